What follows belongs to an exercise in optimizing a design on an open flow for small area, a short achievable clock period and few clock cycles; a production flow would make more cautious choices. In this exercise RTL edits were held to simulation tests only and were not proved equivalent to the original. The runs stand in the order in which they began. Some may have run side by side, so a run need not build on the results above it, and the first need not be the original design. The series may have gaps, and a smaller design here may also do less where the tests do not look. Power is estimated from default activity; no workload was simulated.

==> flow/config.mk <==
export PLATFORM = sky130hd
export DESIGN_NAME = edge_place
export DESIGN_NICKNAME = edge_place
export VERILOG_FILES = /design/flow/design.v
export SDC_FILE = /design/flow/constraint.sdc
export NUM_CORES = 4
export LEC_CHECK = 0
export CAP_MARGIN = 20
export CORE_MARGIN = 2
export CORE_UTILIZATION = 40
export PLACE_DENSITY = 0.6
export SLEW_MARGIN = 20
==> flow/constraint.sdc <==
create_clock -name core_clock -period 14.0 [get_ports {clk}]
set_input_delay 2.8000 -clock core_clock [delete_from_list [all_inputs] [get_ports {clk}]]
set_output_delay 2.8000 -clock core_clock [all_outputs]
set_load 0.01 [all_outputs]
==> flow/design.v <==
module edge_place (
    input  wire         clk,
    input  wire         rst,
    input  wire         cfg_we,
    input  wire [3:0]   cfg_addr,
    input  wire [63:0]  cfg_data,
    input  wire         vec_valid,
    output wire         vec_ready,
    input  wire         vec_first,
    input  wire [31:0]  vec_launch,
    input  wire [41:0]  vec_period,
    input  wire [263:0] vec_offset,
    input  wire [23:0]  vec_nano,
    output reg          ev_valid,
    input  wire         ev_ready,
    output reg  [3:0]   ev_code,
    output reg  [2:0]   ev_slot,
    output reg  [51:0]  ev_nominal,
    output reg  [41:0]  ev_tick_a,
    output reg  [9:0]   ev_tap_a,
    output reg  [41:0]  ev_tick_b,
    output reg  [9:0]   ev_tap_b
);
    reg [12:0]  deskew [0:3];    
    reg [127:0] fdlin  [0:3];    
    integer i;
    always @(posedge clk) begin
        if (rst) begin
            for (i = 0; i < 4; i = i + 1) begin
                deskew[i] <= 13'd0;
                fdlin[i]  <= 128'd0;
            end
        end else if (cfg_we) begin
            if (cfg_addr == 4'd8) begin
                deskew[0] <= cfg_data[12:0];
                deskew[1] <= cfg_data[28:16];
                deskew[2] <= cfg_data[44:32];
                deskew[3] <= cfg_data[60:48];
            end else if (cfg_addr < 4'd8) begin
                if (cfg_addr[0])
                    fdlin[cfg_addr[2:1]][127:64] <= cfg_data;
                else
                    fdlin[cfg_addr[2:1]][63:0]   <= cfg_data;
            end
        end
    end
    reg         busy;
    reg [2:0]   slot;
    reg [51:0]  cstart;
    reg [41:0]  prev_period;
    reg [263:0] off_r;
    reg [23:0]  nano_r;
    assign vec_ready = !busy;
    wire accept = vec_valid && vec_ready;
    wire [51:0] nominal_next = cstart + {10'd0, prev_period};
    reg  [51:0] cstart_next;
    always @(*) begin
        if (vec_first)
            cstart_next = {10'd0, vec_launch, 10'd0};
        else if (vec_period == prev_period)
            cstart_next = nominal_next;
        else if (nominal_next[9:0] != 10'd0)
            cstart_next = {nominal_next[51:10] + 42'd1, 10'd0};
        else
            cstart_next = nominal_next;
    end
    wire [3:0]  code    = nano_r[slot*4 +: 4];
    wire        is_ev   = (code != 4'd0) && (code <= 4'hB);
    wire        is_drv  = (code <= 4'd3);
    wire [43:0] offset  = off_r[slot*44 +: 44];
    wire [51:0] nominal = cstart + {8'd0, offset};
    wire [1:0]  path_a = is_drv ? 2'd0 : 2'd2;
    wire [1:0]  path_b = is_drv ? 2'd1 : 2'd3;
    wire [51:0] time_a = nominal + {39'd0, deskew[path_a]};
    wire [51:0] time_b = nominal + {39'd0, deskew[path_b]};
    wire [41:0] tick_a, tick_b;
    wire [9:0]  tap_a, tap_b;
    edge_fine u_fine_a (.t(time_a), .points(fdlin[path_a]), .tick(tick_a), .tap(tap_a));
    edge_fine u_fine_b (.t(time_b), .points(fdlin[path_b]), .tick(tick_b), .tap(tap_b));
    wire advance = busy && (!ev_valid || ev_ready);
    always @(posedge clk) begin
        if (rst) begin
            busy        <= 1'b0;
            slot        <= 3'd0;
            cstart      <= 52'd0;
            prev_period <= 42'd0;
            off_r       <= 264'd0;
            nano_r      <= 24'd0;
            ev_valid    <= 1'b0;
            ev_code     <= 4'd0;
            ev_slot     <= 3'd0;
            ev_nominal  <= 52'd0;
            ev_tick_a   <= 42'd0;
            ev_tap_a    <= 10'd0;
            ev_tick_b   <= 42'd0;
            ev_tap_b    <= 10'd0;
        end else begin
            if (accept) begin
                busy        <= 1'b1;
                slot        <= 3'd0;
                cstart      <= cstart_next;
                prev_period <= vec_period;
                off_r       <= vec_offset;
                nano_r      <= vec_nano;
            end
            if (advance) begin
                ev_valid <= is_ev;
                if (is_ev) begin
                    ev_code    <= code;
                    ev_slot    <= slot;
                    ev_nominal <= nominal;
                    ev_tick_a  <= tick_a;
                    ev_tap_a   <= tap_a;
                    ev_tick_b  <= tick_b;
                    ev_tap_b   <= tap_b;
                end
                if (slot == 3'd5)
                    busy <= 1'b0;
                else
                    slot <= slot + 3'd1;
            end else if (ev_ready) begin
                ev_valid <= 1'b0;
            end
        end
    end
endmodule
module edge_fine (
    input  wire [51:0]  t,
    input  wire [127:0] points,
    output reg  [41:0]  tick,
    output reg  [9:0]   tap
);
    wire [9:0] f = t[9:0];
    wire [3:0] k = f[9:6];
    wire [5:0] r = f[5:0];
    wire [3:0] k1 = k + 4'd1;           
    wire signed [7:0]  lk  = points[k*8 +: 8];
    wire signed [7:0]  lk1 = points[k1*8 +: 8];
    wire signed [8:0]  d   = lk1 - lk;
    wire signed [15:0] num = (lk * 16'sd64) + (d * $signed({1'b0, r})) + 16'sd32;
    wire signed [9:0]  c   = num >>> 6;
    wire signed [11:0] tp  = $signed({2'b00, f}) + c;
    always @(*) begin
        tap = tp[9:0];
        if (tp < 0)
            tick = t[51:10] - 42'd1;
        else if (tp > 12'sd1023)
            tick = t[51:10] + 42'd1;
        else
            tick = t[51:10];
    end
endmodule
==> flow/run.sh <==
#!/bin/bash
# synth_recipe.tcl (not shown) runs the flow's synth.tcl, then flattens the netlist and writes it again
# the make line also repeats each setting of config.mk as NAME=value (left out here)
make -C /OpenROAD-flow-scripts/flow DESIGN_CONFIG=/design/flow/config.mk WORK_HOME=/design/flow/orfs CLKGATE_MAP_FILE= SYNTH_SCRIPT=/design/flow/synth_recipe.tcl finish
==> results.sh, run 1 <==
export IMPL_outcome="timing/DRC/antenna clean"
export IMPL_synth_cells=8271
export IMPL_ys_types=107
export IMPL_nFillCells=16606
export IMPL_whs_ns=0.450
export IMPL_cp_data_arrival_time_ns=14.16
export IMPL_grt_max_degree=192
export IMPL_hpwl_um=211000
export IMPL_drcViolationCount=0
export IMPL_fmax_ghz=0.0743
export IMPL_yosysSeqAreaShare_pct=39.1
export IMPL_place_ws_ns=-0.0110
export IMPL_timing_slew_headroom_pct=25.8
export IMPL_avgSynthCellArea_um2=8.47
export IMPL_period_minus_slack_ns=13.46
export IMPL_gp_congestion=1.05
export IMPL_fin_nets=9417
export IMPL_grt_pass1_wl_um=404000
export IMPL_hold_viol_final=0
export IMPL_insertion_delay_ns=0.79
export IMPL_required_ns=14.70
export IMPL_grt_total_usage_pct=30.1
export IMPL_final_setup_tns_ns=0
export IMPL_synth_edff_count=512
export IMPL_place_inst=10848
export IMPL_regArea_mm2=0.0274
export IMPL_placed_area_mm2=0.0789
export IMPL_crit_type="register to register"
export IMPL_cp_start_kind="register"
export IMPL_critical_path_max_fanout=9
export IMPL_antenna_found_initial=24
export IMPL_cts_htree_levels=3
export IMPL_ys_seq_elements=1114
export IMPL_power_density_mw_per_mm2=177
export IMPL_cts_made_buffers=120
export IMPL_clock_sinks=1114
export IMPL_initial_core_util_pct=40.3
export IMPL_wirelength_um=279000
export IMPL_die_x_um=423
export IMPL_synth_async_reset_ratio_pct=0
export IMPL_design_die_area_mm2=0.179
export IMPL_vias_per_cell=5.80
export IMPL_dr_pass1_iters=7
export IMPL_synth_fp_nets=9025
export IMPL_fin_ws_ns=0.542
export IMPL_max_stage_delay_ns=0.57
export IMPL_drtIter0Drc=7021
export IMPL_final_cells=11097
export IMPL_cp_slowest_cell="fa_1"
export IMPL_power_leakage_nw=31.8
export IMPL_ir_drop_uv=288
export IMPL_netlist_area_mm2=0.0701
export IMPL_dieHeight_um=423
export IMPL_endpoint_kind="register"
export IMPL_min_path_type="register to register"
export IMPL_period_share_pct=96.1
export IMPL_multi_input_area_mm2=0.0401
export IMPL_port_buffers=600
export IMPL_cap_violations=0
export IMPL_cts_tree="done"
export IMPL_cts_max_path_buffers=3
export IMPL_clk_pin_slew_ns=0.06
export IMPL_core_mm2=0.174
export IMPL_synth_main_ff_cell="dfxtp_1"
export IMPL_tightestPinTransition_ns=1.09
export IMPL_synthToLayoutAreaGrowth_pct=19.2
export IMPL_avgRoutedWirePerCell_um=25.1
export IMPL_drive_gt1_share_pct=7.84
export IMPL_gr_total_overflow=0
export IMPL_ios=601
export IMPL_setup_violations=0
export IMPL_ant_nets=0
export IMPL_first_global_vias=61109
export IMPL_finalInstanceArea_mm2=0.0835
export IMPL_clock_skew_ns=0.0347
export IMPL_hold_buffers=0
export IMPL_utilization_pct=48.0
export IMPL_yosys_warnings=4
export IMPL_maxSlewViolCount=0
export IMPL_totalPowerFinal_mw=14.8
export IMPL_cts_root_buf="clkbuf_16"
export IMPL_num_rows=153
export IMPL_vias=64364
==> registers in the layout, summed over array words and instances (netlist names) <==
name / count
slot: 3
ev_tick_b: 42
ev_slot: 3
prev_period: 42
cstart: 52
busy: 1
ev_tap_b: 10
ev_valid: 1
ev_tick_a: 42
ev_code: 4
off_r: 264
ev_nominal: 52
deskew: 52
fdlin: 512
nano_r: 24
ev_tap_a: 10
==> power breakdown <==
group	leakage (nW)	switching (mW)	internal, mW	total [mW]
Clock	2.01	1.41	1.89	3.30
Combinational	20.0	4.60	3.16	7.76
Sequential	9.81	0.138	3.61	3.75
==> synthesized netlist by cell type (all sizes together) (15+ instances only) <==
| master | count | area [µm²] |
|---|---|---|
| a22oi | 19 | 143 |
| nand3b | 22 | 165 |
| and3 | 146 | 913 |
| nor4b | 20 | 203 |
| a211oi | 138 | 1070 |
| edfxtp | 512 | 15400 |
| o21a | 24 | 188 |
| mux4 | 82 | 1850 |
| and2 | 147 | 920 |
| xor2 | 136 | 1190 |
| ha | 220 | 2750 |
| and4 | 18 | 158 |
| or3 | 43 | 274 |
| nand3 | 288 | 1450 |
| clkbuf | 428 | 1610 |
| a311oi | 98 | 876 |
| o22ai | 56 | 350 |
| xnor2 | 227 | 2000 |
| o21bai | 27 | 203 |
| o21ai | 166 | 838 |
| or2 | 31 | 194 |
| fa | 98 | 1960 |
| inv | 332 | 1250 |
| nor4 | 68 | 478 |
| mux2i | 290 | 2900 |
| a311o | 20 | 200 |
| nor2 | 634 | 2380 |
| o211ai | 50 | 395 |
| a211o | 15 | 131 |
| nor3 | 132 | 718 |
| nand2b | 37 | 231 |
| o31ai | 16 | 120 |
| a31oi | 55 | 344 |
| nand2 | 1864 | 7000 |
| a21oi | 697 | 3500 |
| nand4 | 90 | 563 |
| nor2b | 31 | 194 |
| a21o | 91 | 683 |
| dfxtp | 602 | 12100 |
| or4 | 21 | 165 |
| buf | 97 | 409 |
==> worst max-delay path: cells and delay by family (launching register included) <==
kind	cells	cell delay (ns)
compound gates	19	3.19
xor+xnor	3	0.58
fa+ha+maj	13	4.91
buf+inv	6	0.43
mux	2	0.72
simple gates	17	3.14
flops	1	0.40
==> area by class of cell <==
cell class	count	share of cell area [%]
multi-input combinational	6299	48.0
sequential	1114	32.8
timing repair buffer	795	9.28
clock buffer	169	4.13
tap	2325	3.48
inverter	333	1.50
clock inverter	55	0.749
antenna	7	0.0210
==> kinds of logic (layout without fill, tap and decap cells) <==
family          count (synthesis)  after routing  share of synthesized area, %
other cells                     0              7                             0
simple gates                 3627           3627                          23.3
xor+xnor                      364            364                          4.59
compound gates               1609           1609                          14.7
mux                           378            378                          6.87
fa+ha+maj                     321            321                          6.77
flops                        1114           1114                          39.1
buf+inv                       858           1352                          4.66
==> path summary, 6_finish.rpt <==
kind                          start                    endpoint  slack (ns)  depth (start not counted)
max              slot[0]$_SDFF_PP0_  ev_tick_a[34]$_SDFFE_PP0P_        0.54                         60
min          nano_r[9]$_SDFFE_PP0P_      nano_r[9]$_SDFFE_PP0P_        0.45                          2
max reg2reg      slot[0]$_SDFF_PP0_  ev_tick_a[34]$_SDFFE_PP0P_        0.54                         60
min reg2reg  nano_r[9]$_SDFFE_PP0P_      nano_r[9]$_SDFFE_PP0P_        0.45                          2
==> layout by cell type, fill, tap and decap left out, types with 20 or more instances in the layout <==
cell type,n
edfxtp_1,512
dfxtp_1,599
nor3_1,118
buf_4,171
clkbuf_16,123
o21a_1,23
mux2i_1,289
a31oi_1,54
nand2_1,1860
o22ai_1,55
a211oi_1,128
clkbuf_1,24
a21o_1,90
nand4_1,90
or2_2,28
clkinv_2,24
xnor2_1,214
a21oi_1,679
o211ai_1,46
clkbuf_8,24
nand3b_1,22
a311o_1,20
nand3_1,285
a311oi_1,94
nor2b_1,25
and2_1,142
nand2b_1,32
clkdlybuf4s50_1,598
o21ai_0,135
or3_1,42
o21ai_1,27
nor2_1,629
and3_1,146
fa_1,95
nor4_1,55
inv_1,330
mux4_2,82
o21bai_1,25
xor2_1,130
ha_1,213
==> metal layers <==
metal | wire length [µm] | vias to the layer above | track usage (%)
li1 | - | 29925 | -
met1 | 111000 | 30876 | 38.4
met2 | 124000 | 2923 | 47.0
met3 | 22300 | 616 | 5.14
met4 | 21100 | 24 | 19.6
met5 | 142 | - | 0
==> repair_timing <==
| item | CTS | global route |
|---|---|---|
| resized for setup | 2 | 73 |
| setup buffers | 0 | 16 |
| pin swaps | 0 | 21 |
| cloned | 0 | 2 |
| hold endpoints to repair | 0 | 0 |
| endpoints found under the setup margin | 2 | 81 |
Testbench counts, summed over its fixed seeds: cycles 33,605.
==> run 2, diff against run 1 <==
==> flow/design.v (replaced) <==
module edge_place (
    input  wire         clk,
    input  wire         rst,
    input  wire         cfg_we,
    input  wire [3:0]   cfg_addr,
    input  wire [63:0]  cfg_data,
    input  wire         vec_valid,
    output wire         vec_ready,
    input  wire         vec_first,
    input  wire [31:0]  vec_launch,
    input  wire [41:0]  vec_period,
    input  wire [263:0] vec_offset,
    input  wire [23:0]  vec_nano,
    output reg          ev_valid,
    input  wire         ev_ready,
    output reg  [3:0]   ev_code,
    output reg  [2:0]   ev_slot,
    output reg  [51:0]  ev_nominal,
    output reg  [41:0]  ev_tick_a,
    output reg  [9:0]   ev_tap_a,
    output reg  [41:0]  ev_tick_b,
    output reg  [9:0]   ev_tap_b
);
    reg [12:0]  deskew [0:3];    
    reg [127:0] fdlin  [0:3];    
    integer i;
    always @(posedge clk) begin
        if (rst) begin
            for (i = 0; i < 4; i = i + 1) begin
                deskew[i] <= 13'd0;
                fdlin[i]  <= 128'd0;
            end
        end else if (cfg_we) begin
            if (cfg_addr == 4'd8) begin
                deskew[0] <= cfg_data[12:0];
                deskew[1] <= cfg_data[28:16];
                deskew[2] <= cfg_data[44:32];
                deskew[3] <= cfg_data[60:48];
            end else if (cfg_addr < 4'd8) begin
                if (cfg_addr[0])
                    fdlin[cfg_addr[2:1]][127:64] <= cfg_data;
                else
                    fdlin[cfg_addr[2:1]][63:0]   <= cfg_data;
            end
        end
    end
    wire advance = !ev_valid || ev_ready;
    reg [263:0] vr_off;
    reg [23:0]  vr_nano;
    reg [5:0]   vr_rem;      
    reg         sk_v;        
    reg [51:0]  sk_nom;
    reg [3:0]   sk_code;
    reg [2:0]   sk_slot;
    reg [51:0]  c_cur;       
    reg [41:0]  p_last;      
    reg         s1_v;
    reg [51:0]  s1_nom;
    reg [3:0]   s1_code;
    reg [2:0]   s1_slot;
    wire rem_le1 = (vr_rem & (vr_rem - 6'd1)) == 6'd0;
    assign vec_ready = rem_le1 && !sk_v;
    wire accept = vec_valid && vec_ready;
    reg [5:0] nano_ev;
    integer s;
    always @(*) begin
        for (s = 0; s < 6; s = s + 1)
            nano_ev[s] = (vec_nano[4*s +: 4] != 4'd0) && (vec_nano[4*s+3 -: 2] != 2'b11);
    end
    wire [5:0] pick = vr_rem & ~(vr_rem - 6'd1);        
    reg [43:0] pick_e;
    reg [3:0]  pick_code;
    reg [2:0]  pick_slot;
    always @(*) begin
        pick_e    = 44'd0;
        pick_code = 4'd0;
        pick_slot = 3'd0;
        for (s = 0; s < 6; s = s + 1) begin
            pick_e    = pick_e    | ({44{pick[s]}} & vr_off[44*s +: 44]);
            pick_code = pick_code | ({4{pick[s]}}  & vr_nano[4*s +: 4]);
            pick_slot = pick_slot | ({3{pick[s]}}  & s[2:0]);
        end
    end
    wire [51:0] pick_nom = c_cur + {8'd0, pick_e};
    wire [51:0] cn     = c_cur + {10'd0, p_last};
    wire [51:0] cn_up  = {cn[51:10] + 42'd1, 10'd0};
    wire        cn_z   = (cn[9:0] == 10'd0);
    wire        p_eq   = (vec_period == p_last);
    wire [51:0] c_alt  = vec_first ? {10'd0, vec_launch, 10'd0} : cn_up;
    wire [51:0] c_new  = ((p_eq || cn_z) && !vec_first) ? cn : c_alt;
    always @(posedge clk) begin
        if (rst) begin
            vr_rem <= 6'd0;
            sk_v   <= 1'b0;
            s1_v   <= 1'b0;
        end else begin
            if (advance) begin
                if (sk_v) begin
                    s1_v    <= 1'b1;
                    s1_nom  <= sk_nom;
                    s1_code <= sk_code;
                    s1_slot <= sk_slot;
                    sk_v    <= 1'b0;
                end else begin
                    s1_v    <= |vr_rem;
                    s1_nom  <= pick_nom;
                    s1_code <= pick_code;
                    s1_slot <= pick_slot;
                    vr_rem  <= vr_rem & ~pick;
                end
            end else if (vec_ready && vr_rem != 6'd0) begin
                sk_v    <= 1'b1;
                sk_nom  <= pick_nom;
                sk_code <= pick_code;
                sk_slot <= pick_slot;
            end
            if (vec_ready)
                vr_rem <= vec_valid ? nano_ev : 6'd0;
        end
        if (vec_ready) begin
            vr_off  <= vec_offset;
            vr_nano <= vec_nano;
        end
        if (accept) begin
            c_cur  <= c_new;
            p_last <= vec_period;
        end
    end
    wire        s1_drv = (s1_code <= 4'd3);
    wire [51:0] nom    = s1_nom;
    wire [12:0] dsk_a  = s1_drv ? deskew[0] : deskew[2];
    wire [12:0] dsk_b  = s1_drv ? deskew[1] : deskew[3];
    wire [10:0] lo_a   = {1'b0, nom[9:0]} + {1'b0, dsk_a[9:0]};
    wire [10:0] lo_b   = {1'b0, nom[9:0]} + {1'b0, dsk_b[9:0]};
    wire [127:0] pts_a = s1_drv ? fdlin[0] : fdlin[2];
    wire [127:0] pts_b = s1_drv ? fdlin[1] : fdlin[3];
    wire [7:0] lk_a, lk_b;
    wire [8:0] d_a, d_b;
    edge_pts u_pts_a (.k(lo_a[9:6]), .points(pts_a), .lk(lk_a), .d(d_a));
    edge_pts u_pts_b (.k(lo_b[9:6]), .points(pts_b), .lk(lk_b), .d(d_b));
    reg        s2_v;
    reg [3:0]  s2_code;
    reg [2:0]  s2_slot;
    reg [51:0] s2_nom;
    reg [9:0]  s2_f_a, s2_f_b;
    reg [3:0]  s2_hi_a, s2_hi_b;    
    reg [7:0]  s2_lk_a, s2_lk_b;
    reg [8:0]  s2_d_a, s2_d_b;
    always @(posedge clk) begin
        if (rst)
            s2_v <= 1'b0;
        else if (advance)
            s2_v <= s1_v;
        if (advance) begin
            s2_code <= s1_code;
            s2_slot <= s1_slot;
            s2_nom  <= nom;
            s2_f_a  <= lo_a[9:0];
            s2_f_b  <= lo_b[9:0];
            s2_hi_a <= {1'b0, dsk_a[12:10]} + {3'd0, lo_a[10]};
            s2_hi_b <= {1'b0, dsk_b[12:10]} + {3'd0, lo_b[10]};
            s2_lk_a <= lk_a;
            s2_lk_b <= lk_b;
            s2_d_a  <= d_a;
            s2_d_b  <= d_b;
        end
    end
    wire [9:0] tap_a, tap_b;
    wire [1:0] cy_a, cy_b;       
    wire [3:0] tl_a, tl_b;
    edge_tap u_tap_a (.f(s2_f_a), .lk(s2_lk_a), .d(s2_d_a), .hi(s2_hi_a),
                      .nlo(s2_nom[13:10]), .tap(tap_a), .tl(tl_a), .cy(cy_a));
    edge_tap u_tap_b (.f(s2_f_b), .lk(s2_lk_b), .d(s2_d_b), .hi(s2_hi_b),
                      .nlo(s2_nom[13:10]), .tap(tap_b), .tl(tl_b), .cy(cy_b));
    wire [37:0] up   = s2_nom[51:14];
    wire [37:0] up_p = up + 38'd1;
    wire [37:0] up_m = up - 38'd1;
    wire [37:0] th_a = cy_a[1] ? up_m : (cy_a[0] ? up_p : up);
    wire [37:0] th_b = cy_b[1] ? up_m : (cy_b[0] ? up_p : up);
    always @(posedge clk) begin
        if (rst)
            ev_valid <= 1'b0;
        else if (advance)
            ev_valid <= s2_v;
        if (advance) begin
            ev_code    <= s2_code;
            ev_slot    <= s2_slot;
            ev_nominal <= s2_nom;
            ev_tick_a  <= {th_a, tl_a};
            ev_tap_a   <= tap_a;
            ev_tick_b  <= {th_b, tl_b};
            ev_tap_b   <= tap_b;
        end
    end
endmodule
module edge_pts (
    input  wire [3:0]   k,
    input  wire [127:0] points,
    output wire [7:0]   lk,
    output wire [8:0]   d
);
    wire [2:0] ke = k[3:1] + {2'd0, k[0]};    
    wire [2:0] ko = k[3:1];
    wire [7:0] pe = points[{ke, 1'b0}*8 +: 8];
    wire [7:0] po = points[{ko, 1'b1}*8 +: 8];
    wire [7:0] lk1 = k[0] ? pe : po;
    assign lk = k[0] ? po : pe;
    assign d  = {lk1[7], lk1} - {lk[7], lk};
endmodule
module edge_tap (
    input  wire [9:0] f,
    input  wire [7:0] lk,
    input  wire [8:0] d,
    input  wire [3:0] hi,        
    input  wire [3:0] nlo,       
    output wire [9:0] tap,
    output wire [3:0] tl,
    output wire [1:0] cy
);
    wire signed [7:0]  slk = lk;
    wire signed [8:0]  sd  = d;
    wire signed [15:0] num = (slk * 16'sd64) + (sd * $signed({1'b0, f[5:0]})) + 16'sd32;
    wire signed [9:0]  c   = num >>> 6;
    wire signed [11:0] tp  = $signed({2'b00, f}) + c;
    assign tap = tp[9:0];
    wire neg = tp[11];
    wire ovf = !tp[11] && tp[10];
    wire [5:0] t = {2'b00, nlo} + {2'b00, hi} - {5'd0, neg} + {5'd0, ovf};
    assign tl = t[3:0];
    assign cy = t[5:4];
endmodule
==> run 2 against run 1 <==
Flip-flop and latch count rose by 244. Core utilization about the same. Die area shrank 3.1%. Clock skew up 0.010 ns. Synthesized cell count down 37%. Sequential share of layout area increased by 17 points. Clock-buffer cell count rose by 29. Critical path type unchanged. Non-clock buffer count fell by 129.
==> results.sh, run 2 <==
export IMPL_outcome="timing/DRC/antenna clean"
export IMPL_regMostFlops="fdlin"
export IMPL_yosys_warnings=2
export IMPL_drcViolationCount=0
export IMPL_avgSynthCellArea_um2=13.0
export IMPL_wirelength_um=203000
export IMPL_cts_tree="done"
export IMPL_die_x_um=416
export IMPL_critical_path_max_fanout=43
export IMPL_first_global_vias=44957
export IMPL_dr_pass1_iters=6
export IMPL_synth_fp_nets=6011
export IMPL_yosysSeqAreaShare_pct=59.2
export IMPL_synth_main_ff_cell="edfxtp_1"
export IMPL_cp_data_arrival_time_ns=9.59
export IMPL_synth_edff_count=1296
export IMPL_reg2reg_from="s2_f_b[3]$_DFFE_PN_"
export IMPL_crit_path_end="ev_tick_b[35]$_DFFE_PN_"
export IMPL_num_rows=151
export IMPL_cts_htree_levels=4
export IMPL_ys_types=91
export IMPL_cp_slowest_cell="o41ai_1"
export IMPL_required_ns=14.53
export IMPL_hp_start="s1_nom[16]$_DFFE_PP_"
export IMPL_r2r_setup_slack_ns=4.94
export IMPL_yosysTopAreaCell="edfxtp_1"
export IMPL_synth_async_reset_ratio_pct=0
export IMPL_clock_sinks=1358
export IMPL_clk_pin_slew_ns=0.06
export IMPL_ys_seq_elements=1358
export IMPL_max_stage_delay_ns=0.57
export IMPL_core_mm2=0.169
export IMPL_r2r_end="ev_tick_b[35]$_DFFE_PN_"
export IMPL_grt_max_degree=156
export IMPL_drtIter0Drc=3154
export IMPL_vias=44356
export IMPL_clock_skew_ns=0.0447
export IMPL_gr_total_overflow=0
export IMPL_cts_root_buf="clkbuf_16"
export IMPL_synthToLayoutAreaGrowth_pct=19.5
export IMPL_ys_top_cells_by_count="edfxtp_1, nand2_1, nor2_1, inv_1, ha_1"
export IMPL_maxSlewViolCount=0
export IMPL_startpoint="s2_f_b[3]$_DFFE_PN_"
export IMPL_fin_nets=6583
export IMPL_dieHeight_um=416
export IMPL_synth_most_common_cell="edfxtp_1"
export IMPL_layout_commonest_cell="edfxtp_1"
export IMPL_netlist_area_mm2=0.0679
export IMPL_drive_gt1_share_pct=10.5
export IMPL_hold_buffers=0
export IMPL_cts_made_buffers=149
export IMPL_synthTopCellsByArea="edfxtp_1, mux4_2, ha_1, fa_1, nand2_1"
export IMPL_ant_nets=0
export IMPL_largest_reg_flops=512
export IMPL_design_die_area_mm2=0.173
export IMPL_cp_start_kind="register"
export IMPL_port_buffers=600
export IMPL_final_setup_tns_ns=0
export IMPL_cts_setup_buffers=0
export IMPL_grt_total_usage_pct=23.3
export IMPL_netlist_area_leader_share_pct=57.3
export IMPL_fmax_ghz=0.110
export IMPL_hold_viol_final=0
export IMPL_insertion_delay_ns=0.82
export IMPL_top_regs="fdlin: 512 flops, vr_off: 264 flops"
export IMPL_avgRoutedWirePerCell_um=24.9
export IMPL_antenna_found_initial=13
export IMPL_period_minus_slack_ns=9.06
export IMPL_cts_resized=0
export IMPL_rsz0062_at_grt="false"
export IMPL_ios=601
export IMPL_synth_cells=5236
export IMPL_cap_violations=0
export IMPL_period_share_pct=64.7
export IMPL_setup_violations=0
export IMPL_crit_type="register to register"
export IMPL_timing_slew_headroom_pct=24.9
export IMPL_cpMostUsedCell="a21oi_1"
export IMPL_min_path_type="register to register"
export IMPL_layout_cells_most_common_list="edfxtp_1, clkdlybuf4s50_1, nand2_1, nor2_1, inv_1"
export IMPL_hpwl_um=148000
export IMPL_cts_max_path_buffers=3
export IMPL_grt_pass1_wl_um=297000
export IMPL_initial_core_util_pct=40.2
export IMPL_rr_worst_depth=33
export IMPL_vias_per_cell=5.44
export IMPL_gp_congestion=0.905
export IMPL_tightestPinTransition_ns=1.13
export IMPL_endpoint_kind="register"
-- run 2: changes by cell type in the layout (fill, tap and decap cells not counted), moves of 62 or more --
cell	change
buf_4	-107
nor2_1	-231
a211oi_1	-106
mux2i_1	-216
a311oi_1	-91
mux2_2	+112
nand2_1	-1350
edfxtp_1	+784
nand3_1	-199
a21oi_1	-449
mux4_2	+62
dfxtp_1	-540
-- run 2: through the flow --
stage | instances | area (µm²) | utilization (%) | hold WS, ns | setup WS (ns)
after floorplan | 5236 | 67900 | - | 0.400 | 2.85
after global placement | 7875 | 76300 | 45.2 | 0.401 | 5.12
after detailed placement | 7875 | 76300 | 45.2 | 0.405 | 5.05
after CTS | 8149 | 81100 | 48.0 | 0.388 | 5.04
after global routing | 8153 | 81100 | 48.0 | 0.400 | 4.32
final | 8154 | 81100 | 48.0 | 0.396 | 4.94
-- run 2: metal layers --
metal  global-route usage (%)  routed length, µm  vias to the layer above
met5                        0                 27                        -
met4                     11.5              10400                        4
met3                     3.63              10400                      317
met2                     40.9             104000                     1386
met1                     27.7              78000                    22234
li1                         -                  -                    20415
-- run 2: final cells by class --
cell class	instances	area, µm²
clock buffers	198	4010
clock inverters	76	732
flip-flops and latches	1358	40200
inverters	306	1160
well taps	2218	2780
multi-input cells	3327	25800
repair buffers	666	6510
fillers	14873	87800
diodes	5	12.5
-- run 2: how the worst min path moves through the flow --
stage	cells after the start	end	slack (ns)
6_report	0	s2_nom[16]$_DFFE_PN_	0.40
3_5_place_dp	0	s2_nom[42]$_DFFE_PN_	0.40
4_1_cts	0	s2_nom[16]$_DFFE_PN_	0.39
5_1_grt	0	s2_nom[16]$_DFFE_PN_	0.40
2_1_floorplan	0	ev_code[0]$_DFFE_PN_	0.40
3_3_place_gp	0	s2_nom[46]$_DFFE_PN_	0.40
-- run 2: logic make-up (layout without fill, tap and decap cells) --
family | count (synthesis) | in the layout | share of synthesized area, %
compound gates | 781 | 781 | 7.32
xor+xnor | 320 | 320 | 4.13
fa+ha+maj | 340 | 340 | 7.44
buf+inv | 551 | 1246 | 3.22
flops | 1358 | 1358 | 59.2
mux | 334 | 334 | 7.80
other cells | 0 | 5 | 0
simple gates | 1552 | 1552 | 10.9
-- run 2: worst max-delay path, delay by kind of cell (launching register included) --
family | cells | cell delay, ns
AO/OA/AOI/OAI | 14 | 3.30
adder cells (fa/ha/maj) | 7 | 2.82
AND/OR/NAND/NOR | 5 | 0.84
flip-flops | 1 | 0.55
buffers and inverters | 3 | 0.50
XOR/XNOR | 3 | 0.50
multiplexers | 1 | 0.28
Testbench counts for the RTL of run 2, summed over its fixed seeds: cycles 14,526.
Power of run 2 is not shown: default switching activity piles up to over one toggle a cycle in this logic, so the estimate is an artifact.
==> run 3, diff against run 2 <==
==> flow/design.v (replaced) <==
module edge_place (
    input  wire         clk,
    input  wire         rst,
    input  wire         cfg_we,
    input  wire [3:0]   cfg_addr,
    input  wire [63:0]  cfg_data,
    input  wire         vec_valid,
    output wire         vec_ready,
    input  wire         vec_first,
    input  wire [31:0]  vec_launch,
    input  wire [41:0]  vec_period,
    input  wire [263:0] vec_offset,
    input  wire [23:0]  vec_nano,
    output reg          ev_valid,
    input  wire         ev_ready,
    output reg  [3:0]   ev_code,
    output reg  [2:0]   ev_slot,
    output reg  [51:0]  ev_nominal,
    output reg  [41:0]  ev_tick_a,
    output reg  [9:0]   ev_tap_a,
    output reg  [41:0]  ev_tick_b,
    output reg  [9:0]   ev_tap_b
);
    reg [12:0]  deskew [0:3];    
    reg [127:0] fdlin  [0:3];    
    wire [63:0] cfg_wd = cfg_data & {64{!rst}};
    wire        cfg_wr = cfg_we && !rst;
    wire        en_dsk = rst || (cfg_wr && cfg_addr == 4'd8);
    reg  [7:0]  en_fd;
    integer i;
    always @(*) begin
        for (i = 0; i < 8; i = i + 1)
            en_fd[i] = rst || (cfg_wr && cfg_addr == i);
    end
    always @(posedge clk) begin
        if (en_dsk) begin
            deskew[0] <= cfg_wd[12:0];
            deskew[1] <= cfg_wd[28:16];
            deskew[2] <= cfg_wd[44:32];
            deskew[3] <= cfg_wd[60:48];
        end
        for (i = 0; i < 4; i = i + 1) begin
            if (en_fd[2*i])   fdlin[i][63:0]   <= cfg_wd;
            if (en_fd[2*i+1]) fdlin[i][127:64] <= cfg_wd;
        end
    end
    wire advance = !ev_valid || ev_ready;
    reg [263:0] vr_off;
    reg [23:0]  vr_nano;
    reg [5:0]   vr_rem;      
    reg         vr_ready;    
    reg         s1_v,  sk_v;
    reg [51:0]  s1_nom, sk_nom;
    reg [3:0]   s1_code, sk_code;
    reg [2:0]   s1_slot, sk_slot;
    reg [9:0]   s1_fa, s1_fb, sk_fa, sk_fb;
    reg         s1_ca, s1_cb, sk_ca, sk_cb;    
    reg [51:0]  c_base;
    reg         c_rnd;
    reg [41:0]  p_last;      
    assign vec_ready = vr_ready;
    wire accept = vec_valid && vr_ready;
    reg [5:0] nano_ev;
    integer s;
    always @(*) begin
        for (s = 0; s < 6; s = s + 1)
            nano_ev[s] = (vec_nano[4*s +: 4] != 4'd0) && (vec_nano[4*s+3 -: 2] != 2'b11);
    end
    wire [5:0] pick = vr_rem & ~(vr_rem - 6'd1);        
    reg [43:0] pick_e;
    reg [3:0]  pick_code;
    reg [2:0]  pick_slot;
    always @(*) begin
        pick_e    = 44'd0;
        pick_code = 4'd0;
        pick_slot = 3'd0;
        for (s = 0; s < 6; s = s + 1) begin
            pick_e    = pick_e    | ({44{pick[s]}} & vr_off[44*s +: 44]);
            pick_code = pick_code | ({4{pick[s]}}  & vr_nano[4*s +: 4]);
            pick_slot = pick_slot | ({3{pick[s]}}  & s[2:0]);
        end
    end
    wire [9:0]  c_lo   = c_rnd ? 10'h3FF : c_base[9:0];
    wire [52:0] n2     = {c_base[51:10], c_lo, 1'b1} + {8'd0, pick_e, c_rnd};
    wire [51:0] pick_nom = n2[52:1];
    wire [11:0] lo_n   = {2'b0, c_lo} + {2'b0, pick_e[9:0]} + {11'd0, c_rnd};
    wire        pick_drv = (pick_code <= 4'd3);
    wire [9:0]  dsk_a = pick_drv ? deskew[0][9:0] : deskew[2][9:0];
    wire [9:0]  dsk_b = pick_drv ? deskew[1][9:0] : deskew[3][9:0];
    wire [11:0] lo_a  = {2'b0, c_lo} + {2'b0, pick_e[9:0]} + {2'b0, dsk_a} + {11'd0, c_rnd};
    wire [11:0] lo_b  = {2'b0, c_lo} + {2'b0, pick_e[9:0]} + {2'b0, dsk_b} + {11'd0, c_rnd};
    wire        ca    = lo_a[11:10] != {1'b0, lo_n[10]};
    wire        cb    = lo_b[11:10] != {1'b0, lo_n[10]};
    wire [52:0] cn2  = {c_base[51:10], c_lo, 1'b1} + {10'd0, p_last, c_rnd};
    wire [51:0] cn   = cn2[52:1];
    wire        cn_z = (cn[9:0] == 10'd0);
    wire        p_eq = (vec_period == p_last);
    wire [5:0] rem_adv = sk_v ? vr_rem : (vr_rem & ~pick);
    wire       sk_hold = sk_v || (vr_ready && vr_rem != 6'd0);
    wire [5:0] rem_in  = vec_valid ? nano_ev : 6'd0;
    wire       le1_in  = (rem_in & (rem_in - 6'd1)) == 6'd0;
    wire       le1_adv = (rem_adv & (rem_adv - 6'd1)) == 6'd0;
    wire [5:0] rem_nx  = vr_ready ? rem_in : (advance ? rem_adv : vr_rem);
    wire       sk_nx   = advance ? 1'b0 : sk_hold;
    wire       rdy_adv = vr_ready ? le1_in : le1_adv;
    wire       rdy_hld = vr_ready ? (le1_in && vr_rem == 6'd0) : 1'b0;
    wire       ready_nx = advance ? rdy_adv : rdy_hld;
    always @(posedge clk) begin
        if (rst) begin
            vr_rem   <= 6'd0;
            vr_ready <= 1'b1;
            sk_v     <= 1'b0;
            s1_v     <= 1'b0;
        end else begin
            vr_rem   <= rem_nx;
            vr_ready <= ready_nx;
            sk_v     <= sk_nx;
            if (advance)
                s1_v <= sk_v || (vr_rem != 6'd0);
        end
        if (advance) begin
            if (sk_v) begin
                s1_nom  <= sk_nom;
                s1_code <= sk_code;
                s1_slot <= sk_slot;
                s1_fa   <= sk_fa;
                s1_fb   <= sk_fb;
                s1_ca   <= sk_ca;
                s1_cb   <= sk_cb;
            end else begin
                s1_nom  <= pick_nom;
                s1_code <= pick_code;
                s1_slot <= pick_slot;
                s1_fa   <= lo_a[9:0];
                s1_fb   <= lo_b[9:0];
                s1_ca   <= ca;
                s1_cb   <= cb;
            end
        end
        if (!sk_v) begin
            sk_nom  <= pick_nom;
            sk_code <= pick_code;
            sk_slot <= pick_slot;
            sk_fa   <= lo_a[9:0];
            sk_fb   <= lo_b[9:0];
            sk_ca   <= ca;
            sk_cb   <= cb;
        end
        if (vr_ready) begin
            vr_off  <= vec_offset;
            vr_nano <= vec_nano;
        end
        if (accept) begin
            c_base <= vec_first ? {10'd0, vec_launch, 10'd0} : cn;
            c_rnd  <= !vec_first && !p_eq && !cn_z;
            p_last <= vec_period;
        end
    end
    wire        s1_drv = (s1_code <= 4'd3);
    wire [127:0] pts_a = s1_drv ? fdlin[0] : fdlin[2];
    wire [127:0] pts_b = s1_drv ? fdlin[1] : fdlin[3];
    wire [7:0] lk_a, lk_b;
    wire [8:0] d_a, d_b;
    edge_pts u_pts_a (.k(s1_fa[9:6]), .points(pts_a), .lk(lk_a), .d(d_a));
    edge_pts u_pts_b (.k(s1_fb[9:6]), .points(pts_b), .lk(lk_b), .d(d_b));
    reg        s2_v;
    reg [3:0]  s2_code;
    reg [2:0]  s2_slot;
    reg [51:0] s2_nom;
    reg [9:0]  s2_f_a, s2_f_b;
    reg [4:0]  s2_s0_a, s2_s0_b;    
    reg [7:0]  s2_lk_a, s2_lk_b;
    reg [8:0]  s2_d_a, s2_d_b;
    always @(posedge clk) begin
        if (rst)
            s2_v <= 1'b0;
        else if (advance)
            s2_v <= s1_v;
        if (advance) begin
            s2_code <= s1_code;
            s2_slot <= s1_slot;
            s2_nom  <= s1_nom;
            s2_f_a  <= s1_fa;
            s2_f_b  <= s1_fb;
            s2_s0_a <= {1'b0, s1_nom[13:10]} + {2'b0, s1_drv ? deskew[0][12:10] : deskew[2][12:10]} + {4'd0, s1_ca};
            s2_s0_b <= {1'b0, s1_nom[13:10]} + {2'b0, s1_drv ? deskew[1][12:10] : deskew[3][12:10]} + {4'd0, s1_cb};
            s2_lk_a <= lk_a;
            s2_lk_b <= lk_b;
            s2_d_a  <= d_a;
            s2_d_b  <= d_b;
        end
    end
    wire [11:0] xs_a, xc_a, xs_b, xc_b;
    wire        xl_a, xl_b;
    edge_tap u_tap_a (.f(s2_f_a), .lk(s2_lk_a), .d(s2_d_a), .xs(xs_a), .xc(xc_a), .xl(xl_a));
    edge_tap u_tap_b (.f(s2_f_b), .lk(s2_lk_b), .d(s2_d_b), .xs(xs_b), .xc(xc_b), .xl(xl_b));
    reg        s3_v;
    reg [3:0]  s3_code;
    reg [2:0]  s3_slot;
    reg [51:0] s3_nom;
    reg [11:0] s3_xs_a, s3_xc_a, s3_xs_b, s3_xc_b;
    reg        s3_xl_a, s3_xl_b;
    reg [4:0]  s3_s0_a, s3_s0_b;
    always @(posedge clk) begin
        if (rst)
            s3_v <= 1'b0;
        else if (advance)
            s3_v <= s2_v;
        if (advance) begin
            s3_code <= s2_code;
            s3_slot <= s2_slot;
            s3_nom  <= s2_nom;
            s3_xs_a <= xs_a;
            s3_xc_a <= xc_a;
            s3_xl_a <= xl_a;
            s3_xs_b <= xs_b;
            s3_xc_b <= xc_b;
            s3_xl_b <= xl_b;
            s3_s0_a <= s2_s0_a;
            s3_s0_b <= s2_s0_b;
        end
    end
    wire [12:0] tp2_a = {s3_xs_a, 1'b1} + {s3_xc_a, s3_xl_a};
    wire [12:0] tp2_b = {s3_xs_b, 1'b1} + {s3_xc_b, s3_xl_b};
    wire [11:0] tp_a  = tp2_a[12:1];
    wire [11:0] tp_b  = tp2_b[12:1];
    wire [5:0]  t_a   = {1'b0, s3_s0_a} - {5'd0, tp_a[11]} + {5'd0, !tp_a[11] && tp_a[10]};
    wire [5:0]  t_b   = {1'b0, s3_s0_b} - {5'd0, tp_b[11]} + {5'd0, !tp_b[11] && tp_b[10]};
    wire [37:0] up   = s3_nom[51:14];
    wire [37:0] up_p = up + 38'd1;
    wire [37:0] up_m = up - 38'd1;
    wire [37:0] th_a = t_a[5] ? up_m : (t_a[4] ? up_p : up);
    wire [37:0] th_b = t_b[5] ? up_m : (t_b[4] ? up_p : up);
    always @(posedge clk) begin
        if (rst)
            ev_valid <= 1'b0;
        else if (advance)
            ev_valid <= s3_v;
        if (advance) begin
            ev_code    <= s3_code;
            ev_slot    <= s3_slot;
            ev_nominal <= s3_nom;
            ev_tick_a  <= {th_a, t_a[3:0]};
            ev_tap_a   <= tp_a[9:0];
            ev_tick_b  <= {th_b, t_b[3:0]};
            ev_tap_b   <= tp_b[9:0];
        end
    end
endmodule
module edge_pts (
    input  wire [3:0]   k,
    input  wire [127:0] points,
    output wire [7:0]   lk,
    output wire [8:0]   d
);
    wire [2:0] ke = k[3:1] + {2'd0, k[0]};    
    wire [2:0] ko = k[3:1];
    wire [7:0] pe = points[{ke, 1'b0}*8 +: 8];
    wire [7:0] po = points[{ko, 1'b1}*8 +: 8];
    wire [7:0] lk1 = k[0] ? pe : po;
    assign lk = k[0] ? po : pe;
    assign d  = {lk1[7], lk1} - {lk[7], lk};
endmodule
module edge_tap (
    input  wire [9:0]  f,
    input  wire [7:0]  lk,
    input  wire [8:0]  d,
    output wire [11:0] xs,
    output wire [11:0] xc,
    output wire        xl
);
    wire [5:0] r = f[5:0];
    wire [17:0] p0 = {9'd0, ~(r[0] & d[8]), {8{r[0]}} & d[7:0]};
    wire [17:0] p1 = {8'd0, ~(r[1] & d[8]), {8{r[1]}} & d[7:0], 1'd0};
    wire [17:0] p2 = {7'd0, ~(r[2] & d[8]), {8{r[2]}} & d[7:0], 2'd0};
    wire [17:0] p3 = {6'd0, ~(r[3] & d[8]), {8{r[3]}} & d[7:0], 3'd0};
    wire [17:0] p4 = {5'd0, ~(r[4] & d[8]), {8{r[4]}} & d[7:0], 4'd0};
    wire [17:0] p5 = {4'd0, ~(r[5] & d[8]), {8{r[5]}} & d[7:0], 5'd0};
    wire [17:0] pf = {2'd0, f, 6'd0};
    wire [17:0] pl = {4'd0, ~lk[7], lk[6:0], 6'd0};
    localparam [17:0] K0 = 18'd32 - 18'd16128 - 18'd8192;
    wire [17:0] a1s = pf ^ pl ^ K0,  a1c = ((pf & pl) | (pf & K0) | (pl & K0)) << 1;
    wire [17:0] b1s = p0 ^ p1 ^ p2,  b1c = ((p0 & p1) | (p0 & p2) | (p1 & p2)) << 1;
    wire [17:0] c1s = p3 ^ p4 ^ p5,  c1c = ((p3 & p4) | (p3 & p5) | (p4 & p5)) << 1;
    wire [17:0] a2s = a1s ^ a1c ^ b1s, a2c = ((a1s & a1c) | (a1s & b1s) | (a1c & b1s)) << 1;
    wire [17:0] b2s = b1c ^ c1s ^ c1c, b2c = ((b1c & c1s) | (b1c & c1c) | (c1s & c1c)) << 1;
    wire [17:0] a3s = a2s ^ a2c ^ b2s, a3c = ((a2s & a2c) | (a2s & b2s) | (a2c & b2s)) << 1;
    wire [17:0] a4s = a3s ^ a3c ^ b2c, a4c = ((a3s & a3c) | (a3s & b2c) | (a3c & b2c)) << 1;
    wire [6:0]  low = {1'b0, a4s[5:0]} + {1'b0, a4c[5:0]};
    assign xs = a4s[17:6];
    assign xc = a4c[17:6];
    assign xl = low[6];
endmodule
==> run 3 against run 2 <==
Register-to-register slack gained 3.3 ns. Routed wire length down 14%. Hold slack improved by 0.012 ns. Critical path depth shrank 27. Clock skew shrank 0.020 ns. Critical endpoint is now ev_nominal[39]$_DFFE_PP_.
==> results.sh, run 3 <==
export IMPL_ir_drop_uv=206
export IMPL_design_die_area_mm2=0.173
export IMPL_highest_layer="met5"
export IMPL_p_sw_share_pct=34.7
export IMPL_nFillCells=14526
export IMPL_p_comb_share_pct=39.3
export IMPL_die_x_um=417
export IMPL_first_global_vias=39693
export IMPL_top_regs="fdlin: 512 flops, vr_off: 264 flops"
export IMPL_min_path_type="register to register"
export IMPL_cts_max_path_buffers=3
export IMPL_synth_cells=4468
export IMPL_final_setup_tns_ns=0
export IMPL_place_inst=7139
export IMPL_hp_start="s2_nom[26]$_DFFE_PP_"
export IMPL_gr_total_overflow=0
export IMPL_critical_path_max_fanout=178
export IMPL_regMostFlops="fdlin"
export IMPL_tightestPinTransition_ns=1.10
export IMPL_wl_met1_um=71600
export IMPL_timing_slew_headroom_pct=27.0
export IMPL_clock_sinks=1526
export IMPL_whs_ns=0.408
export IMPL_synth_most_common_cell="edfxtp_1"
export IMPL_clk_pin_slew_ns=0.06
export IMPL_period_minus_slack_ns=5.99
export IMPL_gp_congestion=0.910
export IMPL_layout_commonest_cell="edfxtp_1"
export IMPL_power_density_mw_per_mm2=236
export IMPL_rsz0062_at_grt="false"
export IMPL_synth_async_reset_ratio_pct=0
export IMPL_grt_pass1_wl_um=258000
export IMPL_crit_type="input pin to register"
export IMPL_hold_viol_final=0
export IMPL_vias=39544
export IMPL_wirelength_um=174000
export IMPL_avgSynthCellArea_um2=15.2
export IMPL_outcome="timing/DRC/antenna clean"
export IMPL_antenna_found_initial=30
export IMPL_cts_htree_levels=4
export IMPL_period_share_pct=42.8
export IMPL_cts_root_buf="clkbuf_16"
export IMPL_ys_top_cells_by_count="edfxtp_1, nand2_1, inv_1, ha_1, o21ai_0"
export IMPL_p_seq_share_pct=38.7
export IMPL_cap_violations=0
export IMPL_core_mm2=0.169
export IMPL_largest_reg_flops=512
export IMPL_multi_input_area_mm2=0.0217
export IMPL_cp_data_arrival_time_ns=6.40
export IMPL_cts_made_buffers=161
export IMPL_drcViolationCount=0
export IMPL_wl_met3_um=9700
export IMPL_setup_violations=0
export IMPL_cts_tree="done"
export IMPL_grt_total_usage_pct=20.0
export IMPL_synth_main_ff_cell="edfxtp_1"
export IMPL_dieHeight_um=417
export IMPL_initial_core_util_pct=40.2
export IMPL_drtIter0Drc=3284
export IMPL_yosys_warnings=3
export IMPL_grt_max_degree=179
export IMPL_maxSlewViolCount=0
export IMPL_num_rows=151
export IMPL_hpwl_um=124000
export IMPL_power_leakage_nw=29.6
export IMPL_yosysTopAreaCell="edfxtp_1"
export IMPL_synthTopCellsByArea="edfxtp_1, mux4_2, ha_1, fa_1, dfxtp_1"
export IMPL_netlist_area_mm2=0.0681
export IMPL_p_clk_share_pct=22.0
export IMPL_hold_buffers=0
export IMPL_required_ns=14.41
export IMPL_cp_start_kind="input pin"
export IMPL_avgRoutedWirePerCell_um=23.4
export IMPL_synth_fp_nets=5225
export IMPL_final_cells=7445
export IMPL_vias_per_cell=5.31
export IMPL_ys_types=102
export IMPL_synthToLayoutAreaGrowth_pct=20.2
export IMPL_cts_resized=0
export IMPL_ios=601
export IMPL_ant_nets=0
export IMPL_netlist_area_leader_share_pct=63.2
export IMPL_wl_met2_um=85500
export IMPL_drive_gt1_share_pct=11.5
export IMPL_ys_seq_elements=1526
export IMPL_fmax_ghz=0.167
export IMPL_internal_power_mw=12.6
export IMPL_layout_cells_most_common_list="edfxtp_1, clkdlybuf4s50_1, nand2_1, inv_1, ha_1"
export IMPL_synth_edff_count=1433
export IMPL_reg2reg_from="vr_rem[2]$_SDFFE_PP0P_"
export IMPL_insertion_delay_ns=0.79
export IMPL_endpoint_kind="register"
export IMPL_fin_nets=5841
export IMPL_clock_skew_ns=0.0243
export IMPL_cts_setup_buffers=0
export IMPL_p_switching_mw=6.69
export IMPL_dr_pass1_iters=8
export IMPL_regArea_mm2=0.0449
export IMPL_startpoint="ev_ready"
export IMPL_yosysSeqAreaShare_pct=66.0
export IMPL_port_buffers=600
-- run 3: cell count changes in the layout (fill, tap and decap cells not counted), sizes merged, moves of 68 or more --
cell	change
a21oi	-76
nor2b	+68
edfxtp	+137
nand2	-221
nor2	-261
inv	-82
-- run 3: final timing paths --
kind              depth (start not counted)  slack, ns                        to
hold reg to reg                           0       0.41      s3_nom[26]$_DFFE_PP_
setup / recovery                          6       8.01  ev_nominal[39]$_DFFE_PP_
hold / removal                            0       0.41      s3_nom[26]$_DFFE_PP_
setup reg to reg                         19       8.24           s1_cb$_DFFE_PP_
-- run 3: power by group through the flow --
stage,clock network [mW],logic [mW],registers (mW)
floorplan,0,5.14,7.30
global placement,0,7.59,7.54
detailed placement,0,7.70,7.57
CTS,4.33,7.74,7.48
global route,4.50,8.62,7.57
finish,4.24,7.58,7.47
-- run 3: cell type report --
| type | count | area share [%] |
|---|---|---|
| Inverter | 222 | 1.02 |
| Clock inverter | 98 | 1.16 |
| Sequential cell | 1526 | 54.9 |
| Timing Repair Buffer | 646 | 7.79 |
| Clock buffer | 199 | 5.26 |
| Antenna cell | 9 | 0.0275 |
| Tap cell | 2218 | 3.39 |
| Multi-Input combinational cell | 2527 | 26.5 |
-- run 3: logic make-up after synthesis --
logic type | share of synthesized area (%)
DFF | 66.0
and+or+nand+nor | 6.92
muxes | 6.54
adders and majority gates | 7.11
xor gates and xnor gates | 3.54
buffers and inverters | 2.35
AOI/OAI and AO/OA | 7.58
-- run 3: through the flow --
step	cell area, µm²	util (%)	setup slack (ns)	power (mW)
6_report	81800	48.3	8.01	19.3
5_1_grt	81800	48.3	7.75	20.7
4_1_cts	81800	48.3	8.03	19.6
3_5_place_dp	76600	45.2	7.15	15.3
3_3_place_gp	76600	45.2	7.21	15.1
2_1_floorplan	68100	-	2.98	12.4
-- run 3: critical path, stage by stage --
cell and delay, ns:
clkdlybuf4s50_1 0.53, nor2b_1 0.15, clkinvlp_4 0.39, buf_12 0.60, buf_4 0.75, buf_4 0.90
-- run 3: layer usage --
| layer | vias up | global-route usage [%] |
|---|---|---|
| met5 | - | 0 |
| met4 | 22 | 7.95 |
| met3 | 316 | 3.64 |
| met2 | 1175 | 33.3 |
| met1 | 19725 | 25.8 |
| li1 | 18306 | - |
Testbench counts for the RTL of run 3, summed over its fixed seeds: cycles 14,534.
==> run 4, diff against run 3 <==
--- a/flow/design.v
+++ b/flow/design.v
@@ -45,5 +45,9 @@
         end
     end
-    wire advance = !ev_valid || ev_ready;
+    localparam NG = 8;
+    reg  [NG-1:0] evc;
+    wire [NG-1:0] adv = ~evc | {NG{ev_ready}};
+    wire advance = adv[0];
+    integer g;
     reg [263:0] vr_off;
     reg [23:0]  vr_nano;
@@ -67,5 +71,5 @@
             nano_ev[s] = (vec_nano[4*s +: 4] != 4'd0) && (vec_nano[4*s+3 -: 2] != 2'b11);
     end
-    wire [5:0] pick = vr_rem & ~(vr_rem - 6'd1);        
+    reg  [5:0] pick;         
     reg [43:0] pick_e;
     reg [3:0]  pick_code;
@@ -88,6 +92,12 @@
     wire [9:0]  dsk_a = pick_drv ? deskew[0][9:0] : deskew[2][9:0];
     wire [9:0]  dsk_b = pick_drv ? deskew[1][9:0] : deskew[3][9:0];
-    wire [11:0] lo_a  = {2'b0, c_lo} + {2'b0, pick_e[9:0]} + {2'b0, dsk_a} + {11'd0, c_rnd};
-    wire [11:0] lo_b  = {2'b0, c_lo} + {2'b0, pick_e[9:0]} + {2'b0, dsk_b} + {11'd0, c_rnd};
+    wire [9:0]  ce_s  = c_lo ^ pick_e[9:0];
+    wire [9:0]  ce_c  = c_lo & pick_e[9:0];
+    wire [9:0]  sa_s  = ce_s ^ dsk_a, sa_c = ce_c | (ce_s & dsk_a);
+    wire [9:0]  sb_s  = ce_s ^ dsk_b, sb_c = ce_c | (ce_s & dsk_b);
+    wire [12:0] lo_a2 = {2'b0, sa_s, 1'b1} + {1'b0, sa_c, 1'b0, c_rnd};
+    wire [12:0] lo_b2 = {2'b0, sb_s, 1'b1} + {1'b0, sb_c, 1'b0, c_rnd};
+    wire [11:0] lo_a  = lo_a2[12:1];
+    wire [11:0] lo_b  = lo_b2[12:1];
     wire        ca    = lo_a[11:10] != {1'b0, lo_n[10]};
     wire        cb    = lo_b[11:10] != {1'b0, lo_n[10]};
@@ -106,7 +116,9 @@
     wire       rdy_hld = vr_ready ? (le1_in && vr_rem == 6'd0) : 1'b0;
     wire       ready_nx = advance ? rdy_adv : rdy_hld;
+    wire [5:0] pick_nx  = rem_nx & ~(rem_nx - 6'd1);
     always @(posedge clk) begin
         if (rst) begin
             vr_rem   <= 6'd0;
+            pick     <= 6'd0;
             vr_ready <= 1'b1;
             sk_v     <= 1'b0;
@@ -114,4 +126,5 @@
         end else begin
             vr_rem   <= rem_nx;
+            pick     <= pick_nx;
             vr_ready <= ready_nx;
             sk_v     <= sk_nx;
@@ -119,5 +132,5 @@
                 s1_v <= sk_v || (vr_rem != 6'd0);
         end
-        if (advance) begin
+        if (adv[1]) begin
             if (sk_v) begin
                 s1_nom  <= sk_nom;
@@ -177,8 +190,10 @@
         else if (advance)
             s2_v <= s1_v;
-        if (advance) begin
+        if (adv[2]) begin
             s2_code <= s1_code;
             s2_slot <= s1_slot;
             s2_nom  <= s1_nom;
+        end
+        if (adv[3]) begin
             s2_f_a  <= s1_fa;
             s2_f_b  <= s1_fb;
@@ -207,8 +222,10 @@
         else if (advance)
             s3_v <= s2_v;
-        if (advance) begin
+        if (adv[4]) begin
             s3_code <= s2_code;
             s3_slot <= s2_slot;
             s3_nom  <= s2_nom;
+        end
+        if (adv[5]) begin
             s3_xs_a <= xs_a;
             s3_xc_a <= xc_a;
@@ -233,12 +250,19 @@
     wire [37:0] th_b = t_b[5] ? up_m : (t_b[4] ? up_p : up);
     always @(posedge clk) begin
-        if (rst)
+        if (rst) begin
             ev_valid <= 1'b0;
-        else if (advance)
-            ev_valid <= s3_v;
-        if (advance) begin
+            evc      <= {NG{1'b0}};
+        end else begin
+            if (adv[0])
+                ev_valid <= s3_v;
+            for (g = 0; g < NG; g = g + 1)
+                if (adv[g]) evc[g] <= s3_v;
+        end
+        if (adv[6]) begin
             ev_code    <= s3_code;
             ev_slot    <= s3_slot;
             ev_nominal <= s3_nom;
+        end
+        if (adv[7]) begin
             ev_tick_a  <= {th_a, t_a[3:0]};
             ev_tap_a   <= tp_a[9:0];
==> run 4 against run 3 <==
Flip-flop and latch count up 12. Synthesized cell count up 3.1%. Clock power down 2%. Register-to-register slack better by 0.37 ns. Final cell count up 3.2%. Critical path depth up 9. Non-clock buffer count up 1. Fmax up 11%. Die area up 1.1%. Setup slack better by 0.60 ns. Critical endpoint is now s2_d_a[8]$_DFFE_PP_.
==> results.sh, run 4 <==
export IMPL_outcome="timing/DRC/antenna clean"
export IMPL_fmax_ghz=0.186
export IMPL_die_x_um=419
export IMPL_dr_pass1_iters=6
export IMPL_synth_async_reset_ratio_pct=0
export IMPL_cp_start_kind="register"
export IMPL_cts_root_buf="clkbuf_16"
export IMPL_setup_violations=0
export IMPL_r2r_setup_slack_ns=8.61
export IMPL_ys_seq_elements=1538
export IMPL_yosysTopAreaCell="edfxtp_1"
export IMPL_synthToLayoutAreaGrowth_pct=20.1
export IMPL_hold_buffers=0
export IMPL_reg2reg_from="s1_code[3]$_DFFE_PP_"
export IMPL_layout_cells_most_common_list="edfxtp_1, clkdlybuf4s50_1, inv_1, nand2_1, ha_1"
export IMPL_cts_resized=0
export IMPL_top_regs="fdlin: 512 flops, vr_off: 264 flops"
export IMPL_ys_top_cells_by_count="edfxtp_1, inv_1, nand2_1, ha_1, o21ai_0"
export IMPL_power_leakage_nw=30.3
export IMPL_r2r_end="s2_d_a[8]$_DFFE_PP_"
export IMPL_design_die_area_mm2=0.175
export IMPL_required_ns=14.55
export IMPL_vias_per_cell=5.27
export IMPL_hpwl_um=131000
export IMPL_wirelength_um=181000
export IMPL_ys_types=76
export IMPL_avgSynthCellArea_um2=14.9
export IMPL_ir_drop_uv=156
export IMPL_port_buffers=600
export IMPL_rr_worst_depth=15
export IMPL_tightestPinTransition_ns=1.13
export IMPL_yosysSeqAreaShare_pct=65.6
export IMPL_netlist_area_mm2=0.0688
export IMPL_yosys_warnings=3
export IMPL_crit_path_end="s2_d_a[8]$_DFFE_PP_"
export IMPL_synth_cells=4605
export IMPL_num_rows=152
export IMPL_synth_edff_count=1433
export IMPL_min_path_type="register to register"
export IMPL_cts_max_path_buffers=3
export IMPL_placed_area_mm2=0.0775
export IMPL_hold_viol_final=0
export IMPL_finalInstanceArea_mm2=0.0827
export IMPL_grt_max_degree=199
export IMPL_clock_skew_ns=0.0292
export IMPL_cts_htree_levels=4
export IMPL_maxSlewViolCount=0
export IMPL_cts_setup_buffers=0
export IMPL_rsz0062_at_grt="false"
export IMPL_critical_path_max_fanout=70
export IMPL_layout_commonest_cell="edfxtp_1"
export IMPL_period_share_pct=38.5
export IMPL_period_minus_slack_ns=5.39
export IMPL_multi_input_area_mm2=0.0220
export IMPL_gr_total_overflow=0
export IMPL_antenna_found_initial=28
export IMPL_cts_made_buffers=161
export IMPL_ios=601
export IMPL_first_global_vias=40325
export IMPL_crit_type="register to register"
export IMPL_avgRoutedWirePerCell_um=23.6
export IMPL_netlist_area_leader_share_pct=62.5
export IMPL_regArea_mm2=0.0451
export IMPL_initial_core_util_pct=40.2
export IMPL_synth_fp_nets=5381
export IMPL_cap_violations=0
export IMPL_nFillCells=14703
export IMPL_clock_sinks=1538
export IMPL_cts_tree="done"
export IMPL_vias=40460
export IMPL_startpoint="s1_code[3]$_DFFE_PP_"
export IMPL_final_setup_tns_ns=0
export IMPL_endpoint_kind="register"
export IMPL_insertion_delay_ns=0.81
export IMPL_fin_nets=6007
export IMPL_power_density_mw_per_mm2=236
export IMPL_clk_pin_slew_ns=0.06
export IMPL_regMostFlops="fdlin"
export IMPL_synthTopCellsByArea="edfxtp_1, mux4_2, ha_1, fa_1, dfxtp_1"
export IMPL_cp_data_arrival_time_ns=5.94
export IMPL_gp_congestion=0.903
export IMPL_dieHeight_um=419
export IMPL_grt_pass1_wl_um=267000
export IMPL_synth_most_common_cell="edfxtp_1"
export IMPL_drcViolationCount=0
export IMPL_core_mm2=0.171
export IMPL_timing_slew_headroom_pct=24.5
export IMPL_drtIter0Drc=3060
export IMPL_drive_gt1_share_pct=10.4
export IMPL_largest_reg_flops=512
export IMPL_ant_nets=0
export IMPL_grt_total_usage_pct=20.5
export IMPL_synth_main_ff_cell="edfxtp_1"
==> run 4: how the worst min path moves through the flow <==
stage | cells after the start | start | endpoint | slack [ns]
after floorplan | 0 | s3_code[0]$_DFFE_PP_ | ev_code[0]$_DFFE_PP_ | 0.40
after global placement | 0 | s1_nom[34]$_DFFE_PP_ | s2_nom[34]$_DFFE_PP_ | 0.40
after detailed placement | 0 | s3_slot[2]$_DFFE_PP_ | ev_slot[2]$_DFFE_PP_ | 0.40
after CTS | 0 | s1_nom[18]$_DFFE_PP_ | s2_nom[18]$_DFFE_PP_ | 0.40
after global routing | 0 | s3_nom[11]$_DFFE_PP_ | ev_nominal[11]$_DFFE_PP_ | 0.41
final | 0 | s1_nom[18]$_DFFE_PP_ | s2_nom[18]$_DFFE_PP_ | 0.41
==> run 4: layer usage <==
| layer | wire length (µm) | global-route usage, % |
|---|---|---|
| met1 | 77500 | 27.5 |
| met2 | 87100 | 33.3 |
| met3 | 9880 | 3.84 |
| met4 | 6660 | 7.67 |
| met5 | 158 | 0 |
==> run 4: power by group <==
group | leakage [nW] | internal, mW | switching [mW]
clock | 2.47 | 2.38 | 1.78
sequential | 15.4 | 6.79 | 0.728
combinational | 12.5 | 3.47 | 4.36
==> run 4: critical path, stage by stage, from the launching register on <==
cell and delay [ns]:
edfxtp_1 0.43, nor2_4 0.12, buf_4 0.73, buf_4 0.93, mux4_2 0.41, mux4_2 0.49, mux2_2 0.32, ha_1 0.25
fa_1 0.47, nor2b_1 0.12, o21ai_0 0.08, nand2b_1 0.11, a21o_1 0.13, a21o_1 0.14, a211oi_1 0.07, mux2_2 0.26
==> run 4: area by class of cell <==
| class | instances | share of cell area [%] |
|---|---|---|
| timing repair buffer | 647 | 7.72 |
| tap | 2310 | 3.50 |
| inverter | 286 | 1.30 |
| clock inverter | 83 | 0.922 |
| antenna | 10 | 0.0303 |
| multi-input combinational | 2597 | 26.7 |
| clock buffer | 211 | 5.25 |
| sequential | 1538 | 54.6 |
==> run 4: cells by family after synthesis <==
group | share of synthesized area [%]
DFF | 65.6
adders and majority gates | 7.47
buffers and inverters | 2.58
AOI/OAI and AO/OA | 7.54
and+or+nand+nor | 7.10
muxes | 6.55
xor gates and xnor gates | 3.21
==> run 4: stage by stage <==
step	hold WS, ns	cells	setup slack [ns]	total power [mW]	util, %
2_1_floorplan	0.400	4605	4.17	12.6	-
3_3_place_gp	0.401	7377	8.59	15.4	45.2
3_5_place_dp	0.405	7378	8.57	15.6	45.2
4_1_cts	0.404	7672	8.58	19.8	48.2
5_1_grt	0.409	7678	8.05	20.9	48.2
6_report	0.408	7682	8.61	19.5	48.2
Testbench counts for the RTL of run 4, summed over its fixed seeds: cycles 14,534.
==> run 5, diff against run 4 <==
--- a/flow/design.v
+++ b/flow/design.v
@@ -210,38 +210,14 @@
     edge_tap u_tap_a (.f(s2_f_a), .lk(s2_lk_a), .d(s2_d_a), .xs(xs_a), .xc(xc_a), .xl(xl_a));
     edge_tap u_tap_b (.f(s2_f_b), .lk(s2_lk_b), .d(s2_d_b), .xs(xs_b), .xc(xc_b), .xl(xl_b));
-    reg        s3_v;
-    reg [3:0]  s3_code;
-    reg [2:0]  s3_slot;
-    reg [51:0] s3_nom;
-    reg [11:0] s3_xs_a, s3_xc_a, s3_xs_b, s3_xc_b;
-    reg        s3_xl_a, s3_xl_b;
-    reg [4:0]  s3_s0_a, s3_s0_b;
-    always @(posedge clk) begin
-        if (rst)
-            s3_v <= 1'b0;
-        else if (advance)
-            s3_v <= s2_v;
-        if (adv[4]) begin
-            s3_code <= s2_code;
-            s3_slot <= s2_slot;
-            s3_nom  <= s2_nom;
-        end
-        if (adv[5]) begin
-            s3_xs_a <= xs_a;
-            s3_xc_a <= xc_a;
-            s3_xl_a <= xl_a;
-            s3_xs_b <= xs_b;
-            s3_xc_b <= xc_b;
-            s3_xl_b <= xl_b;
-            s3_s0_a <= s2_s0_a;
-            s3_s0_b <= s2_s0_b;
-        end
-    end
-    wire [12:0] tp2_a = {s3_xs_a, 1'b1} + {s3_xc_a, s3_xl_a};
-    wire [12:0] tp2_b = {s3_xs_b, 1'b1} + {s3_xc_b, s3_xl_b};
+    wire        s3_v    = s2_v;
+    wire [3:0]  s3_code = s2_code;
+    wire [2:0]  s3_slot = s2_slot;
+    wire [51:0] s3_nom  = s2_nom;
+    wire [12:0] tp2_a = {xs_a, 1'b1} + {xc_a, xl_a};
+    wire [12:0] tp2_b = {xs_b, 1'b1} + {xc_b, xl_b};
     wire [11:0] tp_a  = tp2_a[12:1];
     wire [11:0] tp_b  = tp2_b[12:1];
-    wire [5:0]  t_a   = {1'b0, s3_s0_a} - {5'd0, tp_a[11]} + {5'd0, !tp_a[11] && tp_a[10]};
-    wire [5:0]  t_b   = {1'b0, s3_s0_b} - {5'd0, tp_b[11]} + {5'd0, !tp_b[11] && tp_b[10]};
+    wire [5:0]  t_a   = {1'b0, s2_s0_a} - {5'd0, tp_a[11]} + {5'd0, !tp_a[11] && tp_a[10]};
+    wire [5:0]  t_b   = {1'b0, s2_s0_b} - {5'd0, tp_b[11]} + {5'd0, !tp_b[11] && tp_b[10]};
     wire [37:0] up   = s3_nom[51:14];
     wire [37:0] up_p = up + 38'd1;
==> run 5 against run 4 <==
Setup slack worse by 2.6 ns. Cell area decreased by 4.7%. Via count shrank 2.4%. Synthesized area fell by 5.1%.
==> results.sh, run 5 <==
export IMPL_die_x_um=408
export IMPL_ant_nets=0
export IMPL_netlist_area_mm2=0.0653
export IMPL_clock_skew_ns=0.0345
export IMPL_yosysSeqAreaShare_pct=63.5
export IMPL_max_stage_delay_ns=0.86
export IMPL_cts_htree_levels=4
export IMPL_yosysTopAreaCell="edfxtp_1"
export IMPL_maxSlewViolCount=0
export IMPL_period_minus_slack_ns=8.03
export IMPL_fin_ws_ns=5.97
export IMPL_num_rows=148
export IMPL_top_regs="fdlin: 512 flops, vr_off: 264 flops"
export IMPL_core_mm2=0.162
export IMPL_wl_met2_um=86200
export IMPL_gr_total_overflow=0
export IMPL_avgRoutedWirePerCell_um=24.3
export IMPL_r2r_setup_slack_ns=5.97
export IMPL_synth_async_reset_ratio_pct=0
export IMPL_fin_nets=5866
export IMPL_wl_met1_um=76500
export IMPL_first_global_vias=39494
export IMPL_place_inst=7111
export IMPL_initial_core_util_pct=40.2
export IMPL_largest_reg_flops=512
export IMPL_synthToLayoutAreaGrowth_pct=20.6
export IMPL_hold_buffers=0
export IMPL_timing_slew_headroom_pct=27.8
export IMPL_synth_most_common_cell="edfxtp_1"
export IMPL_layout_cells_most_common_list="edfxtp_1, clkdlybuf4s50_1, inv_1, nand2_1, ha_1"
export IMPL_cp_slowest_cell="xor2_1"
export IMPL_dr_pass1_iters=6
export IMPL_required_ns=14.53
export IMPL_tightestPinTransition_ns=1.08
export IMPL_critical_path_max_fanout=10
export IMPL_endpoint_kind="register"
export IMPL_wirelength_um=180000
export IMPL_grt_max_degree=135
export IMPL_synth_edff_count=1314
export IMPL_clock_sinks=1416
export IMPL_drcViolationCount=0
export IMPL_cts_resized=0
export IMPL_vias_per_cell=5.34
export IMPL_period_share_pct=57.4
export IMPL_crit_type="register to register"
export IMPL_netlist_area_leader_share_pct=60.4
export IMPL_cts_made_buffers=153
export IMPL_port_buffers=600
export IMPL_synth_cells=4492
export IMPL_ys_types=82
export IMPL_drtIter0Drc=2990
export IMPL_highest_layer="met5"
export IMPL_cts_root_buf="clkbuf_16"
export IMPL_gp_congestion=0.902
export IMPL_cap_violations=0
export IMPL_grt_pass1_wl_um=264000
export IMPL_min_path_type="register to register"
export IMPL_cts_setup_buffers=0
export IMPL_yosys_warnings=3
export IMPL_hpwl_um=130000
export IMPL_rr_worst_depth=32
export IMPL_insertion_delay_ns=0.79
export IMPL_final_setup_tns_ns=0
export IMPL_ys_seq_elements=1416
export IMPL_reg2reg_from="s2_f_a[5]$_DFFE_PP_"
export IMPL_vias=39508
export IMPL_avgSynthCellArea_um2=14.5
export IMPL_cts_tree="done"
export IMPL_dieHeight_um=408
export IMPL_cp_data_arrival_time_ns=8.56
export IMPL_ios=601
export IMPL_layout_commonest_cell="edfxtp_1"
export IMPL_wl_met3_um=10300
export IMPL_setup_violations=0
export IMPL_synth_main_ff_cell="edfxtp_1"
export IMPL_final_cells=7397
export IMPL_cts_max_path_buffers=3
export IMPL_synth_fp_nets=5266
export IMPL_ys_top_cells_by_count="edfxtp_1, inv_1, nand2_1, ha_1, o21ai_0"
export IMPL_startpoint="s2_f_a[5]$_DFFE_PP_"
export IMPL_design_die_area_mm2=0.167
export IMPL_r2r_end="ev_tick_a[38]$_DFFE_PP_"
export IMPL_rsz0062_at_grt="false"
export IMPL_hold_viol_final=0
export IMPL_antenna_found_initial=38
export IMPL_clk_pin_slew_ns=0.06
export IMPL_place_ws_ns=5.94
export IMPL_regMostFlops="fdlin"
export IMPL_grt_total_usage_pct=21.3
export IMPL_fmax_ghz=0.124
export IMPL_synthTopCellsByArea="edfxtp_1, mux4_2, ha_1, fa_1, dfxtp_1"
export IMPL_crit_path_end="ev_tick_a[38]$_DFFE_PP_"
export IMPL_drive_gt1_share_pct=10.6
export IMPL_outcome="timing/DRC/antenna clean"
export IMPL_cp_start_kind="register"
run 5: cell types whose count changed in the layout (fill, tap and decap cells not counted), sizes merged, moves of 8 or more:
| cell | previous run | this run |
|---|---|---|
| and2 | 97 | 78 |
| clkbuf | 211 | 190 |
| edfxtp | 1433 | 1314 |
| inv | 291 | 275 |
| nand2 | 235 | 264 |
| nand4 | 46 | 38 |
| nor3 | 76 | 49 |
| nor4 | 25 | 44 |
| o21ai | 191 | 209 |
| xor2 | 91 | 109 |
run 5: worst max-delay path: cells and delay by family (launching register included):
kind / cells / cell delay [ns]
fa+ha+maj: 8 / 3.17
simple gates: 8 / 1.07
compound gates: 8 / 1.49
buf+inv: 5 / 0.28
xor+xnor: 3 / 1.26
flops: 1 / 0.52
run 5: how the worst min path moves through the flow:
| stage | startpoint | end | slack (ns) | depth (start not counted) |
|---|---|---|---|---|
| 2_1_floorplan | s2_code[0]$_DFFE_PP_ | ev_code[0]$_DFFE_PP_ | 0.40 | 0 |
| 3_3_place_gp | s1_nom[42]$_DFFE_PP_ | s2_nom[42]$_DFFE_PP_ | 0.40 | 0 |
| 3_5_place_dp | s2_nom[2]$_DFFE_PP_ | ev_nominal[2]$_DFFE_PP_ | 0.40 | 0 |
| 4_1_cts | s1_nom[32]$_DFFE_PP_ | s2_nom[32]$_DFFE_PP_ | 0.40 | 0 |
| 5_1_grt | s1_nom[1]$_DFFE_PP_ | s2_nom[1]$_DFFE_PP_ | 0.42 | 0 |
| 6_report | s1_nom[1]$_DFFE_PP_ | s2_nom[1]$_DFFE_PP_ | 0.40 | 0 |
run 5: logic make-up after synthesis:
kind of cell / share of synthesized area [%]
AND/OR/NAND/NOR: 7.52
XOR/XNOR: 3.61
flip-flops: 63.5
AO/OA/AOI/OAI: 7.89
multiplexers: 6.88
buffers and inverters: 2.72
adder cells (fa/ha/maj): 7.85
run 5: through the flow:
step	cell area (µm²)	hold WS, ns	utilization, %
floorplan	65300	0.400	-
global placement	73700	0.401	45.4
detailed placement	73700	0.405	45.4
CTS	78700	0.404	48.5
global route	78700	0.422	48.5
finish	78800	0.395	48.5
run 5: layout make-up:
cell class | count | area, µm²
Tap cell | 2175 | 2720
Clock inverter | 86 | 880
Antenna cell | 9 | 22.5
Inverter | 267 | 1000
Fill cell | 14084 | 83700
Multi-Input combinational cell | 2609 | 22100
Sequential cell | 1416 | 41500
Timing Repair Buffer | 645 | 6360
Clock buffer | 190 | 4110
run 5: layer usage:
layer  GRT usage [%]  vias to the layer above
met1            28.2                    19705
met2            34.7                     1268
li1                -                    18221
met4            8.12                       26
met5               0                        -
met3            4.35                      288
Testbench counts for the RTL of run 5, summed over its fixed seeds: cycles 14,526.
Power of run 5 is not shown: the default activity estimate is doubtful for this run.
==> run 6, diff against run 5 <==
--- a/flow/design.v
+++ b/flow/design.v
@@ -210,14 +210,38 @@
     edge_tap u_tap_a (.f(s2_f_a), .lk(s2_lk_a), .d(s2_d_a), .xs(xs_a), .xc(xc_a), .xl(xl_a));
     edge_tap u_tap_b (.f(s2_f_b), .lk(s2_lk_b), .d(s2_d_b), .xs(xs_b), .xc(xc_b), .xl(xl_b));
-    wire        s3_v    = s2_v;
-    wire [3:0]  s3_code = s2_code;
-    wire [2:0]  s3_slot = s2_slot;
-    wire [51:0] s3_nom  = s2_nom;
-    wire [12:0] tp2_a = {xs_a, 1'b1} + {xc_a, xl_a};
-    wire [12:0] tp2_b = {xs_b, 1'b1} + {xc_b, xl_b};
+    reg        s3_v;
+    reg [3:0]  s3_code;
+    reg [2:0]  s3_slot;
+    reg [51:0] s3_nom;
+    reg [11:0] s3_xs_a, s3_xc_a, s3_xs_b, s3_xc_b;
+    reg        s3_xl_a, s3_xl_b;
+    reg [4:0]  s3_s0_a, s3_s0_b;
+    always @(posedge clk) begin
+        if (rst)
+            s3_v <= 1'b0;
+        else if (advance)
+            s3_v <= s2_v;
+        if (adv[4]) begin
+            s3_code <= s2_code;
+            s3_slot <= s2_slot;
+            s3_nom  <= s2_nom;
+        end
+        if (adv[5]) begin
+            s3_xs_a <= xs_a;
+            s3_xc_a <= xc_a;
+            s3_xl_a <= xl_a;
+            s3_xs_b <= xs_b;
+            s3_xc_b <= xc_b;
+            s3_xl_b <= xl_b;
+            s3_s0_a <= s2_s0_a;
+            s3_s0_b <= s2_s0_b;
+        end
+    end
+    wire [12:0] tp2_a = {s3_xs_a, 1'b1} + {s3_xc_a, s3_xl_a};
+    wire [12:0] tp2_b = {s3_xs_b, 1'b1} + {s3_xc_b, s3_xl_b};
     wire [11:0] tp_a  = tp2_a[12:1];
     wire [11:0] tp_b  = tp2_b[12:1];
-    wire [5:0]  t_a   = {1'b0, s2_s0_a} - {5'd0, tp_a[11]} + {5'd0, !tp_a[11] && tp_a[10]};
-    wire [5:0]  t_b   = {1'b0, s2_s0_b} - {5'd0, tp_b[11]} + {5'd0, !tp_b[11] && tp_b[10]};
+    wire [5:0]  t_a   = {1'b0, s3_s0_a} - {5'd0, tp_a[11]} + {5'd0, !tp_a[11] && tp_a[10]};
+    wire [5:0]  t_b   = {1'b0, s3_s0_b} - {5'd0, tp_b[11]} + {5'd0, !tp_b[11] && tp_b[10]};
     wire [37:0] up   = s3_nom[51:14];
     wire [37:0] up_p = up + 38'd1;
==> flow/flow/run.sh (new file) <==
#!/bin/bash
# The standard layout, with the port buffers that global placement puts on
# every input and output made sky130_fd_sc_hd__buf_2 cells instead of the
# default choice.
set -o pipefail
cp standard.sh standard_sh_copy.log 2>/dev/null
export BUFFER_PORTS_ARGS="-buffer_cell sky130_fd_sc_hd__buf_2"
bash standard.sh 2>&1 | tee standard.log
==> flow/standard.sh (new file) <==
#!/bin/bash
# synth_recipe.tcl (not shown) runs the flow's synth.tcl, then flattens the netlist and writes it again
# the make line also repeats each setting of config.mk as NAME=value (left out here)
make -C /OpenROAD-flow-scripts/flow DESIGN_CONFIG=/design/flow/config.mk WORK_HOME=/design/flow/orfs CLKGATE_MAP_FILE= SYNTH_SCRIPT=/design/flow/synth_recipe.tcl "${@:-finish}"
removed: flow/run.sh
==> run 6 against run 5 <==
Die area rose by 5.4%. First-iteration DRC count is 22% higher. Clock skew rose by 0.020 ns. Register-to-register slack better by 2.7 ns. Sequential share of layout area up 3.7 points. Critical endpoint is now s1_nom[45]$_DFFE_PP_. Flip-flop and latch count increased by 122. Core utilization down 1.8 points. Global-route usage decreased by 1.2 points. Non-clock buffer count is 1 higher. Via count increased by 2.8%. Routed wire length is 0.51% lower. Still clean on timing, DRC and antenna.
==> results.sh, run 6 <==
export IMPL_cts_max_path_buffers=3
export IMPL_final_setup_tns_ns=0
export IMPL_synthToLayoutAreaGrowth_pct=16.2
export IMPL_ant_nets=0
export IMPL_fmax_ghz=0.189
export IMPL_synth_main_ff_cell="edfxtp_1"
export IMPL_top_regs="fdlin: 512 flops, vr_off: 264 flops"
export IMPL_hp_start="s2_s0_a[1]$_DFFE_PP_"
export IMPL_cts_htree_levels=4
export IMPL_crit_type="register to register"
export IMPL_cp_start_kind="register"
export IMPL_period_minus_slack_ns=5.29
export IMPL_final_cells=7692
export IMPL_gr_total_overflow=0
export IMPL_grt_max_degree=135
export IMPL_r2r_setup_slack_ns=8.71
export IMPL_cts_setup_buffers=0
export IMPL_place_inst=7377
export IMPL_synth_cells=4605
export IMPL_critical_path_top_delay_family="compound AO/OA/AOI/OAI gates"
export IMPL_clock_skew_ns=0.0543
export IMPL_drive_gt1_share_pct=22.0
export IMPL_die_x_um=419
export IMPL_antenna_found_initial=37
export IMPL_cts_made_buffers=158
export IMPL_rsz0062_at_grt="false"
export IMPL_maxSlewViolCount=0
export IMPL_dieHeight_um=419
export IMPL_layout_commonest_cell="edfxtp_1"
export IMPL_avgRoutedWirePerCell_um=23.2
export IMPL_wirelength_um=179000
export IMPL_hold_end="s3_s0_a[1]$_DFFE_PP_"
export IMPL_regMostFlops="fdlin"
export IMPL_cts_tree="done"
export IMPL_power_leakage_nw=30.5
export IMPL_grt_pass1_wl_um=262000
export IMPL_dr_pass1_iters=6
export IMPL_synth_fp_nets=5381
export IMPL_power_density_mw_per_mm2=242
export IMPL_timing_slew_headroom_pct=28.0
export IMPL_placed_area_mm2=0.0745
export IMPL_grt_total_usage_pct=20.2
export IMPL_synth_most_common_cell="edfxtp_1"
export IMPL_place_ws_ns=8.68
export IMPL_clock_sinks=1538
export IMPL_synth_async_reset_ratio_pct=0
export IMPL_endpoint_kind="register"
export IMPL_core_mm2=0.171
export IMPL_layout_cells_most_common_list="edfxtp_1, buf_2, inv_1, nand2_1, ha_1"
export IMPL_synthTopCellsByArea="edfxtp_1, mux4_2, ha_1, fa_1, dfxtp_1"
export IMPL_vias=40632
export IMPL_design_die_area_mm2=0.175
export IMPL_ys_top_cells_by_count="edfxtp_1, inv_1, nand2_1, ha_1, o21ai_0"
export IMPL_insertion_delay_ns=0.83
export IMPL_initial_core_util_pct=40.2
export IMPL_fin_nets=6003
export IMPL_num_rows=152
export IMPL_finalInstanceArea_mm2=0.0800
export IMPL_drtIter0Drc=3657
export IMPL_crit_buf_inv=2
export IMPL_cts_resized=0
export IMPL_vias_per_cell=5.28
export IMPL_r2r_end="s1_nom[45]$_DFFE_PP_"
export IMPL_avgSynthCellArea_um2=14.9
export IMPL_yosys_warnings=3
export IMPL_cap_violations=0
export IMPL_outcome="timing/DRC/antenna clean"
export IMPL_cp_slowest_cell="a2111oi_0"
export IMPL_setup_violations=0
export IMPL_yosysTopAreaCell="edfxtp_1"
export IMPL_hold_viol_final=0
export IMPL_cp_data_arrival_time_ns=5.84
export IMPL_cp_cell_sequence="buf_4 -> a22oi_1 -> nand3_1 -> inv_1 -> fa_1 -> nor2b_1 -> o211ai_1 -> a31oi_1 -> o2111ai_1 -> a2111oi_0 -> nor3_2 -> a211o_1 -> and3_1 -> o31a_1"
export IMPL_period_share_pct=37.8
export IMPL_synth_edff_count=1433
export IMPL_whs_ns=0.416
export IMPL_fin_ws_ns=8.71
export IMPL_netlist_area_mm2=0.0688
export IMPL_drcViolationCount=0
export IMPL_required_ns=14.55
export IMPL_cts_root_buf="clkbuf_16"
export IMPL_min_path_type="register to register"
export IMPL_gp_congestion=0.902
export IMPL_tightestPinTransition_ns=1.08
export IMPL_critical_path_max_fanout=44
export IMPL_max_stage_delay_ns=0.80
export IMPL_hold_buffers=0
export IMPL_yosysSeqAreaShare_pct=65.6
export IMPL_hpwl_um=129000
export IMPL_largest_reg_flops=512
export IMPL_ir_drop_uv=149
export IMPL_hold_depth=0
export IMPL_clk_pin_slew_ns=0.06
export IMPL_reg2reg_from="pick[1]$_SDFF_PP0_"
export IMPL_port_buffers=600
export IMPL_first_global_vias=40347
export IMPL_netlist_area_leader_share_pct=62.5
export IMPL_ios=601
export IMPL_ys_types=76
export IMPL_ys_seq_elements=1538
export IMPL_rr_worst_depth=14
## run 6: changes by cell type after synthesis, moves of 7 or more
| cell | previous run | this run |
|---|---|---|
| nand2_1 | 264 | 235 |
| nor4_1 | 41 | 25 |
| a221oi_1 | 9 | 2 |
| and2_1 | 78 | 97 |
| nand4_1 | 38 | 46 |
| nor3_1 | 48 | 74 |
| inv_1 | 267 | 285 |
| o31ai_1 | 12 | 19 |
| edfxtp_1 | 1314 | 1433 |
| o21ai_0 | 205 | 188 |
| xor2_1 | 109 | 91 |
| clkbuf_1 | 161 | 148 |
## run 6: power by group
group	internal (mW)	leakage [nW]	switching (mW)	total [mW]
logic	3.19	12.5	4.29	7.49
registers	6.79	15.4	0.759	7.55
clock network	2.53	2.65	1.83	4.35
total	12.5	30.5	6.88	19.4
## run 6: final cells by class
cell class	count	area, µm²
antenna	19	47.5
clock buffer	199	4270
clock inverter	97	1140
fill	15023	91400
inverter	286	1070
multi-input combinational	2597	22000
sequential	1538	45100
tap	2310	2890
timing repair buffer	646	3360
## run 6: through the flow
| step | total power, mW | utilization (%) |
|---|---|---|
| finish | 19.4 | 46.7 |
| global placement | 15.1 | 43.5 |
| global route | 20.7 | 46.7 |
| CTS | 19.6 | 46.6 |
| detailed placement | 15.2 | 43.5 |
| floorplan | 12.6 | - |
## run 6: kinds of logic (layout without fill, tap and decap cells)
group           Yosys count  count (layout)  synth area share [%]
simple gates            955             955                  7.10
fa+ha+maj               340             340                  7.47
flops                  1538            1538                  65.6
xor+xnor                252             252                  3.21
mux                     243             243                  6.55
buf+inv                 470            1228                  2.58
compound gates          807             807                  7.54
other cells               0              19                     0
## run 6: layer usage
metal	GRT usage, %	up-vias	part of all wire (%)	wire length, µm
met5	0	-	0.077	137
met4	8.22	26	4.2	7440
met3	3.49	303	5.4	9620
met2	32.2	1300	47	84400
met1	27.3	20257	43	77200
li1	-	18746	-	-
## run 6: worst max-delay path by stage
stage | startpoint | to | slack (ns) | depth (start not counted)
3_3_place_gp | pick[1]$_SDFF_PP0_ | s1_nom[45]$_DFFE_PP_ | 8.70 | 14
6_report | pick[1]$_SDFF_PP0_ | s1_nom[45]$_DFFE_PP_ | 8.71 | 14
5_1_grt | s3_xs_b[0]$_DFFE_PP_ | ev_tick_b[36]$_DFFE_PP_ | 8.09 | 22
2_1_floorplan | vr_ready$_SDFF_PP1_ | c_base[0]$_SDFFCE_PP0P_ | 4.17 | 2
3_5_place_dp | s3_xs_a[0]$_DFFE_PP_ | ev_tick_a[27]$_DFFE_PP_ | 8.68 | 21
4_1_cts | s3_xs_a[0]$_DFFE_PP_ | ev_tick_a[27]$_DFFE_PP_ | 8.67 | 21
## run 6: worst register-to-register path: stages, from the launching register on
cell and delay [ns]:
dfxtp_2 0.43, buf_4 0.54, a22oi_1 0.22, nand3_1 0.26, inv_1 0.17, fa_1 0.44
nor2b_1 0.15, o211ai_1 0.12, a31oi_1 0.40, o2111ai_1 0.35, a2111oi_0 0.80, nor3_2 0.27
a211o_1 0.40, and3_1 0.18, o31a_1 0.28
Testbench counts for the RTL of run 6, summed over its fixed seeds: cycles 14,534.
==> run 7, diff against run 6 <==
--- a/flow/design.v
+++ b/flow/design.v
@@ -86,6 +86,8 @@
     end
     wire [9:0]  c_lo   = c_rnd ? 10'h3FF : c_base[9:0];
-    wire [52:0] n2     = {c_base[51:10], c_lo, 1'b1} + {8'd0, pick_e, c_rnd};
-    wire [51:0] pick_nom = n2[52:1];
+    wire [27:0] n2l    = {1'b0, c_base[25:10], c_lo, 1'b1} + {1'b0, pick_e[25:0], c_rnd};
+    wire [25:0] n2h0   = c_base[51:26] + {8'd0, pick_e[43:26]};
+    wire [25:0] n2h1   = c_base[51:26] + {8'd0, pick_e[43:26]} + 26'd1;
+    wire [51:0] pick_nom = {n2l[27] ? n2h1 : n2h0, n2l[26:1]};
     wire [11:0] lo_n   = {2'b0, c_lo} + {2'b0, pick_e[9:0]} + {11'd0, c_rnd};
     wire        pick_drv = (pick_code <= 4'd3);
@@ -171,10 +173,8 @@
     end
     wire        s1_drv = (s1_code <= 4'd3);
-    wire [127:0] pts_a = s1_drv ? fdlin[0] : fdlin[2];
-    wire [127:0] pts_b = s1_drv ? fdlin[1] : fdlin[3];
     wire [7:0] lk_a, lk_b;
     wire [8:0] d_a, d_b;
-    edge_pts u_pts_a (.k(s1_fa[9:6]), .points(pts_a), .lk(lk_a), .d(d_a));
-    edge_pts u_pts_b (.k(s1_fb[9:6]), .points(pts_b), .lk(lk_b), .d(d_b));
+    edge_pts u_pts_a (.k(s1_fa[9:6]), .drv(s1_drv), .pd(fdlin[0]), .pc(fdlin[2]), .lk(lk_a), .d(d_a));
+    edge_pts u_pts_b (.k(s1_fb[9:6]), .drv(s1_drv), .pd(fdlin[1]), .pc(fdlin[3]), .lk(lk_b), .d(d_b));
     reg        s2_v;
     reg [3:0]  s2_code;
@@ -242,6 +242,10 @@
     wire [11:0] tp_a  = tp2_a[12:1];
     wire [11:0] tp_b  = tp2_b[12:1];
-    wire [5:0]  t_a   = {1'b0, s3_s0_a} - {5'd0, tp_a[11]} + {5'd0, !tp_a[11] && tp_a[10]};
-    wire [5:0]  t_b   = {1'b0, s3_s0_b} - {5'd0, tp_b[11]} + {5'd0, !tp_b[11] && tp_b[10]};
+    wire [5:0]  tm_a = {1'b0, s3_s0_a} - 6'd1, tp1_a = {1'b0, s3_s0_a} + 6'd1;
+    wire [5:0]  tm_b = {1'b0, s3_s0_b} - 6'd1, tp1_b = {1'b0, s3_s0_b} + 6'd1;
+    wire        neg_a = tp_a[11], ovf_a = !tp_a[11] && tp_a[10];
+    wire        neg_b = tp_b[11], ovf_b = !tp_b[11] && tp_b[10];
+    wire [5:0]  t_a   = neg_a ? tm_a : (ovf_a ? tp1_a : {1'b0, s3_s0_a});
+    wire [5:0]  t_b   = neg_b ? tm_b : (ovf_b ? tp1_b : {1'b0, s3_s0_b});
     wire [37:0] up   = s3_nom[51:14];
     wire [37:0] up_p = up + 38'd1;
@@ -274,5 +278,7 @@
 module edge_pts (
     input  wire [3:0]   k,
-    input  wire [127:0] points,
+    input  wire         drv,
+    input  wire [127:0] pd,
+    input  wire [127:0] pc,
     output wire [7:0]   lk,
     output wire [8:0]   d
@@ -280,6 +286,6 @@
     wire [2:0] ke = k[3:1] + {2'd0, k[0]};    
     wire [2:0] ko = k[3:1];
-    wire [7:0] pe = points[{ke, 1'b0}*8 +: 8];
-    wire [7:0] po = points[{ko, 1'b1}*8 +: 8];
+    wire [7:0] pe = drv ? pd[{ke, 1'b0}*8 +: 8] : pc[{ke, 1'b0}*8 +: 8];
+    wire [7:0] po = drv ? pd[{ko, 1'b1}*8 +: 8] : pc[{ko, 1'b1}*8 +: 8];
     wire [7:0] lk1 = k[0] ? pe : po;
     assign lk = k[0] ? po : pe;
==> flow/run.sh (new file) <==
#!/bin/bash
# synth_recipe.tcl (not shown) runs the flow's synth.tcl, then flattens the netlist and writes it again
# the make line also repeats each setting of config.mk as NAME=value (left out here)
make -C /OpenROAD-flow-scripts/flow DESIGN_CONFIG=/design/flow/config.mk WORK_HOME=/design/flow/orfs CLKGATE_MAP_FILE= SYNTH_SCRIPT=/design/flow/synth_recipe.tcl finish
removed: flow/flow/run.sh
removed: flow/standard.sh
==> run 7 against run 6 <==
Still clean on timing, DRC and antenna. First-iteration DRC count decreased by 8.3%. Synthesized cell count is 0.52% lower. Core utilization is 1.8 points higher. Hold slack worse by 0.032 ns. Clock skew down 0.0068 ns. Power fell by 0.35%. Non-clock buffer count is 2 lower. Sequential share of layout area fell by 2.0 points. Largest cell class unchanged. Highest routed layer unchanged.
==> results.sh, run 7 <==
export IMPL_first_global_vias=40435
export IMPL_r2r_setup_slack_ns=8.29
export IMPL_wirelength_um=185000
export IMPL_synth_edff_count=1433
export IMPL_dieHeight_um=419
export IMPL_cp_start_kind="register"
export IMPL_netlist_area_leader_share_pct=62.4
export IMPL_ys_seq_elements=1538
export IMPL_vias_per_cell=5.31
export IMPL_hp_start="s1_nom[2]$_DFFE_PP_"
export IMPL_synthToLayoutAreaGrowth_pct=20.4
export IMPL_endpoint_kind="register"
export IMPL_grt_pass1_wl_um=270000
export IMPL_power_leakage_nw=30.5
export IMPL_antenna_found_initial=23
export IMPL_cts_resized=0
export IMPL_yosys_warnings=5
export IMPL_hold_buffers=0
export IMPL_hold_end="s2_nom[2]$_DFFE_PP_"
export IMPL_period_share_pct=40.8
export IMPL_netlist_area_mm2=0.0689
export IMPL_fin_nets=5998
export IMPL_avgRoutedWirePerCell_um=24.1
export IMPL_cp_data_arrival_time_ns=6.31
export IMPL_synth_main_ff_cell="edfxtp_1"
export IMPL_cts_max_path_buffers=3
export IMPL_period_minus_slack_ns=5.71
export IMPL_timing_slew_headroom_pct=29.1
export IMPL_synth_most_common_cell="edfxtp_1"
export IMPL_grt_max_degree=174
export IMPL_nFillCells=14730
export IMPL_place_inst=7372
export IMPL_final_cells=7687
export IMPL_utilization_pct=48.4
export IMPL_cap_violations=0
export IMPL_ir_drop_uv=187
export IMPL_ys_types=84
export IMPL_clk_pin_slew_ns=0.06
export IMPL_startpoint="pick[5]$_SDFF_PP0_"
export IMPL_core_mm2=0.171
export IMPL_synth_async_reset_ratio_pct=0
export IMPL_hold_viol_final=0
export IMPL_port_buffers=600
export IMPL_drcViolationCount=0
export IMPL_layout_cells_most_common_list="edfxtp_1, clkdlybuf4s50_1, inv_1, nand2_1, ha_1"
export IMPL_drive_gt1_share_pct=10.7
export IMPL_power_density_mw_per_mm2=233
export IMPL_design_die_area_mm2=0.176
export IMPL_synthTopCellsByArea="edfxtp_1, mux4_2, ha_1, fa_1, dfxtp_1"
export IMPL_die_x_um=419
export IMPL_cts_htree_levels=4
export IMPL_cts_root_buf="clkbuf_16"
export IMPL_clock_sinks=1538
export IMPL_crit_type="register to register"
export IMPL_top_regs="fdlin: 512 flops, vr_off: 264 flops"
export IMPL_reg2reg_from="pick[5]$_SDFF_PP0_"
export IMPL_grt_total_usage_pct=21.0
export IMPL_setup_violations=0
export IMPL_totalPowerFinal_mw=19.3
export IMPL_clock_skew_ns=0.0474
export IMPL_hpwl_um=134000
export IMPL_yosysTopAreaCell="edfxtp_1"
export IMPL_vias=40821
export IMPL_critical_path_max_fanout=42
export IMPL_rsz0062_at_grt="false"
export IMPL_final_setup_tns_ns=0
export IMPL_cts_setup_buffers=0
export IMPL_r2r_end="s1_nom[50]$_DFFE_PP_"
export IMPL_cts_made_buffers=163
export IMPL_gr_total_overflow=0
export IMPL_outcome="timing/DRC/antenna clean"
export IMPL_num_rows=152
export IMPL_ios=601
export IMPL_cts_tree="done"
export IMPL_layout_commonest_cell="edfxtp_1"
export IMPL_synth_fp_nets=5351
export IMPL_largest_reg_flops=512
export IMPL_whs_ns=0.384
export IMPL_drtIter0Drc=3355
export IMPL_hold_depth=0
export IMPL_dr_pass1_iters=5
export IMPL_insertion_delay_ns=0.82
export IMPL_fmax_ghz=0.175
export IMPL_required_ns=14.60
export IMPL_yosysSeqAreaShare_pct=65.5
export IMPL_min_path_type="register to register"
export IMPL_ys_top_cells_by_count="edfxtp_1, inv_1, nand2_1, ha_1, o21ai_0"
export IMPL_ant_nets=0
export IMPL_rr_worst_depth=15
export IMPL_initial_core_util_pct=40.2
export IMPL_maxSlewViolCount=0
export IMPL_synth_cells=4581
export IMPL_avgSynthCellArea_um2=15.0
export IMPL_tightestPinTransition_ns=1.06
export IMPL_gp_congestion=0.885
export IMPL_regMostFlops="fdlin"
==> run 7: changes by cell type after synthesis, moves of 18 or more <==
| cell | delta |
|---|---|
| a21oi_1 | -43 |
| nand3_1 | +24 |
| xor2_1 | +24 |
| and3_1 | +22 |
| clkbuf_1 | -19 |
| nand4_1 | -18 |
==> run 7: worst max-delay path by stage <==
stage / endpoint / slack (ns) / cells past startpoint
floorplan: c_base[0]$_SDFFCE_PP0P_ / 4.17 / 2
global placement: p_last[28]$_DFFE_PP_ / 8.59 / 3
detailed placement: s1_nom[50]$_DFFE_PP_ / 8.42 / 15
CTS: s1_nom[50]$_DFFE_PP_ / 8.38 / 15
global route: s1_nom[50]$_DFFE_PP_ / 7.82 / 15
finish: s1_nom[50]$_DFFE_PP_ / 8.29 / 15
==> run 7: metal layers <==
layer  vias to the layer above  track usage, %  part of all wire (%)
met5                         -               0                 0.036
met4                         4            6.53                   2.5
met1                     20562            29.3                    44
met2                      1251            33.8                    48
li1                      18764               -                     -
met3                       240            3.18                   5.6
==> run 7: worst max-delay path, cell delays in order, from the launching register on <==
cell and delay, ns:
dfxtp_2 0.68, buf_4 0.62, a22oi_1 0.16, nand3_1 0.26, ha_1 0.26, fa_1 0.26, a211oi_1 0.11, o211a_1 0.27
o211ai_1 0.35, nand2_1 0.17, o311ai_0 0.67, nand4_1 0.24, nor4b_1 0.68, nand3_1 0.19, o21a_1 0.22, o31ai_1 0.33
==> run 7: metrics by stage <==
step,instance area (µm²),worst slack [ns]
floorplan,68900,4.17
global route,83000,7.82
detailed placement,77600,8.42
finish,83000,8.29
CTS,82900,8.38
global placement,77600,8.59
==> run 7: cells by family after synthesis <==
family | Yosys count | share of synthesized area (%)
AO/OA/AOI/OAI | 778 | 7.41
AND/OR/NAND/NOR | 987 | 7.42
buffers and inverters | 430 | 2.37
multiplexers | 240 | 6.49
XOR/XNOR | 273 | 3.47
flip-flops | 1538 | 65.5
adder cells (fa/ha/maj) | 335 | 7.35
==> run 7: layout make-up <==
| cell class | instances | area (µm²) | share of cell area [%] |
|---|---|---|---|
| diodes | 16 | 40.0 | 0.0483 |
| clock buffers | 210 | 4400 | 5.30 |
| clock inverters | 88 | 892 | 1.08 |
| inverters | 268 | 1010 | 1.21 |
| multi-input cells | 2613 | 22300 | 26.8 |
| flip-flops and latches | 1538 | 45100 | 54.4 |
| well taps | 2310 | 2890 | 3.48 |
| repair buffers | 644 | 6340 | 7.64 |
==> run 7: power by group <==
group	total [mW]	internal, mW	switching (mW)
clock	4.27	2.43	1.84
combinational	7.58	3.41	4.17
sequential	7.48	6.76	0.718
total	19.3	12.6	6.72
Testbench counts for the RTL of run 7, summed over its fixed seeds: cycles 14,534.
==> run 8, diff against run 7 <==
==> flow/design.v: back to that of run 4 <==
==> flow/flow/run.sh (new file) <==
#!/bin/bash
# The standard layout, with the port buffers that global placement puts on
# every input and output made sky130_fd_sc_hd__buf_2 cells instead of the
# default choice.
set -o pipefail
cp standard.sh standard_sh_copy.log 2>/dev/null
export BUFFER_PORTS_ARGS="-buffer_cell sky130_fd_sc_hd__buf_2"
bash standard.sh 2>&1 | tee standard.log
==> flow/standard.sh (new file) <==
#!/bin/bash
# synth_recipe.tcl (not shown) runs the flow's synth.tcl, then flattens the netlist and writes it again
# the make line also repeats each setting of config.mk as NAME=value (left out here)
make -C /OpenROAD-flow-scripts/flow DESIGN_CONFIG=/design/flow/config.mk WORK_HOME=/design/flow/orfs CLKGATE_MAP_FILE= SYNTH_SCRIPT=/design/flow/synth_recipe.tcl "${@:-finish}"
--- a/flow/config.mk
+++ b/flow/config.mk
@@ -6,7 +6,7 @@
 export NUM_CORES = 4
 export LEC_CHECK = 0
-export CAP_MARGIN = 20
+export CAP_MARGIN = 60
 export CORE_MARGIN = 2
 export CORE_UTILIZATION = 40
 export PLACE_DENSITY = 0.6
-export SLEW_MARGIN = 20
+export SLEW_MARGIN = 60
removed: flow/run.sh
==> run 8 against run 7 <==
Still clean on timing, DRC and antenna. Cell area fell by 2.6%. Sequential power barely moved. Register-to-register slack improved by 0.55 ns. Flip-flop and latch count did not move. Die area fell by 0.10%. Combinational power rose by 0.5%. Clock-buffer cell count fell by 6. First-iteration DRC count fell by 0.66%. Fmax rose by 11%. Via count fell by 0.24%. Global-route usage fell by 0.82 points. Hold slack improved by 0.027 ns. Critical path type unchanged. Critical endpoint is now ev_tick_b[24]$_DFFE_PP_. Highest routed layer unchanged.
==> results.sh, run 8 <==
export IMPL_outcome="timing/DRC/antenna clean"
export IMPL_ant_nets=0
export IMPL_ys_top_cells_by_count="edfxtp_1, inv_1, nand2_1, ha_1, o21ai_0"
export IMPL_die_x_um=419
export IMPL_drcViolationCount=0
export IMPL_drtIter0Drc=3333
export IMPL_synth_main_ff_cell="edfxtp_1"
export IMPL_power_density_mw_per_mm2=239
export IMPL_yosys_warnings=3
export IMPL_fmax_ghz=0.194
export IMPL_cts_setup_buffers=0
export IMPL_layout_commonest_cell="edfxtp_1"
export IMPL_vias_per_cell=5.28
export IMPL_ys_seq_elements=1538
export IMPL_endpoint_kind="register"
export IMPL_synth_most_common_cell="edfxtp_1"
export IMPL_period_share_pct=36.9
export IMPL_synthTopCellsByArea="edfxtp_1, mux4_2, ha_1, fa_1, dfxtp_1"
export IMPL_core_mm2=0.171
export IMPL_crit_buf_inv=2
export IMPL_first_global_vias=40586
export IMPL_cp_data_arrival_time_ns=5.71
export IMPL_tightestPinTransition_ns=0.605
export IMPL_hold_buffers=0
export IMPL_fin_nets=6037
export IMPL_clock_skew_ns=0.0489
export IMPL_cp_start_kind="register"
export IMPL_regArea_mm2=0.0451
export IMPL_power_leakage_nw=30.9
export IMPL_cts_htree_levels=4
export IMPL_critical_path_max_fanout=15
export IMPL_ys_types=76
export IMPL_drive_gt1_share_pct=24.0
export IMPL_cts_made_buffers=159
export IMPL_place_ws_ns=8.68
export IMPL_cts_max_path_buffers=3
export IMPL_critical_path_top_delay_family="compound AO/OA/AOI/OAI gates"
export IMPL_fin_ws_ns=8.84
export IMPL_synth_edff_count=1433
export IMPL_avgRoutedWirePerCell_um=23.2
export IMPL_netlist_area_mm2=0.0688
export IMPL_top_regs="fdlin: 512 flops, vr_off: 264 flops"
export IMPL_hold_viol_final=0
export IMPL_regMostFlops="fdlin"
export IMPL_num_rows=152
export IMPL_maxSlewViolCount=0
export IMPL_min_path_type="register to register"
export IMPL_gp_congestion=0.902
export IMPL_synthToLayoutAreaGrowth_pct=17.4
export IMPL_hpwl_um=131000
export IMPL_cts_tree="done"
export IMPL_grt_total_usage_pct=20.2
export IMPL_cts_root_buf="clkbuf_16"
export IMPL_placed_area_mm2=0.0753
export IMPL_period_minus_slack_ns=5.16
export IMPL_ios=601
export IMPL_grt_pass1_wl_um=263000
export IMPL_synth_async_reset_ratio_pct=0
export IMPL_synth_fp_nets=5381
export IMPL_largest_reg_flops=512
export IMPL_timing_slew_headroom_pct=59.2
export IMPL_cp_slowest_cell="fa_1"
export IMPL_cp_cell_sequence="inv_1 -> fa_1 -> nor2b_1 -> o21ai_0 -> a21boi_0 -> o21ai_0 -> a21boi_0 -> o2111ai_1 -> a31oi_1 -> xnor2_1 -> nand2_1 -> ha_1 -> fa_1 -> a21oi_1 -> nor2_1 -> nor2_1 -> xnor2_1 -> buf_4 -> nand2_1 -> nor2_1 -> and3_1 -> a21oi_1 -> xnor2_1"
export IMPL_setup_violations=0
export IMPL_cap_violations=0
export IMPL_required_ns=14.55
export IMPL_gr_total_overflow=0
export IMPL_multi_input_area_mm2=0.0223
export IMPL_design_die_area_mm2=0.175
export IMPL_layout_cells_most_common_list="edfxtp_1, buf_2, inv_1, nand2_1, ha_1"
export IMPL_clock_sinks=1538
export IMPL_yosysTopAreaCell="edfxtp_1"
export IMPL_port_buffers=600
export IMPL_vias=40723
export IMPL_insertion_delay_ns=0.82
export IMPL_antenna_found_initial=37
export IMPL_final_setup_tns_ns=0
export IMPL_ir_drop_uv=197
export IMPL_clk_pin_slew_ns=0.06
export IMPL_initial_core_util_pct=40.2
export IMPL_dieHeight_um=419
export IMPL_max_stage_delay_ns=0.45
export IMPL_wirelength_um=179000
export IMPL_avgSynthCellArea_um2=14.9
export IMPL_synth_cells=4605
export IMPL_cts_resized=0
export IMPL_finalInstanceArea_mm2=0.0808
export IMPL_nFillCells=14874
export IMPL_yosysSeqAreaShare_pct=65.6
export IMPL_crit_type="register to register"
export IMPL_rsz0062_at_grt="false"
export IMPL_dr_pass1_iters=7
export IMPL_grt_max_degree=87
export IMPL_netlist_area_leader_share_pct=62.5
-- run 8: cell families (layout without fill, tap and decap cells) --
logic type | count (synthesis) | count (layout) | synth area share (%)
other | 0 | 12 | 0
AND/OR/NAND/NOR | 955 | 955 | 7.10
buffers and inverters | 470 | 1257 | 2.58
multiplexers | 243 | 243 | 6.55
adder cells (fa/ha/maj) | 340 | 340 | 7.47
AO/OA/AOI/OAI | 807 | 807 | 7.54
XOR/XNOR | 252 | 252 | 3.21
flip-flops | 1538 | 1538 | 65.6
-- run 8: worst paths after layout --
kind                        start                       to  slack, ns  depth (start not counted)
max          s3_xs_b[0]$_DFFE_PP_  ev_tick_b[24]$_DFFE_PP_       8.84                         23
min          s1_nom[33]$_DFFE_PP_     s2_nom[33]$_DFFE_PP_       0.41                          0
max reg2reg  s3_xs_b[0]$_DFFE_PP_  ev_tick_b[24]$_DFFE_PP_       8.84                         23
min reg2reg  s1_nom[33]$_DFFE_PP_     s2_nom[33]$_DFFE_PP_       0.41                          0
-- run 8: per-stage QoR --
| stage | hold WS [ns] | utilization [%] | std cells | total power [mW] |
|---|---|---|---|---|
| floorplan | 0.400 | - | 4605 | 12.6 |
| global placement | 0.402 | 43.5 | 7377 | 15.1 |
| detailed placement | 0.405 | 44.0 | 7404 | 15.3 |
| CTS | 0.410 | 47.0 | 7696 | 19.5 |
| global route | 0.415 | 47.2 | 7710 | 20.7 |
| finish | 0.411 | 47.2 | 7714 | 19.3 |
-- run 8: report_power, final --
group | internal (mW) | total (mW) | switching (mW)
combinational | 3.27 | 7.62 | 4.35
sequential | 6.79 | 7.51 | 0.722
clock | 2.37 | 4.19 | 1.82
total | 12.4 | 19.3 | 6.89
-- run 8: layer usage --
layer	vias up	GRT usage, %	wire, µm	share of wire, %
met5	-	0	188	0.11
met4	30	8.63	8150	4.6
met3	349	3.68	9990	5.6
met2	1323	32.3	84000	47
met1	20225	27.0	76600	43
li1	18796	-	-	-
-- run 8: final cells by class --
class	count	area share, %
Inverter	286	1.33
Clock buffer	204	5.33
Tap cell	2310	3.58
Antenna cell	12	0.0372
Timing Repair Buffer	679	5.12
Multi-Input combinational cell	2597	27.6
Sequential cell	1538	55.9
Clock inverter	88	1.09
Testbench counts for the RTL of run 8, summed over its fixed seeds: cycles 14,534.
==> run 9, diff against run 8 <==
--- a/flow/config.mk
+++ b/flow/config.mk
@@ -6,7 +6,7 @@
 export NUM_CORES = 4
 export LEC_CHECK = 0
-export CAP_MARGIN = 60
+export CAP_MARGIN = 85
 export CORE_MARGIN = 2
 export CORE_UTILIZATION = 40
 export PLACE_DENSITY = 0.6
-export SLEW_MARGIN = 60
+export SLEW_MARGIN = 85
==> run 9 against run 8 <==
Fmax shrank 57%. Synthesized cell count is the same. Largest power group unchanged. Die area is the same. Largest cell class unchanged. Final cell count rose by 8.9%.
==> results.sh, run 9 <==
export IMPL_setup_violations=0
export IMPL_largest_reg_flops=512
export IMPL_clock_skew_ns=0.0407
export IMPL_drive_gt1_share_pct=36.8
export IMPL_cp_start_kind="register"
export IMPL_crit_type="register to register"
export IMPL_yosysSeqAreaShare_pct=65.6
export IMPL_regMostFlops="fdlin"
export IMPL_final_setup_tns_ns=0
export IMPL_ios=601
export IMPL_core_mm2=0.171
export IMPL_cts_max_path_buffers=3
export IMPL_timing_slew_headroom_pct=79.2
export IMPL_cts_root_buf="clkbuf_16"
export IMPL_first_global_vias=43567
export IMPL_clk_pin_slew_ns=0.06
export IMPL_cp_slowest_cell="clkdlybuf4s50_1"
export IMPL_ant_nets=0
export IMPL_grt_max_degree=26
export IMPL_insertion_delay_ns=0.80
export IMPL_rsz0062_at_grt="false"
export IMPL_internal_power_mw=13.4
export IMPL_drcViolationCount=0
export IMPL_synthTopCellsByArea="edfxtp_1, mux4_2, ha_1, fa_1, dfxtp_1"
export IMPL_p_comb_share_pct=45.1
export IMPL_synth_cells=4605
export IMPL_drtIter0Drc=3569
export IMPL_grt_pass1_wl_um=275000
export IMPL_synthToLayoutAreaGrowth_pct=32.0
export IMPL_wirelength_um=189000
export IMPL_cp_data_arrival_time_ns=12.46
export IMPL_gr_total_overflow=0
export IMPL_cts_htree_levels=4
export IMPL_cts_made_buffers=158
export IMPL_gp_congestion=0.902
export IMPL_tightestPinTransition_ns=0.312
export IMPL_fmax_ghz=0.0840
export IMPL_vias=43879
export IMPL_dieHeight_um=419
export IMPL_hold_viol_final=0
export IMPL_p_switching_mw=7.54
export IMPL_nFillCells=13839
export IMPL_yosysTopAreaCell="edfxtp_1"
export IMPL_period_minus_slack_ns=11.91
export IMPL_cts_setup_buffers=0
export IMPL_grt_total_usage_pct=21.0
export IMPL_synth_async_reset_ratio_pct=0
export IMPL_min_path_type="register to register"
export IMPL_netlist_area_mm2=0.0688
export IMPL_power_density_mw_per_mm2=231
export IMPL_netlist_area_leader_share_pct=62.5
export IMPL_endpoint_kind="register"
export IMPL_critical_path_max_fanout=7
export IMPL_required_ns=14.55
export IMPL_max_stage_delay_ns=0.53
export IMPL_avgRoutedWirePerCell_um=22.5
export IMPL_cpMostUsedCell="clkdlybuf4s50_1"
export IMPL_synth_most_common_cell="edfxtp_1"
export IMPL_ys_types=76
export IMPL_p_sw_share_pct=35.9
export IMPL_vias_per_cell=5.23
export IMPL_synth_edff_count=1433
export IMPL_num_rows=152
export IMPL_design_die_area_mm2=0.175
export IMPL_yosys_warnings=3
export IMPL_cts_tree="done"
export IMPL_avgSynthCellArea_um2=14.9
export IMPL_synth_main_ff_cell="edfxtp_1"
export IMPL_power_leakage_nw=34.9
export IMPL_die_x_um=419
export IMPL_cts_resized=0
export IMPL_place_inst=7972
export IMPL_p_clk_share_pct=20.2
export IMPL_layout_cells_most_common_list="edfxtp_1, buf_2, inv_1, nand2_1, clkbuf_16"
export IMPL_hpwl_um=146000
export IMPL_outcome="timing/DRC/antenna clean"
export IMPL_initial_core_util_pct=40.2
export IMPL_hold_buffers=0
export IMPL_final_cells=8397
export IMPL_antenna_found_initial=44
export IMPL_port_buffers=600
export IMPL_cap_violations=0
export IMPL_p_seq_share_pct=34.7
export IMPL_ys_top_cells_by_count="edfxtp_1, inv_1, nand2_1, ha_1, o21ai_0"
export IMPL_layout_commonest_cell="edfxtp_1"
export IMPL_top_regs="fdlin: 512 flops, vr_off: 264 flops"
export IMPL_maxSlewViolCount=0
export IMPL_clock_sinks=1538
export IMPL_ys_seq_elements=1538
export IMPL_synth_fp_nets=5381
export IMPL_period_share_pct=85.0
export IMPL_fin_nets=6704
export IMPL_dr_pass1_iters=6
export IMPL_ir_drop_uv=155
[run 9: area by class of cell]
cell class              count  area, µm²  share of cell area [%]
flip-flops and latches   1538      45200                    49.7
multi-input cells        2597      26700                    29.4
repair buffers           1347       9740                    10.7
clock buffers             202       4280                    4.71
well taps                2310       2890                    3.18
inverters                 286       1080                    1.19
clock inverters            94        980                    1.08
diodes                     23       57.6                  0.0633
[run 9: metrics by stage]
stage               worst slack (ns)  hold WS, ns  area (µm²)  util, %  total power [mW]
floorplan                       4.17        0.400       68800        -              12.6
global placement                8.70        0.402       74500     43.5              15.1
detailed placement              6.52        0.405       83200     48.5              16.5
CTS                             6.56        0.412       88400     51.6              20.7
global route                    1.72        0.422       90900     53.0              22.4
finish                          2.09        0.412       90900     53.0              21.0
[run 9: power by group through the flow]
stage	sequential (mW)	clock (mW)	combinational (mW)
detailed placement	7.40	0	9.06
global placement	7.64	0	7.44
floorplan	7.35	0	5.25
global route	7.39	4.50	10.5
finish	7.29	4.23	9.47
CTS	7.31	4.32	9.10
[run 9: critical path: cells and delay by family, from the launching register on]
family	cells	cell delay, ns
buffers and inverters	23	8.66
AOI/OAI and AO/OA	5	1.21
and+or+nand+nor	4	0.74
adders and majority gates	1	0.38
DFF	1	0.35
muxes	1	0.33
[run 9: worst paths after layout]
path | from | endpoint | slack (ns) | depth (start not counted)
max | c_rnd$_DFFE_PP_ | c_base[47]$_SDFFCE_PP0P_ | 2.09 | 34
min reg2reg | s2_s0_a[1]$_DFFE_PP_ | s3_s0_a[1]$_DFFE_PP_ | 0.41 | 0
max reg2reg | c_rnd$_DFFE_PP_ | c_base[47]$_SDFFCE_PP0P_ | 2.09 | 34
min | s2_s0_a[1]$_DFFE_PP_ | s3_s0_a[1]$_DFFE_PP_ | 0.41 | 0
[run 9: logic make-up (layout without fill, tap and decap cells)]
| group | count (synthesis) | after routing | share of synthesized area [%] |
|---|---|---|---|
| multiplexers | 243 | 243 | 6.55 |
| XOR/XNOR | 252 | 252 | 3.21 |
| buffers and inverters | 470 | 1929 | 2.58 |
| other | 0 | 23 | 0 |
| flip-flops | 1538 | 1538 | 65.6 |
| adder cells (fa/ha/maj) | 340 | 340 | 7.47 |
| AO/OA/AOI/OAI | 807 | 807 | 7.54 |
| AND/OR/NAND/NOR | 955 | 955 | 7.10 |
[run 9: per-layer routing]
metal	routed length, µm	GRT usage [%]	share of wire [%]	vias to the layer above
met3	9960	3.50	5.3	387
met5	192	0	0.10	-
met4	8310	8.60	4.4	32
met1	78400	27.7	41	21918
li1	-	-	-	20135
met2	92200	34.5	49	1407
==> run 10, diff against run 9 <==
--- a/flow/design.v
+++ b/flow/design.v
@@ -174,7 +174,7 @@
     wire [127:0] pts_b = s1_drv ? fdlin[1] : fdlin[3];
     wire [7:0] lk_a, lk_b;
-    wire [8:0] d_a, d_b;
-    edge_pts u_pts_a (.k(s1_fa[9:6]), .points(pts_a), .lk(lk_a), .d(d_a));
-    edge_pts u_pts_b (.k(s1_fb[9:6]), .points(pts_b), .lk(lk_b), .d(d_b));
+    wire [7:0] l1_a, l1_b;
+    edge_pts u_pts_a (.k(s1_fa[9:6]), .points(pts_a), .lk(lk_a), .lk1(l1_a));
+    edge_pts u_pts_b (.k(s1_fb[9:6]), .points(pts_b), .lk(lk_b), .lk1(l1_b));
     reg        s2_v;
     reg [3:0]  s2_code;
@@ -184,5 +184,5 @@
     reg [4:0]  s2_s0_a, s2_s0_b;    
     reg [7:0]  s2_lk_a, s2_lk_b;
-    reg [8:0]  s2_d_a, s2_d_b;
+    reg [7:0]  s2_l1_a, s2_l1_b;
     always @(posedge clk) begin
         if (rst)
@@ -202,12 +202,14 @@
             s2_lk_a <= lk_a;
             s2_lk_b <= lk_b;
-            s2_d_a  <= d_a;
-            s2_d_b  <= d_b;
+            s2_l1_a <= l1_a;
+            s2_l1_b <= l1_b;
         end
     end
     wire [11:0] xs_a, xc_a, xs_b, xc_b;
     wire        xl_a, xl_b;
-    edge_tap u_tap_a (.f(s2_f_a), .lk(s2_lk_a), .d(s2_d_a), .xs(xs_a), .xc(xc_a), .xl(xl_a));
-    edge_tap u_tap_b (.f(s2_f_b), .lk(s2_lk_b), .d(s2_d_b), .xs(xs_b), .xc(xc_b), .xl(xl_b));
+    wire [8:0] d_a = {s2_l1_a[7], s2_l1_a} - {s2_lk_a[7], s2_lk_a};
+    wire [8:0] d_b = {s2_l1_b[7], s2_l1_b} - {s2_lk_b[7], s2_lk_b};
+    edge_tap u_tap_a (.f(s2_f_a), .lk(s2_lk_a), .d(d_a), .xs(xs_a), .xc(xc_a), .xl(xl_a));
+    edge_tap u_tap_b (.f(s2_f_b), .lk(s2_lk_b), .d(d_b), .xs(xs_b), .xc(xc_b), .xl(xl_b));
     reg        s3_v;
     reg [3:0]  s3_code;
@@ -242,6 +244,10 @@
     wire [11:0] tp_a  = tp2_a[12:1];
     wire [11:0] tp_b  = tp2_b[12:1];
-    wire [5:0]  t_a   = {1'b0, s3_s0_a} - {5'd0, tp_a[11]} + {5'd0, !tp_a[11] && tp_a[10]};
-    wire [5:0]  t_b   = {1'b0, s3_s0_b} - {5'd0, tp_b[11]} + {5'd0, !tp_b[11] && tp_b[10]};
+    wire [5:0]  tm_a = {1'b0, s3_s0_a} - 6'd1, tp1_a = {1'b0, s3_s0_a} + 6'd1;
+    wire [5:0]  tm_b = {1'b0, s3_s0_b} - 6'd1, tp1_b = {1'b0, s3_s0_b} + 6'd1;
+    wire        neg_a = tp_a[11], ovf_a = !tp_a[11] && tp_a[10];
+    wire        neg_b = tp_b[11], ovf_b = !tp_b[11] && tp_b[10];
+    wire [5:0]  t_a   = neg_a ? tm_a : (ovf_a ? tp1_a : {1'b0, s3_s0_a});
+    wire [5:0]  t_b   = neg_b ? tm_b : (ovf_b ? tp1_b : {1'b0, s3_s0_b});
     wire [37:0] up   = s3_nom[51:14];
     wire [37:0] up_p = up + 38'd1;
@@ -276,5 +282,5 @@
     input  wire [127:0] points,
     output wire [7:0]   lk,
-    output wire [8:0]   d
+    output wire [7:0]   lk1
 );
     wire [2:0] ke = k[3:1] + {2'd0, k[0]};    
@@ -282,7 +288,6 @@
     wire [7:0] pe = points[{ke, 1'b0}*8 +: 8];
     wire [7:0] po = points[{ko, 1'b1}*8 +: 8];
-    wire [7:0] lk1 = k[0] ? pe : po;
-    assign lk = k[0] ? po : pe;
-    assign d  = {lk1[7], lk1} - {lk[7], lk};
+    assign lk1 = k[0] ? pe : po;
+    assign lk  = k[0] ? po : pe;
 endmodule
 module edge_tap (
--- a/flow/config.mk
+++ b/flow/config.mk
@@ -6,7 +6,7 @@
 export NUM_CORES = 4
 export LEC_CHECK = 0
-export CAP_MARGIN = 85
+export CAP_MARGIN = 60
 export CORE_MARGIN = 2
 export CORE_UTILIZATION = 40
 export PLACE_DENSITY = 0.6
-export SLEW_MARGIN = 85
+export SLEW_MARGIN = 60
==> run 10 against run 9 <==
Sequential share of layout area grew 6.2 points. Hold slack lost 0.0087 ns. Routed wire length shrank 5.2%. Critical endpoint is now s1_nom[31]$_DFFE_PP_. Global-route usage shrank 0.71 points. Final cell count shrank 8.9%. Cell area shrank 11%. Flip-flop and latch count shrank 2. Die area shrank 0.27%.
==> results.sh, run 10 <==
export IMPL_cts_setup_buffers=0
export IMPL_synthTopCellsByArea="edfxtp_1, mux4_2, ha_1, fa_1, dfxtp_1"
export IMPL_port_buffers=600
export IMPL_synthToLayoutAreaGrowth_pct=17.6
export IMPL_grt_pass1_wl_um=264000
export IMPL_synth_most_common_cell="edfxtp_1"
export IMPL_critical_path_top_delay_family="compound AO/OA/AOI/OAI gates"
export IMPL_maxSlewViolCount=0
export IMPL_final_setup_tns_ns=0
export IMPL_totalPowerFinal_mw=20.6
export IMPL_r2r_end="s1_nom[31]$_DFFE_PP_"
export IMPL_drtIter0Drc=3300
export IMPL_synth_async_reset_ratio_pct=0
export IMPL_crit_type="register to register"
export IMPL_yosysTopAreaCell="edfxtp_1"
export IMPL_rsz0062_at_grt="false"
export IMPL_required_ns=14.53
export IMPL_path_depth=15
export IMPL_drive_gt1_share_pct=23.6
export IMPL_wirelength_um=179000
export IMPL_whs_ns=0.403
export IMPL_muxShareOfSynthArea_pct=6.31
export IMPL_synth_comb_area_leader="compound AO/OA/AOI/OAI gates"
export IMPL_layout_commonest_cell="edfxtp_1"
export IMPL_vias_per_cell=5.36
export IMPL_p_clk_share_pct=20.5
export IMPL_largest_reg_flops=512
export IMPL_hp_start="s2_nom[29]$_DFFE_PP_"
export IMPL_cp_cell_sequence="buf_4 -> a22oi_1 -> nand3_1 -> inv_1 -> fa_1 -> nor2b_1 -> o211ai_1 -> a21o_1 -> o311a_1 -> a311o_1 -> a31oi_1 -> nor2_1 -> o311a_1 -> xor2_1 -> o21ai_0"
export IMPL_vias=40969
export IMPL_cts_max_path_buffers=3
export IMPL_ir_drop_uv=233
export IMPL_avgSynthCellArea_um2=14.9
export IMPL_drcViolationCount=0
export IMPL_cts_tree="done"
export IMPL_yosys_warnings=3
export IMPL_cap_violations=0
export IMPL_use_met3_pct=3.92
export IMPL_ys_top_cells_by_count="edfxtp_1, inv_1, nand2_1, a21oi_1, ha_1"
export IMPL_grt_max_degree=109
export IMPL_power_leakage_nw=30.7
export IMPL_ant_nets=0
export IMPL_fin_nets=6035
export IMPL_r2r_setup_slack_ns=9.11
export IMPL_layout_cells_most_common_list="edfxtp_1, buf_2, inv_1, nand2_1, a21oi_1"
export IMPL_hold_viol_final=0
export IMPL_yosysSeqAreaShare_pct=65.6
export IMPL_synth_xor_xnor_area_share_pct=3.38
export IMPL_hold_buffers=0
export IMPL_synth_compound_area_share_pct=8.02
export IMPL_p_seq_share_pct=36.9
export IMPL_synth_simple_area_share_pct=6.66
export IMPL_gr_max_usage_layer="met2"
export IMPL_grt_total_usage_pct=20.3
export IMPL_critical_path_max_fanout=31
export IMPL_synth_main_ff_cell="edfxtp_1"
export IMPL_hold_end="s3_nom[29]$_DFFE_PP_"
export IMPL_netlist_area_mm2=0.0687
export IMPL_p_switching_mw=7.52
export IMPL_die_x_um=418
export IMPL_min_path_type="register to register"
export IMPL_gr_total_overflow=0
export IMPL_first_global_vias=40978
export IMPL_cts_root_buf="clkbuf_16"
export IMPL_ys_seq_elements=1536
export IMPL_internal_power_mw=13.0
export IMPL_setup_violations=0
export IMPL_cts_htree_levels=4
export IMPL_design_die_area_mm2=0.175
export IMPL_outcome="timing/DRC/antenna clean"
export IMPL_synth_edff_count=1431
export IMPL_synth_adder_area_share_pct=7.33
export IMPL_dr_pass1_iters=6
export IMPL_use_met2_pct=33.5
export IMPL_dieHeight_um=418
export IMPL_insertion_delay_ns=0.81
export IMPL_hold_depth=0
export IMPL_period_minus_slack_ns=4.89
export IMPL_num_rows=152
export IMPL_p_sw_share_pct=36.5
export IMPL_hpwl_um=131000
export IMPL_clock_sinks=1536
export IMPL_synth_fp_nets=5374
export IMPL_crit_buf_inv=2
export IMPL_cp_slowest_cell="dfxtp_2"
export IMPL_fmax_ghz=0.205
export IMPL_rr_worst_depth=15
export IMPL_grt_use_met1_pct=26.9
export IMPL_max_stage_delay_ns=0.64
export IMPL_antenna_found_initial=41
export IMPL_cts_made_buffers=159
export IMPL_cts_resized=0
export IMPL_cp_data_arrival_time_ns=5.42
export IMPL_gp_congestion=0.923
export IMPL_ios=601
export IMPL_clk_pin_slew_ns=0.06
export IMPL_avgRoutedWirePerCell_um=23.4
export IMPL_reg2reg_from="pick[4]$_SDFF_PP0_"
export IMPL_clock_skew_ns=0.0425
export IMPL_regMostFlops="fdlin"
export IMPL_period_share_pct=34.9
export IMPL_top_regs="fdlin: 512 flops, vr_off: 264 flops"
export IMPL_endpoint_kind="register"
export IMPL_power_density_mw_per_mm2=255
export IMPL_p_comb_share_pct=42.6
export IMPL_core_mm2=0.171
export IMPL_ys_types=77
export IMPL_initial_core_util_pct=40.1
export IMPL_netlist_area_leader_share_pct=62.6
export IMPL_synth_cells=4606
export IMPL_cpMostUsedCell="o311a_1"
export IMPL_tightestPinTransition_ns=0.593
export IMPL_timing_slew_headroom_pct=60.1
export IMPL_cp_start_kind="register"
[run 10: cell types whose count changed after synthesis, sizes merged, moves of 10 or more]
cell	change
a21oi	+43
xnor2	+33
nand2	+32
and2	-29
a31oi	+25
nor2	-25
nor3	-25
xor2	-20
and3	+14
a32oi	+12
nand3	-11
mux2	-10
nor4	-10
[run 10: power by group through the flow]
stage | logic (mW) | registers [mW] | clock network, mW
2_1_floorplan | 6.18 | 7.48 | 0
3_3_place_gp | 8.51 | 7.73 | 0
3_5_place_dp | 8.87 | 7.70 | 0
4_1_cts | 8.93 | 7.61 | 4.31
5_1_grt | 10.2 | 7.69 | 4.49
6_report | 8.76 | 7.58 | 4.22
[run 10: worst max-delay path by stage]
stage / startpoint / end / slack (ns)
floorplan: vr_ready$_SDFF_PP1_ / c_base[0]$_SDFFCE_PP0P_ / 4.15
global placement: pick[2]$_SDFF_PP0_ / s1_nom[43]$_DFFE_PP_ / 8.84
detailed placement: vec_period[2] / c_rnd$_DFFE_PP_ / 8.96
CTS: pick[4]$_SDFF_PP0_ / s1_ca$_DFFE_PP_ / 9.14
global route: pick[4]$_SDFF_PP0_ / s1_cb$_DFFE_PP_ / 8.81
finish: pick[4]$_SDFF_PP0_ / s1_nom[31]$_DFFE_PP_ / 9.11
[run 10: cell type report]
type / count / area, µm²
Clock buffer: 209 / 4250
Timing Repair Buffer: 689 / 4330
Sequential cell: 1536 / 45100
Fill cell: 14801 / 90400
Tap cell: 2233 / 2790
Multi-Input combinational cell: 2590 / 22100
Antenna cell: 16 / 40.0
Inverter: 291 / 1090
Clock inverter: 83 / 998
[run 10: through the flow]
| stage | cell area [µm²] | setup slack, ns | util [%] | std cells |
|---|---|---|---|---|
| after floorplan | 68700 | 4.15 | - | 4606 |
| after global placement | 74200 | 8.84 | 43.4 | 7297 |
| after detailed placement | 75200 | 8.96 | 43.9 | 7331 |
| after CTS | 80400 | 9.14 | 47.0 | 7623 |
| after global routing | 80700 | 8.81 | 47.2 | 7637 |
| final | 80700 | 9.11 | 47.2 | 7647 |
[run 10: cells by family (layout without fill, tap and decap cells)]
group / count (synthesis) / count (layout)
xor+xnor: 265 / 265
flops: 1536 / 1536
other cells: 0 / 16
compound gates: 866 / 866
simple gates: 899 / 899
buf+inv: 480 / 1272
fa+ha+maj: 333 / 333
mux: 227 / 227
[run 10: layer usage]
layer / vias up / part of all wire (%)
met5: - / 0.13
met3: 328 / 5.9
met2: 1373 / 49
li1: 18839 / -
met4: 36 / 3.4
met1: 20393 / 42
[run 10: worst reg2reg max path, delay by kind of cell, from the launching register on]
family | cells | cell delay [ns]
flops | 1 | 0.64
xor+xnor | 1 | 0.26
fa+ha+maj | 1 | 0.46
buf+inv | 2 | 0.69
simple gates | 3 | 0.52
compound gates | 8 | 2.05
Testbench counts for the RTL of run 10, summed over its fixed seeds: cycles 14,534.
==> run 11, diff against run 10 <==
==> flow/design.v: back to that of run 4 <==
--- a/flow/config.mk
+++ b/flow/config.mk
@@ -8,5 +8,5 @@
 export CAP_MARGIN = 60
 export CORE_MARGIN = 2
-export CORE_UTILIZATION = 40
-export PLACE_DENSITY = 0.6
+export CORE_UTILIZATION = 55
+export PLACE_DENSITY = 0.7
 export SLEW_MARGIN = 60
==> run 11 against run 10 <==
Non-clock buffer count is 5 lower. Global-route usage is 6.2 points higher. First-iteration DRC count is 25% higher. Fmax is 2.9% lower. Power is 5.8% lower. Sequential power is 2% lower. Final cell count is 7.9% lower. Core utilization is 17 points higher. Synthesized area is 0.27% higher. Sequential share of layout area is 0.63 points higher. Cell area is 0.99% lower. Critical path type unchanged.
==> results.sh, run 11 <==
export IMPL_regMostFlops="fdlin"
export IMPL_avgSynthCellArea_um2=14.9
export IMPL_largest_reg_flops=512
export IMPL_nFillCells=8887
export IMPL_synth_main_ff_cell="edfxtp_1"
export IMPL_required_ns=14.54
export IMPL_avgRoutedWirePerCell_um=24.2
export IMPL_finalInstanceArea_mm2=0.0799
export IMPL_die_x_um=358
export IMPL_design_die_area_mm2=0.128
export IMPL_period_minus_slack_ns=5.04
export IMPL_fin_nets=6038
export IMPL_clk_pin_slew_ns=0.06
export IMPL_hold_depth=0
export IMPL_synthToLayoutAreaGrowth_pct=16.1
export IMPL_hpwl_um=121000
export IMPL_netlist_area_leader_share_pct=62.5
export IMPL_synth_edff_count=1433
export IMPL_endpoint_kind="register"
export IMPL_startpoint="s3_xc_a[0]$_DFFE_PP_"
export IMPL_cts_resized=0
export IMPL_hold_buffers=0
export IMPL_vias=41368
export IMPL_p_clk_share_pct=21.6
export IMPL_synth_async_reset_ratio_pct=0
export IMPL_cp_data_arrival_time_ns=5.57
export IMPL_grt_total_usage_pct=26.5
export IMPL_r2r_end="ev_tick_a[41]$_DFFE_PP_"
export IMPL_placed_area_mm2=0.0743
export IMPL_yosysTopAreaCell="edfxtp_1"
export IMPL_cts_tree="done"
export IMPL_tightestPinTransition_ns=0.617
export IMPL_dr_pass1_iters=6
export IMPL_outcome="timing/DRC/antenna clean"
export IMPL_cts_root_buf="clkbuf_16"
export IMPL_min_path_type="register to register"
export IMPL_synth_fp_nets=5381
export IMPL_internal_power_mw=12.5
export IMPL_gr_total_overflow=0
export IMPL_ant_nets=0
export IMPL_rr_worst_depth=20
export IMPL_core_mm2=0.124
export IMPL_ys_top_cells_by_count="edfxtp_1, inv_1, nand2_1, ha_1, o21ai_0"
export IMPL_clock_skew_ns=0.0288
export IMPL_ir_drop_uv=175
export IMPL_place_ws_ns=8.77
export IMPL_cts_made_buffers=155
export IMPL_vias_per_cell=5.87
export IMPL_drtIter0Drc=4133
export IMPL_clock_sinks=1538
export IMPL_p_comb_share_pct=39.9
export IMPL_synth_cells=4605
export IMPL_layout_commonest_cell="edfxtp_1"
export IMPL_setup_violations=0
export IMPL_fmax_ghz=0.199
export IMPL_power_density_mw_per_mm2=242
export IMPL_port_buffers=600
export IMPL_ios=601
export IMPL_cp_start_kind="register"
export IMPL_grt_max_degree=90
export IMPL_rsz0062_at_grt="false"
export IMPL_grt_pass1_wl_um=252000
export IMPL_critical_path_max_fanout=59
export IMPL_first_global_vias=40286
export IMPL_crit_type="register to register"
export IMPL_p_sw_share_pct=35.3
export IMPL_drcViolationCount=0
export IMPL_cap_violations=0
export IMPL_hold_end="s2_nom[23]$_DFFE_PP_"
export IMPL_period_share_pct=36.0
export IMPL_insertion_delay_ns=0.79
export IMPL_yosys_warnings=3
export IMPL_drive_gt1_share_pct=23.5
export IMPL_maxSlewViolCount=0
export IMPL_cts_setup_buffers=0
export IMPL_synthTopCellsByArea="edfxtp_1, mux4_2, ha_1, fa_1, dfxtp_1"
export IMPL_yosysSeqAreaShare_pct=65.6
export IMPL_timing_slew_headroom_pct=58.8
export IMPL_ys_seq_elements=1538
export IMPL_layout_cells_most_common_list="edfxtp_1, buf_2, inv_1, nand2_1, ha_1"
export IMPL_reg2reg_from="s3_xc_a[0]$_DFFE_PP_"
export IMPL_antenna_found_initial=37
export IMPL_r2r_setup_slack_ns=8.96
export IMPL_num_rows=129
export IMPL_ys_types=76
export IMPL_initial_core_util_pct=55.5
export IMPL_hold_viol_final=0
export IMPL_p_seq_share_pct=38.5
export IMPL_cts_htree_levels=4
export IMPL_fin_ws_ns=8.96
export IMPL_p_switching_mw=6.84
export IMPL_power_leakage_nw=30.9
export IMPL_final_setup_tns_ns=0
export IMPL_cts_max_path_buffers=3
export IMPL_netlist_area_mm2=0.0688
export IMPL_synth_most_common_cell="edfxtp_1"
export IMPL_hp_start="s1_nom[23]$_DFFE_PP_"
export IMPL_top_regs="fdlin: 512 flops, vr_off: 264 flops"
export IMPL_wirelength_um=171000
export IMPL_gp_congestion=0.952
export IMPL_dieHeight_um=358
## run 11: cell types whose count changed after synthesis, sizes merged, moves of 20 or more
cell   change
a31oi     -25
and2      +29
nand2     -32
a21oi     -43
nor3      +25
nor2      +25
xnor2     -33
xor2      +20
## run 11: metrics by stage
step | hold WS (ns) | total power [mW] | util, % | cells
6_report | 0.402 | 19.4 | 64.5 | 7046
3_3_place_gp | 0.401 | 14.9 | 59.4 | 6708
3_5_place_dp | 0.405 | 15.2 | 60.0 | 6726
4_1_cts | 0.400 | 19.4 | 64.1 | 7014
5_1_grt | 0.415 | 20.7 | 64.5 | 7043
2_1_floorplan | 0.400 | 12.6 | - | 4605
## run 11: per-layer routing
layer / global-route usage, % / share of wire [%] / up-vias
met2: 42.3 / 48 / 1674
met1: 37.5 / 42 / 20565
met5: 0 / 0.091 / -
met3: 4.70 / 6.8 / 305
met4: 8.13 / 3.0 / 26
li1: - / - / 18798
## run 11: power by group through the flow
stage          Clock, mW  Sequential [mW]  Combinational, mW
2_1_floorplan          0             7.35               5.25
3_3_place_gp           0             7.55               7.37
3_5_place_dp           0             7.55               7.65
4_1_cts             4.25             7.47               7.72
5_1_grt             4.43             7.55               8.72
6_report            4.18             7.46               7.74
## run 11: layout make-up
cell class,instances,area (µm²),share of cell area (%)
antenna,16,40.0,0.0501
clock buffer,198,4160,5.21
clock inverter,90,1010,1.26
inverter,286,1070,1.34
multi-input combinational,2597,22300,27.9
sequential,1538,45100,56.5
tap,1637,2050,2.56
timing repair buffer,684,4190,5.24
## run 11: how the worst max path moves through the flow
stage | cells after the start | slack [ns] | to
floorplan | 2 | 4.17 | c_base[0]$_SDFFCE_PP0P_
finish | 20 | 8.96 | ev_tick_a[41]$_DFFE_PP_
global placement | 15 | 8.61 | s2_d_a[8]$_DFFE_PP_
CTS | 20 | 8.79 | ev_tick_a[41]$_DFFE_PP_
detailed placement | 20 | 8.77 | ev_tick_a[41]$_DFFE_PP_
global route | 23 | 8.50 | ev_tick_a[36]$_DFFE_PP_
## run 11: cells by family after synthesis
group / synth area share, %
simple gates: 7.10
mux: 6.55
flops: 65.6
buf+inv: 2.58
compound gates: 7.54
xor+xnor: 3.21
fa+ha+maj: 7.47
## run 11: critical path, cell delays in order (launching register included)
cell	delay (ns)
edfxtp_1	0.40
ha_1	0.29
a21o_1	0.17
a21oi_1	0.21
o21ai_0	0.11
a21oi_1	0.22
o21ai_0	0.15
a41o_1	0.28
o41ai_1	0.38
xor2_1	0.18
nand3_1	0.15
ha_1	0.23
a21o_1	0.15
a21oi_1	0.23
o21bai_1	0.09
a21oi_1	0.30
xnor2_2	0.16
buf_6	0.37
nand2_1	0.27
o21ai_0	0.31
xor2_1	0.11
Testbench counts for the RTL of run 11, summed over its fixed seeds: cycles 14,534.
==> run 12, diff against run 11 <==
--- a/flow/design.v
+++ b/flow/design.v
@@ -72,4 +72,6 @@
     end
     reg  [5:0] pick;         
+    reg  [5:0] pick_h;       
+    reg  [5:0] vr_drv;       
     reg [43:0] pick_e;
     reg [3:0]  pick_code;
@@ -80,7 +82,7 @@
         pick_slot = 3'd0;
         for (s = 0; s < 6; s = s + 1) begin
-            pick_e    = pick_e    | ({44{pick[s]}} & vr_off[44*s +: 44]);
-            pick_code = pick_code | ({4{pick[s]}}  & vr_nano[4*s +: 4]);
-            pick_slot = pick_slot | ({3{pick[s]}}  & s[2:0]);
+            pick_e    = pick_e    | ({{22{pick_h[s]}}, {22{pick[s]}}} & vr_off[44*s +: 44]);
+            pick_code = pick_code | ({4{pick_h[s]}}  & vr_nano[4*s +: 4]);
+            pick_slot = pick_slot | ({3{pick_h[s]}}  & s[2:0]);
         end
     end
@@ -89,5 +91,5 @@
     wire [51:0] pick_nom = n2[52:1];
     wire [11:0] lo_n   = {2'b0, c_lo} + {2'b0, pick_e[9:0]} + {11'd0, c_rnd};
-    wire        pick_drv = (pick_code <= 4'd3);
+    wire        pick_drv = |(pick & vr_drv);
     wire [9:0]  dsk_a = pick_drv ? deskew[0][9:0] : deskew[2][9:0];
     wire [9:0]  dsk_b = pick_drv ? deskew[1][9:0] : deskew[3][9:0];
@@ -117,8 +119,15 @@
     wire       ready_nx = advance ? rdy_adv : rdy_hld;
     wire [5:0] pick_nx  = rem_nx & ~(rem_nx - 6'd1);
+    reg  [5:0] pick_h_nx;
+    always @(*) begin
+        pick_h_nx[0] = rem_nx[0];
+        for (s = 1; s < 6; s = s + 1)
+            pick_h_nx[s] = rem_nx[s] && !(|(rem_nx & ((6'd1 << s) - 6'd1)));
+    end
     always @(posedge clk) begin
         if (rst) begin
             vr_rem   <= 6'd0;
             pick     <= 6'd0;
+            pick_h   <= 6'd0;
             vr_ready <= 1'b1;
             sk_v     <= 1'b0;
@@ -127,4 +136,5 @@
             vr_rem   <= rem_nx;
             pick     <= pick_nx;
+            pick_h   <= pick_h_nx;
             vr_ready <= ready_nx;
             sk_v     <= sk_nx;
@@ -163,4 +173,6 @@
             vr_off  <= vec_offset;
             vr_nano <= vec_nano;
+            for (s = 0; s < 6; s = s + 1)
+                vr_drv[s] <= (vec_nano[4*s+3 -: 2] == 2'b00);
         end
         if (accept) begin
@@ -174,7 +186,7 @@
     wire [127:0] pts_b = s1_drv ? fdlin[1] : fdlin[3];
     wire [7:0] lk_a, lk_b;
-    wire [8:0] d_a, d_b;
-    edge_pts u_pts_a (.k(s1_fa[9:6]), .points(pts_a), .lk(lk_a), .d(d_a));
-    edge_pts u_pts_b (.k(s1_fb[9:6]), .points(pts_b), .lk(lk_b), .d(d_b));
+    wire [7:0] l1_a, l1_b;
+    edge_pts u_pts_a (.k(s1_fa[9:6]), .points(pts_a), .lk(lk_a), .lk1(l1_a));
+    edge_pts u_pts_b (.k(s1_fb[9:6]), .points(pts_b), .lk(lk_b), .lk1(l1_b));
     reg        s2_v;
     reg [3:0]  s2_code;
@@ -184,5 +196,5 @@
     reg [4:0]  s2_s0_a, s2_s0_b;    
     reg [7:0]  s2_lk_a, s2_lk_b;
-    reg [8:0]  s2_d_a, s2_d_b;
+    reg [7:0]  s2_l1_a, s2_l1_b;
     always @(posedge clk) begin
         if (rst)
@@ -202,12 +214,14 @@
             s2_lk_a <= lk_a;
             s2_lk_b <= lk_b;
-            s2_d_a  <= d_a;
-            s2_d_b  <= d_b;
+            s2_l1_a <= l1_a;
+            s2_l1_b <= l1_b;
         end
     end
     wire [11:0] xs_a, xc_a, xs_b, xc_b;
     wire        xl_a, xl_b;
-    edge_tap u_tap_a (.f(s2_f_a), .lk(s2_lk_a), .d(s2_d_a), .xs(xs_a), .xc(xc_a), .xl(xl_a));
-    edge_tap u_tap_b (.f(s2_f_b), .lk(s2_lk_b), .d(s2_d_b), .xs(xs_b), .xc(xc_b), .xl(xl_b));
+    wire [8:0] d_a = {s2_l1_a[7], s2_l1_a} - {s2_lk_a[7], s2_lk_a};
+    wire [8:0] d_b = {s2_l1_b[7], s2_l1_b} - {s2_lk_b[7], s2_lk_b};
+    edge_tap u_tap_a (.f(s2_f_a), .lk(s2_lk_a), .d(d_a), .xs(xs_a), .xc(xc_a), .xl(xl_a));
+    edge_tap u_tap_b (.f(s2_f_b), .lk(s2_lk_b), .d(d_b), .xs(xs_b), .xc(xc_b), .xl(xl_b));
     reg        s3_v;
     reg [3:0]  s3_code;
@@ -242,6 +256,10 @@
     wire [11:0] tp_a  = tp2_a[12:1];
     wire [11:0] tp_b  = tp2_b[12:1];
-    wire [5:0]  t_a   = {1'b0, s3_s0_a} - {5'd0, tp_a[11]} + {5'd0, !tp_a[11] && tp_a[10]};
-    wire [5:0]  t_b   = {1'b0, s3_s0_b} - {5'd0, tp_b[11]} + {5'd0, !tp_b[11] && tp_b[10]};
+    wire [5:0]  tm_a = {1'b0, s3_s0_a} - 6'd1, tp1_a = {1'b0, s3_s0_a} + 6'd1;
+    wire [5:0]  tm_b = {1'b0, s3_s0_b} - 6'd1, tp1_b = {1'b0, s3_s0_b} + 6'd1;
+    wire        neg_a = tp_a[11], ovf_a = !tp_a[11] && tp_a[10];
+    wire        neg_b = tp_b[11], ovf_b = !tp_b[11] && tp_b[10];
+    wire [5:0]  t_a   = neg_a ? tm_a : (ovf_a ? tp1_a : {1'b0, s3_s0_a});
+    wire [5:0]  t_b   = neg_b ? tm_b : (ovf_b ? tp1_b : {1'b0, s3_s0_b});
     wire [37:0] up   = s3_nom[51:14];
     wire [37:0] up_p = up + 38'd1;
@@ -276,5 +294,5 @@
     input  wire [127:0] points,
     output wire [7:0]   lk,
-    output wire [8:0]   d
+    output wire [7:0]   lk1
 );
     wire [2:0] ke = k[3:1] + {2'd0, k[0]};    
@@ -282,7 +300,6 @@
     wire [7:0] pe = points[{ke, 1'b0}*8 +: 8];
     wire [7:0] po = points[{ko, 1'b1}*8 +: 8];
-    wire [7:0] lk1 = k[0] ? pe : po;
-    assign lk = k[0] ? po : pe;
-    assign d  = {lk1[7], lk1} - {lk[7], lk};
+    assign lk1 = k[0] ? pe : po;
+    assign lk  = k[0] ? po : pe;
 endmodule
 module edge_tap (
==> run 12 against run 11 <==
Largest cell class unchanged. Cell area increased by 0.22%. Die area increased by 0.55%. Sequential share of layout area increased by 0.13 points. Critical endpoint is now s3_xs_b[2]$_DFFE_PP_. Register-to-register slack improved by 0.27 ns. Sequential power increased by 1%. Non-clock buffer count decreased by 7. Clock skew increased by 0.013 ns. Setup slack improved by 0.27 ns.
==> results.sh, run 12 <==
export IMPL_netlist_area_mm2=0.0692
export IMPL_setup_violations=0
export IMPL_largest_reg_flops=512
export IMPL_hpwl_um=125000
export IMPL_avgSynthCellArea_um2=14.9
export IMPL_vias_per_cell=5.87
export IMPL_cts_root_buf="clkbuf_16"
export IMPL_fin_nets=6062
export IMPL_insertion_delay_ns=0.81
export IMPL_tightestPinTransition_ns=0.628
export IMPL_ys_seq_elements=1546
export IMPL_cp_data_arrival_time_ns=5.27
export IMPL_timing_slew_headroom_pct=57.7
export IMPL_rr_worst_depth=17
export IMPL_period_share_pct=34.0
export IMPL_power_density_mw_per_mm2=258
export IMPL_cts_setup_buffers=0
export IMPL_vias=41553
export IMPL_grt_total_usage_pct=26.5
export IMPL_cap_violations=0
export IMPL_ys_types=80
export IMPL_layout_commonest_cell="edfxtp_1"
export IMPL_hold_buffers=0
export IMPL_regMostFlops="fdlin"
export IMPL_cts_htree_levels=4
export IMPL_num_rows=130
export IMPL_dieHeight_um=359
export IMPL_cts_made_buffers=154
export IMPL_grt_pass1_wl_um=252000
export IMPL_min_path_type="register to register"
export IMPL_synth_most_common_cell="edfxtp_1"
export IMPL_fmax_ghz=0.210
export IMPL_regArea_mm2=0.0454
export IMPL_period_minus_slack_ns=4.76
export IMPL_synth_edff_count=1437
export IMPL_ant_nets=0
export IMPL_power_leakage_nw=30.6
export IMPL_initial_core_util_pct=55.3
export IMPL_design_die_area_mm2=0.129
export IMPL_clock_skew_ns=0.0418
export IMPL_totalPowerFinal_mw=20.6
export IMPL_synth_fp_nets=5429
export IMPL_final_setup_tns_ns=0
export IMPL_multi_input_area_mm2=0.0225
export IMPL_synthTopCellsByArea="edfxtp_1, mux4_2, ha_1, fa_1, dfxtp_1"
export IMPL_outcome="timing/DRC/antenna clean"
export IMPL_avgRoutedWirePerCell_um=24.3
export IMPL_wirelength_um=172000
export IMPL_gp_congestion=0.932
export IMPL_drcViolationCount=0
export IMPL_top_regs="fdlin: 512 flops, vr_off: 264 flops"
export IMPL_cts_tree="done"
export IMPL_gr_total_overflow=0
export IMPL_ir_drop_uv=257
export IMPL_required_ns=14.51
export IMPL_synth_async_reset_ratio_pct=0
export IMPL_synth_cells=4661
export IMPL_synth_main_ff_cell="edfxtp_1"
export IMPL_yosysSeqAreaShare_pct=65.5
export IMPL_die_x_um=359
export IMPL_ios=601
export IMPL_rsz0062_at_grt="false"
export IMPL_yosys_warnings=3
export IMPL_finalInstanceArea_mm2=0.0801
export IMPL_synthToLayoutAreaGrowth_pct=15.7
export IMPL_netlist_area_leader_share_pct=62.3
export IMPL_clock_sinks=1546
export IMPL_port_buffers=600
export IMPL_core_mm2=0.125
export IMPL_endpoint_kind="register"
export IMPL_nFillCells=8958
export IMPL_first_global_vias=40385
export IMPL_fin_ws_ns=9.24
export IMPL_cts_resized=0
export IMPL_drtIter0Drc=3862
export IMPL_layout_cells_most_common_list="edfxtp_1, buf_2, nand2_1, inv_1, ha_1"
export IMPL_ys_top_cells_by_count="edfxtp_1, nand2_1, inv_1, ha_1, nor2_1"
export IMPL_grt_max_degree=84
export IMPL_cp_start_kind="register"
export IMPL_placed_area_mm2=0.0746
export IMPL_place_ws_ns=9.06
export IMPL_crit_type="register to register"
export IMPL_critical_path_max_fanout=5
export IMPL_yosysTopAreaCell="edfxtp_1"
export IMPL_whs_ns=0.392
export IMPL_drive_gt1_share_pct=23.4
export IMPL_antenna_found_initial=41
export IMPL_dr_pass1_iters=6
export IMPL_clk_pin_slew_ns=0.06
export IMPL_cts_max_path_buffers=3
export IMPL_hold_depth=0
export IMPL_hold_viol_final=0
export IMPL_maxSlewViolCount=0
run 12: cells by family after synthesis:
| family | after synthesis | synth area share, % |
|---|---|---|
| adder cells (fa/ha/maj) | 333 | 7.27 |
| XOR/XNOR | 260 | 3.29 |
| multiplexers | 224 | 6.21 |
| buffers and inverters | 475 | 2.69 |
| flip-flops | 1546 | 65.5 |
| AND/OR/NAND/NOR | 1002 | 7.17 |
| AO/OA/AOI/OAI | 821 | 7.88 |
run 12: metal layers:
layer | up-vias | track usage [%] | share of wire [%]
met5 | - | 0 | 0.19
met4 | 48 | 8.59 | 3.2
met3 | 321 | 5.28 | 7.7
met2 | 1702 | 42.6 | 48
met1 | 20569 | 36.8 | 41
li1 | 18913 | - | -
run 12: critical path, cell delays in order, from the launching register on:
cell and delay (ns):
edfxtp_1 0.41, ha_1 0.25, fa_1 0.43, o21ai_0 0.20
a21oi_1 0.12, o21bai_1 0.14, a21o_1 0.16, a21oi_1 0.07
nand3_1 0.09, o21ai_0 0.20, and2_1 0.25, fa_1 0.54
inv_1 0.05, fa_1 0.47, inv_1 0.06, fa_1 0.53
inv_1 0.05, fa_1 0.47
run 12: path summary, 6_finish.rpt:
path / start / end / slack, ns
worst max-delay path: s2_lk_b[0]$_DFFE_PP_ / s3_xs_b[2]$_DFFE_PP_ / 9.24
worst min-delay path: s2_nom[14]$_DFFE_PP_ / s3_nom[14]$_DFFE_PP_ / 0.39
worst max register to register: s2_lk_b[0]$_DFFE_PP_ / s3_xs_b[2]$_DFFE_PP_ / 9.24
worst min register to register: s2_nom[14]$_DFFE_PP_ / s3_nom[14]$_DFFE_PP_ / 0.39
run 12: power breakdown:
| group | internal (mW) | switching, mW | leakage (nW) |
|---|---|---|---|
| sequential | 6.94 | 0.628 | 15.5 |
| combinational | 3.84 | 5.08 | 12.6 |
| clock | 2.36 | 1.80 | 2.54 |
| total | 13.1 | 7.51 | 30.6 |
run 12: metrics by stage:
| stage | cells | utilization [%] |
|---|---|---|
| floorplan | 4661 | - |
| global placement | 6756 | 59.0 |
| detailed placement | 6778 | 59.6 |
| CTS | 7059 | 63.7 |
| global route | 7076 | 64.0 |
| finish | 7080 | 64.0 |
run 12: layout make-up:
cell class	instances	area share, %
inverter	275	1.29
clock buffer	188	5.11
multi-input combinational	2640	28.1
timing repair buffer	677	4.96
clock inverter	93	1.36
antenna	11	0.0344
tap	1650	2.58
sequential	1546	56.6
Testbench counts for the RTL of run 12, summed over its fixed seeds: cycles 14,534.
==> run 13, diff against run 12 <==
--- a/flow/design.v
+++ b/flow/design.v
@@ -220,6 +220,7 @@
     wire [11:0] xs_a, xc_a, xs_b, xc_b;
     wire        xl_a, xl_b;
-    wire [8:0] d_a = {s2_l1_a[7], s2_l1_a} - {s2_lk_a[7], s2_lk_a};
-    wire [8:0] d_b = {s2_l1_b[7], s2_l1_b} - {s2_lk_b[7], s2_lk_b};
+    wire [8:0] d_a, d_b;
+    edge_sub u_sub_a (.a(s2_l1_a), .b(s2_lk_a), .d(d_a));
+    edge_sub u_sub_b (.a(s2_l1_b), .b(s2_lk_b), .d(d_b));
     edge_tap u_tap_a (.f(s2_f_a), .lk(s2_lk_a), .d(d_a), .xs(xs_a), .xc(xc_a), .xl(xl_a));
     edge_tap u_tap_b (.f(s2_f_b), .lk(s2_lk_b), .d(d_b), .xs(xs_b), .xc(xc_b), .xl(xl_b));
@@ -333,2 +334,14 @@
     assign xl = low[6];
 endmodule
+module edge_sub (
+    input  wire [7:0] a,
+    input  wire [7:0] b,
+    output wire [8:0] d
+);
+    wire [4:0] lo  = {1'b0, a[3:0]} + {1'b0, ~b[3:0]} + 5'd1;
+    wire [4:0] ah  = {a[7], a[7:4]};
+    wire [4:0] bh  = ~{b[7], b[7:4]};
+    wire [4:0] hi0 = ah + bh;
+    wire [4:0] hi1 = ah + bh + 5'd1;
+    assign d = {lo[4] ? hi1 : hi0, lo[3:0]};
+endmodule
--- a/flow/config.mk
+++ b/flow/config.mk
@@ -8,5 +8,5 @@
 export CAP_MARGIN = 60
 export CORE_MARGIN = 2
-export CORE_UTILIZATION = 55
-export PLACE_DENSITY = 0.7
+export CORE_UTILIZATION = 65
+export PLACE_DENSITY = 0.8
 export SLEW_MARGIN = 60
==> run 13 against run 12 <==
Still clean. Setup slack lost 0.23 ns. Sequential power is 0.5% higher. Clock-buffer cell count grew 21.
==> results.sh, run 13 <==
export IMPL_outcome="timing/DRC/antenna clean"
export IMPL_power_leakage_nw=30.5
export IMPL_dieHeight_um=330
export IMPL_hold_viol_final=0
export IMPL_core_mm2=0.105
export IMPL_hold_depth=0
export IMPL_initial_core_util_pct=65.6
export IMPL_period_minus_slack_ns=5.00
export IMPL_cap_violations=0
export IMPL_r2r_setup_slack_ns=9.00
export IMPL_clock_skew_ns=0.0309
export IMPL_wirelength_um=181000
export IMPL_power_density_mw_per_mm2=265
export IMPL_vias_per_cell=6.35
export IMPL_yosys_warnings=3
export IMPL_fin_nets=6043
export IMPL_cts_made_buffers=152
export IMPL_cts_htree_levels=4
export IMPL_period_share_pct=35.7
export IMPL_insertion_delay_ns=0.78
export IMPL_reg2reg_from="pick_h[1]$_SDFF_PP0_"
export IMPL_clk_pin_slew_ns=0.07
export IMPL_netlist_area_mm2=0.0691
export IMPL_largest_reg_flops=512
export IMPL_synthTopCellsByArea="edfxtp_1, mux4_2, ha_1, fa_1, dfxtp_1"
export IMPL_hp_start="s3_nom[5]$_DFFE_PP_"
export IMPL_cts_max_path_buffers=3
export IMPL_fmax_ghz=0.200
export IMPL_top_regs="fdlin: 512 flops, vr_off: 264 flops"
export IMPL_hpwl_um=123000
export IMPL_synth_edff_count=1437
export IMPL_utilization_pct=75.5
export IMPL_grt_total_usage_pct=33.1
export IMPL_netlist_area_leader_share_pct=62.4
export IMPL_required_ns=14.50
export IMPL_totalPowerFinal_mw=21.1
export IMPL_yosysSeqAreaShare_pct=65.6
export IMPL_cp_start_kind="register"
export IMPL_design_die_area_mm2=0.109
export IMPL_gr_total_overflow=0
export IMPL_avgRoutedWirePerCell_um=26.6
export IMPL_synthToLayoutAreaGrowth_pct=15.2
export IMPL_layout_commonest_cell="edfxtp_1"
export IMPL_ys_top_cells_by_count="edfxtp_1, inv_1, nand2_1, ha_1, xnor2_1"
export IMPL_synth_cells=4635
export IMPL_ios=601
export IMPL_rsz0062_at_grt="false"
export IMPL_synth_fp_nets=5407
export IMPL_timing_slew_headroom_pct=60.2
export IMPL_cts_root_buf="clkbuf_16"
export IMPL_cp_data_arrival_time_ns=5.49
export IMPL_num_rows=119
export IMPL_rr_worst_depth=14
export IMPL_drcViolationCount=0
export IMPL_setup_violations=0
export IMPL_synth_async_reset_ratio_pct=0
export IMPL_avgSynthCellArea_um2=14.9
export IMPL_drive_gt1_share_pct=22.9
export IMPL_endpoint_kind="register"
export IMPL_die_x_um=330
export IMPL_min_path_type="register to register"
export IMPL_clock_sinks=1546
export IMPL_critical_path_max_fanout=37
export IMPL_synth_most_common_cell="edfxtp_1"
export IMPL_regMostFlops="fdlin"
export IMPL_dr_pass1_iters=27
export IMPL_nFillCells=6152
export IMPL_r2r_end="s1_nom[44]$_DFFE_PP_"
export IMPL_ys_seq_elements=1546
export IMPL_ys_types=77
export IMPL_layout_cells_most_common_list="edfxtp_1, buf_2, inv_1, nand2_1, ha_1"
export IMPL_drtIter0Drc=5123
export IMPL_ir_drop_uv=306
export IMPL_synth_main_ff_cell="edfxtp_1"
export IMPL_grt_max_degree=86
export IMPL_crit_type="register to register"
export IMPL_vias=43255
export IMPL_cts_setup_buffers=0
export IMPL_maxSlewViolCount=0
export IMPL_gp_congestion=0.969
export IMPL_port_buffers=600
export IMPL_grt_pass1_wl_um=266000
export IMPL_hold_buffers=0
export IMPL_final_setup_tns_ns=0
export IMPL_first_global_vias=42541
export IMPL_cts_tree="done"
export IMPL_tightestPinTransition_ns=0.581
export IMPL_antenna_found_initial=39
export IMPL_hold_end="ev_nominal[5]$_DFFE_PP_"
export IMPL_cts_resized=0
export IMPL_ant_nets=0
export IMPL_yosysTopAreaCell="edfxtp_1"
run 13: cell count changes in the layout (fill, tap and decap cells not counted), sizes merged, moves of 10 or more:
cell,delta
xnor2,+13
nor2,-31
diode,+17
a31oi,-15
a21o,+11
clkbuf,+22
clkinv,-22
a221o,-10
run 13: metal layers:
metal / up-vias / wire length [µm] / GRT usage [%]
met5: - / 178 / 0
met2: 2563 / 88300 / 52.9
met3: 460 / 16300 / 6.27
met4: 26 / 7950 / 14.3
li1: 18821 / - / -
met1: 21385 / 68200 / 45.2
run 13: worst max-delay path, stage by stage (launching register included):
cell      delay [ns]
dfxtp_2         0.55
buf_4           0.51
a22oi_1         0.19
nand3_1         0.39
ha_1            0.40
a21oi_1         0.20
o221ai_1        0.16
and3_1          0.21
a311o_1         0.35
o31ai_1         0.42
o21ai_0         0.25
and3_1          0.24
o41a_1          0.51
xnor2_1         0.20
o21ai_0         0.12
run 13: cells by family after synthesis:
group / Yosys count / share of synthesized area [%]
AO/OA/AOI/OAI: 804 / 7.56
adder cells (fa/ha/maj): 337 / 7.38
multiplexers: 237 / 6.41
AND/OR/NAND/NOR: 962 / 6.98
buffers and inverters: 470 / 2.56
XOR/XNOR: 279 / 3.55
flip-flops: 1546 / 65.6
run 13: worst max-delay path by stage:
stage	from	endpoint	slack [ns]	cells past startpoint
after floorplan	vr_ready$_SDFF_PP1_	c_base[0]$_SDFFCE_PP0P_	3.98	2
after global placement	vec_period[3]	c_rnd$_DFFE_PP_	8.69	7
after detailed placement	vec_period[3]	c_rnd$_DFFE_PP_	9.06	7
after CTS	pick_h[1]$_SDFF_PP0_	s1_nom[44]$_DFFE_PP_	9.06	14
after global routing	pick_h[1]$_SDFF_PP0_	s1_nom[44]$_DFFE_PP_	8.78	14
final	pick_h[1]$_SDFF_PP0_	s1_nom[44]$_DFFE_PP_	9.00	14
run 13: metrics by stage:
stage / cells / worst slack (ns) / hold slack, ns / cell area (µm²)
after floorplan: 4635 / 3.98 / 0.400 / 69100
after global placement: 6479 / 8.69 / 0.400 / 73700
after detailed placement: 6499 / 9.06 / 0.405 / 74300
after CTS: 6777 / 9.06 / 0.413 / 79200
after global routing: 6805 / 8.78 / 0.422 / 79600
final: 6814 / 9.00 / 0.416 / 79600
run 13: layout make-up:
class,instances,area [µm²],share of cell area (%)
flip-flops and latches,1546,45300,56.9
multi-input cells,2619,22500,28.2
clock buffers,209,4180,5.25
repair buffers,675,4030,5.06
well taps,1391,1740,2.19
inverters,277,1040,1.31
clock inverters,69,767,0.963
diodes,28,70.1,0.0880
run 13: power breakdown:
group	total (mW)	internal, mW	switching (mW)
clock	4.05	2.27	1.78
combinational	9.44	4.00	5.44
sequential	7.61	6.96	0.646
total	21.1	13.2	7.87
Testbench counts for the RTL of run 13, summed over its fixed seeds: cycles 14,534.
==> run 14, diff against run 13 <==
--- a/flow/design.v
+++ b/flow/design.v
@@ -220,7 +220,6 @@
     wire [11:0] xs_a, xc_a, xs_b, xc_b;
     wire        xl_a, xl_b;
-    wire [8:0] d_a, d_b;
-    edge_sub u_sub_a (.a(s2_l1_a), .b(s2_lk_a), .d(d_a));
-    edge_sub u_sub_b (.a(s2_l1_b), .b(s2_lk_b), .d(d_b));
+    wire [8:0] d_a = {s2_l1_a[7], s2_l1_a} - {s2_lk_a[7], s2_lk_a};
+    wire [8:0] d_b = {s2_l1_b[7], s2_l1_b} - {s2_lk_b[7], s2_lk_b};
     edge_tap u_tap_a (.f(s2_f_a), .lk(s2_lk_a), .d(d_a), .xs(xs_a), .xc(xc_a), .xl(xl_a));
     edge_tap u_tap_b (.f(s2_f_b), .lk(s2_lk_b), .d(d_b), .xs(xs_b), .xc(xc_b), .xl(xl_b));
@@ -334,14 +333,2 @@
     assign xl = low[6];
 endmodule
-module edge_sub (
-    input  wire [7:0] a,
-    input  wire [7:0] b,
-    output wire [8:0] d
-);
-    wire [4:0] lo  = {1'b0, a[3:0]} + {1'b0, ~b[3:0]} + 5'd1;
-    wire [4:0] ah  = {a[7], a[7:4]};
-    wire [4:0] bh  = ~{b[7], b[7:4]};
-    wire [4:0] hi0 = ah + bh;
-    wire [4:0] hi1 = ah + bh + 5'd1;
-    assign d = {lo[4] ? hi1 : hi0, lo[3:0]};
-endmodule
==> run 14 against run 13 <==
Clock-buffer cell count decreased by 28. Critical path depth increased by 2. Core utilization decreased by 0.18 points. Synthesized cell count increased by 0.56%. Clock power decreased by 1%. Die area increased by 0.12%. Hold slack got worse by 0.012 ns. Non-clock buffer count decreased by 2. Highest routed layer unchanged.
==> results.sh, run 14 <==
export IMPL_cap_violations=0
export IMPL_power_density_mw_per_mm2=258
export IMPL_rsz0062_at_grt="false"
export IMPL_port_buffers=600
export IMPL_cp_data_arrival_time_ns=5.21
export IMPL_dr_pass1_iters=26
export IMPL_cts_resized=0
export IMPL_muxShareOfSynthArea_pct=6.21
export IMPL_regMostFlops="fdlin"
export IMPL_ir_drop_uv=305
export IMPL_timing_slew_headroom_pct=59.9
export IMPL_place_inst=6516
export IMPL_core_mm2=0.105
export IMPL_netlist_area_mm2=0.0692
export IMPL_vias=43726
export IMPL_cts_made_buffers=151
export IMPL_critical_path_top_delay_family="compound AO/OA/AOI/OAI gates"
export IMPL_maxSlewViolCount=0
export IMPL_num_rows=119
export IMPL_final_cells=6830
export IMPL_fin_nets=6055
export IMPL_netlist_area_leader_share_pct=62.3
export IMPL_drtIter0Drc=5583
export IMPL_final_setup_tns_ns=0
export IMPL_tightestPinTransition_ns=0.602
export IMPL_vias_per_cell=6.40
export IMPL_first_global_vias=42406
export IMPL_crit_type="register to register"
export IMPL_cp_start_kind="register"
export IMPL_cp_cell_sequence="buf_6 -> a22oi_1 -> nand3_1 -> buf_4 -> mux2i_1 -> fa_1 -> inv_1 -> ha_1 -> and3b_1 -> o21a_1 -> o2111ai_1 -> nand3_1 -> o2111ai_1 -> a31oi_1 -> a211oi_1 -> o31ai_1"
export IMPL_synthToLayoutAreaGrowth_pct=14.8
export IMPL_cts_setup_buffers=0
export IMPL_ys_top_cells_by_count="edfxtp_1, nand2_1, inv_1, ha_1, nor2_1"
export IMPL_synth_simple_area_share_pct=7.17
export IMPL_avgSynthCellArea_um2=14.9
export IMPL_synth_main_ff_cell="edfxtp_1"
export IMPL_drcViolationCount=0
export IMPL_totalPowerFinal_mw=20.5
export IMPL_antenna_found_initial=48
export IMPL_cts_tree="done"
export IMPL_synth_most_common_cell="edfxtp_1"
export IMPL_endpoint_kind="register"
export IMPL_synth_comb_area_leader="compound AO/OA/AOI/OAI gates"
export IMPL_avgRoutedWirePerCell_um=26.9
export IMPL_yosysTopAreaCell="edfxtp_1"
export IMPL_insertion_delay_ns=0.77
export IMPL_yosys_warnings=3
export IMPL_hold_buffers=0
export IMPL_outcome="timing/DRC/antenna clean"
export IMPL_synth_adder_area_share_pct=7.27
export IMPL_period_share_pct=33.8
export IMPL_largest_reg_flops=512
export IMPL_clk_pin_slew_ns=0.06
export IMPL_initial_core_util_pct=65.7
export IMPL_synth_async_reset_ratio_pct=0
export IMPL_max_stage_delay_ns=0.57
export IMPL_gp_congestion=1.04
export IMPL_wirelength_um=184000
export IMPL_layout_commonest_cell="edfxtp_1"
export IMPL_critical_path_max_fanout=52
export IMPL_crit_buf_inv=3
export IMPL_hold_viol_final=0
export IMPL_required_ns=14.48
export IMPL_design_die_area_mm2=0.109
export IMPL_gr_total_overflow=0
export IMPL_ant_nets=0
export IMPL_cp_slowest_cell="fa_1"
export IMPL_clock_sinks=1546
export IMPL_synth_xor_xnor_area_share_pct=3.29
export IMPL_ios=601
export IMPL_grt_max_degree=100
export IMPL_ys_seq_elements=1546
export IMPL_fmax_ghz=0.211
export IMPL_yosysSeqAreaShare_pct=65.5
export IMPL_cts_htree_levels=4
export IMPL_layout_cells_most_common_list="edfxtp_1, buf_2, nand2_1, inv_1, ha_1"
export IMPL_synthTopCellsByArea="edfxtp_1, mux4_2, ha_1, fa_1, dfxtp_1"
export IMPL_ys_types=80
export IMPL_drive_gt1_share_pct=23.2
export IMPL_grt_total_usage_pct=33.5
export IMPL_die_x_um=330
export IMPL_synth_cells=4661
export IMPL_synth_edff_count=1437
export IMPL_dieHeight_um=330
export IMPL_min_path_type="register to register"
export IMPL_setup_violations=0
export IMPL_clock_skew_ns=0.0272
export IMPL_power_leakage_nw=30.4
export IMPL_cts_root_buf="clkbuf_16"
export IMPL_top_regs="fdlin: 512 flops, vr_off: 264 flops"
export IMPL_cts_max_path_buffers=3
export IMPL_grt_pass1_wl_um=267000
export IMPL_synth_fp_nets=5429
export IMPL_period_minus_slack_ns=4.73
export IMPL_hpwl_um=125000
export IMPL_synth_compound_area_share_pct=7.88
-- run 14: area by class of cell --
cell class | instances | area [µm²]
Antenna cell | 30 | 75.1
Tap cell | 1391 | 1740
Timing Repair Buffer | 673 | 3990
Sequential cell | 1546 | 45400
Clock buffer | 181 | 3960
Multi-Input combinational cell | 2640 | 22400
Inverter | 275 | 1030
Fill cell | 6177 | 26000
Clock inverter | 94 | 858
-- run 14: report_power, final --
part	leakage [nW]	internal (mW)	switching, mW	total [mW]
logic	12.6	3.78	5.13	8.91
registers	15.5	6.94	0.677	7.62
clock network	2.35	2.25	1.75	4.00
total	30.4	13.0	7.56	20.5
-- run 14: final timing paths --
check                             from  slack, ns              endpoint  depth (start not counted)
setup / recovery  pick_h[0]$_SDFF_PP0_       9.27       s1_ca$_DFFE_PP_                         16
hold / removal    s2_nom[51]$_DFFE_PP_       0.40  s3_nom[51]$_DFFE_PP_                          0
setup reg to reg  pick_h[0]$_SDFF_PP0_       9.27       s1_ca$_DFFE_PP_                         16
hold reg to reg   s2_nom[51]$_DFFE_PP_       0.40  s3_nom[51]$_DFFE_PP_                          0
-- run 14: stage by stage --
step / cell area, µm² / utilization (%) / setup WS [ns] / hold WS (ns)
floorplan: 69200 / - / 3.91 / 0.400
global placement: 73600 / 69.8 / 8.87 / 0.401
detailed placement: 74300 / 70.4 / 8.88 / 0.405
CTS: 79100 / 75.0 / 9.34 / 0.408
global route: 79400 / 75.3 / 9.03 / 0.422
finish: 79400 / 75.4 / 9.27 / 0.404
-- run 14: worst register-to-register path, cell delays in order (launching register included) --
cell and delay, ns:
dfxtp_2 0.33, buf_6 0.41, a22oi_1 0.20, nand3_1 0.13, buf_4 0.36, mux2i_1 0.20
fa_1 0.57, inv_1 0.05, ha_1 0.32, and3b_1 0.20, o21a_1 0.21, o2111ai_1 0.24
nand3_1 0.30, o2111ai_1 0.44, a31oi_1 0.16, a211oi_1 0.23, o31ai_1 0.11
-- run 14: per-layer routing --
metal  share of wire, %  track usage (%)  vias to the layer above
met5               0.20                0                        -
met4                4.5             13.2                       50
met3                9.4             7.33                      523
met2                 49             54.9                     2639
met1                 37             44.2                    21597
li1                   -                -                    18917
-- run 14: logic make-up after synthesis --
logic type                 Yosys count
DFF                               1546
and+or+nand+nor                   1002
AOI/OAI and AO/OA                  821
buffers and inverters              475
adders and majority gates          333
xor gates and xnor gates           260
muxes                              224
Testbench counts for the RTL of run 14, summed over its fixed seeds: cycles 14,534.
==> run 15, diff against run 14 <==
--- a/flow/design.v
+++ b/flow/design.v
@@ -189,4 +189,7 @@
     edge_pts u_pts_a (.k(s1_fa[9:6]), .points(pts_a), .lk(lk_a), .lk1(l1_a));
     edge_pts u_pts_b (.k(s1_fb[9:6]), .points(pts_b), .lk(lk_b), .lk1(l1_b));
+    wire [8:0] d_a, d_b;
+    edge_sub u_sub_a (.a(l1_a), .b(lk_a), .d(d_a));
+    edge_sub u_sub_b (.a(l1_b), .b(lk_b), .d(d_b));
     reg        s2_v;
     reg [3:0]  s2_code;
@@ -196,5 +199,5 @@
     reg [4:0]  s2_s0_a, s2_s0_b;    
     reg [7:0]  s2_lk_a, s2_lk_b;
-    reg [7:0]  s2_l1_a, s2_l1_b;
+    reg [8:0]  s2_d_a, s2_d_b;
     always @(posedge clk) begin
         if (rst)
@@ -214,14 +217,12 @@
             s2_lk_a <= lk_a;
             s2_lk_b <= lk_b;
-            s2_l1_a <= l1_a;
-            s2_l1_b <= l1_b;
+            s2_d_a  <= d_a;
+            s2_d_b  <= d_b;
         end
     end
     wire [11:0] xs_a, xc_a, xs_b, xc_b;
     wire        xl_a, xl_b;
-    wire [8:0] d_a = {s2_l1_a[7], s2_l1_a} - {s2_lk_a[7], s2_lk_a};
-    wire [8:0] d_b = {s2_l1_b[7], s2_l1_b} - {s2_lk_b[7], s2_lk_b};
-    edge_tap u_tap_a (.f(s2_f_a), .lk(s2_lk_a), .d(d_a), .xs(xs_a), .xc(xc_a), .xl(xl_a));
-    edge_tap u_tap_b (.f(s2_f_b), .lk(s2_lk_b), .d(d_b), .xs(xs_b), .xc(xc_b), .xl(xl_b));
+    edge_tap u_tap_a (.f(s2_f_a), .lk(s2_lk_a), .d(s2_d_a), .xs(xs_a), .xc(xc_a), .xl(xl_a));
+    edge_tap u_tap_b (.f(s2_f_b), .lk(s2_lk_b), .d(s2_d_b), .xs(xs_b), .xc(xc_b), .xl(xl_b));
     reg        s3_v;
     reg [3:0]  s3_code;
@@ -333,2 +334,14 @@
     assign xl = low[6];
 endmodule
+module edge_sub (
+    input  wire [7:0] a,
+    input  wire [7:0] b,
+    output wire [8:0] d
+);
+    wire [4:0] lo  = {1'b0, a[3:0]} + {1'b0, ~b[3:0]} + 5'd1;
+    wire [4:0] ah  = {a[7], a[7:4]};
+    wire [4:0] bh  = ~{b[7], b[7:4]};
+    wire [4:0] hi0 = ah + bh;
+    wire [4:0] hi1 = ah + bh + 5'd1;
+    assign d = {lo[4] ? hi1 : hi0, lo[3:0]};
+endmodule
--- a/flow/config.mk
+++ b/flow/config.mk
@@ -8,5 +8,5 @@
 export CAP_MARGIN = 60
 export CORE_MARGIN = 2
-export CORE_UTILIZATION = 65
-export PLACE_DENSITY = 0.8
+export CORE_UTILIZATION = 55
+export PLACE_DENSITY = 0.7
 export SLEW_MARGIN = 60
==> run 15 against run 14 <==
Register-to-register slack lost 0.23 ns. Cell area rose by 1.7%. Combinational power shrank 17%. Highest routed layer unchanged. Largest cell class unchanged. Clock skew fell by 0.0054 ns.
==> results.sh, run 15 <==
export IMPL_fin_nets=6088
export IMPL_dieHeight_um=360
export IMPL_crit_type="register to register"
export IMPL_ios=601
export IMPL_gr_total_overflow=0
export IMPL_layout_cells_most_common_list="edfxtp_1, buf_2, inv_1, nand2_1, ha_1"
export IMPL_cts_setup_buffers=0
export IMPL_synth_cells=4670
export IMPL_cp_start_kind="register"
export IMPL_ant_nets=0
export IMPL_critical_path_max_fanout=59
export IMPL_vias_per_cell=5.90
export IMPL_yosysTopAreaCell="edfxtp_1"
export IMPL_clk_pin_slew_ns=0.06
export IMPL_period_minus_slack_ns=4.96
export IMPL_hpwl_um=124000
export IMPL_place_ws_ns=9.10
export IMPL_fin_ws_ns=9.04
export IMPL_drcViolationCount=0
export IMPL_gp_congestion=0.931
export IMPL_avgRoutedWirePerCell_um=24.6
export IMPL_layout_commonest_cell="edfxtp_1"
export IMPL_initial_core_util_pct=55.4
export IMPL_outcome="timing/DRC/antenna clean"
export IMPL_rsz0062_at_grt="false"
export IMPL_synth_edff_count=1439
export IMPL_clock_skew_ns=0.0218
export IMPL_die_x_um=360
export IMPL_core_mm2=0.126
export IMPL_netlist_area_mm2=0.0695
export IMPL_timing_slew_headroom_pct=61.2
export IMPL_largest_reg_flops=512
export IMPL_regMostFlops="fdlin"
export IMPL_netlist_area_leader_share_pct=62.2
export IMPL_top_regs="fdlin: 512 flops, vr_off: 264 flops"
export IMPL_vias=42122
export IMPL_cts_htree_levels=4
export IMPL_totalPowerFinal_mw=19.3
export IMPL_first_global_vias=41305
export IMPL_maxSlewViolCount=0
export IMPL_grt_total_usage_pct=26.9
export IMPL_ir_drop_uv=183
export IMPL_clock_sinks=1548
export IMPL_yosysSeqAreaShare_pct=65.3
export IMPL_synth_fp_nets=5442
export IMPL_design_die_area_mm2=0.129
export IMPL_cts_tree="done"
export IMPL_cts_max_path_buffers=3
export IMPL_setup_violations=0
export IMPL_yosys_warnings=3
export IMPL_cap_violations=0
export IMPL_ys_seq_elements=1548
export IMPL_fmax_ghz=0.201
export IMPL_insertion_delay_ns=0.80
export IMPL_dr_pass1_iters=5
export IMPL_tightestPinTransition_ns=0.579
export IMPL_cts_root_buf="clkbuf_16"
export IMPL_cts_made_buffers=156
export IMPL_synth_main_ff_cell="edfxtp_1"
export IMPL_power_density_mw_per_mm2=239
export IMPL_grt_pass1_wl_um=260000
export IMPL_drive_gt1_share_pct=23.4
export IMPL_grt_max_degree=93
export IMPL_ys_types=82
export IMPL_period_share_pct=35.5
export IMPL_endpoint_kind="register"
export IMPL_synth_most_common_cell="edfxtp_1"
export IMPL_drtIter0Drc=4695
export IMPL_synthTopCellsByArea="edfxtp_1, mux4_2, ha_1, fa_1, dfxtp_1"
export IMPL_cp_data_arrival_time_ns=5.49
export IMPL_hold_buffers=0
export IMPL_hold_viol_final=0
export IMPL_synth_async_reset_ratio_pct=0
export IMPL_ys_top_cells_by_count="edfxtp_1, inv_1, nand2_1, ha_1, a21oi_1"
export IMPL_cts_resized=0
export IMPL_wirelength_um=175000
export IMPL_min_path_type="register to register"
export IMPL_antenna_found_initial=56
export IMPL_port_buffers=600
export IMPL_final_setup_tns_ns=0
export IMPL_synthToLayoutAreaGrowth_pct=16.2
export IMPL_avgSynthCellArea_um2=14.9
export IMPL_required_ns=14.53
export IMPL_power_leakage_nw=30.9
export IMPL_num_rows=130
-- run 15: stage by stage --
step	cell area, µm²	std cells	utilization (%)	hold WS, ns
after floorplan	69500	4670	-	0.400
after global placement	74300	6777	59.2	0.400
after detailed placement	75000	6798	59.7	0.405
after CTS	80400	7090	64.0	0.402
after global routing	80800	7126	64.3	0.413
final	80800	7134	64.3	0.401
-- run 15: routing by layer --
metal | wire [µm] | share of wire, % | up-vias | global-route usage (%)
met3 | 12600 | 7.2 | 332 | 5.27
met5 | 223 | 0.13 | - | 0
li1 | - | - | 19047 | -
met4 | 6270 | 3.6 | 34 | 9.88
met1 | 72900 | 42 | 20913 | 37.3
met2 | 83300 | 48 | 1796 | 42.5
-- run 15: worst paths after layout --
check | from | to | slack, ns | cells after the start
hold reg to reg | s2_nom[35]$_DFFE_PP_ | s3_nom[35]$_DFFE_PP_ | 0.40 | 0
setup reg to reg | s1_code[2]$_DFFE_PP_ | s2_d_b[7]$_DFFE_PP_ | 9.04 | 13
setup / recovery | s1_code[2]$_DFFE_PP_ | s2_d_b[7]$_DFFE_PP_ | 9.04 | 13
hold / removal | s2_nom[35]$_DFFE_PP_ | s3_nom[35]$_DFFE_PP_ | 0.40 | 0
-- run 15: cell families after synthesis --
kind of cell,synth area share (%)
flops,65.3
simple gates,7.37
compound gates,7.78
buf+inv,2.55
fa+ha+maj,7.34
xor+xnor,3.34
mux,6.33
-- run 15: final cells by class --
| class | count | area, µm² |
|---|---|---|
| inverters | 266 | 998 |
| flip-flops and latches | 1548 | 45400 |
| clock buffers | 196 | 4250 |
| well taps | 1650 | 2060 |
| repair buffers | 682 | 4100 |
| clock inverters | 96 | 1150 |
| fillers | 8986 | 44800 |
| multi-input cells | 2662 | 22700 |
| diodes | 34 | 85.1 |
-- run 15: power by group --
part	leakage [nW]	switching [mW]	internal, mW
sequential	15.5	0.699	6.80
combinational	12.8	4.19	3.24
clock	2.63	1.79	2.58
total	30.9	6.68	12.6
-- run 15: critical path, cell delays in order, from the launching register on --
cell and delay (ns):
edfxtp_1 0.42, nor2_4 0.23, clkbuf_8 0.49, clkbuf_8 0.58
mux4_2 0.43, mux4_2 0.51, mux2_2 0.30, ha_1 0.24
fa_1 0.46, nor2b_1 0.12, o21ai_0 0.08, nand2b_1 0.23
nor4bb_1 0.42, xor2_1 0.11
Testbench counts for the RTL of run 15, summed over its fixed seeds: cycles 14,534.
==> run 16, diff against run 15 <==
--- a/flow/design.v
+++ b/flow/design.v
@@ -189,7 +189,4 @@
     edge_pts u_pts_a (.k(s1_fa[9:6]), .points(pts_a), .lk(lk_a), .lk1(l1_a));
     edge_pts u_pts_b (.k(s1_fb[9:6]), .points(pts_b), .lk(lk_b), .lk1(l1_b));
-    wire [8:0] d_a, d_b;
-    edge_sub u_sub_a (.a(l1_a), .b(lk_a), .d(d_a));
-    edge_sub u_sub_b (.a(l1_b), .b(lk_b), .d(d_b));
     reg        s2_v;
     reg [3:0]  s2_code;
@@ -199,5 +196,5 @@
     reg [4:0]  s2_s0_a, s2_s0_b;    
     reg [7:0]  s2_lk_a, s2_lk_b;
-    reg [8:0]  s2_d_a, s2_d_b;
+    reg [7:0]  s2_l1_a, s2_l1_b;
     always @(posedge clk) begin
         if (rst)
@@ -217,12 +214,14 @@
             s2_lk_a <= lk_a;
             s2_lk_b <= lk_b;
-            s2_d_a  <= d_a;
-            s2_d_b  <= d_b;
+            s2_l1_a <= l1_a;
+            s2_l1_b <= l1_b;
         end
     end
     wire [11:0] xs_a, xc_a, xs_b, xc_b;
     wire        xl_a, xl_b;
-    edge_tap u_tap_a (.f(s2_f_a), .lk(s2_lk_a), .d(s2_d_a), .xs(xs_a), .xc(xc_a), .xl(xl_a));
-    edge_tap u_tap_b (.f(s2_f_b), .lk(s2_lk_b), .d(s2_d_b), .xs(xs_b), .xc(xc_b), .xl(xl_b));
+    wire [8:0] d_a = {s2_l1_a[7], s2_l1_a} - {s2_lk_a[7], s2_lk_a};
+    wire [8:0] d_b = {s2_l1_b[7], s2_l1_b} - {s2_lk_b[7], s2_lk_b};
+    edge_tap u_tap_a (.f(s2_f_a), .lk(s2_lk_a), .l1(s2_l1_a), .d(d_a), .xs(xs_a), .xc(xc_a), .xl(xl_a));
+    edge_tap u_tap_b (.f(s2_f_b), .lk(s2_lk_b), .l1(s2_l1_b), .d(d_b), .xs(xs_b), .xc(xc_b), .xl(xl_b));
     reg        s3_v;
     reg [3:0]  s3_code;
@@ -307,4 +306,5 @@
     input  wire [9:0]  f,
     input  wire [7:0]  lk,
+    input  wire [7:0]  l1,
     input  wire [8:0]  d,
     output wire [11:0] xs,
@@ -312,36 +312,35 @@
     output wire        xl
 );
-    wire [5:0] r = f[5:0];
-    wire [17:0] p0 = {9'd0, ~(r[0] & d[8]), {8{r[0]}} & d[7:0]};
-    wire [17:0] p1 = {8'd0, ~(r[1] & d[8]), {8{r[1]}} & d[7:0], 1'd0};
-    wire [17:0] p2 = {7'd0, ~(r[2] & d[8]), {8{r[2]}} & d[7:0], 2'd0};
-    wire [17:0] p3 = {6'd0, ~(r[3] & d[8]), {8{r[3]}} & d[7:0], 3'd0};
-    wire [17:0] p4 = {5'd0, ~(r[4] & d[8]), {8{r[4]}} & d[7:0], 4'd0};
-    wire [17:0] p5 = {4'd0, ~(r[5] & d[8]), {8{r[5]}} & d[7:0], 5'd0};
-    wire [17:0] pf = {2'd0, f, 6'd0};
-    wire [17:0] pl = {4'd0, ~lk[7], lk[6:0], 6'd0};
-    localparam [17:0] K0 = 18'd32 - 18'd16128 - 18'd8192;
-    wire [17:0] a1s = pf ^ pl ^ K0,  a1c = ((pf & pl) | (pf & K0) | (pl & K0)) << 1;
-    wire [17:0] b1s = p0 ^ p1 ^ p2,  b1c = ((p0 & p1) | (p0 & p2) | (p1 & p2)) << 1;
-    wire [17:0] c1s = p3 ^ p4 ^ p5,  c1c = ((p3 & p4) | (p3 & p5) | (p4 & p5)) << 1;
-    wire [17:0] a2s = a1s ^ a1c ^ b1s, a2c = ((a1s & a1c) | (a1s & b1s) | (a1c & b1s)) << 1;
-    wire [17:0] b2s = b1c ^ c1s ^ c1c, b2c = ((b1c & c1s) | (b1c & c1c) | (c1s & c1c)) << 1;
-    wire [17:0] a3s = a2s ^ a2c ^ b2s, a3c = ((a2s & a2c) | (a2s & b2s) | (a2c & b2s)) << 1;
-    wire [17:0] a4s = a3s ^ a3c ^ b2c, a4c = ((a3s & a3c) | (a3s & b2c) | (a3c & b2c)) << 1;
-    wire [6:0]  low = {1'b0, a4s[5:0]} + {1'b0, a4c[5:0]};
-    assign xs = a4s[17:6];
-    assign xc = a4c[17:6];
+    wire [6:0] rx = {f[5:0], 1'b0};           
+    reg  [17:0] pr [0:2];
+    reg  [5:0]  negs;
+    integer i;
+    reg b2, b1, b0, one, two, neg;
+    reg [9:0] mag, pp;
+    always @(*) begin
+        negs = 6'd0;
+        for (i = 0; i < 3; i = i + 1) begin
+            b2  = rx[2*i+2];
+            b1  = rx[2*i+1];
+            b0  = rx[2*i];
+            one = b1 ^ b0;
+            two = (b2 & ~b1 & ~b0) | (~b2 & b1 & b0);
+            neg = b2 & ~(b1 & b0);
+            mag = one ? {d[8], d} : (two ? {d, 1'b0} : 10'd0);
+            pp  = mag ^ {10{neg}};
+            pr[i] = {8'd0, ~pp[9], pp[8:0]} << (2*i);
+            negs[2*i] = neg;
+        end
+    end
+    wire [7:0]  m  = f[5] ? l1 : lk;
+    localparam [17:0] K0 = 18'd32 - 18'd512 - 18'd2048 - 18'd8192 - 18'd8192;
+    wire [17:0] e  = {2'd0, f, 6'd0} + {4'd0, ~m[7], m[6:0], 6'd0} + {12'd0, negs} + K0;
+    wire [17:0] a1s = pr[0] ^ pr[1] ^ pr[2];
+    wire [17:0] a1c = ((pr[0] & pr[1]) | (pr[0] & pr[2]) | (pr[1] & pr[2])) << 1;
+    wire [17:0] a2s = a1s ^ a1c ^ e;
+    wire [17:0] a2c = ((a1s & a1c) | (a1s & e) | (a1c & e)) << 1;
+    wire [6:0]  low = {1'b0, a2s[5:0]} + {1'b0, a2c[5:0]};
+    assign xs = a2s[17:6];
+    assign xc = a2c[17:6];
     assign xl = low[6];
 endmodule
-module edge_sub (
-    input  wire [7:0] a,
-    input  wire [7:0] b,
-    output wire [8:0] d
-);
-    wire [4:0] lo  = {1'b0, a[3:0]} + {1'b0, ~b[3:0]} + 5'd1;
-    wire [4:0] ah  = {a[7], a[7:4]};
-    wire [4:0] bh  = ~{b[7], b[7:4]};
-    wire [4:0] hi0 = ah + bh;
-    wire [4:0] hi1 = ah + bh + 5'd1;
-    assign d = {lo[4] ? hi1 : hi0, lo[3:0]};
-endmodule
==> run 16 against run 15 <==
Via count decreased by 1.4%. Largest cell class unchanged. Clock power decreased by 4%. First-iteration DRC count is 10% lower. Synthesized area fell by 2.0%. Fmax down 1.7%. Critical endpoint is now s1_cb$_DFFE_PP_. Flip-flop and latch count down 8. Critical path type unchanged. Combinational power grew 3.8%. Power is essentially flat.
==> results.sh, run 16 <==
export IMPL_outcome="timing/DRC/antenna clean"
export IMPL_hold_viol_final=0
export IMPL_synth_async_reset_ratio_pct=0
export IMPL_fin_nets=5909
export IMPL_hold_depth=0
export IMPL_vias=41517
export IMPL_grt_pass1_wl_um=251000
export IMPL_yosysSeqAreaShare_pct=66.3
export IMPL_cts_htree_levels=4
export IMPL_place_ws_ns=8.95
export IMPL_clock_skew_ns=0.0300
export IMPL_avgRoutedWirePerCell_um=24.4
export IMPL_clk_pin_slew_ns=0.06
export IMPL_num_rows=129
export IMPL_insertion_delay_ns=0.80
export IMPL_regMostFlops="fdlin"
export IMPL_p_comb_share_pct=40.0
export IMPL_layout_commonest_cell="edfxtp_1"
export IMPL_dr_pass1_iters=9
export IMPL_power_leakage_nw=30.0
export IMPL_first_global_vias=39938
export IMPL_period_minus_slack_ns=5.05
export IMPL_rr_worst_depth=19
export IMPL_cts_tree="done"
export IMPL_cpMostUsedCell="o21ai_0"
export IMPL_tightestPinTransition_ns=0.599
export IMPL_wirelength_um=171000
export IMPL_antenna_found_initial=30
export IMPL_nFillCells=8927
export IMPL_endpoint_kind="register"
export IMPL_cp_start_kind="register"
export IMPL_ys_top_cells_by_count="edfxtp_1, nand2_1, o21ai_0, xnor2_1, ha_1"
export IMPL_cts_max_path_buffers=3
export IMPL_final_setup_tns_ns=0
export IMPL_hold_buffers=0
export IMPL_internal_power_mw=12.5
export IMPL_p_sw_share_pct=35.1
export IMPL_fmax_ghz=0.198
export IMPL_p_clk_share_pct=21.6
export IMPL_max_stage_delay_ns=0.65
export IMPL_synth_fp_nets=5269
export IMPL_rsz0062_at_grt="false"
export IMPL_ys_types=81
export IMPL_drcViolationCount=0
export IMPL_largest_reg_flops=512
export IMPL_core_mm2=0.123
export IMPL_setup_violations=0
export IMPL_critical_path_max_fanout=30
export IMPL_hpwl_um=121000
export IMPL_min_path_type="register to register"
export IMPL_maxSlewViolCount=0
export IMPL_fin_ws_ns=8.95
export IMPL_ant_nets=0
export IMPL_whs_ns=0.394
export IMPL_initial_core_util_pct=55.3
export IMPL_design_die_area_mm2=0.127
export IMPL_ir_drop_uv=235
export IMPL_synth_most_common_cell="edfxtp_1"
export IMPL_top_regs="fdlin: 512 flops, vr_off: 264 flops"
export IMPL_cts_resized=0
export IMPL_r2r_setup_slack_ns=8.95
export IMPL_clock_sinks=1540
export IMPL_place_inst=6688
export IMPL_cp_data_arrival_time_ns=5.64
export IMPL_layout_cells_most_common_list="edfxtp_1, buf_2, nand2_1, o21ai_0, ha_1"
export IMPL_p_switching_mw=6.76
export IMPL_grt_max_degree=86
export IMPL_cts_root_buf="clkbuf_16"
export IMPL_timing_slew_headroom_pct=58.9
export IMPL_cts_setup_buffers=0
export IMPL_netlist_area_leader_share_pct=63.1
export IMPL_synth_edff_count=1431
export IMPL_synth_cells=4577
export IMPL_cap_violations=0
export IMPL_synth_main_ff_cell="edfxtp_1"
export IMPL_gp_congestion=0.932
export IMPL_dieHeight_um=356
export IMPL_drive_gt1_share_pct=23.8
export IMPL_synthTopCellsByArea="edfxtp_1, mux4_2, ha_1, dfxtp_1, xnor2_1"
export IMPL_required_ns=14.59
export IMPL_synthToLayoutAreaGrowth_pct=16.1
export IMPL_grt_total_usage_pct=26.8
export IMPL_power_density_mw_per_mm2=244
export IMPL_p_seq_share_pct=38.4
export IMPL_die_x_um=356
export IMPL_ios=601
export IMPL_port_buffers=600
export IMPL_final_cells=7004
export IMPL_yosys_warnings=5
export IMPL_period_share_pct=36.1
export IMPL_crit_type="register to register"
export IMPL_cts_made_buffers=157
export IMPL_vias_per_cell=5.93
export IMPL_yosysTopAreaCell="edfxtp_1"
export IMPL_gr_total_overflow=0
export IMPL_avgSynthCellArea_um2=14.9
export IMPL_netlist_area_mm2=0.0681
export IMPL_cp_slowest_cell="dfxtp_2"
export IMPL_ys_seq_elements=1540
export IMPL_drtIter0Drc=4217
export IMPL_cp_cell_sequence="buf_4 -> a22oi_1 -> nand3_1 -> buf_4 -> mux2i_1 -> fa_1 -> inv_1 -> ha_1 -> and3b_1 -> o21a_1 -> o21ai_0 -> nand2b_1 -> a31oi_1 -> a211oi_1 -> a22o_1 -> xor2_1 -> a31oi_1 -> o21ai_0 -> o21ai_0"
-- run 16: cell types whose count changed in the layout (fill, tap and decap cells not counted), moves of 15 or more --
cell / before / now
inv_1: 265 / 159
and2_1: 106 / 16
fa_1: 118 / 60
xor2_1: 74 / 129
o21ai_0: 176 / 226
a31oi_1: 71 / 30
a22oi_1: 152 / 186
nor3_1: 39 / 66
nand3_1: 92 / 117
ha_1: 216 / 192
a21o_1: 60 / 83
nand2_1: 234 / 254
a21oi_1: 200 / 184
clkbuf_1: 27 / 42
-- run 16: power groups by stage --
stage	logic (mW)	clock network (mW)	registers, mW
global route	8.65	4.41	7.50
global placement	7.31	0	7.51
detailed placement	7.62	0	7.49
floorplan	5.25	0	7.31
CTS	7.67	4.23	7.41
finish	7.71	4.18	7.40
-- run 16: final cells by class --
type | count | area (µm²) | area share, %
sequential | 1540 | 45200 | 57.1
multi-input combinational | 2679 | 22100 | 28.0
antenna | 23 | 57.6 | 0.0728
tap | 1637 | 2050 | 2.59
clock buffer | 211 | 4310 | 5.44
clock inverter | 75 | 841 | 1.06
timing repair buffer | 680 | 3960 | 5.01
inverter | 159 | 597 | 0.754
-- run 16: worst paths after layout --
| kind | startpoint | end |
|---|---|---|
| setup / recovery | pick_h[1]$_SDFF_PP0_ | s1_cb$_DFFE_PP_ |
| hold / removal | s2_nom[24]$_DFFE_PP_ | s3_nom[24]$_DFFE_PP_ |
| setup reg to reg | pick_h[1]$_SDFF_PP0_ | s1_cb$_DFFE_PP_ |
| hold reg to reg | s2_nom[24]$_DFFE_PP_ | s3_nom[24]$_DFFE_PP_ |
-- run 16: cell families after synthesis --
kind of cell | synth area share, %
fa+ha+maj | 5.38
compound gates | 8.33
xor+xnor | 4.32
buf+inv | 2.00
mux | 6.78
flops | 66.3
simple gates | 6.94
-- run 16: per-stage QoR --
step	power, mW	utilization, %	area, µm²
3_5_place_dp	15.1	59.7	73700
4_1_cts	19.3	63.9	78800
2_1_floorplan	12.6	-	68100
6_report	19.3	64.1	79100
5_1_grt	20.6	64.1	79100
3_3_place_gp	14.8	59.2	72900
-- run 16: worst max-delay path, delay by kind of cell, from the launching register on --
family,cells,cell delay (ns)
mux,1,0.29
simple gates,3,0.42
xor+xnor,1,0.17
fa+ha+maj,2,0.70
buf+inv,3,0.96
compound gates,9,1.61
flops,1,0.65
-- run 16: metal layers --
layer	wire length, µm	track usage [%]
met1	73300	39.4
met2	77900	40.1
met3	14400	5.38
met4	5230	9.27
met5	28	0
Testbench counts for the RTL of run 16, summed over its fixed seeds: cycles 14,534.
==> run 17, diff against run 16 <==
--- a/flow/design.v
+++ b/flow/design.v
@@ -72,24 +72,13 @@
     end
     reg  [5:0] pick;         
-    reg  [5:0] pick_h;       
-    reg  [5:0] vr_drv;       
     reg [43:0] pick_e;
     reg [3:0]  pick_code;
     reg [2:0]  pick_slot;
-    always @(*) begin
-        pick_e    = 44'd0;
-        pick_code = 4'd0;
-        pick_slot = 3'd0;
-        for (s = 0; s < 6; s = s + 1) begin
-            pick_e    = pick_e    | ({{22{pick_h[s]}}, {22{pick[s]}}} & vr_off[44*s +: 44]);
-            pick_code = pick_code | ({4{pick_h[s]}}  & vr_nano[4*s +: 4]);
-            pick_slot = pick_slot | ({3{pick_h[s]}}  & s[2:0]);
-        end
-    end
+    reg        pick_drv;
+    reg  [5:0] vr_drv;       
     wire [9:0]  c_lo   = c_rnd ? 10'h3FF : c_base[9:0];
     wire [52:0] n2     = {c_base[51:10], c_lo, 1'b1} + {8'd0, pick_e, c_rnd};
     wire [51:0] pick_nom = n2[52:1];
     wire [11:0] lo_n   = {2'b0, c_lo} + {2'b0, pick_e[9:0]} + {11'd0, c_rnd};
-    wire        pick_drv = |(pick & vr_drv);
     wire [9:0]  dsk_a = pick_drv ? deskew[0][9:0] : deskew[2][9:0];
     wire [9:0]  dsk_b = pick_drv ? deskew[1][9:0] : deskew[3][9:0];
@@ -118,10 +107,32 @@
     wire       rdy_hld = vr_ready ? (le1_in && vr_rem == 6'd0) : 1'b0;
     wire       ready_nx = advance ? rdy_adv : rdy_hld;
-    wire [5:0] pick_nx  = rem_nx & ~(rem_nx - 6'd1);
-    reg  [5:0] pick_h_nx;
+    wire [5:0] pick_in = rem_in & ~(rem_in - 6'd1);
+    wire [5:0] rem_rg  = advance ? rem_adv : vr_rem;
+    wire [5:0] pick_rg = rem_rg & ~(rem_rg - 6'd1);
+    wire [5:0] pick_nx = vr_ready ? pick_in : pick_rg;
+    reg [43:0] e_in, e_rg;
+    reg [3:0]  code_in, code_rg;
+    reg [2:0]  slot_nx;
+    reg        drv_in, drv_rg;
     always @(*) begin
-        pick_h_nx[0] = rem_nx[0];
-        for (s = 1; s < 6; s = s + 1)
-            pick_h_nx[s] = rem_nx[s] && !(|(rem_nx & ((6'd1 << s) - 6'd1)));
+        e_in = 44'd0;  e_rg = 44'd0;
+        code_in = 4'd0; code_rg = 4'd0;
+        slot_nx = 3'd0;
+        drv_in = 1'b0;  drv_rg = 1'b0;
+        for (s = 0; s < 6; s = s + 1) begin
+            e_in    = e_in    | ({44{pick_in[s]}} & vec_offset[44*s +: 44]);
+            e_rg    = e_rg    | ({44{pick_rg[s]}} & vr_off[44*s +: 44]);
+            code_in = code_in | ({4{pick_in[s]}}  & vec_nano[4*s +: 4]);
+            code_rg = code_rg | ({4{pick_rg[s]}}  & vr_nano[4*s +: 4]);
+            slot_nx = slot_nx | ({3{pick_nx[s]}}  & s[2:0]);
+            drv_in  = drv_in  | (pick_in[s] && vec_nano[4*s+3 -: 2] == 2'b00);
+            drv_rg  = drv_rg  | (pick_rg[s] && vr_drv[s]);
+        end
+    end
+    always @(posedge clk) begin
+        pick_e    <= vr_ready ? e_in : e_rg;
+        pick_code <= vr_ready ? code_in : code_rg;
+        pick_slot <= slot_nx;
+        pick_drv  <= vr_ready ? drv_in : drv_rg;
     end
     always @(posedge clk) begin
@@ -129,5 +140,4 @@
             vr_rem   <= 6'd0;
             pick     <= 6'd0;
-            pick_h   <= 6'd0;
             vr_ready <= 1'b1;
             sk_v     <= 1'b0;
@@ -136,5 +146,4 @@
             vr_rem   <= rem_nx;
             pick     <= pick_nx;
-            pick_h   <= pick_h_nx;
             vr_ready <= ready_nx;
             sk_v     <= sk_nx;
==> run 17 against run 16 <==
Hold slack better by 0.011 ns. Largest cell class unchanged. Still clean. Critical path type is now input pin to register. Sequential power rose by 3.6%. Core utilization rose by 0.40 points. Setup slack worse by 0.021 ns. Non-clock buffer count grew 20.
==> results.sh, run 17 <==
export IMPL_design_die_area_mm2=0.132
export IMPL_wirelength_um=186000
export IMPL_rsz0062_at_grt="false"
export IMPL_avgRoutedWirePerCell_um=25.4
export IMPL_cp_start_kind="input pin"
export IMPL_internal_power_mw=13.0
export IMPL_clock_sinks=1588
export IMPL_clock_skew_ns=0.0348
export IMPL_hpwl_um=131000
export IMPL_cap_violations=0
export IMPL_ios=601
export IMPL_cts_root_buf="clkbuf_16"
export IMPL_netlist_area_mm2=0.0709
export IMPL_dr_pass1_iters=7
export IMPL_num_rows=131
export IMPL_power_leakage_nw=30.8
export IMPL_fmax_ghz=0.197
export IMPL_yosysSeqAreaShare_pct=65.0
export IMPL_synthTopCellsByArea="edfxtp_1, mux4_2, dfxtp_1, ha_1, xnor2_1"
export IMPL_dieHeight_um=363
export IMPL_antenna_found_initial=28
export IMPL_ys_types=86
export IMPL_min_path_type="register to register"
export IMPL_synth_main_ff_cell="edfxtp_1"
export IMPL_drtIter0Drc=4922
export IMPL_wl_met2_um=87800
export IMPL_initial_core_util_pct=55.5
export IMPL_core_mm2=0.128
export IMPL_layout_cells_most_common_list="edfxtp_1, buf_2, nand2_1, o21ai_0, xnor2_1"
export IMPL_timing_slew_headroom_pct=60.4
export IMPL_period_share_pct=36.2
export IMPL_vias_per_cell=6.11
export IMPL_drive_gt1_share_pct=23.8
export IMPL_totalPowerFinal_mw=20.0
export IMPL_maxSlewViolCount=0
export IMPL_synth_async_reset_ratio_pct=0
export IMPL_required_ns=14.69
export IMPL_ys_seq_elements=1588
export IMPL_p_seq_share_pct=38.4
export IMPL_clk_pin_slew_ns=0.06
export IMPL_final_setup_tns_ns=0
export IMPL_synth_fp_nets=5574
export IMPL_synthToLayoutAreaGrowth_pct=16.3
export IMPL_cts_tree="done"
export IMPL_cts_max_path_buffers=3
export IMPL_hold_viol_final=0
export IMPL_cp_data_arrival_time_ns=5.76
export IMPL_ys_top_cells_by_count="edfxtp_1, nand2_1, o21ai_0, clkbuf_1, xnor2_1"
export IMPL_critical_path_max_fanout=50
export IMPL_yosysTopAreaCell="edfxtp_1"
export IMPL_utilization_pct=64.6
export IMPL_wl_met3_um=14800
export IMPL_vias=44631
export IMPL_synth_cells=4881
export IMPL_cts_setup_buffers=0
export IMPL_r2r_setup_slack_ns=9.13
export IMPL_insertion_delay_ns=0.80
export IMPL_whs_ns=0.405
export IMPL_yosys_warnings=5
export IMPL_die_x_um=363
export IMPL_avgSynthCellArea_um2=14.5
export IMPL_netlist_area_leader_share_pct=60.6
export IMPL_p_switching_mw=6.98
export IMPL_p_clk_share_pct=22.2
export IMPL_synth_edff_count=1431
export IMPL_outcome="timing/DRC/antenna clean"
export IMPL_ir_drop_uv=175
export IMPL_gp_congestion=0.958
export IMPL_port_buffers=600
export IMPL_final_cells=7305
export IMPL_largest_reg_flops=512
export IMPL_cts_made_buffers=161
export IMPL_crit_type="input pin to register"
export IMPL_grt_pass1_wl_um=271000
export IMPL_layout_commonest_cell="edfxtp_1"
export IMPL_p_sw_share_pct=34.9
export IMPL_first_global_vias=42952
export IMPL_hold_buffers=0
export IMPL_synth_most_common_cell="edfxtp_1"
export IMPL_tightestPinTransition_ns=0.594
export IMPL_regMostFlops="fdlin"
export IMPL_p_comb_share_pct=39.4
export IMPL_setup_violations=0
export IMPL_cts_resized=0
export IMPL_grt_max_degree=88
export IMPL_cts_htree_levels=4
export IMPL_fin_nets=6188
export IMPL_endpoint_kind="register"
export IMPL_grt_total_usage_pct=27.6
export IMPL_drcViolationCount=0
export IMPL_power_density_mw_per_mm2=242
export IMPL_gr_total_overflow=0
export IMPL_place_inst=6983
export IMPL_wl_met1_um=75500
export IMPL_top_regs="fdlin: 512 flops, vr_off: 264 flops"
export IMPL_period_minus_slack_ns=5.07
export IMPL_ant_nets=0
export IMPL_highest_layer="met5"
==> run 17: cell types whose count changed in the layout (fill, tap and decap cells not counted), moves of 26 or more <==
cell	delta
nor3_1	-26
a21o_1	-32
a31oi_1	+56
a221o_1	+50
nand3_1	-40
a221oi_1	+96
dfxtp_1	+51
nand2_1	+75
==> run 17: logic make-up after synthesis <==
| logic type | share of synthesized area, % |
|---|---|
| compound gates | 10.3 |
| xor+xnor | 4.21 |
| fa+ha+maj | 5.19 |
| buf+inv | 2.06 |
| flops | 65.0 |
| mux | 6.52 |
| simple gates | 6.64 |
==> run 17: per-stage QoR <==
step	cell area (µm²)	worst slack, ns
5_1_grt	82400	8.81
3_3_place_gp	75600	8.01
3_5_place_dp	76500	8.05
4_1_cts	82000	8.89
6_report	82400	8.93
2_1_floorplan	70900	3.51
==> run 17: power by group through the flow <==
| stage | clock network, mW | logic (mW) | registers, mW |
|---|---|---|---|
| floorplan | 0 | 5.53 | 7.54 |
| global placement | 0 | 7.48 | 7.79 |
| detailed placement | 0 | 7.79 | 7.76 |
| CTS | 4.49 | 7.85 | 7.68 |
| global route | 4.67 | 8.90 | 7.76 |
| finish | 4.43 | 7.88 | 7.67 |
==> run 17: final cells by class <==
cell class,instances,area (µm²)
Sequential cell,1588,46100
Fill cell,9147,45300
Multi-Input combinational cell,2909,23900
Clock buffer,207,4390
Timing Repair Buffer,700,4330
Tap cell,1662,2080
Clock inverter,88,1100
Inverter,135,507
Antenna cell,16,40.0
==> run 17: final timing paths <==
check,to,startpoint,cells after the start
min,s3_nom[16]$_DFFE_PP_,s2_nom[16]$_DFFE_PP_,0
max,pick_e[36]$_DFF_P_,vec_nano[3],10
min reg2reg,s3_nom[16]$_DFFE_PP_,s2_nom[16]$_DFFE_PP_,0
max reg2reg,s1_ca$_DFFE_PP_,c_rnd$_DFFE_PP_,16
==> run 17: layer usage <==
layer  GRT usage [%]  up-vias
met4            11.4       30
li1                -    20187
met1            38.2    22044
met5               0        -
met2            43.6     2008
met3            5.10      362
==> run 17: critical path, stage by stage <==
cell and delay, ns:
buf_2 0.13, nor2_1 0.30, a21boi_4 0.09, buf_6 0.27, or3_1 0.54, nor2_4 0.49, buf_4 0.56, a221o_1 0.26
a221oi_1 0.05, a31oi_1 0.22
Testbench counts for the RTL of run 17, summed over its fixed seeds: cycles 14,534.
==> run 18, diff against run 17 <==
--- a/flow/design.v
+++ b/flow/design.v
@@ -62,4 +62,5 @@
     reg [51:0]  c_base;
     reg         c_rnd;
+    reg  [9:0]  c_lo_q;      
     reg [41:0]  p_last;      
     assign vec_ready = vr_ready;
@@ -77,5 +78,5 @@
     reg        pick_drv;
     reg  [5:0] vr_drv;       
-    wire [9:0]  c_lo   = c_rnd ? 10'h3FF : c_base[9:0];
+    wire [9:0]  c_lo   = c_lo_q;
     wire [52:0] n2     = {c_base[51:10], c_lo, 1'b1} + {8'd0, pick_e, c_rnd};
     wire [51:0] pick_nom = n2[52:1];
@@ -108,31 +109,29 @@
     wire       ready_nx = advance ? rdy_adv : rdy_hld;
     wire [5:0] pick_in = rem_in & ~(rem_in - 6'd1);
-    wire [5:0] rem_rg  = advance ? rem_adv : vr_rem;
-    wire [5:0] pick_rg = rem_rg & ~(rem_rg - 6'd1);
-    wire [5:0] pick_nx = vr_ready ? pick_in : pick_rg;
-    reg [43:0] e_in, e_rg;
-    reg [3:0]  code_in, code_rg;
-    reg [2:0]  slot_nx;
-    reg        drv_in, drv_rg;
+    wire [5:0] pick_ad = rem_adv & ~(rem_adv - 6'd1);
+    wire [5:0] pick_nx = vr_ready ? pick_in : (advance ? pick_ad : pick);
+    wire [5:0] ev = nano_ev;
+    wire [51:0] in_f [0:5];
+    genvar gi;
+    generate for (gi = 0; gi < 6; gi = gi + 1) begin : g_in
+        assign in_f[gi] = {vec_offset[44*gi +: 44], vec_nano[4*gi +: 4],
+                           gi[2:0], vec_nano[4*gi+3 -: 2] == 2'b00};
+    end endgenerate
+    wire [51:0] in_01   = ev[0] ? in_f[0] : in_f[1];
+    wire [51:0] in_23   = ev[2] ? in_f[2] : in_f[3];
+    wire [51:0] in_45   = ev[4] ? in_f[4] : in_f[5];
+    wire [51:0] in_03   = (ev[0] | ev[1]) ? in_01 : in_23;
+    wire [51:0] in_sel  = (ev[0] | ev[1] | ev[2] | ev[3]) ? in_03 : in_45;
+    reg [51:0] ad_sel;
     always @(*) begin
-        e_in = 44'd0;  e_rg = 44'd0;
-        code_in = 4'd0; code_rg = 4'd0;
-        slot_nx = 3'd0;
-        drv_in = 1'b0;  drv_rg = 1'b0;
-        for (s = 0; s < 6; s = s + 1) begin
-            e_in    = e_in    | ({44{pick_in[s]}} & vec_offset[44*s +: 44]);
-            e_rg    = e_rg    | ({44{pick_rg[s]}} & vr_off[44*s +: 44]);
-            code_in = code_in | ({4{pick_in[s]}}  & vec_nano[4*s +: 4]);
-            code_rg = code_rg | ({4{pick_rg[s]}}  & vr_nano[4*s +: 4]);
-            slot_nx = slot_nx | ({3{pick_nx[s]}}  & s[2:0]);
-            drv_in  = drv_in  | (pick_in[s] && vec_nano[4*s+3 -: 2] == 2'b00);
-            drv_rg  = drv_rg  | (pick_rg[s] && vr_drv[s]);
-        end
+        ad_sel = 52'd0;
+        for (s = 0; s < 6; s = s + 1)
+            ad_sel = ad_sel | ({52{pick_ad[s]}} &
+                     {vr_off[44*s +: 44], vr_nano[4*s +: 4], s[2:0], vr_drv[s]});
     end
+    wire [51:0] cur_sel = {pick_e, pick_code, pick_slot, pick_drv};
+    wire [51:0] nx_sel  = vr_ready ? in_sel : (advance ? ad_sel : cur_sel);
     always @(posedge clk) begin
-        pick_e    <= vr_ready ? e_in : e_rg;
-        pick_code <= vr_ready ? code_in : code_rg;
-        pick_slot <= slot_nx;
-        pick_drv  <= vr_ready ? drv_in : drv_rg;
+        {pick_e, pick_code, pick_slot, pick_drv} <= nx_sel;
     end
     always @(posedge clk) begin
@@ -188,4 +187,5 @@
             c_base <= vec_first ? {10'd0, vec_launch, 10'd0} : cn;
             c_rnd  <= !vec_first && !p_eq && !cn_z;
+            c_lo_q <= vec_first ? 10'd0 : ((!p_eq && !cn_z) ? 10'h3FF : cn[9:0]);
             p_last <= vec_period;
         end
==> run 18 against run 17 <==
First-iteration DRC count is 11% higher. Combinational power is 5.5% lower. Highest routed layer unchanged. Non-clock buffer count is 5 higher.
==> results.sh, run 18 <==
export IMPL_yosysTopAreaCell="edfxtp_1"
export IMPL_synth_async_reset_ratio_pct=0
export IMPL_critical_path_max_fanout=20
export IMPL_avgSynthCellArea_um2=14.1
export IMPL_synthTopCellsByArea="edfxtp_1, mux4_2, ha_1, dfxtp_1, xnor2_1"
export IMPL_cp_start_kind="register"
export IMPL_clock_sinks=1588
export IMPL_min_path_type="register to register"
export IMPL_synth_fp_nets=5856
export IMPL_wirelength_um=194000
export IMPL_cts_made_buffers=162
export IMPL_ys_seq_elements=1588
export IMPL_hold_buffers=0
export IMPL_antenna_found_initial=73
export IMPL_insertion_delay_ns=0.81
export IMPL_cap_violations=0
export IMPL_ys_top_cells_by_count="edfxtp_1, nand2_1, nor2_1, a21oi_1, o21ai_0"
export IMPL_ys_types=85
export IMPL_core_mm2=0.131
export IMPL_initial_core_util_pct=55.4
export IMPL_synth_cells=5159
export IMPL_clock_skew_ns=0.0453
export IMPL_netlist_area_mm2=0.0728
export IMPL_vias=46897
export IMPL_layout_commonest_cell="edfxtp_1"
export IMPL_hpwl_um=135000
export IMPL_ir_drop_uv=176
export IMPL_wl_met1_um=77800
export IMPL_cts_max_path_buffers=3
export IMPL_power_leakage_nw=31.5
export IMPL_cts_root_buf="clkbuf_16"
export IMPL_design_die_area_mm2=0.135
export IMPL_final_setup_tns_ns=0
export IMPL_top_regs="fdlin: 512 flops, vr_off: 264 flops"
export IMPL_setup_violations=0
export IMPL_power_density_mw_per_mm2=228
export IMPL_rr_worst_depth=14
export IMPL_fin_nets=6441
export IMPL_cts_tree="done"
export IMPL_num_rows=133
export IMPL_dieHeight_um=368
export IMPL_netlist_area_leader_share_pct=61.1
export IMPL_synth_most_common_cell="edfxtp_1"
export IMPL_cts_htree_levels=4
export IMPL_nFillCells=9612
export IMPL_endpoint_kind="register"
export IMPL_required_ns=14.52
export IMPL_gp_congestion=0.935
export IMPL_tightestPinTransition_ns=0.590
export IMPL_outcome="timing/DRC/antenna clean"
export IMPL_synth_main_ff_cell="edfxtp_1"
export IMPL_highest_layer="met5"
export IMPL_vias_per_cell=6.11
export IMPL_first_global_vias=45793
export IMPL_timing_slew_headroom_pct=60.7
export IMPL_grt_pass1_wl_um=286000
export IMPL_die_x_um=368
export IMPL_grt_max_degree=104
export IMPL_synth_edff_count=1483
export IMPL_dr_pass1_iters=8
export IMPL_fmax_ghz=0.220
export IMPL_drive_gt1_share_pct=23.5
export IMPL_period_share_pct=32.5
export IMPL_utilization_pct=64.2
export IMPL_whs_ns=0.388
export IMPL_period_minus_slack_ns=4.54
export IMPL_clk_pin_slew_ns=0.06
export IMPL_hold_viol_final=0
export IMPL_maxSlewViolCount=0
export IMPL_rsz0062_at_grt="false"
export IMPL_hold_depth=0
export IMPL_gr_total_overflow=0
export IMPL_r2r_setup_slack_ns=9.46
export IMPL_cp_data_arrival_time_ns=5.06
export IMPL_port_buffers=600
export IMPL_regMostFlops="fdlin"
export IMPL_cts_setup_buffers=0
export IMPL_crit_type="register to register"
export IMPL_ant_nets=0
export IMPL_drcViolationCount=0
export IMPL_largest_reg_flops=512
export IMPL_synthToLayoutAreaGrowth_pct=15.9
export IMPL_avgRoutedWirePerCell_um=25.3
export IMPL_wl_met3_um=17400
export IMPL_ios=601
export IMPL_yosysSeqAreaShare_pct=64.0
export IMPL_yosys_warnings=5
export IMPL_grt_total_usage_pct=28.2
export IMPL_wl_met2_um=91000
export IMPL_layout_cells_most_common_list="edfxtp_1, buf_2, nand2_1, nor2_1, o21ai_0"
export IMPL_drtIter0Drc=5486
export IMPL_cts_resized=0
-- run 18: layer usage --
metal	up-vias	GRT usage (%)
li1	21170	-
met1	23079	38.1
met2	2172	44.4
met3	418	6.81
met4	58	11.3
met5	-	0
-- run 18: kinds of logic (layout without fill, tap and decap cells) --
group | after synthesis | in the layout | synth area share, %
and+or+nand+nor | 1083 | 1083 | 7.02
buffers and inverters | 436 | 1153 | 2.27
other | 0 | 40 | 0
adders and majority gates | 263 | 263 | 5.14
DFF | 1588 | 1588 | 64.0
muxes | 294 | 294 | 6.92
AOI/OAI and AO/OA | 1174 | 1174 | 10.7
xor gates and xnor gates | 321 | 321 | 3.87
-- run 18: path summary, 6_finish.rpt --
path	startpoint	end
setup / recovery	pick_drv$_DFFE_PP_	s1_ca$_DFFE_PP_
setup reg to reg	pick_drv$_DFFE_PP_	s1_ca$_DFFE_PP_
hold reg to reg	s1_nom[31]$_DFFE_PP_	s2_nom[31]$_DFFE_PP_
hold / removal	s1_nom[31]$_DFFE_PP_	s2_nom[31]$_DFFE_PP_
-- run 18: critical path, stage by stage, from the launching register on --
cell and delay [ns]:
edfxtp_1 0.33, buf_4 0.36, mux2_2 0.44, fa_1 0.46, ha_1 0.36, a31o_2 0.29
a21o_1 0.18, a21oi_1 0.26, o311a_1 0.28, a21oi_1 0.12, o21ai_0 0.34, xnor2_1 0.17
a211o_1 0.12, a21oi_1 0.06, o31ai_1 0.45
-- run 18: final cells by class --
type,instances,area (µm²),area share (%)
antenna,40,100,0.119
clock buffer,214,4380,5.19
clock inverter,82,817,0.968
inverter,152,571,0.676
multi-input combinational,3135,25100,29.7
sequential,1588,46600,55.3
tap,1755,2200,2.60
timing repair buffer,705,4590,5.44
-- run 18: through the flow --
step / cells / area, µm² / power (mW) / setup slack, ns
3_3_place_gp: 7287 / 77600 / 14.8 / 8.25
5_1_grt: 7663 / 84400 / 20.5 / 9.21
2_1_floorplan: 5159 / 72800 / 12.7 / 3.17
3_5_place_dp: 7320 / 78600 / 15.1 / 8.74
6_report: 7671 / 84400 / 19.2 / 9.46
4_1_cts: 7616 / 83800 / 19.3 / 9.46
-- run 18: report_power, final --
group / internal, mW / total [mW] / switching, mW
logic: 3.29 / 7.45 / 4.16
clock network: 2.39 / 4.22 / 1.83
registers: 6.88 / 7.56 / 0.675
total: 12.6 / 19.2 / 6.67
Testbench counts for the RTL of run 18, summed over its fixed seeds: cycles 14,534.
==> run 19, diff against run 18 <==
--- a/flow/design.v
+++ b/flow/design.v
@@ -118,9 +118,13 @@
                            gi[2:0], vec_nano[4*gi+3 -: 2] == 2'b00};
     end endgenerate
-    wire [51:0] in_01   = ev[0] ? in_f[0] : in_f[1];
-    wire [51:0] in_23   = ev[2] ? in_f[2] : in_f[3];
-    wire [51:0] in_45   = ev[4] ? in_f[4] : in_f[5];
-    wire [51:0] in_03   = (ev[0] | ev[1]) ? in_01 : in_23;
-    wire [51:0] in_sel  = (ev[0] | ev[1] | ev[2] | ev[3]) ? in_03 : in_45;
+    reg  [5:0]  oh_in;       
+    reg  [51:0] in_sel;
+    always @(*) begin
+        in_sel = 52'd0;
+        for (s = 0; s < 6; s = s + 1) begin
+            oh_in[s] = ev[s] && !(|(ev & ((6'd1 << s) - 6'd1)));
+            in_sel = in_sel | ({52{oh_in[s]}} & in_f[s]);
+        end
+    end
     reg [51:0] ad_sel;
     always @(*) begin
==> run 19 against run 18 <==
The layout now fails its checks (antenna violations). Hold slack better by 0.012 ns. Core utilization about the same. Final cell count down 3.3%. Fmax down 5.7%. Global-route usage down 0.99 points. Non-clock buffer count down 7. Setup slack worse by 0.27 ns. Clock-buffer cell count down 12. Routed wire length down 4.9%. Cell area down 1.5%. Register-to-register slack better by 0.16 ns. Critical path type is now input pin to register. Largest power group unchanged.
==> results.sh, run 19 <==
export IMPL_outcome="finished with violations"
export IMPL_so_faults="antenna violations"
export IMPL_required_ns=14.62
export IMPL_vias_per_cell=6.09
export IMPL_p_sw_share_pct=34.6
export IMPL_clk_pin_slew_ns=0.06
export IMPL_synth_fp_nets=5584
export IMPL_cpMostUsedCell="buf_6"
export IMPL_cts_htree_levels=4
export IMPL_ios=601
export IMPL_p_comb_share_pct=38.8
export IMPL_critical_path_max_fanout=50
export IMPL_clock_skew_ns=0.0360
export IMPL_drtIter0Drc=4841
export IMPL_internal_power_mw=12.6
export IMPL_setup_violations=0
export IMPL_ir_drop_uv=189
export IMPL_timing_slew_headroom_pct=57.8
export IMPL_min_path_type="register to register"
export IMPL_cp_start_kind="input pin"
export IMPL_crit_buf_inv=4
export IMPL_yosysTopAreaCell="edfxtp_1"
export IMPL_yosys_warnings=5
export IMPL_hold_viol_final=0
export IMPL_wirelength_um=184000
export IMPL_insertion_delay_ns=0.80
export IMPL_p_switching_mw=6.67
export IMPL_dr_pass1_iters=6
export IMPL_ys_seq_elements=1588
export IMPL_endpoint_kind="register"
export IMPL_tightestPinTransition_ns=0.624
export IMPL_netlist_area_leader_share_pct=62.0
export IMPL_p_seq_share_pct=39.1
export IMPL_avgRoutedWirePerCell_um=24.9
export IMPL_gp_congestion=0.959
export IMPL_fmax_ghz=0.208
export IMPL_synth_cells=4889
export IMPL_critical_path_top_delay_family="simple AND/OR/NAND/NOR gates"
export IMPL_cap_violations=0
export IMPL_drive_gt1_share_pct=23.4
export IMPL_power_density_mw_per_mm2=232
export IMPL_hpwl_um=130000
export IMPL_antenna_found_initial=71
export IMPL_largest_reg_flops=512
export IMPL_synth_main_ff_cell="edfxtp_1"
export IMPL_top_regs="fdlin: 512 flops, vr_off: 264 flops"
export IMPL_fin_nets=6191
export IMPL_cts_tree="done"
export IMPL_crit_type="input pin to register"
export IMPL_cp_data_arrival_time_ns=5.44
export IMPL_max_stage_delay_ns=0.44
export IMPL_finalInstanceArea_mm2=0.0831
export IMPL_die_x_um=365
export IMPL_regMostFlops="fdlin"
export IMPL_ant_nets=1
export IMPL_clock_sinks=1588
export IMPL_maxSlewViolCount=0
export IMPL_power_leakage_nw=30.8
export IMPL_cts_max_path_buffers=3
export IMPL_cp_slowest_cell="buf_4"
export IMPL_synth_async_reset_ratio_pct=0
export IMPL_layout_commonest_cell="edfxtp_1"
export IMPL_period_minus_slack_ns=4.82
export IMPL_hold_buffers=0
export IMPL_totalPowerFinal_mw=19.3
export IMPL_period_share_pct=34.4
export IMPL_synthToLayoutAreaGrowth_pct=15.7
export IMPL_dieHeight_um=365
export IMPL_drcViolationCount=0
export IMPL_first_global_vias=43845
export IMPL_whs_ns=0.399
export IMPL_nFillCells=9539
export IMPL_initial_core_util_pct=55.5
export IMPL_placed_area_mm2=0.0773
export IMPL_cts_made_buffers=159
export IMPL_port_buffers=600
export IMPL_netlist_area_mm2=0.0718
export IMPL_synthTopCellsByArea="edfxtp_1, mux4_2, ha_1, dfxtp_1, xnor2_1"
export IMPL_ys_top_cells_by_count="edfxtp_1, nand2_1, a21oi_1, xnor2_1, o21ai_0"
export IMPL_vias=45216
export IMPL_layout_cells_most_common_list="edfxtp_1, buf_2, nand2_1, a21oi_1, xnor2_1"
export IMPL_rsz0062_at_grt="false"
export IMPL_yosysSeqAreaShare_pct=64.9
export IMPL_grt_total_usage_pct=27.2
export IMPL_cp_cell_sequence="buf_2 -> nor2_1 -> a21boi_4 -> buf_6 -> nor3_1 -> nand2b_1 -> nor2b_4 -> buf_6 -> buf_4 -> a22oi_1 -> a21oi_1"
export IMPL_grt_max_degree=95
export IMPL_core_mm2=0.129
export IMPL_design_die_area_mm2=0.133
export IMPL_cts_setup_buffers=0
export IMPL_p_clk_share_pct=22.0
export IMPL_synth_most_common_cell="edfxtp_1"
export IMPL_avgSynthCellArea_um2=14.7
export IMPL_synth_edff_count=1483
export IMPL_final_setup_tns_ns=0
export IMPL_num_rows=132
export IMPL_gr_total_overflow=0
export IMPL_cts_resized=0
export IMPL_grt_pass1_wl_um=271000
export IMPL_cts_root_buf="clkbuf_16"
export IMPL_ys_types=86
==> run 19: cell count changes after synthesis, moves of 12 or more <==
cell,change
nor2_1,-109
a221o_1,+101
a222oi_1,-98
a211oi_1,-95
a221oi_1,+94
a22oi_1,+83
o21ai_0,-51
a31o_2,-49
mux2i_1,-40
nand2_1,-39
clkbuf_1,-37
a21oi_1,-33
xor2_1,+13
nor4_1,+12
==> run 19: through the flow <==
step	util, %	setup slack, ns	cells
global route	64.2	9.06	7402
finish	64.2	9.18	7420
floorplan	-	3.25	4889
detailed placement	59.7	8.45	7063
CTS	63.8	9.27	7357
global placement	59.1	8.35	7029
==> run 19: per-layer routing <==
layer  up-vias  global-route usage [%]  share of wire, %
li1      20354                       -                 -
met1     22337                    37.4                41
met2      2067                    42.7                47
met3       416                    5.43               8.2
met4        42                    11.7               4.2
met5         -                       0              0.14
==> run 19: worst paths after layout <==
path	startpoint	slack [ns]	cells after the start	endpoint
worst max-delay path	vec_nano[1]	9.18	11	pick_e[32]$_DFFE_PP_
worst min-delay path	s1_nom[3]$_DFFE_PP_	0.40	0	s2_nom[3]$_DFFE_PP_
worst max register to register	s3_nom[26]$_DFFE_PP_	9.62	10	ev_tick_a[40]$_DFFE_PP_
worst min register to register	s1_nom[3]$_DFFE_PP_	0.40	0	s2_nom[3]$_DFFE_PP_
==> run 19: cell families after synthesis <==
kind of cell	share of synthesized area, %
AO/OA/AOI/OAI	10.5
XOR/XNOR	4.18
adder cells (fa/ha/maj)	5.18
buffers and inverters	2.25
flip-flops	64.9
multiplexers	6.45
AND/OR/NAND/NOR	6.49
==> run 19: layout make-up <==
type | count | area (µm²) | area share, %
Antenna cell | 49 | 123 | 0.148
Clock buffer | 202 | 4340 | 5.22
Clock inverter | 92 | 913 | 1.10
Inverter | 143 | 537 | 0.646
Multi-Input combinational cell | 2906 | 24000 | 28.9
Sequential cell | 1588 | 46600 | 56.1
Tap cell | 1742 | 2180 | 2.62
Timing Repair Buffer | 698 | 4340 | 5.22
==> run 19: power groups by stage <==
stage          Clock (mW)  Sequential (mW)  Combinational (mW)
2_1_floorplan           0             7.41                5.28
3_3_place_gp            0             7.66                7.10
3_5_place_dp            0             7.64                7.43
4_1_cts              4.31             7.55                7.47
5_1_grt              4.48             7.64                8.39
6_report             4.25             7.54                7.49
Testbench counts for the RTL of run 19, summed over its fixed seeds: cycles 14,534.
==> run 20, diff against run 19 <==
--- a/flow/design.v
+++ b/flow/design.v
@@ -73,13 +73,24 @@
     end
     reg  [5:0] pick;         
+    reg  [5:0] pick_h;       
+    reg  [5:0] vr_drv;       
     reg [43:0] pick_e;
     reg [3:0]  pick_code;
     reg [2:0]  pick_slot;
-    reg        pick_drv;
-    reg  [5:0] vr_drv;       
+    always @(*) begin
+        pick_e    = 44'd0;
+        pick_code = 4'd0;
+        pick_slot = 3'd0;
+        for (s = 0; s < 6; s = s + 1) begin
+            pick_e    = pick_e    | ({{22{pick_h[s]}}, {22{pick[s]}}} & vr_off[44*s +: 44]);
+            pick_code = pick_code | ({4{pick_h[s]}}  & vr_nano[4*s +: 4]);
+            pick_slot = pick_slot | ({3{pick_h[s]}}  & s[2:0]);
+        end
+    end
     wire [9:0]  c_lo   = c_lo_q;
     wire [52:0] n2     = {c_base[51:10], c_lo, 1'b1} + {8'd0, pick_e, c_rnd};
     wire [51:0] pick_nom = n2[52:1];
     wire [11:0] lo_n   = {2'b0, c_lo} + {2'b0, pick_e[9:0]} + {11'd0, c_rnd};
+    wire        pick_drv = |(pick & vr_drv);
     wire [9:0]  dsk_a = pick_drv ? deskew[0][9:0] : deskew[2][9:0];
     wire [9:0]  dsk_b = pick_drv ? deskew[1][9:0] : deskew[3][9:0];
@@ -108,34 +119,10 @@
     wire       rdy_hld = vr_ready ? (le1_in && vr_rem == 6'd0) : 1'b0;
     wire       ready_nx = advance ? rdy_adv : rdy_hld;
-    wire [5:0] pick_in = rem_in & ~(rem_in - 6'd1);
-    wire [5:0] pick_ad = rem_adv & ~(rem_adv - 6'd1);
-    wire [5:0] pick_nx = vr_ready ? pick_in : (advance ? pick_ad : pick);
-    wire [5:0] ev = nano_ev;
-    wire [51:0] in_f [0:5];
-    genvar gi;
-    generate for (gi = 0; gi < 6; gi = gi + 1) begin : g_in
-        assign in_f[gi] = {vec_offset[44*gi +: 44], vec_nano[4*gi +: 4],
-                           gi[2:0], vec_nano[4*gi+3 -: 2] == 2'b00};
-    end endgenerate
-    reg  [5:0]  oh_in;       
-    reg  [51:0] in_sel;
+    wire [5:0] pick_nx  = rem_nx & ~(rem_nx - 6'd1);
+    reg  [5:0] pick_h_nx;
     always @(*) begin
-        in_sel = 52'd0;
-        for (s = 0; s < 6; s = s + 1) begin
-            oh_in[s] = ev[s] && !(|(ev & ((6'd1 << s) - 6'd1)));
-            in_sel = in_sel | ({52{oh_in[s]}} & in_f[s]);
-        end
-    end
-    reg [51:0] ad_sel;
-    always @(*) begin
-        ad_sel = 52'd0;
-        for (s = 0; s < 6; s = s + 1)
-            ad_sel = ad_sel | ({52{pick_ad[s]}} &
-                     {vr_off[44*s +: 44], vr_nano[4*s +: 4], s[2:0], vr_drv[s]});
-    end
-    wire [51:0] cur_sel = {pick_e, pick_code, pick_slot, pick_drv};
-    wire [51:0] nx_sel  = vr_ready ? in_sel : (advance ? ad_sel : cur_sel);
-    always @(posedge clk) begin
-        {pick_e, pick_code, pick_slot, pick_drv} <= nx_sel;
+        pick_h_nx[0] = rem_nx[0];
+        for (s = 1; s < 6; s = s + 1)
+            pick_h_nx[s] = rem_nx[s] && !(|(rem_nx & ((6'd1 << s) - 6'd1)));
     end
     always @(posedge clk) begin
@@ -143,4 +130,5 @@
             vr_rem   <= 6'd0;
             pick     <= 6'd0;
+            pick_h   <= 6'd0;
             vr_ready <= 1'b1;
             sk_v     <= 1'b0;
@@ -149,4 +137,5 @@
             vr_rem   <= rem_nx;
             pick     <= pick_nx;
+            pick_h   <= pick_h_nx;
             vr_ready <= ready_nx;
             sk_v     <= sk_nx;
==> run 20 against run 19 <==
Now clean on timing, DRC and antenna. Clock skew about the same. Highest routed layer unchanged. Final cell count decreased by 5.9%. Largest power group is now combinational cells. Synthesized cell count is 6.6% lower. Non-clock buffer count decreased by 11. Flip-flop and latch count decreased by 48. Sequential power down 2%. Largest cell class unchanged. Routed wire length fell by 7.0%. First-iteration DRC count down 16%. Cell area is 4.6% lower. Setup slack improved by 0.00096 ns.
==> results.sh, run 20 <==
export IMPL_outcome="timing/DRC/antenna clean"
export IMPL_port_buffers=600
export IMPL_hold_viol_final=0
export IMPL_cp_start_kind="register"
export IMPL_fin_nets=5889
export IMPL_clock_sinks=1540
export IMPL_drive_gt1_share_pct=24.0
export IMPL_finalInstanceArea_mm2=0.0793
export IMPL_dieHeight_um=357
export IMPL_synth_main_ff_cell="edfxtp_1"
export IMPL_netlist_area_mm2=0.0684
export IMPL_grt_total_usage_pct=26.6
export IMPL_design_die_area_mm2=0.127
export IMPL_cts_htree_levels=4
export IMPL_layout_commonest_cell="edfxtp_1"
export IMPL_hold_buffers=0
export IMPL_gr_total_overflow=0
export IMPL_die_x_um=357
export IMPL_vias=41365
export IMPL_cp_slowest_cell="fa_1"
export IMPL_largest_reg_flops=512
export IMPL_synth_edff_count=1431
export IMPL_initial_core_util_pct=55.4
export IMPL_hold_end="s3_nom[25]$_DFFE_PP_"
export IMPL_maxSlewViolCount=0
export IMPL_wirelength_um=172000
export IMPL_cts_setup_buffers=0
export IMPL_cp_cell_sequence="buf_6 -> a22oi_1 -> nand3_1 -> fa_1 -> a21oi_1 -> o21ai_0 -> a21o_1 -> a41o_1 -> nor4b_2 -> nor3_1 -> o31ai_1 -> a21oi_1 -> xor2_1 -> mux2_2"
export IMPL_yosys_warnings=5
export IMPL_vias_per_cell=5.93
export IMPL_ios=601
export IMPL_hold_depth=0
export IMPL_layout_cells_most_common_list="edfxtp_1, buf_2, nand2_1, o21ai_0, xnor2_1"
export IMPL_clock_skew_ns=0.0362
export IMPL_power_leakage_nw=29.7
export IMPL_max_stage_delay_ns=0.55
export IMPL_min_path_type="register to register"
export IMPL_crit_type="register to register"
export IMPL_yosysSeqAreaShare_pct=66.0
export IMPL_dr_pass1_iters=5
export IMPL_timing_slew_headroom_pct=60.2
export IMPL_final_setup_tns_ns=0
export IMPL_hpwl_um=122000
export IMPL_ys_seq_elements=1540
export IMPL_yosysTopAreaCell="edfxtp_1"
export IMPL_first_global_vias=39876
export IMPL_cts_tree="done"
export IMPL_synth_async_reset_ratio_pct=0
export IMPL_fmax_ghz=0.208
export IMPL_crit_buf_inv=1
export IMPL_ir_drop_uv=185
export IMPL_critical_path_max_fanout=48
export IMPL_ys_types=84
export IMPL_netlist_area_leader_share_pct=62.9
export IMPL_insertion_delay_ns=0.81
export IMPL_avgSynthCellArea_um2=15.0
export IMPL_synth_cells=4567
export IMPL_num_rows=129
export IMPL_power_density_mw_per_mm2=239
export IMPL_drcViolationCount=0
export IMPL_r2r_setup_slack_ns=9.18
export IMPL_cts_resized=0
export IMPL_grt_pass1_wl_um=251000
export IMPL_hp_start="s2_nom[25]$_DFFE_PP_"
export IMPL_rr_worst_depth=14
export IMPL_drtIter0Drc=4053
export IMPL_cap_violations=0
export IMPL_ys_top_cells_by_count="edfxtp_1, nand2_1, o21ai_0, xnor2_1, ha_1"
export IMPL_tightestPinTransition_ns=0.597
export IMPL_grt_max_degree=89
export IMPL_cts_root_buf="clkbuf_16"
export IMPL_synthToLayoutAreaGrowth_pct=16.0
export IMPL_synth_fp_nets=5260
export IMPL_placed_area_mm2=0.0737
export IMPL_reg2reg_from="pick_h[1]$_SDFF_PP0_"
export IMPL_synthTopCellsByArea="edfxtp_1, mux4_2, ha_1, dfxtp_1, xnor2_1"
export IMPL_clk_pin_slew_ns=0.07
export IMPL_rsz0062_at_grt="false"
export IMPL_cts_made_buffers=154
export IMPL_required_ns=14.53
export IMPL_setup_violations=0
export IMPL_period_minus_slack_ns=4.82
export IMPL_r2r_end="s1_nom[51]$_DFFE_PP_"
export IMPL_avgRoutedWirePerCell_um=24.6
export IMPL_totalPowerFinal_mw=19.0
export IMPL_period_share_pct=34.4
export IMPL_path_depth=14
export IMPL_cpMostUsedCell="a21oi_1"
export IMPL_top_regs="fdlin: 512 flops, vr_off: 264 flops"
export IMPL_nFillCells=8810
export IMPL_synth_most_common_cell="edfxtp_1"
export IMPL_antenna_found_initial=37
export IMPL_endpoint_kind="register"
export IMPL_cts_max_path_buffers=3
export IMPL_critical_path_top_delay_family="compound AO/OA/AOI/OAI gates"
export IMPL_core_mm2=0.123
export IMPL_ant_nets=0
export IMPL_cp_data_arrival_time_ns=5.35
export IMPL_regMostFlops="fdlin"
export IMPL_gp_congestion=0.954
## run 20: cell count changes after synthesis, moves of 44 or more
cell      delta
edfxtp_1    -52
a221oi_1    -94
a221o_1    -105
a22oi_1     +58
nand2_1     -66
a21oi_1     -44
## run 20: cell type report
class | count | area, µm² | area share, %
inverter | 117 | 439 | 0.554
tap | 1637 | 2050 | 2.58
multi-input combinational | 2696 | 22300 | 28.1
sequential | 1540 | 45200 | 56.9
clock inverter | 91 | 1130 | 1.42
clock buffer | 194 | 4060 | 5.11
timing repair buffer | 687 | 4150 | 5.23
antenna | 19 | 47.5 | 0.0599
## run 20: kinds of logic after synthesis
family,Yosys count,share of synthesized area (%)
AND/OR/NAND/NOR,907,6.64
adder cells (fa/ha/maj),258,5.39
multiplexers,255,6.80
AO/OA/AOI/OAI,954,9.08
flip-flops,1540,66.0
buffers and inverters,331,1.91
XOR/XNOR,322,4.14
## run 20: worst max path at each step
stage / start / to
global placement: pick[4]$_SDFF_PP0_ / s1_nom[51]$_DFFE_PP_
detailed placement: vec_period[3] / c_lo_q[1]$_SDFFCE_PP0P_
finish: pick_h[1]$_SDFF_PP0_ / s1_nom[51]$_DFFE_PP_
floorplan: vr_ready$_SDFF_PP1_ / c_base[10]$_DFFE_PP_
CTS: pick_h[1]$_SDFF_PP0_ / s1_nom[51]$_DFFE_PP_
global route: pick_h[1]$_SDFF_PP0_ / s1_nom[45]$_DFFE_PP_
## run 20: per-layer routing
metal	track usage [%]	wire length, µm	share of wire, %	up-vias
li1	-	-	-	18954
met1	37.1	71200	41	20368
met2	42.6	82200	48	1697
met3	4.96	12500	7.3	322
met4	8.59	5580	3.3	24
met5	0	164	0.096	-
## run 20: power breakdown
part	leakage, nW	internal [mW]	switching (mW)
combinational	11.8	3.29	4.12
clock	2.51	2.43	1.77
sequential	15.4	6.72	0.643
## run 20: metrics by stage
step | setup WS (ns) | util (%) | cells | hold slack [ns]
5_1_grt | 8.86 | 64.2 | 6978 | 0.400
4_1_cts | 9.20 | 63.9 | 6946 | 0.396
3_5_place_dp | 9.01 | 59.7 | 6661 | 0.405
2_1_floorplan | 3.94 | - | 4567 | 0.400
6_report | 9.18 | 64.2 | 6981 | 0.390
3_3_place_gp | 8.76 | 59.1 | 6639 | 0.401
Testbench counts for the RTL of run 20, summed over its fixed seeds: cycles 14,534.
==> run 21, diff against run 20 <==
--- a/flow/design.v
+++ b/flow/design.v
@@ -55,9 +55,11 @@
     reg         vr_ready;    
     reg         s1_v,  sk_v;
-    reg [51:0]  s1_nom, sk_nom;
+    reg [51:0]  s1_nom, sk_nom;    
+    reg         s1_c26, sk_c26;    
     reg [3:0]   s1_code, sk_code;
     reg [2:0]   s1_slot, sk_slot;
     reg [9:0]   s1_fa, s1_fb, sk_fa, sk_fb;
-    reg         s1_ca, s1_cb, sk_ca, sk_cb;    
+    reg  [1:0]  s1_la, s1_lb, sk_la, sk_lb;    
+    reg         s1_ln, sk_ln;                  
     reg [51:0]  c_base;
     reg         c_rnd;
@@ -89,6 +91,8 @@
     end
     wire [9:0]  c_lo   = c_lo_q;
-    wire [52:0] n2     = {c_base[51:10], c_lo, 1'b1} + {8'd0, pick_e, c_rnd};
-    wire [51:0] pick_nom = n2[52:1];
+    wire [27:0] n2l    = {1'b0, c_base[25:10], c_lo, 1'b1} + {1'b0, pick_e[25:0], c_rnd};
+    wire [25:0] n2h    = c_base[51:26] + {8'd0, pick_e[43:26]};
+    wire [51:0] pick_nom = {n2h, n2l[26:1]};
+    wire        pick_c26 = n2l[27];
     wire [11:0] lo_n   = {2'b0, c_lo} + {2'b0, pick_e[9:0]} + {11'd0, c_rnd};
     wire        pick_drv = |(pick & vr_drv);
@@ -103,6 +107,4 @@
     wire [11:0] lo_a  = lo_a2[12:1];
     wire [11:0] lo_b  = lo_b2[12:1];
-    wire        ca    = lo_a[11:10] != {1'b0, lo_n[10]};
-    wire        cb    = lo_b[11:10] != {1'b0, lo_n[10]};
     wire [52:0] cn2  = {c_base[51:10], c_lo, 1'b1} + {10'd0, p_last, c_rnd};
     wire [51:0] cn   = cn2[52:1];
@@ -150,6 +152,8 @@
                 s1_fa   <= sk_fa;
                 s1_fb   <= sk_fb;
-                s1_ca   <= sk_ca;
-                s1_cb   <= sk_cb;
+                s1_la   <= sk_la;
+                s1_lb   <= sk_lb;
+                s1_ln   <= sk_ln;
+                s1_c26  <= sk_c26;
             end else begin
                 s1_nom  <= pick_nom;
@@ -158,6 +162,8 @@
                 s1_fa   <= lo_a[9:0];
                 s1_fb   <= lo_b[9:0];
-                s1_ca   <= ca;
-                s1_cb   <= cb;
+                s1_la   <= lo_a[11:10];
+                s1_lb   <= lo_b[11:10];
+                s1_ln   <= lo_n[10];
+                s1_c26  <= pick_c26;
             end
         end
@@ -168,6 +174,8 @@
             sk_fa   <= lo_a[9:0];
             sk_fb   <= lo_b[9:0];
-            sk_ca   <= ca;
-            sk_cb   <= cb;
+            sk_la   <= lo_a[11:10];
+            sk_lb   <= lo_b[11:10];
+            sk_ln   <= lo_n[10];
+            sk_c26  <= pick_c26;
         end
         if (vr_ready) begin
@@ -207,11 +215,11 @@
             s2_code <= s1_code;
             s2_slot <= s1_slot;
-            s2_nom  <= s1_nom;
+            s2_nom  <= {s1_nom[51:26] + {25'd0, s1_c26}, s1_nom[25:0]};
         end
         if (adv[3]) begin
             s2_f_a  <= s1_fa;
             s2_f_b  <= s1_fb;
-            s2_s0_a <= {1'b0, s1_nom[13:10]} + {2'b0, s1_drv ? deskew[0][12:10] : deskew[2][12:10]} + {4'd0, s1_ca};
-            s2_s0_b <= {1'b0, s1_nom[13:10]} + {2'b0, s1_drv ? deskew[1][12:10] : deskew[3][12:10]} + {4'd0, s1_cb};
+            s2_s0_a <= {1'b0, s1_nom[13:10]} + {2'b0, s1_drv ? deskew[0][12:10] : deskew[2][12:10]} + {4'd0, s1_la != {1'b0, s1_ln}};
+            s2_s0_b <= {1'b0, s1_nom[13:10]} + {2'b0, s1_drv ? deskew[1][12:10] : deskew[3][12:10]} + {4'd0, s1_lb != {1'b0, s1_ln}};
             s2_lk_a <= lk_a;
             s2_lk_b <= lk_b;
==> run 21 against run 20 <==
First-iteration DRC count increased by 6.4%. Flip-flop and latch count rose by 8. Clock skew fell by 0.0084 ns. Core utilization up 0.061 points. Power increased by 1.8%. Synthesized area is 0.51% higher. Synthesized cell count grew 0.59%. Hold slack better by 0.023 ns. Critical path depth up 3. Register-to-register slack improved by 0.21 ns. Still clean on timing, DRC and antenna.
==> results.sh, run 21 <==
export IMPL_outcome="timing/DRC/antenna clean"
export IMPL_drtIter0Drc=4311
export IMPL_use_met3_pct=4.97
export IMPL_cp_data_arrival_time_ns=5.11
export IMPL_critical_path_top_delay_family="compound AO/OA/AOI/OAI gates"
export IMPL_regMostFlops="fdlin"
export IMPL_finalInstanceArea_mm2=0.0796
export IMPL_synth_async_reset_ratio_pct=0
export IMPL_grt_use_met1_pct=37.3
export IMPL_placed_area_mm2=0.0741
export IMPL_port_buffers=600
export IMPL_ys_seq_elements=1548
export IMPL_hpwl_um=123000
export IMPL_synth_main_ff_cell="edfxtp_1"
export IMPL_maxSlewViolCount=0
export IMPL_cap_violations=0
export IMPL_crit_buf_inv=2
export IMPL_ys_top_cells_by_count="edfxtp_1, nand2_1, o21ai_0, xnor2_1, ha_1"
export IMPL_num_rows=129
export IMPL_rsz0062_at_grt="false"
export IMPL_cp_start_kind="register"
export IMPL_design_die_area_mm2=0.128
export IMPL_yosysSeqAreaShare_pct=66.0
export IMPL_die_x_um=357
export IMPL_fin_ws_ns=9.39
export IMPL_yosys_warnings=5
export IMPL_netlist_area_mm2=0.0687
export IMPL_hold_viol_final=0
export IMPL_tightestPinTransition_ns=0.639
export IMPL_hold_buffers=0
export IMPL_gr_max_usage_layer="met2"
export IMPL_cts_max_path_buffers=3
export IMPL_gp_congestion=0.940
export IMPL_required_ns=14.50
export IMPL_first_global_vias=40141
export IMPL_gr_total_overflow=0
export IMPL_yosysTopAreaCell="edfxtp_1"
export IMPL_synth_fp_nets=5291
export IMPL_dr_pass1_iters=5
export IMPL_cts_setup_buffers=0
export IMPL_grt_total_usage_pct=26.8
export IMPL_cp_cell_sequence="buf_4 -> a22oi_1 -> nand3_1 -> buf_4 -> mux2_2 -> fa_1 -> ha_1 -> a31oi_1 -> nor2b_1 -> o21a_1 -> o21a_1 -> o21a_1 -> o21ai_0 -> a221oi_1 -> a21oi_1 -> xor2_1 -> o21ai_0"
export IMPL_ant_nets=0
export IMPL_largest_reg_flops=512
export IMPL_dieHeight_um=357
export IMPL_critical_path_max_fanout=37
export IMPL_antenna_found_initial=31
export IMPL_layout_commonest_cell="edfxtp_1"
export IMPL_nFillCells=8783
export IMPL_layout_cells_most_common_list="edfxtp_1, buf_2, nand2_1, o21ai_0, xnor2_1"
export IMPL_final_setup_tns_ns=0
export IMPL_vias_per_cell=5.91
export IMPL_fmax_ghz=0.217
export IMPL_drcViolationCount=0
export IMPL_endpoint_kind="register"
export IMPL_timing_slew_headroom_pct=57.4
export IMPL_cp_slowest_cell="fa_1"
export IMPL_power_density_mw_per_mm2=243
export IMPL_synth_cells=4594
export IMPL_cpMostUsedCell="o21a_1"
export IMPL_ios=601
export IMPL_synth_edff_count=1435
export IMPL_drive_gt1_share_pct=24.2
export IMPL_setup_violations=0
export IMPL_wirelength_um=173000
export IMPL_fin_nets=5954
export IMPL_synthTopCellsByArea="edfxtp_1, mux4_2, ha_1, dfxtp_1, xnor2_1"
export IMPL_clock_skew_ns=0.0277
export IMPL_netlist_area_leader_share_pct=62.7
export IMPL_place_ws_ns=8.97
export IMPL_cts_root_buf="clkbuf_16"
export IMPL_min_path_type="register to register"
export IMPL_core_mm2=0.124
export IMPL_cts_resized=0
export IMPL_synthToLayoutAreaGrowth_pct=15.9
export IMPL_crit_type="register to register"
export IMPL_avgRoutedWirePerCell_um=24.5
export IMPL_clk_pin_slew_ns=0.06
export IMPL_initial_core_util_pct=55.5
export IMPL_period_share_pct=32.9
export IMPL_use_met2_pct=42.0
export IMPL_insertion_delay_ns=0.79
export IMPL_avgSynthCellArea_um2=15.0
export IMPL_cts_htree_levels=4
export IMPL_clock_sinks=1548
export IMPL_grt_pass1_wl_um=253000
export IMPL_top_regs="fdlin: 512 flops, vr_off: 264 flops"
export IMPL_vias=41584
export IMPL_power_leakage_nw=30.0
export IMPL_cts_tree="done"
export IMPL_grt_max_degree=110
export IMPL_period_minus_slack_ns=4.61
export IMPL_max_stage_delay_ns=0.44
export IMPL_ir_drop_uv=193
export IMPL_cts_made_buffers=158
export IMPL_ys_types=103
export IMPL_synth_most_common_cell="edfxtp_1"
run 21: path summary, 6_finish.rpt:
check,start,endpoint,slack [ns],depth (start not counted)
max reg2reg,pick_h[0]$_SDFF_PP0_,s1_la[0]$_DFFE_PP_,9.39,17
min,s2_nom[40]$_DFFE_PP_,s3_nom[40]$_DFFE_PP_,0.41,0
min reg2reg,s2_nom[40]$_DFFE_PP_,s3_nom[40]$_DFFE_PP_,0.41,0
max,pick_h[0]$_SDFF_PP0_,s1_la[0]$_DFFE_PP_,9.39,17
run 21: kinds of logic (layout without fill, tap and decap cells):
group / count (synthesis) / in the layout / synth area share [%]
and+or+nand+nor: 950 / 950 / 7.00
AOI/OAI and AO/OA: 877 / 877 / 8.31
buffers and inverters: 353 / 1139 / 2.03
xor gates and xnor gates: 349 / 349 / 4.45
DFF: 1548 / 1548 / 66.0
other: 0 / 24 / 0
adders and majority gates: 262 / 262 / 5.44
muxes: 255 / 255 / 6.77
run 21: final cells by class:
class | count | area [µm²] | share of cell area [%]
clock inverters | 88 | 791 | 0.993
diodes | 24 | 60.1 | 0.0754
clock buffers | 195 | 4190 | 5.26
flip-flops and latches | 1548 | 45400 | 57.0
inverters | 160 | 601 | 0.754
multi-input cells | 2693 | 22300 | 28.0
repair buffers | 696 | 4270 | 5.36
well taps | 1637 | 2050 | 2.57
run 21: metal layers:
| layer | vias to the layer above | part of all wire, % |
|---|---|---|
| met5 | - | 0.037 |
| met4 | 12 | 4.1 |
| met3 | 341 | 7.2 |
| met2 | 1757 | 47 |
| met1 | 20495 | 41 |
| li1 | 18979 | - |
run 21: per-stage QoR:
step           hold WS, ns  util, %  total power [mW]  std cells
6_report             0.413     64.3              19.3       7041
5_1_grt              0.418     64.3              20.6       7035
4_1_cts              0.414     63.9              19.4       7002
3_5_place_dp         0.405     59.9              15.3       6719
3_3_place_gp         0.401     59.3              15.0       6690
2_1_floorplan        0.400        -              12.8       4594
run 21: power by group:
group          internal, mW  switching (mW)
clock network          2.35            1.73
registers              6.77           0.701
logic                  3.37            4.41
total                  12.5            6.84
Testbench counts for the RTL of run 21, summed over its fixed seeds: cycles 14,534.
==> run 22, diff against run 21 <==
--- a/flow/design.v
+++ b/flow/design.v
@@ -55,6 +55,6 @@
     reg         vr_ready;    
     reg         s1_v,  sk_v;
-    reg [51:0]  s1_nom, sk_nom;    
-    reg         s1_c26, sk_c26;    
+    reg [52:0]  s1_nom, sk_nom;
+    reg         s1_c18, sk_c18;
     reg [3:0]   s1_code, sk_code;
     reg [2:0]   s1_slot, sk_slot;
@@ -91,8 +91,9 @@
     end
     wire [9:0]  c_lo   = c_lo_q;
-    wire [27:0] n2l    = {1'b0, c_base[25:10], c_lo, 1'b1} + {1'b0, pick_e[25:0], c_rnd};
-    wire [25:0] n2h    = c_base[51:26] + {8'd0, pick_e[43:26]};
-    wire [51:0] pick_nom = {n2h, n2l[26:1]};
-    wire        pick_c26 = n2l[27];
+    wire [19:0] n2l    = {1'b0, c_base[17:10], c_lo, 1'b1} + {1'b0, pick_e[17:0], c_rnd};
+    wire [17:0] n2m    = {1'b0, c_base[34:18]} + {1'b0, pick_e[34:18]};
+    wire [16:0] n2h    = c_base[51:35] + {8'd0, pick_e[43:35]};
+    wire [52:0] pick_nom = {n2m[17], n2h, n2m[16:0], n2l[18:1]};
+    wire        pick_c18 = n2l[19];
     wire [11:0] lo_n   = {2'b0, c_lo} + {2'b0, pick_e[9:0]} + {11'd0, c_rnd};
     wire        pick_drv = |(pick & vr_drv);
@@ -155,5 +156,5 @@
                 s1_lb   <= sk_lb;
                 s1_ln   <= sk_ln;
-                s1_c26  <= sk_c26;
+                s1_c18  <= sk_c18;
             end else begin
                 s1_nom  <= pick_nom;
@@ -165,5 +166,5 @@
                 s1_lb   <= lo_b[11:10];
                 s1_ln   <= lo_n[10];
-                s1_c26  <= pick_c26;
+                s1_c18  <= pick_c18;
             end
         end
@@ -177,5 +178,5 @@
             sk_lb   <= lo_b[11:10];
             sk_ln   <= lo_n[10];
-            sk_c26  <= pick_c26;
+            sk_c18  <= pick_c18;
         end
         if (vr_ready) begin
@@ -199,4 +200,5 @@
     edge_pts u_pts_a (.k(s1_fa[9:6]), .points(pts_a), .lk(lk_a), .lk1(l1_a));
     edge_pts u_pts_b (.k(s1_fb[9:6]), .points(pts_b), .lk(lk_b), .lk1(l1_b));
+    wire [17:0] mid = {s1_nom[52], s1_nom[34:18]} + {17'd0, s1_c18};
     reg        s2_v;
     reg [3:0]  s2_code;
@@ -215,5 +217,5 @@
             s2_code <= s1_code;
             s2_slot <= s1_slot;
-            s2_nom  <= {s1_nom[51:26] + {25'd0, s1_c26}, s1_nom[25:0]};
+            s2_nom  <= {s1_nom[51:35] + {16'd0, mid[17]}, mid[16:0], s1_nom[17:0]};
         end
         if (adv[3]) begin
==> run 22 against run 21 <==
Cell area decreased by 0.45%. Still clean. Non-clock buffer count decreased by 11. First-iteration DRC count fell by 6.3%. Routed wire length fell by 4.8%. Hold slack got worse by 0.0013 ns. Sequential share of layout area grew 0.32 points. Die area fell by 0.65%. Flip-flop and latch count increased by 2. Via count down 2.9%. Final cell count fell by 0.94%. Power decreased by 2.0%. Critical endpoint is now s1_lb[1]$_DFFE_PP_. Register-to-register slack better by 0.21 ns. Highest routed layer unchanged.
==> results.sh, run 22 <==
export IMPL_ios=601
export IMPL_cts_htree_levels=4
export IMPL_synth_async_reset_ratio_pct=0
export IMPL_synth_fp_nets=5238
export IMPL_wl_met3_um=12000
export IMPL_regArea_mm2=0.0454
export IMPL_netlist_area_mm2=0.0683
export IMPL_hold_buffers=0
export IMPL_cp_data_arrival_time_ns=4.92
export IMPL_antenna_found_initial=44
export IMPL_yosysSeqAreaShare_pct=66.5
export IMPL_drcViolationCount=0
export IMPL_crit_buf_inv=1
export IMPL_min_path_type="register to register"
export IMPL_outcome="timing/DRC/antenna clean"
export IMPL_startpoint="pick_h[0]$_SDFF_PP0_"
export IMPL_ys_top_cells_by_count="edfxtp_1, nand2_1, xnor2_1, o21ai_0, ha_1"
export IMPL_ant_nets=0
export IMPL_gp_congestion=0.908
export IMPL_design_die_area_mm2=0.127
export IMPL_synth_cells=4538
export IMPL_synthToLayoutAreaGrowth_pct=16.1
export IMPL_port_buffers=600
export IMPL_period_share_pct=31.4
export IMPL_clock_sinks=1550
export IMPL_cp_slowest_cell="fa_1"
export IMPL_endpoint_kind="register"
export IMPL_first_global_vias=39298
export IMPL_power_density_mw_per_mm2=239
export IMPL_highest_layer="met5"
export IMPL_critical_path_top_delay_family="compound AO/OA/AOI/OAI gates"
export IMPL_hold_viol_final=0
export IMPL_wl_met1_um=68600
export IMPL_grt_pass1_wl_um=243000
export IMPL_wirelength_um=165000
export IMPL_dr_pass1_iters=6
export IMPL_reg2reg_from="pick_h[0]$_SDFF_PP0_"
export IMPL_insertion_delay_ns=0.79
export IMPL_dieHeight_um=356
export IMPL_fin_nets=5884
export IMPL_ys_types=77
export IMPL_layout_cells_most_common_list="edfxtp_1, buf_2, nand2_1, xnor2_1, o21ai_0"
export IMPL_cts_resized=0
export IMPL_top_regs="fdlin: 512 flops, vr_off: 264 flops"
export IMPL_drtIter0Drc=4039
export IMPL_yosys_warnings=5
export IMPL_cap_violations=0
export IMPL_multi_input_area_mm2=0.0219
export IMPL_ys_seq_elements=1550
export IMPL_clk_pin_slew_ns=0.06
export IMPL_die_x_um=356
export IMPL_cp_cell_sequence="buf_6 -> a22oi_1 -> nand3_4 -> mux2_2 -> fa_1 -> ha_1 -> a21o_1 -> a21oi_1 -> o21bai_1 -> a21oi_1 -> o21bai_1 -> a21oi_1 -> o21ai_0 -> and3b_1 -> o21ai_0 -> o21ai_0"
export IMPL_rsz0062_at_grt="false"
export IMPL_grt_max_degree=88
export IMPL_cts_made_buffers=154
export IMPL_layout_commonest_cell="edfxtp_1"
export IMPL_whs_ns=0.412
export IMPL_regMostFlops="fdlin"
export IMPL_nFillCells=8818
export IMPL_period_minus_slack_ns=4.40
export IMPL_synthTopCellsByArea="edfxtp_1, mux4_2, ha_1, dfxtp_1, xnor2_1"
export IMPL_critical_path_max_fanout=52
export IMPL_tightestPinTransition_ns=0.566
export IMPL_synth_edff_count=1436
export IMPL_timing_slew_headroom_pct=62.0
export IMPL_maxSlewViolCount=0
export IMPL_required_ns=14.52
export IMPL_setup_violations=0
export IMPL_hpwl_um=118000
export IMPL_core_mm2=0.123
export IMPL_fmax_ghz=0.227
export IMPL_yosysTopAreaCell="edfxtp_1"
export IMPL_drive_gt1_share_pct=24.0
export IMPL_vias_per_cell=5.79
export IMPL_avgSynthCellArea_um2=15.0
export IMPL_wl_met2_um=79000
export IMPL_cts_tree="done"
export IMPL_max_stage_delay_ns=0.44
export IMPL_cts_max_path_buffers=3
export IMPL_netlist_area_leader_share_pct=63.2
export IMPL_cts_setup_buffers=0
export IMPL_hp_start="s2_code[2]$_DFFE_PP_"
export IMPL_clock_skew_ns=0.0229
export IMPL_avgRoutedWirePerCell_um=23.6
export IMPL_crit_type="register to register"
export IMPL_cts_root_buf="clkbuf_16"
export IMPL_num_rows=129
export IMPL_ir_drop_uv=189
export IMPL_power_leakage_nw=29.9
export IMPL_grt_total_usage_pct=25.8
export IMPL_final_setup_tns_ns=0
export IMPL_cp_start_kind="register"
export IMPL_gr_total_overflow=0
export IMPL_synth_most_common_cell="edfxtp_1"
export IMPL_largest_reg_flops=512
export IMPL_synth_main_ff_cell="edfxtp_1"
export IMPL_initial_core_util_pct=55.3
export IMPL_vias=40369
run 22: path summary, 6_finish.rpt:
check,cells past startpoint,slack (ns),to
max,16,9.60,s1_lb[1]$_DFFE_PP_
min,0,0.41,s3_code[2]$_DFFE_PP_
max reg2reg,16,9.60,s1_lb[1]$_DFFE_PP_
min reg2reg,0,0.41,s3_code[2]$_DFFE_PP_
run 22: per-layer routing:
metal | vias up | GRT usage, %
li1 | 18727 | -
met1 | 19812 | 36.0
met2 | 1532 | 41.3
met3 | 276 | 4.98
met4 | 22 | 8.08
met5 | - | 0
run 22: where the power goes:
part | internal [mW] | total [mW] | switching [mW]
Clock | 2.42 | 4.17 | 1.75
Combinational | 3.26 | 7.35 | 4.10
Sequential | 6.75 | 7.41 | 0.662
run 22: kinds of logic after synthesis:
family | count (synthesis) | synth area share, %
buffers and inverters | 355 | 1.98
multiplexers | 251 | 6.74
AO/OA/AOI/OAI | 850 | 8.05
XOR/XNOR | 351 | 4.50
AND/OR/NAND/NOR | 915 | 6.66
adder cells (fa/ha/maj) | 266 | 5.56
flip-flops | 1550 | 66.5
run 22: cell type report:
class,count,share of cell area (%)
Multi-Input combinational cell,2633,27.7
Clock buffer,205,5.39
Sequential cell,1550,57.3
Timing Repair Buffer,685,5.10
Tap cell,1637,2.58
Antenna cell,25,0.0789
Inverter,160,0.758
Clock inverter,80,1.10
run 22: stage by stage:
step           setup WS (ns)  total power [mW]  area [µm²]  instances  util (%)
6_report                9.60              18.9       79300       6975      64.2
5_1_grt                 9.27              20.3       79200       6966      64.2
4_1_cts                 9.37              19.0       79000       6942      64.0
3_5_place_dp            8.74              14.8       73800       6657      59.8
3_3_place_gp            8.49              14.5       73000       6628      59.2
2_1_floorplan           3.54              12.6       68300       4538         -
Testbench counts for the RTL of run 22, summed over its fixed seeds: cycles 14,534.
==> run 23, diff against run 22 <==
--- a/flow/design.v
+++ b/flow/design.v
@@ -97,7 +97,6 @@
     wire        pick_c18 = n2l[19];
     wire [11:0] lo_n   = {2'b0, c_lo} + {2'b0, pick_e[9:0]} + {11'd0, c_rnd};
-    wire        pick_drv = |(pick & vr_drv);
-    wire [9:0]  dsk_a = pick_drv ? deskew[0][9:0] : deskew[2][9:0];
-    wire [9:0]  dsk_b = pick_drv ? deskew[1][9:0] : deskew[3][9:0];
+    reg  [9:0]  dsk_a, dsk_b;    
+    reg         pick_drv;
     wire [9:0]  ce_s  = c_lo ^ pick_e[9:0];
     wire [9:0]  ce_c  = c_lo & pick_e[9:0];
@@ -123,4 +122,21 @@
     wire       ready_nx = advance ? rdy_adv : rdy_hld;
     wire [5:0] pick_nx  = rem_nx & ~(rem_nx - 6'd1);
+    wire [5:0] pick_in  = rem_in & ~(rem_in - 6'd1);
+    wire [5:0] pick_ad  = rem_adv & ~(rem_adv - 6'd1);
+    reg        drv_in, drv_ad;
+    always @(*) begin
+        drv_in = 1'b0;
+        drv_ad = 1'b0;
+        for (s = 0; s < 6; s = s + 1) begin
+            drv_in = drv_in | (pick_in[s] && vec_nano[4*s+3 -: 2] == 2'b00);
+            drv_ad = drv_ad | (pick_ad[s] && vr_drv[s]);
+        end
+    end
+    wire       drv_nx = vr_ready ? drv_in : (advance ? drv_ad : pick_drv);
+    always @(posedge clk) begin
+        pick_drv <= drv_nx;
+        dsk_a    <= drv_nx ? deskew[0][9:0] : deskew[2][9:0];
+        dsk_b    <= drv_nx ? deskew[1][9:0] : deskew[3][9:0];
+    end
     reg  [5:0] pick_h_nx;
     always @(*) begin
==> run 23 against run 22 <==
Still clean. Synthesized cell count increased by 5.9%. Combinational power increased by 5.4%. Sequential share of layout area decreased by 1.1 points. Non-clock buffer count increased by 9. First-iteration DRC count increased by 6.0%. Routed wire length increased by 6.7%. Critical endpoint is now vec_ready.
==> results.sh, run 23 <==
export IMPL_netlist_area_mm2=0.0699
export IMPL_maxSlewViolCount=0
export IMPL_vias=42931
export IMPL_cts_resized=0
export IMPL_rsz0062_at_grt="false"
export IMPL_synth_fp_nets=5508
export IMPL_clk_pin_slew_ns=0.06
export IMPL_final_setup_tns_ns=0
export IMPL_cts_tree="done"
export IMPL_grt_max_degree=84
export IMPL_finalInstanceArea_mm2=0.0815
export IMPL_dr_pass1_iters=5
export IMPL_hold_buffers=0
export IMPL_place_ws_ns=8.95
export IMPL_core_mm2=0.126
export IMPL_placed_area_mm2=0.0755
export IMPL_synthTopCellsByArea="edfxtp_1, mux4_2, dfxtp_1, ha_1, xnor2_1"
export IMPL_cts_root_buf="clkbuf_16"
export IMPL_layout_commonest_cell="edfxtp_1"
export IMPL_ant_nets=0
export IMPL_synthToLayoutAreaGrowth_pct=16.6
export IMPL_endpoint_kind="primary output"
export IMPL_synth_main_ff_cell="edfxtp_1"
export IMPL_clock_sinks=1571
export IMPL_antenna_found_initial=42
export IMPL_ios=601
export IMPL_gp_congestion=0.943
export IMPL_grt_total_usage_pct=26.7
export IMPL_whs_ns=0.410
export IMPL_cts_htree_levels=4
export IMPL_outcome="timing/DRC/antenna clean"
export IMPL_power_density_mw_per_mm2=241
export IMPL_top_regs="fdlin: 512 flops, vr_off: 264 flops"
export IMPL_fin_ws_ns=9.41
export IMPL_final_cells=7267
export IMPL_synth_edff_count=1436
export IMPL_place_inst=6921
export IMPL_power_leakage_nw=30.9
export IMPL_setup_violations=0
export IMPL_wirelength_um=176000
export IMPL_cap_violations=0
export IMPL_drive_gt1_share_pct=24.0
export IMPL_hpwl_um=124000
export IMPL_grt_pass1_wl_um=260000
export IMPL_timing_slew_headroom_pct=58.8
export IMPL_cp_data_arrival_time_ns=1.79
export IMPL_cp_cell_sequence="buf_12 -> buf_2"
export IMPL_largest_reg_flops=512
export IMPL_ir_drop_uv=183
export IMPL_nFillCells=9128
export IMPL_die_x_um=361
export IMPL_yosys_warnings=5
export IMPL_avgRoutedWirePerCell_um=24.2
export IMPL_crit_type="register to primary output"
export IMPL_synth_most_common_cell="edfxtp_1"
export IMPL_gr_total_overflow=0
export IMPL_crit_buf_inv=2
export IMPL_ys_types=81
export IMPL_min_path_type="register to register"
export IMPL_yosysTopAreaCell="edfxtp_1"
export IMPL_hold_viol_final=0
export IMPL_initial_core_util_pct=55.5
export IMPL_yosysSeqAreaShare_pct=65.5
export IMPL_cp_slowest_cell="dfxtp_4"
export IMPL_insertion_delay_ns=0.80
export IMPL_cts_setup_buffers=0
export IMPL_layout_cells_most_common_list="edfxtp_1, buf_2, nand2_1, inv_1, xnor2_1"
export IMPL_tightestPinTransition_ns=0.612
export IMPL_netlist_area_leader_share_pct=61.7
export IMPL_synth_cells=4807
export IMPL_critical_path_top_delay_family="flip-flops"
export IMPL_port_buffers=600
export IMPL_synth_async_reset_ratio_pct=0
export IMPL_num_rows=130
export IMPL_cp_start_kind="register"
export IMPL_drcViolationCount=0
export IMPL_drtIter0Drc=4281
export IMPL_period_minus_slack_ns=4.59
export IMPL_max_stage_delay_ns=0.57
export IMPL_vias_per_cell=5.91
export IMPL_ys_top_cells_by_count="edfxtp_1, nand2_1, inv_1, xnor2_1, nor2_1"
export IMPL_ys_seq_elements=1571
export IMPL_fmax_ghz=0.218
export IMPL_clock_skew_ns=0.0356
export IMPL_fin_nets=6150
export IMPL_cts_max_path_buffers=3
export IMPL_dieHeight_um=361
export IMPL_first_global_vias=41706
export IMPL_regMostFlops="fdlin"
export IMPL_totalPowerFinal_mw=19.6
export IMPL_utilization_pct=64.7
export IMPL_period_share_pct=32.8
export IMPL_cts_made_buffers=160
export IMPL_avgSynthCellArea_um2=14.5
export IMPL_critical_path_max_fanout=29
export IMPL_design_die_area_mm2=0.130
export IMPL_required_ns=11.20
-- run 23: per-layer routing --
| metal | wire, µm | part of all wire [%] | vias to the layer above | track usage, % |
|---|---|---|---|---|
| li1 | - | - | 19672 | - |
| met1 | 73200 | 42 | 21207 | 36.7 |
| met2 | 83600 | 48 | 1713 | 42.9 |
| met3 | 12800 | 7.3 | 313 | 4.99 |
| met4 | 5800 | 3.3 | 26 | 9.49 |
| met5 | 161 | 0.092 | - | 0 |
-- run 23: cells by family (layout without fill, tap and decap cells) --
group / Yosys count / in the layout / share of synthesized area [%]
AOI/OAI and AO/OA: 918 / 918 / 8.73
other: 0 / 29 / 0
muxes: 252 / 252 / 6.60
buffers and inverters: 488 / 1269 / 2.64
and+or+nand+nor: 980 / 980 / 6.89
xor gates and xnor gates: 331 / 331 / 4.15
DFF: 1571 / 1571 / 65.5
adders and majority gates: 267 / 267 / 5.45
-- run 23: report_power, final --
part	internal, mW	switching (mW)
registers	6.82	0.677
logic	3.36	4.38
clock network	2.55	1.84
-- run 23: final timing paths --
check | start | end | slack, ns | depth (start not counted)
setup / recovery | vr_ready$_SDFF_PP1_ | vec_ready | 9.41 | 2
setup reg to reg | pick_h[1]$_SDFF_PP0_ | s1_nom[47]$_DFFE_PP_ | 9.61 | 14
hold reg to reg | s2_nom[43]$_DFFE_PP_ | s3_nom[43]$_DFFE_PP_ | 0.41 | 0
hold / removal | s2_nom[43]$_DFFE_PP_ | s3_nom[43]$_DFFE_PP_ | 0.41 | 0
-- run 23: worst reg2reg max path: cells and delay by family (launching register included) --
| family | cells | cell delay [ns] |
|---|---|---|
| simple gates | 2 | 0.47 |
| flops | 1 | 0.58 |
| buf+inv | 2 | 0.66 |
| fa+ha+maj | 1 | 0.46 |
| compound gates | 8 | 1.78 |
| xor+xnor | 1 | 0.16 |
-- run 23: layout make-up --
class / count / area (µm²) / share of cell area (%)
clock inverters: 118 / 1350 / 1.65
well taps: 1650 / 2060 / 2.53
flip-flops and latches: 1571 / 45800 / 56.2
clock buffers: 183 / 4120 / 5.06
multi-input cells: 2748 / 22700 / 27.9
inverters: 274 / 1030 / 1.26
diodes: 29 / 72.6 / 0.0891
repair buffers: 694 / 4280 / 5.25
Testbench counts for the RTL of run 23, summed over its fixed seeds: cycles 14,534.

==> re-timing with driven ports <==
How much do the figures lean on ideal ports? The routed layouts below were timed once more, with nothing changed but the port constraints.
Step 1: set_driving_cell puts a clkbuf_16 on clk and a buf_2 on each other input, an assumption about the parent block.
Step 2 moves the port delays by t, midway between the first and last clock arrival at a register: inputs arrive t later, outputs are due t later. That takes back most of the time a late clock gives input paths.
Slacks: ideal / step 1 / step 2; pairs: ideal / step 1.
| run | t, ns | setup slack, ns | slew at the worst register clock pin (ns) |
|---|---|---|---|
| run 1 | 0.867 | 0.542 / 0.542 / 0.542 | 0.07 / 0.07 |
| run 2 | 0.883 | 4.943 / 4.943 / 4.943 | 0.07 / 0.07 |
| run 3 | 0.861 | 8.014 / 8.059 / 7.198 | 0.07 / 0.07 |
| run 4 | 0.867 | 8.615 / 8.615 / 8.490 | 0.06 / 0.06 |
| run 5 | 0.851 | 5.966 / 5.966 / 5.966 | 0.07 / 0.07 |
| run 6 | 0.877 | 8.711 / 8.711 / 8.711 | 0.07 / 0.07 |
| run 7 | 0.888 | 8.289 / 8.289 / 8.289 | 0.06 / 0.06 |
| run 8 | 0.872 | 8.841 / 8.841 / 8.841 | 0.07 / 0.07 |
| run 9 | 0.861 | 2.095 / 2.095 / 2.095 | 0.07 / 0.07 |
| run 10 | 0.875 | 9.112 / 9.112 / 8.902 | 0.07 / 0.07 |
| run 11 | 0.848 | 8.964 / 8.964 / 8.964 | 0.07 / 0.07 |
| run 12 | 0.861 | 9.238 / 9.238 / 9.070 | 0.07 / 0.07 |
| run 13 | 0.841 | 9.004 / 9.004 / 9.004 | 0.07 / 0.07 |
| run 14 | 0.827 | 9.270 / 9.270 / 9.113 | 0.07 / 0.07 |
| run 15 | 0.856 | 9.035 / 9.035 / 9.035 | 0.07 / 0.07 |
| run 16 | 0.867 | 8.951 / 8.951 / 8.838 | 0.07 / 0.07 |
| run 17 | 0.851 | 8.931 / 8.946 / 8.095 | 0.07 / 0.07 |
| run 18 | 0.863 | 9.456 / 9.456 / 8.654 | 0.06 / 0.06 |
| run 19 | 0.868 | 9.182 / 9.248 / 8.380 | 0.07 / 0.07 |
| run 20 | 0.855 | 9.183 / 9.183 / 8.926 | 0.07 / 0.07 |
| run 21 | 0.843 | 9.388 / 9.388 / 8.906 | 0.07 / 0.07 |
| run 22 | 0.855 | 9.597 / 9.597 / 8.802 | 0.07 / 0.07 |
| run 23 | 0.855 | 9.407 / 9.334 / 8.910 | 0.07 / 0.07 |
The setup slack of run 17, which loses most, moves by +0.015 ns with the drivers and by -0.836 ns with both steps.
